Context: an optimization exercise on an open-source flow, tuned for small area, a short achievable clock period and few clock cycles per item. The choices shown serve that exercise and are no tape-out recipe. Where RTL was checked, it was by simulation tests only, not by an equivalence proof against the original. Order is by start time. A run may have started before the one above it ended, and the first run may already hold edits. The series may have gaps, and a smaller design here may also do less where the tests do not look. No functional check of the RTL was part of runs 2 to 4. Power is estimated from default activity; no workload was simulated.

==> design/flow/design.v <==
module enc_filter (
    input  wire        clk,
    input  wire        rst,
    input  wire        line_in,
    input  wire [15:0] min_edge,
    output reg         level,      
    output wire        accept,     
    output wire        reject      
);
    reg        sample;
    reg        pending;
    reg [15:0] elapsed;
    assign reject = pending && (sample == level);
    assign accept = pending && (sample != level) && (elapsed == min_edge);
    always @(posedge clk) begin
        if (rst) begin
            sample  <= line_in;
            level   <= line_in;
            pending <= 1'b0;
            elapsed <= 16'd0;
        end else begin
            sample <= line_in;
            if (!pending) begin
                if (sample != level) begin
                    pending <= 1'b1;
                    elapsed <= 16'd1;
                end
            end else if (reject) begin
                pending <= 1'b0;
            end else if (accept) begin
                pending <= 1'b0;
                level   <= sample;
            end else begin
                elapsed <= elapsed + 16'd1;
            end
        end
    end
endmodule
module pos_scaler (
    input  wire        clk,
    input  wire        rst,
    input  wire [63:0] count_c,     
    input  wire        req_valid,
    output wire        req_ready,
    input  wire        req_set,
    input  wire [63:0] req_value,
    input  wire [31:0] pos_num,     
    input  wire [30:0] pos_den,     
    output reg         resp_valid,
    output reg  [63:0] resp_pos
);
    localparam S_IDLE = 2'd0;
    localparam S_MUL  = 2'd1;
    localparam S_DIV  = 2'd2;
    localparam S_FIX  = 2'd3;
    reg [1:0]  state;
    reg [6:0]  step;
    reg        neg;           
    reg        op_set;
    reg [63:0] value;
    reg [63:0] offset;
    reg [30:0] den;
    reg [63:0] mcand;         
    reg [95:0] prod;          
    reg [31:0] rem;
    assign req_ready = (state == S_IDLE);
    wire [63:0] c_mag = count_c[63] ? (~count_c + 64'd1) : count_c;
    wire [31:0] n_mag = pos_num[31] ? (~pos_num + 32'd1) : pos_num;
    wire [64:0] mul_sum = {1'b0, prod[95:32]} + (prod[0] ? {1'b0, mcand} : 65'd0);
    wire [32:0] rem_sh  = {rem, prod[95]};
    wire [32:0] rem_sub = rem_sh - {2'b00, den};
    wire        q_bit   = !rem_sub[32];
    wire [63:0] q_lo    = prod[63:0];
    wire [63:0] q_floor = neg ? (~q_lo + 64'd1 - ((rem != 32'd0) ? 64'd1 : 64'd0)) : q_lo;
    always @(posedge clk) begin
        if (rst) begin
            state      <= S_IDLE;
            step       <= 7'd0;
            offset     <= 64'd0;
            resp_valid <= 1'b0;
            resp_pos   <= 64'd0;
            neg        <= 1'b0;
            op_set     <= 1'b0;
            value      <= 64'd0;
            den        <= 31'd1;
            mcand      <= 64'd0;
            prod       <= 96'd0;
            rem        <= 32'd0;
        end else begin
            resp_valid <= 1'b0;
            case (state)
                S_IDLE: begin
                    if (req_valid) begin
                        mcand  <= c_mag;
                        prod   <= {64'd0, n_mag};
                        neg    <= count_c[63] ^ pos_num[31];
                        den    <= pos_den;
                        op_set <= req_set;
                        value  <= req_value;
                        step   <= 7'd0;
                        state  <= S_MUL;
                    end
                end
                S_MUL: begin
                    prod <= {mul_sum, prod[31:1]};
                    step <= step + 7'd1;
                    if (step == 7'd31) begin
                        step  <= 7'd0;
                        rem   <= 32'd0;
                        state <= S_DIV;
                    end
                end
                S_DIV: begin
                    rem  <= q_bit ? rem_sub[31:0] : rem_sh[31:0];
                    prod <= {prod[94:0], q_bit};
                    step <= step + 7'd1;
                    if (step == 7'd95) begin
                        state <= S_FIX;
                    end
                end
                S_FIX: begin
                    if (op_set) begin
                        offset   <= value - q_floor;
                        resp_pos <= value;
                    end else begin
                        resp_pos <= offset + q_floor;
                    end
                    resp_valid <= 1'b1;
                    state      <= S_IDLE;
                end
            endcase
        end
    end
endmodule
module enc_scaler (
    input  wire        clk,
    input  wire        rst,
    input  wire        enc_a,
    input  wire        enc_b,
    input  wire [15:0] min_edge,
    input  wire        cnt_load,
    input  wire [31:0] cnt_load_count,
    input  wire [31:0] cnt_load_ext,
    input  wire        fault_load,
    input  wire [31:0] fault_load_val,
    input  wire        status_clr,
    output wire        filt_a,
    output wire        filt_b,
    output reg  [31:0] count,
    output reg  [31:0] count_ext,
    output reg         wrap_flag,
    output reg  [31:0] fault_count,
    output reg         fault_sat,
    input  wire        req_valid,
    output wire        req_ready,
    input  wire        req_set,
    input  wire [63:0] req_value,
    input  wire [31:0] pos_num,
    input  wire [30:0] pos_den,
    output wire        resp_valid,
    output wire [63:0] resp_pos
);
    wire acc_a, rej_a, acc_b, rej_b;
    enc_filter u_fa (
        .clk(clk), .rst(rst), .line_in(enc_a), .min_edge(min_edge),
        .level(filt_a), .accept(acc_a), .reject(rej_a)
    );
    enc_filter u_fb (
        .clk(clk), .rst(rst), .line_in(enc_b), .min_edge(min_edge),
        .level(filt_b), .accept(acc_b), .reject(rej_b)
    );
    wire both    = acc_a && acc_b;
    wire step_en = (acc_a ^ acc_b) && !cnt_load;
    wire up      = acc_a ? ((~filt_a) != filt_b) : (filt_a == (~filt_b));
    wire wrap_up = step_en &&  up && (count == 32'h7FFF_FFFF);
    wire wrap_dn = step_en && !up && (count == 32'h8000_0000);
    wire [2:0]  fault_inc = (rej_a ? 3'd2 : 3'd0) + (rej_b ? 3'd2 : 3'd0) + (both ? 3'd1 : 3'd0);
    wire [32:0] fault_sum = {1'b0, fault_count} + {30'd0, fault_inc};
    wire [31:0] fault_next = fault_sum[32] ? 32'hFFFF_FFFF : fault_sum[31:0];
    always @(posedge clk) begin
        if (rst) begin
            count       <= 32'd0;
            count_ext   <= 32'd0;
            wrap_flag   <= 1'b0;
            fault_count <= 32'd0;
            fault_sat   <= 1'b0;
        end else begin
            if (cnt_load) begin
                count     <= cnt_load_count;
                count_ext <= cnt_load_ext;
            end else if (step_en) begin
                count <= up ? count + 32'd1 : count - 32'd1;
                if (wrap_up)
                    count_ext <= count_ext + 32'd1;
                else if (wrap_dn)
                    count_ext <= count_ext - 32'd1;
            end
            if (wrap_up || wrap_dn)
                wrap_flag <= 1'b1;
            else if (status_clr)
                wrap_flag <= 1'b0;
            if (fault_load) begin
                fault_count <= fault_load_val;
            end else begin
                fault_count <= fault_next;
            end
            if (!fault_load && fault_inc != 3'd0 && fault_next == 32'hFFFF_FFFF)
                fault_sat <= 1'b1;
            else if (status_clr)
                fault_sat <= 1'b0;
        end
    end
    wire [63:0] count_c = {count_ext, 32'd0} + {{32{count[31]}}, count};
    pos_scaler u_ps (
        .clk(clk), .rst(rst), .count_c(count_c),
        .req_valid(req_valid), .req_ready(req_ready),
        .req_set(req_set), .req_value(req_value),
        .pos_num(pos_num), .pos_den(pos_den),
        .resp_valid(resp_valid), .resp_pos(resp_pos)
    );
endmodule
==> design/flow/run.sh <==
#!/bin/bash
# synth_recipe.tcl (not shown) runs the flow's synth.tcl, then flattens the netlist and writes it again
# the make line also repeats each setting of config.mk as NAME=value (left out here)
make -C /OpenROAD-flow-scripts/flow DESIGN_CONFIG=/design/flow/config.mk WORK_HOME=/design/flow/orfs CLKGATE_MAP_FILE= SYNTH_SCRIPT=/design/flow/synth_recipe.tcl finish
==> design/flow/config.mk <==
export PLATFORM = sky130hd
export DESIGN_NAME = enc_scaler
export DESIGN_NICKNAME = enc_scaler
export VERILOG_FILES = /design/flow/design.v
export SDC_FILE = /design/flow/constraint.sdc
export NUM_CORES = 4
export LEC_CHECK = 0
export CAP_MARGIN = 20
export CORE_MARGIN = 2
export CORE_UTILIZATION = 40
export PLACE_DENSITY = 0.6
export SLEW_MARGIN = 20
==> design/flow/constraint.sdc <==
create_clock -name core_clock -period 10.0 [get_ports {clk}]
set_input_delay 2.0000 -clock core_clock [delete_from_list [all_inputs] [get_ports {clk}]]
set_output_delay 2.0000 -clock core_clock [all_outputs]
set_load 0.01 [all_outputs]
==> metrics.yaml, run 1 <==
yosys:
  avgSynthCellArea_um2: 7.345
  synthesis.area_mm2: 0.04701
  ys_warn_count: 3
  yosys.area.top_type: "dfxtp_1"
  synth-seq-area-share_pct: 24.02
  synth_edf_count: 2
  synth_fp_nets: 7052
  yosys_register_bits: 563
  synthFlopType: "dfxtp_1"
  netlist.area_leader.share_pct: 23.89
  async_flop_share_pct: 0
  synth_cells: 6400
  synth.distinct_cells: 102
  yosys-top-cells-area: "dfxtp_1 24%, ha_1 11%, a21oi_1 7.9%"
place:
  port_buffers: 413
  hpwlAfterDp_um: 116500
  gp_congestion: 0.9151
setup_path:
  crit_slowest_cell: "xnor2_1"
  worstPathMaxFanout: 18
  cp.required_ns: 10.57
  path_cells: "clkdlybuf4s50_1 > xor2_1 > nor4_1 > nand2_1 > or4_1 > mux2i_1 > xnor2_1 > and3_1 > inv_1 > fa_1 > a21o_1 > a21o_1 > a2111oi_2 > o211ai_1 > a2111oi_2 > nor4_1 > o221a_2 > a221oi_2 > o21bai_1 > a2111oi_0 > a31oi_1 > a31oi_1"
  endpoint_kind: "register"
  path_buf_inv: 2
  path_class: "input port to register"
  cp.arrival_ns: 8.70
  start_kind: "input port"
  slowest_delay_ns: 0.65
  cp_top_family: "compound AO/OA/AOI/OAI gates"
final_layout:
  areaGrowthSynthToFinish_pct: 16.04
  final_layout_size_suffix_gt1_share_pct: 3.938
  layout_commonest_cell: "nand2_1"
  nets: 7224
  most-common-layout-cells: "798 x nand2_1, 739 x a21oi_1, 571 x nor2_1"
timing:
  fin_crit_sh_pct: 81.35
  rsz0062_at_grt: "no"
  maxSlewHeadroom_pct: 27.29
  hold_viol: 0
  skew_ns: 0.03537
  worstMarginPinSlew_ns: 1.090
  fmax_mhz: 122.9
  finalSetupTns_ns: 0
  min_period_ns: 8.135
  drv_slew: 0
  finalSetupViolations: 0
clock_network:
  clock_path_buffers: 3
  htree_levels: 3
  cts_tree: "built"
  clkLatencyLatePin_ns: 0.65
  numClockSinks: 563
  cts_setup_buffers: 0
  hold_buffers: 0
  cts.root.buffer_cell: "clkbuf_16"
  numCtsBuffers: 73
  cts.reportedPaths.clkPinSlew_ns: 0.06
  cts_resized: 0
floorplanning:
  rows: 125
  coreArea_mm2: 0.1164
  die_w_um: 346.8
  die_h_um: 346.8
  die_area_mm2: 0.1203
  start_util_pct: 40.40
  ios: 414
min_path:
  holdCritPathClass: "register to register"
detailed_routing:
  detail_route.wl_per_cell_um: 18.92
  dr.first_iter.drc_count: 3387
  vias: 46400
  route.antenna.remaining_nets: 0
  drt_first_pass_iters: 6
  drc: 0
  viasPerCell: 5.688
  finalWirelength_um: 154400
global_routing:
  grt_util_all_layers_pct: 24.40
  grt_pass1_vias: 43080
  grt_overflow: 0
  grt_pass1_wl_um: 239800
  antenna_found_initial: 7
  grt_max_degree: 99
pwr:
  p_leak_nw: 22.28
  power_mw: 12.59
  vdd_drop_max_v: 0.0001181
  power_density_mw_per_mm2: 230.8
run:
  drv_cap: 0
run_status:
  status: "no timing/DRC/antenna violations"
power breakdown:
group | leakage [nW] | internal (mW) | switching, mW | total (mW)
registers | 4.60 | 2.51 | 0.322 | 2.83
clock network | 1.22 | 1.66 | 1.11 | 2.77
logic | 16.5 | 2.72 | 4.27 | 6.98
total | 22.3 | 6.89 | 5.70 | 12.6
flip-flops by register name, summed over array words and instances (netlist names), 7 cells and up:
signal / count
u_fb.elapsed: 16
u_ps.prod: 96
fault_count: 32
count: 32
u_ps.value: 64
u_ps.mcand: 64
u_ps.offset: 64
u_ps.den: 31
u_ps.step: 7
u_ps.resp_pos: 64
count_ext: 32
u_ps.rem: 32
u_fa.elapsed: 16
cells in the mapped netlist (42+ instances only):
cell type / number
o211ai_1: 90
a22oi_1: 89
nand2_1: 800
o21ai_0: 396
nand4_1: 91
o31ai_1: 47
o21bai_1: 49
nor2_1: 573
a221oi_1: 42
dfxtp_1: 561
inv_1: 252
xnor2_1: 281
xor2_1: 206
nand3_1: 124
and3_1: 64
clkbuf_1: 296
a21o_1: 257
nand2b_1: 51
nor3_1: 79
a21oi_1: 740
and2_1: 97
ha_1: 396
a31oi_1: 53
nor2b_1: 57
a211oi_1: 122
o21a_1: 48
cell type report:
cell class,count,area (µm²)
flip-flops and latches,563,11300
clock inverters,33,369.1
well taps,1524,1907
diodes,6,15.01
inverters,254,953.4
fillers,11770,61810
multi-input cells,5231,33500
repair buffers,449,4399
clock buffers,98,2105
worst paths after layout:
check | from | endpoint | slack, ns | depth (start not counted)
max | min_edge[7] | count_ext[30] | 1.86 | 22
min | u_ps.mcand[40] | u_ps.mcand[40] | 0.45 | 2
max reg2reg | u_ps.rem[23] | u_ps.offset[61] | 2.42 | 30
min reg2reg | u_ps.mcand[40] | u_ps.mcand[40] | 0.45 | 2
kinds of logic after synthesis:
logic type	synth area share, %
flip-flops	24.02
buffers and inverters	4.905
multiplexers	0.9795
AND/OR/NAND/NOR	20.76
adder cells (fa/ha/maj)	10.88
XOR/XNOR	9.124
AO/OA/AOI/OAI	29.33
stage by stage:
stage	std cells	setup WS [ns]	area, µm²	util [%]	hold WS (ns)
final	8158	1.865	54550	46.88	0.4527
after global routing	8157	1.415	54550	46.88	0.4605
after CTS	8152	1.872	54520	46.86	0.4536
after detailed placement	8021	1.196	52050	44.73	0.4448
after global placement	8021	1.208	52050	44.73	0.4362
after floorplan	6400	2.651	47010	-	0.4273
layer usage:
metal	up-vias	share of wire, %	GRT usage (%)
li1	23400	-	-
met1	21610	46	32.55
met2	1186	46	40.24
met3	203	5.2	3.648
met4	0	3.1	7.817
met5	-	0	0
tightest hold or removal path: stages (launching register included):
cell and delay (ns):
dfxtp_1 0.30, nand2_1 0.05, a21oi_1 0.05
Testbench counts, summed over its fixed seeds: cycles 104,008, items 800.
==> inputs of run 2 (changes only) <==
==> design/flow/design.v (replaced) <==
module enc_filter (
    input  wire        clk,
    input  wire        rst,
    input  wire        line_in,
    input  wire [15:0] min_edge,
    output reg         level,      
    output wire        accept,     
    output wire        reject      
);
    reg        sample;
    reg        pending;
    reg        last;
    reg [15:0] left;
    wire diff = sample ^ level;
    assign reject = pending & ~diff;
    assign accept = pending & diff & last;
    always @(posedge clk) begin
        if (rst) begin
            sample  <= line_in;
            level   <= line_in;
            pending <= 1'b0;
        end else begin
            sample <= line_in;
            if (!pending) begin
                if (diff) begin
                    pending <= 1'b1;
                    left    <= min_edge;
                    last    <= (min_edge == 16'd1);
                end
            end else if (!diff || last) begin
                pending <= 1'b0;
                if (diff)
                    level <= sample;
            end else begin
                left <= left - 16'd1;
                last <= (left == 16'd2);
            end
        end
    end
endmodule
module pos_scaler (
    input  wire        clk,
    input  wire        rst,
    input  wire [31:0] count,       
    input  wire [31:0] count_ext,   
    input  wire        req_valid,
    output wire        req_ready,
    input  wire        req_set,
    input  wire [63:0] req_value,
    input  wire [31:0] pos_num,     
    input  wire [30:0] pos_den,     
    output reg         resp_valid,
    output wire [63:0] resp_pos
);
    localparam S_IDLE = 2'd0;
    localparam S_MUL  = 2'd1;
    localparam S_DIV  = 2'd2;
    localparam S_FIN  = 2'd3;
    reg [1:0]  state;
    reg [6:0]  cnt;           
    reg [4:0]  mcyc;          
    reg        neg;           
    reg        op_set;
    reg        wfix;          
    reg        yprev;         
    reg [63:0] offset;
    reg [30:0] den;
    reg [31:0] R;             
    reg [31:0] H;             
    reg [63:0] L;             
    assign req_ready = (state == S_IDLE);
    assign resp_pos  = L;
    wire c_sign = count_ext[31] ^ (count[31] & (count_ext[30:0] == 31'd0));
    wire c_wrap = (count_ext == 32'h8000_0000) & count[31];
    wire [4:0] pairs_c [0:7];
    wire [4:0] pairs_e [0:7];
    reg  [15:0] pnz;
    reg  [4:0]  m_need;
    integer j;
    genvar g;
    generate
        for (g = 0; g < 8; g = g + 1) begin : g_pairs
            if (g == 0) begin : g_first
                assign pairs_c[g] = {count[3:0], 1'b0};
                assign pairs_e[g] = {count_ext[3:0], 1'b0};
            end else begin : g_rest
                assign pairs_c[g] = count[4*g+3:4*g-1];
                assign pairs_e[g] = count_ext[4*g+3:4*g-1];
            end
        end
    endgenerate
    always @(*) begin
        for (j = 0; j < 8; j = j + 1) begin
            pnz[j]     = (pairs_c[j] != 5'b00000) & (pairs_c[j] != 5'b11111);
            pnz[j + 8] = (pairs_e[j] != 5'b00000) & (pairs_e[j] != 5'b11111);
        end
        m_need = 5'd1;
        for (j = 0; j < 16; j = j + 1)
            if (pnz[j]) m_need = j + 1;
    end
    wire [2:0] b0 = {L[1], L[0], yprev};
    wire [2:0] b1 = {L[3], L[2], L[1]};
    wire top_digit = (cnt[3:0] == 4'd15) & wfix;    
    wire one0 = b0[1] ^ b0[0];
    wire two0 = (b0 == 3'b100) | (b0 == 3'b011);
    wire ng0  = (b0[2] & ~(b0[1] & b0[0])) ^ neg;
    wire one1 = b1[1] ^ b1[0];
    wire two1 = (b1 == 3'b100) | (b1 == 3'b011);
    wire ng1  = ((b1[2] & ~(b1[1] & b1[0])) ^ neg) ^ top_digit;
    wire [33:0] nx  = {{2{R[31]}}, R};
    wire [33:0] pp0 = one0 ? nx : (two0 ? {nx[32:0], 1'b0} : 34'd0);
    wire [33:0] pp1 = one1 ? nx : (two1 ? {nx[32:0], 1'b0} : 34'd0);
    wire        n0  = ng0 & (one0 | two0);
    wire        n1  = ng1 & (one1 | two1);
    wire [35:0] op_a = {{4{H[31]}}, H};
    wire [35:0] op_b = {{2{pp0[33] ^ n0}}, pp0 ^ {34{n0}}};
    wire [35:0] op_c = {pp1 ^ {34{n1}}, n1, n1};
    wire [35:0] cs_s = op_a ^ op_b ^ op_c;
    wire [35:0] cs_c = (op_a & op_b) | (op_a & op_c) | (op_b & op_c);
    wire [35:0] msum = cs_s + {cs_c[34:0], n0} + {35'd0, n1};
    wire [30:0] sm1  = den | (den >> 1);
    wire [30:0] sm2  = sm1 | (sm1 >> 2);
    wire [30:0] sm4  = sm2 | (sm2 >> 4);
    wire [30:0] sm8  = sm4 | (sm4 >> 8);
    wire [30:0] sm16 = sm8 | (sm8 >> 16);
    wire [30:0] ge_p = ~(sm16 >> 1);
    wire [95:0] V = {H, L};
    wire [46:0] w16 = {R[30:0], V[95:80]};
    wire [38:0] w8  = {R[30:0], V[95:88]};
    wire ok16 = (cnt >= 7'd16) & ~|w16[46:31] & ~|(w16[30:0] & ge_p);
    wire ok8  = (cnt >= 7'd8)  & ~|w8[38:31]  & ~|(w8[30:0]  & ge_p);
    wire [31:0] t1_in = {R[30:0], V[95]};
    wire [32:0] t1    = {1'b0, t1_in} - {2'b00, den};
    wire        q1    = ~t1[32];
    wire [30:0] r1    = q1 ? t1[30:0] : t1_in[30:0];
    wire [31:0] t2_in = {r1, V[94]};
    wire [32:0] t2    = {1'b0, t2_in} - {2'b00, den};
    wire        q2    = ~t2[32];
    wire [30:0] r2    = q2 ? t2[30:0] : t2_in[30:0];
    wire [6:0] cnt_dec = ok16 ? cnt - 7'd16 : (ok8 ? cnt - 7'd8 : cnt - 7'd2);
    reg [63:0] qmask;
    integer k;
    always @(*) begin
        for (k = 0; k < 64; k = k + 1)
            qmask[k] = (k < 36) ? 1'b1 : ((((k - 32) >> 2) < mcyc) ? 1'b1 : 1'b0);
    end
    wire [63:0] q    = L & qmask;
    wire        rz   = (R[30:0] == 31'd0);
    wire        inv  = neg ^ op_set;
    wire        cin  = op_set ? (~neg | ~rz) : (neg & rz);
    wire [63:0] fsum = offset + (q ^ {64{inv}}) + {63'd0, cin};
    always @(posedge clk) begin
        if (rst) begin
            state      <= S_IDLE;
            resp_valid <= 1'b0;
            offset     <= 64'd0;
        end else begin
            resp_valid <= 1'b0;
            case (state)
                S_IDLE: begin
                    L      <= {count_ext, count};
                    H      <= 32'd0;
                    R      <= pos_num;
                    den    <= pos_den;
                    neg    <= c_sign ^ pos_num[31];
                    wfix   <= c_wrap;
                    mcyc   <= m_need;
                    op_set <= req_set;
                    yprev  <= 1'b0;
                    cnt    <= 7'd0;
                    if (req_valid) begin
                        if (req_set)
                            offset <= req_value;
                        state <= S_MUL;
                    end
                end
                S_MUL: begin
                    H     <= msum[35:4];
                    L     <= {msum[3:0], L[63:4]};
                    yprev <= (cnt[3:0] == 4'd7) ? 1'b0 : L[3];
                    if (cnt[4:0] + 5'd1 == mcyc) begin
                        R     <= 32'd0;
                        cnt   <= 7'd32 + {mcyc, 2'b00};
                        state <= S_DIV;
                    end else begin
                        cnt <= cnt + 7'd1;
                    end
                end
                S_DIV: begin
                    if (ok16) begin
                        R <= {1'b0, w16[30:0]};
                        {H, L} <= {V[79:0], 16'd0};
                    end else if (ok8) begin
                        R <= {1'b0, w8[30:0]};
                        {H, L} <= {V[87:0], 8'd0};
                    end else begin
                        R <= {1'b0, r2};
                        {H, L} <= {V[93:0], q1, q2};
                    end
                    cnt <= cnt_dec;
                    if (cnt_dec == 7'd0)
                        state <= S_FIN;
                end
                S_FIN: begin
                    if (op_set) begin
                        offset <= fsum;
                        L      <= offset;
                    end else begin
                        L      <= fsum;
                    end
                    resp_valid <= 1'b1;
                    state      <= S_IDLE;
                end
            endcase
        end
    end
endmodule
module enc_scaler (
    input  wire        clk,
    input  wire        rst,
    input  wire        enc_a,
    input  wire        enc_b,
    input  wire [15:0] min_edge,
    input  wire        cnt_load,
    input  wire [31:0] cnt_load_count,
    input  wire [31:0] cnt_load_ext,
    input  wire        fault_load,
    input  wire [31:0] fault_load_val,
    input  wire        status_clr,
    output wire        filt_a,
    output wire        filt_b,
    output reg  [31:0] count,
    output reg  [31:0] count_ext,
    output reg         wrap_flag,
    output reg  [31:0] fault_count,
    output reg         fault_sat,
    input  wire        req_valid,
    output wire        req_ready,
    input  wire        req_set,
    input  wire [63:0] req_value,
    input  wire [31:0] pos_num,
    input  wire [30:0] pos_den,
    output wire        resp_valid,
    output wire [63:0] resp_pos
);
    wire acc_a, rej_a, acc_b, rej_b;
    enc_filter u_fa (
        .clk(clk), .rst(rst), .line_in(enc_a), .min_edge(min_edge),
        .level(filt_a), .accept(acc_a), .reject(rej_a)
    );
    enc_filter u_fb (
        .clk(clk), .rst(rst), .line_in(enc_b), .min_edge(min_edge),
        .level(filt_b), .accept(acc_b), .reject(rej_b)
    );
    wire both    = acc_a & acc_b;
    wire step_en = (acc_a ^ acc_b) & ~cnt_load;
    wire up      = acc_a ? (filt_a == filt_b) : (filt_a != filt_b);
    wire wrap_up = step_en &  up & (count == 32'h7FFF_FFFF);
    wire wrap_dn = step_en & ~up & (count == 32'h8000_0000);
    wire [2:0]  fault_inc  = {rej_a & rej_b, rej_a ^ rej_b, both};
    wire [32:0] fault_sum  = {1'b0, fault_count} + {30'd0, fault_inc};
    wire [31:0] fault_next = fault_sum[32] ? 32'hFFFF_FFFF : fault_sum[31:0];
    always @(posedge clk) begin
        if (rst) begin
            count       <= 32'd0;
            count_ext   <= 32'd0;
            wrap_flag   <= 1'b0;
            fault_count <= 32'd0;
            fault_sat   <= 1'b0;
        end else begin
            if (cnt_load) begin
                count     <= cnt_load_count;
                count_ext <= cnt_load_ext;
            end else begin
                if (step_en)
                    count <= count + {{31{~up}}, 1'b1};
                if (wrap_up | wrap_dn)
                    count_ext <= count_ext + {{31{wrap_dn}}, 1'b1};
            end
            if (wrap_up | wrap_dn)
                wrap_flag <= 1'b1;
            else if (status_clr)
                wrap_flag <= 1'b0;
            if (fault_load)
                fault_count <= fault_load_val;
            else
                fault_count <= fault_next;
            if (!fault_load && fault_inc != 3'd0 && fault_next == 32'hFFFF_FFFF)
                fault_sat <= 1'b1;
            else if (status_clr)
                fault_sat <= 1'b0;
        end
    end
    pos_scaler u_ps (
        .clk(clk), .rst(rst), .count(count), .count_ext(count_ext),
        .req_valid(req_valid), .req_ready(req_ready),
        .req_set(req_set), .req_value(req_value),
        .pos_num(pos_num), .pos_den(pos_den),
        .resp_valid(resp_valid), .resp_pos(resp_pos)
    );
endmodule
==> run 2 against run 1 <==
Net effect:
- first-iteration DRC count grew 23%
- cell count down 25%
- non-clock buffer count increased by 15
- synthesized area fell by 21%
- hold slack better by 0.029 ns
- register-to-register slack got worse by 0.50 ns
- clock skew decreased by 0.012 ns
- routed wire length grew 1.4%
- worst setup slack gained 0.058 ns
- die area fell by 21%
- critical path type is now register to register
- largest cell class unchanged
==> metrics.yaml, run 2 <==
timing:
  skew_ns: 0.02326  # was 0.03537 ns
  fmax_mhz: 123.8  # was 122.9 MHz
  finalSetupViolations: 0  # unchanged
  worstMarginPinSlew_ns: 1.102  # was 1.090 ns
  drv_slew: 0  # unchanged
  rsz0062_at_grt: "no"  # unchanged
  maxSlewHeadroom_pct: 26.43  # was 27.29%
  min_period_ns: 8.077  # was 8.135 ns
  hold_viol: 0  # unchanged
  fin_crit_sh_pct: 80.77  # was 81.35%
  finalSetupTns_ns: 0  # unchanged
floorplanning:
  start_util_pct: 40.37  # was 40.40%
  die_w_um: 308.4  # was 346.8 µm
  ios: 414  # unchanged
  coreArea_mm2: 0.09180  # was 0.1164 mm²
  die_area_mm2: 0.09510  # was 0.1203 mm²
  rows: 111  # was 125
  die_h_um: 308.4  # was 346.8 µm
clock_network:
  numClockSinks: 380  # was 563
  clkLatencyLatePin_ns: 0.65  # about the same
  htree_levels: 2  # was 3
  clock_path_buffers: 3  # unchanged
  cts_resized: 0  # unchanged
  hold_buffers: 0  # unchanged
  numCtsBuffers: 51  # was 73
  cts_tree: "built"  # unchanged
  cts.reportedPaths.clkPinSlew_ns: 0.07  # was 0.06 ns
  cts.root.buffer_cell: "clkbuf_16"  # unchanged
  cts_setup_buffers: 0  # unchanged
run:
  drv_cap: 0  # unchanged
final_layout:
  final_layout_size_suffix_gt1_share_pct: 4.592  # was 3.938%
  most-common-layout-cells: "496 x a21oi_1, 423 x nor2_1, 410 x clkdlybuf4s50_1"  # was 798 x nand2_1, 739 x a21oi_1, 571 x nor2_1
  layout_commonest_cell: "a21oi_1"  # was nand2_1
  nets: 5374  # was 7224
  top_regs: "u_ps.L x64, u_ps.offset x64"
  areaGrowthSynthToFinish_pct: 18.36  # was 16.04%
  fillers: 9098  # was 11770
yosys:
  synth_fp_nets: 5134  # was 7052
  avgSynthCellArea_um2: 8.065  # was 7.345 µm²
  yosys-top-cells-area: "edfxtp_1 17%, dfxtp_1 9.1%, ha_1 8.4%"  # was dfxtp_1 24%, ha_1 11%, a21oi_1 7.9%
  netlist.area_leader.share_pct: 17.10  # was 23.89%
  synthesis.area_mm2: 0.03706  # was 0.04701 mm²
  synth.most_common_cell: "a21oi_1"  # was nand2_1
  yosys.area.top_type: "edfxtp_1"  # was dfxtp_1
  async_flop_share_pct: 0  # unchanged
  synthFlopType: "edfxtp_1"  # was dfxtp_1
  synth_cells: 4595  # was 6400
  synth-seq-area-share_pct: 26.23  # was 24.02%
  synth.distinct_cells: 89  # was 102
  yosys_register_bits: 380  # was 563
  ys_warn_count: 3  # unchanged
  synth_edf_count: 211  # was 2
  synth_common_cells: "496 x a21oi_1, 428 x nor2_1, 403 x nand2_1"  # was 800 x nand2_1, 740 x a21oi_1, 573 x nor2_1
min_path:
  holdCritPathClass: "register to register"  # unchanged
setup_path:
  r2r_slack_ns: 1.92  # was 2.42 ns
  cp.required_ns: 10.40  # was 10.57 ns
  start_kind: "register"  # was input port
  worstPathMaxFanout: 30  # was 18
  path_class: "register to register"  # was input port to register
  cp.arrival_ns: 8.48  # was 8.70 ns
  endpoint_kind: "register"  # unchanged
global_routing:
  grt_max_degree: 146  # was 99
  grt_pass1_wl_um: 231200  # was 239800 µm
  grt_overflow: 0  # unchanged
  grt_pass1_vias: 35540  # was 43080
  grt_util_all_layers_pct: 31.81  # was 24.40%
  antenna_found_initial: 3  # was 7
detailed_routing:
  dr.first_iter.drc_count: 4173  # was 3387
  finalWirelength_um: 156600  # was 154400 µm
  drc: 0  # unchanged
  detail_route.wl_per_cell_um: 25.58  # was 18.92 µm
  vias: 37290  # was 46400
  route.antenna.remaining_nets: 0  # unchanged
  drt_first_pass_iters: 8  # was 6
  viasPerCell: 6.091  # was 5.688
run_status:
  status: "no timing/DRC/antenna violations"  # unchanged
place:
  hpwlAfterDp_um: 117800  # was 116500 µm
  port_buffers: 413  # unchanged
  gp_congestion: 0.9895  # was 0.9151
run 2: path summary, 6_finish.rpt:
| kind | from | cells after the start | endpoint |
|---|---|---|---|
| min reg2reg | fault_sat | 1 | fault_sat |
| max | u_ps.H[31] | 23 | u_ps.R[30] |
| max reg2reg | u_ps.H[31] | 23 | u_ps.R[30] |
| min | fault_sat | 1 | fault_sat |
run 2: worst max-delay path, stage by stage (launching register included):
cell       delay [ns]
edfxtp_1         0.65
inv_1            0.15
ha_1             0.26
fa_1             0.41
nor2b_1          0.14
o21a_1           0.17
o21ai_1          0.13
a2111oi_2        0.58
o21ai_0          0.19
and2_1           0.23
o211a_1          0.58
o21ai_0          0.56
fa_1             0.31
a21o_1           0.14
a21oi_2          0.09
o21ai_1          0.23
a41oi_2          0.26
o211a_1          0.31
a211oi_2         0.46
o31a_1           0.32
a221o_1          0.43
or2_4            0.57
mux2_1           0.37
a32o_1           0.26
run 2: metal layers:
layer	up-vias	routed length (µm)	part of all wire (%)	track usage (%)
met5	-	13	0.0083	0
met2	1635	72390	46	52.00
met1	18040	65370	42	41.59
met4	2	6492	4.1	12.31
met3	307	12340	7.9	5.683
li1	17310	-	-	-
run 2: area by class of cell:
type | count | area [µm²] | area share [%]
Antenna cell | 2 | 5.005 | 0.01141
Clock inverter | 31 | 260.3 | 0.5933
Timing Repair Buffer | 464 | 4531 | 10.33
Multi-Input combinational cell | 3732 | 25620 | 58.42
Inverter | 206 | 775.7 | 1.769
Clock buffer | 65 | 1390 | 3.169
Sequential cell | 380 | 9722 | 22.16
Tap cell | 1243 | 1555 | 3.546
run 2: per-stage QoR:
| stage | util, % | area, µm² | std cells | hold slack, ns | setup WS, ns |
|---|---|---|---|---|---|
| detailed placement | 45.97 | 42200 | 6025 | 0.4734 | 2.145 |
| global placement | 45.95 | 42180 | 6024 | 0.4627 | 2.309 |
| finish | 47.78 | 43860 | 6123 | 0.4818 | 1.923 |
| floorplan | - | 37060 | 4595 | 0.4840 | 3.717 |
| CTS | 47.77 | 43850 | 6121 | 0.4871 | 2.142 |
| global route | 47.78 | 43860 | 6122 | 0.5084 | 1.682 |
run 2: logic make-up (layout without fill, tap and decap cells):
group | Yosys count | after routing | synth area share [%]
AO/OA/AOI/OAI | 1487 | 1487 | 25.71
XOR/XNOR | 396 | 396 | 9.396
adder cells (fa/ha/maj) | 291 | 291 | 10.70
buffers and inverters | 483 | 766 | 5.010
flip-flops | 380 | 380 | 26.23
multiplexers | 240 | 240 | 6.570
other | 0 | 2 | 0
AND/OR/NAND/NOR | 1318 | 1318 | 16.39
Power of run 2 is not shown: the default activity estimate is doubtful for this run.
==> inputs of run 3 (changes only) <==
--- a/design/flow/config.mk
+++ b/design/flow/config.mk
@@ -7,2 +7,3 @@
 export LEC_CHECK = 0
+export ABC_CLOCK_PERIOD_IN_PS = 3000
 export CAP_MARGIN = 20
==> run 3 against run 2 <==
Net effect:
- sequential share of layout area did not move
- hold slack did not move
- count of clock-buffer cells in the layout did not move
- routed wire length did not move
- synthesized area did not move
- non-clock buffer count did not move
- largest cell class unchanged
- cell count did not move
- design area did not move
- maximum frequency did not move
- synthesized cell count did not move
- critical path depth did not move
- clock skew did not move
==> metrics.yaml, run 3 <==
clock_network:
  cts_setup_buffers: 0  # unchanged
  cts.reportedPaths.clkPinSlew_ns: 0.07  # about the same
  cts_tree: "built"  # unchanged
  cts_resized: 0  # unchanged
  clkLatencyLatePin_ns: 0.65  # about the same
  htree_levels: 2  # unchanged
  hold_buffers: 0  # unchanged
  numCtsBuffers: 51  # unchanged
  clock_path_buffers: 3  # unchanged
  numClockSinks: 380  # unchanged
  cts.root.buffer_cell: "clkbuf_16"  # unchanged
timing:
  rsz0062_at_grt: "no"  # unchanged
  hold_viol: 0  # unchanged
  fin_crit_sh_pct: 80.77  # unchanged
  finalSetupViolations: 0  # unchanged
  fmax_mhz: 123.8  # unchanged
  drv_slew: 0  # unchanged
  worstMarginPinSlew_ns: 1.102  # unchanged
  min_period_ns: 8.077  # unchanged
  maxSlewHeadroom_pct: 26.43  # unchanged
  finalSetupTns_ns: 0  # unchanged
  skew_ns: 0.02326  # unchanged
global_routing:
  grt_max_degree: 146  # unchanged
  top_usage_layer: "met2"  # unchanged
  antenna_found_initial: 3  # unchanged
  grt_overflow: 0  # unchanged
  grt_pass1_vias: 35540  # unchanged
  grt_util_all_layers_pct: 31.81  # unchanged
  met2_usage_pct: 52.00  # unchanged
  use_met1_pct: 41.59  # unchanged
  grt_pass1_wl_um: 231200  # unchanged
  grtUsageMet3_pct: 5.683  # unchanged
yosys:
  synth_cells: 4595  # unchanged
  netlist.area_leader.share_pct: 17.10  # unchanged
  synth.distinct_cells: 89  # unchanged
  synth-seq-area-share_pct: 26.23  # unchanged
  synth_common_cells: "496 x a21oi_1, 428 x nor2_1, 403 x nand2_1"  # unchanged
  yosys-top-cells-area: "edfxtp_1 17%, dfxtp_1 9.1%, ha_1 8.4%"  # unchanged
  synth_edf_count: 211  # unchanged
  synthesis.area_mm2: 0.03706  # unchanged
  synthFlopType: "edfxtp_1"  # unchanged
  yosys.area.top_type: "edfxtp_1"  # unchanged
  avgSynthCellArea_um2: 8.065  # unchanged
  synth.most_common_cell: "a21oi_1"  # unchanged
  synth_fp_nets: 5134  # unchanged
  async_flop_share_pct: 0  # unchanged
  yosys_register_bits: 380  # unchanged
  ys_warn_count: 3  # unchanged
floorplanning:
  die_w_um: 308.4  # unchanged
  coreArea_mm2: 0.09180  # unchanged
  die_h_um: 308.4  # unchanged
  start_util_pct: 40.37  # unchanged
  die_area_mm2: 0.09510  # unchanged
  rows: 111  # unchanged
  ios: 414  # unchanged
final_layout:
  layout_commonest_cell: "a21oi_1"  # unchanged
  top_regs: "u_ps.L x64, u_ps.offset x64"  # unchanged
  final_layout_size_suffix_gt1_share_pct: 4.592  # unchanged
  most-common-layout-cells: "496 x a21oi_1, 423 x nor2_1, 410 x clkdlybuf4s50_1"  # unchanged
  utilization_pct: 47.78  # unchanged
  areaGrowthSynthToFinish_pct: 18.36  # unchanged
  nets: 5374  # unchanged
  fillers: 9098  # unchanged
setup_path:
  reg2reg_depth: 23  # unchanged
  worstPathMaxFanout: 30  # unchanged
  endpoint_kind: "register"  # unchanged
  cp.arrival_ns: 8.48  # about the same
  start_kind: "register"  # unchanged
  cp.required_ns: 10.40  # about the same
  crit_slowest_cell: "edfxtp_1"  # unchanged
  path_cells: "inv_1 > ha_1 > fa_1 > nor2b_1 > o21a_1 > o21ai_1 > a2111oi_2 > o21ai_0 > and2_1 > o211a_1 > o21ai_0 > fa_1 > a21o_1 > a21oi_2 > o21ai_1 > a41oi_2 > o211a_1 > a211oi_2 > o31a_1 > a221o_1 > or2_4 > mux2_1 > a32o_1"  # unchanged
  path_class: "register to register"  # unchanged
  slowest_delay_ns: 0.65  # about the same
detailed_routing:
  dr.first_iter.drc_count: 4173  # unchanged
  drt_first_pass_iters: 8  # unchanged
  detail_route.wl_per_cell_um: 25.58  # unchanged
  vias: 37290  # unchanged
  drc: 0  # unchanged
  route.antenna.remaining_nets: 0  # unchanged
  finalWirelength_um: 156600  # unchanged
  viasPerCell: 6.091  # unchanged
min_path:
  holdCritPathClass: "register to register"  # unchanged
  hold_path_depth: 1  # unchanged
place:
  hpwlAfterDp_um: 117800  # unchanged
  gp_congestion: 0.9895  # unchanged
  port_buffers: 413  # unchanged
run_status:
  status: "no timing/DRC/antenna violations"  # unchanged
run:
  drv_cap: 0  # unchanged
==> run 3: cell counts in the layout (fill, tap and decap cells not counted) <==
No cell type changed its count.
==> run 3: per-layer routing <==
| layer | wire length (µm) | up-vias |
|---|---|---|
| li1 | - | 17310 |
| met1 | 65370 | 18040 |
| met2 | 72390 | 1635 |
| met3 | 12340 | 307 |
| met4 | 6492 | 2 |
| met5 | 13 | - |
==> run 3: logic make-up after synthesis <==
family          synth area share [%]
mux                            6.570
flops                          26.23
simple gates                   16.39
fa+ha+maj                      10.70
compound gates                 25.71
xor+xnor                       9.396
buf+inv                        5.010
==> run 3: worst max-delay path, delay by kind of cell (launching register included) <==
family          cells  cell delay (ns)
flops               1             0.65
simple gates        3             0.94
fa+ha+maj           3             0.98
compound gates     15             4.71
mux                 1             0.37
buf+inv             1             0.15
==> run 3: final cells by class <==
cell class	count	area, µm²	share of cell area (%)
clock buffers	65	1390	3.169
well taps	1243	1555	3.546
clock inverters	31	260.3	0.5933
flip-flops and latches	380	9722	22.16
repair buffers	464	4531	10.33
diodes	2	5.005	0.01141
inverters	206	775.7	1.769
multi-input cells	3732	25620	58.42
==> run 3: path summary, 6_finish.rpt <==
kind         slack, ns          to  startpoint
max               1.92  u_ps.R[30]  u_ps.H[31]
min               0.48   fault_sat   fault_sat
max reg2reg       1.92  u_ps.R[30]  u_ps.H[31]
min reg2reg       0.48   fault_sat   fault_sat
==> run 3: stage by stage <==
step,instance area (µm²),instances,setup WS (ns),hold slack [ns]
2_1_floorplan,37060,4595,3.717,0.4840
3_3_place_gp,42180,6024,2.309,0.4627
3_5_place_dp,42200,6025,2.145,0.4734
4_1_cts,43850,6121,2.142,0.4871
5_1_grt,43860,6122,1.682,0.5084
6_report,43860,6123,1.923,0.4818
Power of run 3 is not shown: the default activity estimate is doubtful for this run.
==> inputs of run 4 (changes only) <==
--- a/design/flow/design.v
+++ b/design/flow/design.v
@@ -14,2 +14,10 @@
     wire diff = sample ^ level;
+    reg [16:0] brw;
+    integer i;
+    always @(*) begin
+        brw[0] = 1'b1;
+        for (i = 0; i < 16; i = i + 1)
+            brw[i+1] = brw[i] & ~left[i];
+    end
+    wire [15:0] left_dec = left ^ brw[15:0];
     assign reject = pending & ~diff;
@@ -34,3 +42,3 @@
             end else begin
-                left <= left - 16'd1;
+                left <= left_dec;
                 last <= (left == 16'd2);
@@ -70,2 +78,4 @@
     reg [63:0] L;             
+    reg        fhi;           
+    reg        fcy;           
     assign req_ready = (state == S_IDLE);
@@ -114,8 +124,13 @@
     wire        n1  = ng1 & (one1 | two1);
-    wire [35:0] op_a = {{4{H[31]}}, H};
-    wire [35:0] op_b = {{2{pp0[33] ^ n0}}, pp0 ^ {34{n0}}};
-    wire [35:0] op_c = {pp1 ^ {34{n1}}, n1, n1};
+    wire        fin  = (state == S_FIN);
+    wire [31:0] fq;
+    wire        fcin;
+    wire [35:0] op_a = fin ? {4'd0, offset[31:0]} : {{4{H[31]}}, H};
+    wire [35:0] op_b = fin ? {4'd0, fq} : {{2{pp0[33] ^ n0}}, pp0 ^ {34{n0}}};
+    wire [35:0] op_c = fin ? 36'd0 : {pp1 ^ {34{n1}}, n1, n1};
+    wire        ci0  = fin ? fcin : n0;
+    wire        ci1  = fin ? 1'b0 : n1;
     wire [35:0] cs_s = op_a ^ op_b ^ op_c;
     wire [35:0] cs_c = (op_a & op_b) | (op_a & op_c) | (op_b & op_c);
-    wire [35:0] msum = cs_s + {cs_c[34:0], n0} + {35'd0, n1};
+    wire [35:0] msum = cs_s + {cs_c[34:0], ci0} + {35'd0, ci1};
     wire [30:0] sm1  = den | (den >> 1);
@@ -140,13 +155,12 @@
     wire [6:0] cnt_dec = ok16 ? cnt - 7'd16 : (ok8 ? cnt - 7'd8 : cnt - 7'd2);
-    reg [63:0] qmask;
+    reg [31:0] qmask;
     integer k;
     always @(*) begin
-        for (k = 0; k < 64; k = k + 1)
-            qmask[k] = (k < 36) ? 1'b1 : ((((k - 32) >> 2) < mcyc) ? 1'b1 : 1'b0);
+        for (k = 0; k < 32; k = k + 1)
+            qmask[k] = ~fhi | ((k >> 2) < mcyc);
     end
-    wire [63:0] q    = L & qmask;
-    wire        rz   = (R[30:0] == 31'd0);
-    wire        inv  = neg ^ op_set;
-    wire        cin  = op_set ? (~neg | ~rz) : (neg & rz);
-    wire [63:0] fsum = offset + (q ^ {64{inv}}) + {63'd0, cin};
+    wire rz  = (R[30:0] == 31'd0);
+    wire inv = neg ^ op_set;
+    assign fq   = (L[31:0] & qmask) ^ {32{inv}};
+    assign fcin = fhi ? fcy : (op_set ? (~neg | ~rz) : (neg & rz));
     always @(posedge clk) begin
@@ -169,2 +183,3 @@
                     yprev  <= 1'b0;
+                    fhi    <= 1'b0;
                     cnt    <= 7'd0;
@@ -204,10 +219,15 @@
                 S_FIN: begin
+                    fcy <= msum[32];
+                    fhi <= 1'b1;
                     if (op_set) begin
-                        offset <= fsum;
-                        L      <= offset;
+                        offset <= {msum[31:0], offset[63:32]};
+                        L      <= {offset[31:0], L[63:32]};
                     end else begin
-                        L      <= fsum;
+                        offset <= {offset[31:0], offset[63:32]};
+                        L      <= {msum[31:0], L[63:32]};
+                    end
+                    if (fhi) begin
+                        resp_valid <= 1'b1;
+                        state      <= S_IDLE;
                     end
-                    resp_valid <= 1'b1;
-                    state      <= S_IDLE;
                 end
@@ -257,7 +277,31 @@
     wire up      = acc_a ? (filt_a == filt_b) : (filt_a != filt_b);
-    wire wrap_up = step_en &  up & (count == 32'h7FFF_FFFF);
-    wire wrap_dn = step_en & ~up & (count == 32'h8000_0000);
-    wire [2:0]  fault_inc  = {rej_a & rej_b, rej_a ^ rej_b, both};
-    wire [32:0] fault_sum  = {1'b0, fault_count} + {30'd0, fault_inc};
-    wire [31:0] fault_next = fault_sum[32] ? 32'hFFFF_FFFF : fault_sum[31:0];
+    reg  [32:0] c_inc, c_dec, e_inc, e_dec;
+    integer i;
+    always @(*) begin
+        c_inc[0] = 1'b1; c_dec[0] = 1'b1;
+        e_inc[0] = 1'b1; e_dec[0] = 1'b1;
+        for (i = 0; i < 32; i = i + 1) begin
+            c_inc[i+1] = c_inc[i] &  count[i];
+            c_dec[i+1] = c_dec[i] & ~count[i];
+            e_inc[i+1] = e_inc[i] &  count_ext[i];
+            e_dec[i+1] = e_dec[i] & ~count_ext[i];
+        end
+    end
+    wire at_max  = c_inc[31] & ~count[31];       
+    wire at_min  = c_dec[31] &  count[31];       
+    wire wrap_up = step_en &  up & at_max;
+    wire wrap_dn = step_en & ~up & at_min;
+    wire [31:0] count_step = count ^ (up ? c_inc[31:0] : c_dec[31:0]);
+    wire [31:0] ext_step   = count_ext ^ (wrap_dn ? e_dec[31:0] : e_inc[31:0]);
+    wire [2:0] fault_inc = {rej_a & rej_b, rej_a ^ rej_b, both};
+    wire [3:0] f_lo      = {1'b0, fault_count[2:0]} + {1'b0, fault_inc};
+    reg  [29:0] f_all;                           
+    always @(*) begin
+        f_all[0] = 1'b1;
+        for (i = 0; i < 29; i = i + 1)
+            f_all[i+1] = f_all[i] & fault_count[i+3];
+    end
+    wire        f_ovf      = f_lo[3] & f_all[29];
+    wire [31:0] fault_next = f_ovf ? 32'hFFFF_FFFF :
+                             {fault_count[31:3] ^ (f_all[28:0] & {29{f_lo[3]}}), f_lo[2:0]};
     always @(posedge clk) begin
@@ -275,5 +319,5 @@
                 if (step_en)
-                    count <= count + {{31{~up}}, 1'b1};
+                    count <= count_step;
                 if (wrap_up | wrap_dn)
-                    count_ext <= count_ext + {{31{wrap_dn}}, 1'b1};
+                    count_ext <= ext_step;
             end
@@ -287,3 +331,3 @@
                 fault_count <= fault_next;
-            if (!fault_load && fault_inc != 3'd0 && fault_next == 32'hFFFF_FFFF)
+            if (!fault_load && fault_inc != 3'd0 && (f_ovf | (f_all[29] & (f_lo == 4'b0111))))
                 fault_sat <= 1'b1;
--- a/design/flow/config.mk
+++ b/design/flow/config.mk
@@ -7,3 +7,2 @@
 export LEC_CHECK = 0
-export ABC_CLOCK_PERIOD_IN_PS = 3000
 export CAP_MARGIN = 20
@@ -12,2 +11,3 @@
 export PLACE_DENSITY = 0.6
+export SETUP_SLACK_MARGIN = 5
 export SLEW_MARGIN = 20
==> run 4 against run 3 <==
Net effect:
- largest cell class unchanged
- still clean on timing, DRC and antenna
- count of clock-buffer cells in the layout decreased by 2
- highest routed layer unchanged
- sequential share of layout area increased by 0.18 points
- synthesized area decreased by 13%
- cell count decreased by 11%
==> metrics.yaml, run 4 <==
setup_path:
  endpoint_kind: "register"  # unchanged
  worstPathMaxFanout: 9  # was 30
  start_kind: "register"  # unchanged
  path_class: "register to register"  # unchanged
  cp.required_ns: 10.37  # was 10.40 ns
  cp.arrival_ns: 6.10  # was 8.48 ns
yosys:
  avgSynthCellArea_um2: 8.394  # was 8.065 µm²
  synth_common_cells: "358 x nand2_1, 302 x a21oi_1, 294 x inv_1, 294 x nor2_1, 253 x mux2i_1"  # was 496 x a21oi_1, 428 x nor2_1, 403 x nand2_1
  synth.distinct_cells: 98  # was 89
  synthesis.area_mm2: 0.03233  # was 0.03706 mm²
  netlist.area_leader.share_pct: 19.78  # was 17.10%
  async_flop_share_pct: 0  # unchanged
  yosys.area.top_type: "edfxtp_1"  # unchanged
  synth.most_common_cell: "nand2_1"  # was a21oi_1
  synth-seq-area-share_pct: 30.24  # was 26.23%
  synth_cells: 3852  # was 4595
  ys_warn_count: 3  # unchanged
  synth_edf_count: 213  # was 211
  yosys_register_bits: 382  # was 380
  synthFlopType: "edfxtp_1"  # unchanged
  synth_fp_nets: 4291  # was 5134
  yosys-top-cells-area: "edfxtp_1 20%, dfxtp_1 10%, mux2i_1 7.8%"  # was edfxtp_1 17%, dfxtp_1 9.1%, ha_1 8.4%
clock_network:
  cts_tree: "built"  # unchanged
  hold_buffers: 0  # unchanged
  clock_path_buffers: 3  # unchanged
  cts.root.buffer_cell: "clkbuf_16"  # unchanged
  htree_levels: 2  # unchanged
  cts.reportedPaths.clkPinSlew_ns: 0.06  # was 0.07 ns
  numCtsBuffers: 49  # was 51
  clkLatencyLatePin_ns: 0.66  # was 0.65 ns
  numClockSinks: 382  # was 380
final_layout:
  utilization_pct: 54.52  # was 47.78%
  layoutNonFillerInstCount: 5440  # was 6123
  fillers: 7314  # was 9098
  antennaDiodeCount: 0  # was 2
  areaGrowthSynthToFinish_pct: 35.38  # was 18.36%
  final_layout_size_suffix_gt1_share_pct: 17.76  # was 4.592%
  top_regs: "u_ps.L x64, u_ps.offset x64"  # unchanged
  layout_commonest_cell: "clkdlybuf4s50_1"  # was a21oi_1
  fin_area_mm2: 0.04378  # was 0.04386 mm²
  nets: 4778  # was 5374
  most-common-layout-cells: "411 x clkdlybuf4s50_1, 338 x nand2_1, 278 x nor2_1"  # was 496 x a21oi_1, 423 x nor2_1, 410 x clkdlybuf4s50_1
global_routing:
  grt_pass1_vias: 31990  # was 35540
  grt_pass1_wl_um: 216000  # was 231200 µm
  grt_max_degree: 98  # was 146
  grt_overflow: 0  # unchanged
  antenna_found_initial: 2  # was 3
  grt_util_all_layers_pct: 34.81  # was 31.81%
place:
  hpwlAfterDp_um: 107600  # was 117800 µm
  placedInstanceArea_mm2: 0.03760  # was 0.04220 mm²
  gp_congestion: 1.050  # was 0.9895
  port_buffers: 413  # unchanged
  dp_cells: 5130  # was 6025
timing:
  finalSetupTns_ns: 0  # unchanged
  fin_crit_sh_pct: 57.25  # was 80.77%
  drv_slew: 0  # unchanged
  worstMarginPinSlew_ns: 1.112  # was 1.102 ns
  skew_ns: 0.04302  # was 0.02326 ns
  min_period_ns: 5.725  # was 8.077 ns
  maxSlewHeadroom_pct: 25.77  # was 26.43%
  finalSetupViolations: 0  # unchanged
  rsz0062_at_grt: "yes"  # was no
  hold_viol: 0  # unchanged
  fmax_mhz: 174.7  # was 123.8 MHz
detailed_routing:
  viasPerCell: 6.205  # was 6.091
  dr.first_iter.drc_count: 4097  # was 4173
  drc: 0  # unchanged
  finalWirelength_um: 152100  # was 156600 µm
  route.antenna.remaining_nets: 0  # unchanged
  detail_route.wl_per_cell_um: 27.95  # was 25.58 µm
  drt_first_pass_iters: 9  # was 8
  vias: 33750  # was 37290
floorplanning:
  coreArea_mm2: 0.08029  # was 0.09180 mm²
  rows: 104  # was 111
  start_util_pct: 40.27  # was 40.37%
  die_w_um: 288.3  # was 308.4 µm
  ios: 414  # unchanged
  die_h_um: 288.3  # was 308.4 µm
  die_area_mm2: 0.08313  # was 0.09510 mm²
run:
  drv_cap: 0  # unchanged
min_path:
  holdCritPathClass: "register to register"  # unchanged
run_status:
  status: "no timing/DRC/antenna violations"  # unchanged
-- run 4: cell count changes after synthesis, sizes merged, moves of 33 or more --
cell / delta
a21oi: -194
nor2: -135
ha: -96
inv: +91
a21o: -87
xor2: -82
clkbuf: -67
o21ai: -62
nand2: -45
mux2i: +39
buf: +36
xnor2: -35
nor2b: -33
-- run 4: critical path, stage by stage (launching register included) --
cell      delay [ns]
edfxtp_1        0.58
ha_1            0.33
a21o_1          0.24
a21o_1          0.19
a21oi_1         0.14
o211ai_1        0.13
a211o_1         0.33
o211a_4         0.28
nand2b_4        0.22
buf_6           0.19
mux2i_4         0.19
fa_2            0.35
a21o_1          0.20
a211oi_2        0.28
o211a_4         0.22
o21ai_4         0.07
a211o_1         0.30
nand2_2         0.14
o21ai_4         0.11
or2_4           0.37
mux2i_2         0.21
a21oi_1         0.09
a221o_1         0.27
-- run 4: what timing repair did --
item | 4_1_cts | 5_1_grt
endpoints found under the setup margin | 133 | 108
gates cloned | 9 | 4
setup buffers | 109 | 96
resized for setup | 261 | 226
pin swaps | 104 | 139
-- run 4: layout make-up --
class,instances,area [µm²],area share (%)
clock buffer,63,1415,3.233
clock inverter,29,436.7,0.9975
inverter,297,1129,2.578
multi-input combinational,2934,23080,52.72
sequential,382,9779,22.34
tap,1060,1326,3.030
timing repair buffer,675,6611,15.10
-- run 4: cells by family after synthesis --
group                      count (synthesis)  share of synthesized area, %
and+or+nand+nor                         1038                         14.98
xor gates and xnor gates                 279                         7.600
DFF                                      382                         30.24
AOI/OAI and AO/OA                       1123                         23.08
muxes                                    296                         9.329
adders and majority gates                191                         8.296
buffers and inverters                    543                         6.478
-- run 4: through the flow --
stage               setup slack, ns  hold WS (ns)
floorplan                     4.856        0.4315
global placement              3.454        0.4377
detailed placement            3.489        0.4463
CTS                           4.393        0.4527
global route                  4.156        0.4690
finish                        4.275        0.4509
-- run 4: path summary, 6_finish.rpt --
kind / from / end / slack, ns / cells after the start
min: u_ps.offset[47] / u_ps.offset[47] / 0.45 / 2
max reg2reg: u_ps.R[17] / u_ps.R[6] / 4.28 / 22
max: u_ps.R[17] / u_ps.R[6] / 4.28 / 22
min reg2reg: u_ps.offset[47] / u_ps.offset[47] / 0.45 / 2
-- run 4: per-layer routing --
| layer | GRT usage [%] | vias up | wire [µm] |
|---|---|---|---|
| met5 | 0 | - | 21 |
| li1 | - | 15010 | - |
| met4 | 17.46 | 4 | 9726 |
| met1 | 44.41 | 16230 | 58770 |
| met3 | 9.479 | 506 | 16900 |
| met2 | 54.11 | 1998 | 66640 |
Power of run 4 is left out: the tool's default activity adds up to more than one toggle a clock period on the data nets, which glitch-free logic cannot reach.
==> inputs of run 5 (changes only) <==
--- a/design/flow/design.v
+++ b/design/flow/design.v
@@ -146,10 +146,13 @@
     wire ok8  = (cnt >= 7'd8)  & ~|w8[38:31]  & ~|(w8[30:0]  & ge_p);
-    wire [31:0] t1_in = {R[30:0], V[95]};
-    wire [32:0] t1    = {1'b0, t1_in} - {2'b00, den};
-    wire        q1    = ~t1[32];
-    wire [30:0] r1    = q1 ? t1[30:0] : t1_in[30:0];
-    wire [31:0] t2_in = {r1, V[94]};
-    wire [32:0] t2    = {1'b0, t2_in} - {2'b00, den};
-    wire        q2    = ~t2[32];
-    wire [30:0] r2    = q2 ? t2[30:0] : t2_in[30:0];
+    wire [33:0] xw  = {1'b0, R[30:0], V[95], V[94]};
+    wire [33:0] dv1 = {3'b000, den};
+    wire [33:0] dv2 = {2'b00, den, 1'b0};
+    wire [33:0] dA  = xw - dv1;
+    wire [33:0] dB  = xw - dv2;
+    wire [33:0] c3s = xw ^ ~dv1 ^ ~dv2;
+    wire [33:0] c3c = (xw & ~dv1) | (xw & ~dv2) | (~dv1 & ~dv2);
+    wire [33:0] dC  = c3s + {c3c[32:0], 1'b1} + 34'd1;    
+    wire        q1  = ~dB[33];
+    wire        q2  = q1 ? ~dC[33] : ~dA[33];
+    wire [30:0] r2  = q1 ? (q2 ? dC[30:0] : dB[30:0]) : (q2 ? dA[30:0] : xw[30:0]);
     wire [6:0] cnt_dec = ok16 ? cnt - 7'd16 : (ok8 ? cnt - 7'd8 : cnt - 7'd2);
==> run 5 against run 4 <==
Net effect:
- still clean
- routed wire length grew 2.5%
- hold slack gained 0.0016 ns
- flip-flop and latch count is the same
- critical path depth shrank 2
- largest cell class unchanged
==> metrics.yaml, run 5 <==
yosys:
  synth_common_cells: "494 x nand2_1, 362 x nor2_1, 323 x a21oi_1"  # was 358 x nand2_1, 302 x a21oi_1, 294 x inv_1, 294 x nor2_1, 253 x mux2i_1
  synth_cells: 4290  # was 3852
  netlist.area_leader.share_pct: 18.33  # was 19.78%
  synth_fp_nets: 4793  # was 4291
  synth.distinct_cells: 94  # was 98
  yosys.area.top_type: "edfxtp_1"  # unchanged
  ys_warn_count: 3  # unchanged
  async_flop_share_pct: 0  # unchanged
  avgSynthCellArea_um2: 8.133  # was 8.394 µm²
  synth_edf_count: 213  # unchanged
  yosys_register_bits: 382  # unchanged
  yosys-top-cells-area: "edfxtp_1 18%, dfxtp_1 9.7%, ha_1 6.6%"  # was edfxtp_1 20%, dfxtp_1 10%, mux2i_1 7.8%
  synth.most_common_cell: "nand2_1"  # unchanged
  synthFlopType: "edfxtp_1"  # unchanged
  synthesis.area_mm2: 0.03489  # was 0.03233 mm²
  synth-seq-area-share_pct: 28.03  # was 30.24%
clock_network:
  htree_levels: 2  # unchanged
  numCtsBuffers: 48  # was 49
  clkLatencyLatePin_ns: 0.63  # was 0.66 ns
  cts.reportedPaths.clkPinSlew_ns: 0.07  # was 0.06 ns
  cts_tree: "built"  # unchanged
  numClockSinks: 382  # unchanged
  clock_path_buffers: 3  # unchanged
  hold_buffers: 0  # unchanged
  cts.root.buffer_cell: "clkbuf_16"  # unchanged
timing:
  min_period_ns: 5.282  # was 5.725 ns
  skew_ns: 0.02112  # was 0.04302 ns
  finalSetupTns_ns: 0  # unchanged
  finalSetupViolations: 0  # unchanged
  fin_crit_sh_pct: 52.82  # was 57.25%
  fmax_mhz: 189.3  # was 174.7 MHz
  maxSlewHeadroom_pct: 26.41  # was 25.77%
  worstMarginPinSlew_ns: 1.102  # was 1.112 ns
  drv_slew: 0  # unchanged
  rsz0062_at_grt: "yes"  # unchanged
  hold_viol: 0  # unchanged
final_layout:
  areaGrowthSynthToFinish_pct: 26.28  # was 35.38%
  layout_commonest_cell: "nand2_1"  # was clkdlybuf4s50_1
  most-common-layout-cells: "481 x nand2_1, 411 x clkdlybuf4s50_1, 352 x nor2_1"  # was 411 x clkdlybuf4s50_1, 338 x nand2_1, 278 x nor2_1
  layoutNonFillerInstCount: 5827  # was 5440
  fin_area_mm2: 0.04406  # was 0.04378 mm²
  nets: 5130  # was 4778
  top_regs: "u_ps.L x64, u_ps.offset x64"  # unchanged
  final_layout_size_suffix_gt1_share_pct: 10.33  # was 17.76%
setup_path:
  path_class: "register to register"  # unchanged
  reg2reg_depth: 20  # was 22
  r2r_slack_ns: 4.72  # was 4.28 ns
  slowest_delay_ns: 0.56  # was 0.58 ns
  worstPathMaxFanout: 7  # was 9
  cp.arrival_ns: 5.75  # was 6.10 ns
  reg2reg_to: "u_ps.L[63]"  # was u_ps.R[6]
  rr_startpoint: "u_ps.L[1]"  # was u_ps.R[17]
  start_kind: "register"  # unchanged
  cp.required_ns: 10.47  # was 10.37 ns
  crit_slowest_cell: "fa_1"  # was edfxtp_1
  cpMostUsedCell: "a21o_1"  # unchanged
  endpoint_kind: "register"  # unchanged
  crit_path_start: "u_ps.L[1]"  # was u_ps.R[17]
  path_cells: "ha_2 > nor2b_4 > buf_4 > xnor3_2 > xnor2_2 > nand2_1 > fa_1 > inv_1 > ha_4 > nand4_1 > o221ai_2 > a21o_1 > a21o_1 > a2111oi_4 > nor2_2 > a311o_1 > a21oi_4 > mux2_4 > or4_4 > o211ai_1"  # was ha_1 > a21o_1 > a21o_1 > a21oi_1 > o211ai_1 > a211o_1 > o211a_4 > nand2b_4 > buf_6 > mux2i_4 > fa_2 > a21o_1 > a211oi_2 > o211a_4 > o21ai_4 > a211o_1 > nand2_2 > o21ai_4 > or2_4 > mux2i_2 > a21oi_1 > a221o_1
place:
  port_buffers: 413  # unchanged
  hpwlAfterDp_um: 113600  # was 107600 µm
  gp_congestion: 1.007  # was 1.050
  placedInstanceArea_mm2: 0.04005  # was 0.03760 mm²
  dp_cells: 5628  # was 5130
detailed_routing:
  drc: 0  # unchanged
  viasPerCell: 6.123  # was 6.205
  route.antenna.remaining_nets: 0  # unchanged
  drt_first_pass_iters: 8  # was 9
  finalWirelength_um: 155900  # was 152100 µm
  dr.first_iter.drc_count: 3969  # was 4097
  vias: 35680  # was 33750
  detail_route.wl_per_cell_um: 26.75  # was 27.95 µm
floorplanning:
  rows: 108  # was 104
  die_area_mm2: 0.08960  # was 0.08313 mm²
  die_h_um: 299.3  # was 288.3 µm
  ios: 414  # unchanged
  start_util_pct: 40.28  # was 40.27%
  coreArea_mm2: 0.08662  # was 0.08029 mm²
  die_w_um: 299.3  # was 288.3 µm
min_path:
  hp-start: "u_ps.offset[46]"  # was u_ps.offset[47]
  hold_end: "u_ps.offset[46]"  # was u_ps.offset[47]
  hold_path_depth: 2  # unchanged
  holdCritPathClass: "register to register"  # unchanged
run_status:
  status: "no timing/DRC/antenna violations"  # unchanged
global_routing:
  antenna_found_initial: 10  # was 2
  met2_usage_pct: 53.04  # was 54.11%
  use_met1_pct: 42.31  # was 44.41%
  grtUsageMet3_pct: 7.045  # was 9.479%
  grt_util_all_layers_pct: 33.36  # was 34.81%
  grt_overflow: 0  # unchanged
  top_usage_layer: "met2"  # unchanged
  grt_pass1_wl_um: 225700  # was 216000 µm
  grt_max_degree: 94  # was 98
  grt_pass1_vias: 34080  # was 31990
run:
  drv_cap: 0  # unchanged
-- run 5: cell count changes in the layout (fill, tap and decap cells not counted), moves of 31 or more --
cell     before  now
buf_6        44   13
buf_4       193  137
fa_1         35   69
ha_1        104  155
a21oi_1     259  306
o21ai_0     174  218
nand2_1     338  481
xor2_1       36  107
nor2_1      278  352
-- run 5: layout make-up --
type | instances | area [µm²]
Antenna cell | 6 | 15.01
Clock buffer | 65 | 1444
Clock inverter | 24 | 247.7
Fill cell | 8263 | 42560
Inverter | 273 | 1035
Multi-Input combinational cell | 3348 | 24530
Sequential cell | 382 | 9779
Tap cell | 1155 | 1445
Timing Repair Buffer | 574 | 5562
-- run 5: logic make-up after synthesis --
| family | synth area share (%) |
|---|---|
| DFF | 28.03 |
| xor gates and xnor gates | 8.022 |
| adders and majority gates | 10.65 |
| AOI/OAI and AO/OA | 23.22 |
| muxes | 6.928 |
| and+or+nand+nor | 17.00 |
| buffers and inverters | 6.150 |
-- run 5: worst max-delay path by stage --
stage	end	slack (ns)	cells past startpoint
floorplan	u_ps.L[63]	4.73	22
global placement	u_ps.L[63]	3.27	20
detailed placement	u_ps.L[63]	3.15	20
CTS	u_ps.L[63]	4.72	20
global route	u_ps.L[56]	4.62	24
finish	u_ps.L[63]	4.72	20
-- run 5: timing repair --
| action | CTS | global route |
|---|---|---|
| cloned | 4 | 1 |
| endpoints found under the setup margin | 150 | 105 |
| gates resized for setup | 148 | 124 |
| setup buffers | 70 | 29 |
| pin swaps | 44 | 74 |
-- run 5: through the flow --
| step | hold WS, ns | setup WS (ns) | utilization [%] |
|---|---|---|---|
| 2_1_floorplan | 0.4315 | 4.734 | - |
| 3_3_place_gp | 0.4375 | 3.270 | 46.24 |
| 3_5_place_dp | 0.4445 | 3.149 | 46.24 |
| 4_1_cts | 0.4532 | 4.720 | 49.82 |
| 5_1_grt | 0.4682 | 4.618 | 50.86 |
| 6_report | 0.4524 | 4.718 | 50.87 |
-- run 5: per-layer routing --
metal,vias up,wire (µm)
li1,16200,-
met1,17040,60450
met2,1992,69900
met3,443,15350
met4,8,10110
met5,-,56
-- run 5: critical path: cells and delay by family (launching register included) --
| kind | cells | cell delay, ns |
|---|---|---|
| buffers and inverters | 2 | 0.21 |
| muxes | 1 | 0.31 |
| and+or+nand+nor | 5 | 0.90 |
| adders and majority gates | 3 | 1.10 |
| xor gates and xnor gates | 2 | 0.54 |
| AOI/OAI and AO/OA | 7 | 1.52 |
| DFF | 1 | 0.53 |
Testbench counts for the RTL of run 5, summed over its fixed seeds: cycles 31,325, items 800.
Power of run 5 is left out for the same reason.
==> inputs of run 6 (changes only) <==
--- a/design/flow/design.v
+++ b/design/flow/design.v
@@ -67,4 +67,6 @@
     reg [1:0]  state;
+    reg [63:0] offset;
     reg [6:0]  cnt;           
     reg [4:0]  mcyc;          
+    reg [7:1]  tmask;         
     reg        neg;           
@@ -72,5 +74,5 @@
     reg        wfix;          
-    reg        yprev;         
-    reg [63:0] offset;
+    reg        s_one0, s_two0, s_ng0, s_one1, s_two1, s_ng1;   
     reg [30:0] den;
+    reg [32:0] den3;          
     reg [31:0] R;             
@@ -82,6 +84,8 @@
     assign resp_pos  = L;
+    wire st_idle = (state == S_IDLE);
+    wire st_mul  = (state == S_MUL);
+    wire st_div  = (state == S_DIV);
+    wire fin     = (state == S_FIN);
     wire c_sign = count_ext[31] ^ (count[31] & (count_ext[30:0] == 31'd0));
     wire c_wrap = (count_ext == 32'h8000_0000) & count[31];
-    wire [4:0] pairs_c [0:7];
-    wire [4:0] pairs_e [0:7];
     reg  [15:0] pnz;
@@ -89,18 +93,8 @@
     integer j;
-    genvar g;
-    generate
-        for (g = 0; g < 8; g = g + 1) begin : g_pairs
-            if (g == 0) begin : g_first
-                assign pairs_c[g] = {count[3:0], 1'b0};
-                assign pairs_e[g] = {count_ext[3:0], 1'b0};
-            end else begin : g_rest
-                assign pairs_c[g] = count[4*g+3:4*g-1];
-                assign pairs_e[g] = count_ext[4*g+3:4*g-1];
-            end
-        end
-    endgenerate
     always @(*) begin
-        for (j = 0; j < 8; j = j + 1) begin
-            pnz[j]     = (pairs_c[j] != 5'b00000) & (pairs_c[j] != 5'b11111);
-            pnz[j + 8] = (pairs_e[j] != 5'b00000) & (pairs_e[j] != 5'b11111);
+        pnz[0] = ({count[3:0], 1'b0} != 5'b00000) & ({count[3:0], 1'b0} != 5'b11111);
+        pnz[8] = ({count_ext[3:0], 1'b0} != 5'b00000) & ({count_ext[3:0], 1'b0} != 5'b11111);
+        for (j = 1; j < 8; j = j + 1) begin
+            pnz[j]     = (count[4*j-1 +: 5] != 5'b00000) & (count[4*j-1 +: 5] != 5'b11111);
+            pnz[j + 8] = (count_ext[4*j-1 +: 5] != 5'b00000) & (count_ext[4*j-1 +: 5] != 5'b11111);
         end
@@ -110,17 +104,18 @@
     end
-    wire [2:0] b0 = {L[1], L[0], yprev};
-    wire [2:0] b1 = {L[3], L[2], L[1]};
-    wire top_digit = (cnt[3:0] == 4'd15) & wfix;    
-    wire one0 = b0[1] ^ b0[0];
-    wire two0 = (b0 == 3'b100) | (b0 == 3'b011);
-    wire ng0  = (b0[2] & ~(b0[1] & b0[0])) ^ neg;
-    wire one1 = b1[1] ^ b1[0];
-    wire two1 = (b1 == 3'b100) | (b1 == 3'b011);
-    wire ng1  = ((b1[2] & ~(b1[1] & b1[0])) ^ neg) ^ top_digit;
+    function [2:0] booth;
+        input [2:0] b;
+        begin
+            booth[2] = b[1] ^ b[0];
+            booth[1] = (b == 3'b100) | (b == 3'b011);
+            booth[0] = b[2] & ~(b[1] & b[0]);
+        end
+    endfunction
+    wire       nx_y   = (cnt[3:0] == 4'd7) ? 1'b0 : L[3];     
+    wire [2:0] nb0    = st_idle ? booth({count[1:0], 1'b0}) : booth({L[5:4], nx_y});
+    wire [2:0] nb1    = st_idle ? booth(count[3:1]) : booth(L[7:5]);
+    wire       nneg   = st_idle ? (c_sign ^ pos_num[31]) : neg;
+    wire       ntop   = ~st_idle & (cnt[3:0] == 4'd14) & wfix;    
     wire [33:0] nx  = {{2{R[31]}}, R};
-    wire [33:0] pp0 = one0 ? nx : (two0 ? {nx[32:0], 1'b0} : 34'd0);
-    wire [33:0] pp1 = one1 ? nx : (two1 ? {nx[32:0], 1'b0} : 34'd0);
-    wire        n0  = ng0 & (one0 | two0);
-    wire        n1  = ng1 & (one1 | two1);
-    wire        fin  = (state == S_FIN);
+    wire [33:0] pp0 = s_one0 ? nx : (s_two0 ? {nx[32:0], 1'b0} : 34'd0);
+    wire [33:0] pp1 = s_one1 ? nx : (s_two1 ? {nx[32:0], 1'b0} : 34'd0);
     wire [31:0] fq;
@@ -128,6 +123,6 @@
     wire [35:0] op_a = fin ? {4'd0, offset[31:0]} : {{4{H[31]}}, H};
-    wire [35:0] op_b = fin ? {4'd0, fq} : {{2{pp0[33] ^ n0}}, pp0 ^ {34{n0}}};
-    wire [35:0] op_c = fin ? 36'd0 : {pp1 ^ {34{n1}}, n1, n1};
-    wire        ci0  = fin ? fcin : n0;
-    wire        ci1  = fin ? 1'b0 : n1;
+    wire [35:0] op_b = fin ? {4'd0, fq} : {{2{pp0[33] ^ s_ng0}}, pp0 ^ {34{s_ng0}}};
+    wire [35:0] op_c = fin ? 36'd0 : {pp1 ^ {34{s_ng1}}, s_ng1, s_ng1};
+    wire        ci0  = fin ? fcin : s_ng0;
+    wire        ci1  = ~fin & s_ng1;
     wire [35:0] cs_s = op_a ^ op_b ^ op_c;
@@ -144,12 +139,8 @@
     wire [38:0] w8  = {R[30:0], V[95:88]};
-    wire ok16 = (cnt >= 7'd16) & ~|w16[46:31] & ~|(w16[30:0] & ge_p);
-    wire ok8  = (cnt >= 7'd8)  & ~|w8[38:31]  & ~|(w8[30:0]  & ge_p);
+    wire ok16 = (cnt[6:4] != 3'd0) & ~|w16[46:31] & ~|(w16[30:0] & ge_p);
+    wire ok8  = (cnt[6:3] != 4'd0) & ~|w8[38:31]  & ~|(w8[30:0]  & ge_p);
     wire [33:0] xw  = {1'b0, R[30:0], V[95], V[94]};
-    wire [33:0] dv1 = {3'b000, den};
-    wire [33:0] dv2 = {2'b00, den, 1'b0};
-    wire [33:0] dA  = xw - dv1;
-    wire [33:0] dB  = xw - dv2;
-    wire [33:0] c3s = xw ^ ~dv1 ^ ~dv2;
-    wire [33:0] c3c = (xw & ~dv1) | (xw & ~dv2) | (~dv1 & ~dv2);
-    wire [33:0] dC  = c3s + {c3c[32:0], 1'b1} + 34'd1;    
+    wire [33:0] dA  = xw - {3'b000, den};
+    wire [33:0] dB  = xw - {2'b00, den, 1'b0};
+    wire [33:0] dC  = xw - {1'b0, den3};
     wire        q1  = ~dB[33];
@@ -162,3 +153,3 @@
         for (k = 0; k < 32; k = k + 1)
-            qmask[k] = ~fhi | ((k >> 2) < mcyc);
+            qmask[k] = (k < 4) ? 1'b1 : (~fhi | tmask[k >> 2]);
     end
@@ -177,13 +168,2 @@
                 S_IDLE: begin
-                    L      <= {count_ext, count};
-                    H      <= 32'd0;
-                    R      <= pos_num;
-                    den    <= pos_den;
-                    neg    <= c_sign ^ pos_num[31];
-                    wfix   <= c_wrap;
-                    mcyc   <= m_need;
-                    op_set <= req_set;
-                    yprev  <= 1'b0;
-                    fhi    <= 1'b0;
-                    cnt    <= 7'd0;
                     if (req_valid) begin
@@ -195,25 +175,6 @@
                 S_MUL: begin
-                    H     <= msum[35:4];
-                    L     <= {msum[3:0], L[63:4]};
-                    yprev <= (cnt[3:0] == 4'd7) ? 1'b0 : L[3];
-                    if (cnt[4:0] + 5'd1 == mcyc) begin
-                        R     <= 32'd0;
-                        cnt   <= 7'd32 + {mcyc, 2'b00};
+                    if (cnt[4:0] + 5'd1 == mcyc)
                         state <= S_DIV;
-                    end else begin
-                        cnt <= cnt + 7'd1;
-                    end
                 end
                 S_DIV: begin
-                    if (ok16) begin
-                        R <= {1'b0, w16[30:0]};
-                        {H, L} <= {V[79:0], 16'd0};
-                    end else if (ok8) begin
-                        R <= {1'b0, w8[30:0]};
-                        {H, L} <= {V[87:0], 8'd0};
-                    end else begin
-                        R <= {1'b0, r2};
-                        {H, L} <= {V[93:0], q1, q2};
-                    end
-                    cnt <= cnt_dec;
                     if (cnt_dec == 7'd0)
@@ -222,11 +183,6 @@
                 S_FIN: begin
-                    fcy <= msum[32];
-                    fhi <= 1'b1;
-                    if (op_set) begin
+                    if (op_set)
                         offset <= {msum[31:0], offset[63:32]};
-                        L      <= {offset[31:0], L[63:32]};
-                    end else begin
+                    else
                         offset <= {offset[31:0], offset[63:32]};
-                        L      <= {msum[31:0], L[63:32]};
-                    end
                     if (fhi) begin
@@ -239,2 +195,54 @@
     end
+    always @(posedge clk) begin
+        {s_one0, s_two0, s_ng0} <= {nb0[2:1], (nb0[0] ^ nneg) & (nb0[2] | nb0[1])};
+        {s_one1, s_two1, s_ng1} <= {nb1[2:1], (nb1[0] ^ nneg ^ ntop) & (nb1[2] | nb1[1])};
+        case (state)
+            S_IDLE: begin
+                L      <= {count_ext, count};
+                H      <= 32'd0;
+                R      <= pos_num;
+                den    <= pos_den;
+                neg    <= c_sign ^ pos_num[31];
+                wfix   <= c_wrap;
+                mcyc   <= m_need;
+                for (j = 1; j < 8; j = j + 1)
+                    tmask[j] <= (j < m_need);
+                op_set <= req_set;
+                fhi    <= 1'b0;
+                cnt    <= 7'd0;
+            end
+            S_MUL: begin
+                H    <= msum[35:4];
+                L    <= {msum[3:0], L[63:4]};
+                den3 <= {1'b0, den, 1'b0} + {2'b00, den};
+                if (cnt[4:0] + 5'd1 == mcyc) begin
+                    R   <= 32'd0;
+                    cnt <= 7'd32 + {mcyc, 2'b00};
+                end else begin
+                    cnt <= cnt + 7'd1;
+                end
+            end
+            S_DIV: begin
+                if (ok16) begin
+                    R <= {1'b0, w16[30:0]};
+                    {H, L} <= {V[79:0], 16'd0};
+                end else if (ok8) begin
+                    R <= {1'b0, w8[30:0]};
+                    {H, L} <= {V[87:0], 8'd0};
+                end else begin
+                    R <= {1'b0, r2};
+                    {H, L} <= {V[93:0], q1, q2};
+                end
+                cnt <= cnt_dec;
+            end
+            S_FIN: begin
+                fcy <= msum[32];
+                fhi <= 1'b1;
+                if (op_set)
+                    L <= {offset[31:0], L[63:32]};
+                else
+                    L <= {msum[31:0], L[63:32]};
+            end
+        endcase
+    end
 endmodule
@@ -278,3 +286,3 @@
     wire both    = acc_a & acc_b;
-    wire step_en = (acc_a ^ acc_b) & ~cnt_load;
+    wire step    = acc_a ^ acc_b;                
     wire up      = acc_a ? (filt_a == filt_b) : (filt_a != filt_b);
@@ -294,4 +302,4 @@
     wire at_min  = c_dec[31] &  count[31];       
-    wire wrap_up = step_en &  up & at_max;
-    wire wrap_dn = step_en & ~up & at_min;
+    wire wrap_up = step &  up & at_max;          
+    wire wrap_dn = step & ~up & at_min;
     wire [31:0] count_step = count ^ (up ? c_inc[31:0] : c_dec[31:0]);
@@ -321,3 +329,3 @@
             end else begin
-                if (step_en)
+                if (step)
                     count <= count_step;
@@ -326,3 +334,3 @@
             end
-            if (wrap_up | wrap_dn)
+            if ((wrap_up | wrap_dn) & ~cnt_load)
                 wrap_flag <= 1'b1;
==> run 6 against run 5 <==
Net effect:
- still clean on timing, DRC and antenna
- non-clock buffer count decreased by 23
- design area increased by 2.1%
- hold slack got worse by 0.00094 ns
- synthesized cell count increased by 4.5%
- critical path depth decreased by 1
- first-iteration DRC count increased by 4.4%
- count of clock-buffer cells in the layout increased by 14
- global-route usage decreased by 0.63 points
- synthesized area increased by 4.9%
- routed wire length increased by 4.0%
- clock skew increased by 0.026 ns
- cell count increased by 3.5%
==> metrics.yaml, run 6 <==
yosys:
  synthesis.area_mm2: 0.03662  # was 0.03489 mm²
  synth.most_common_cell: "a21oi_1"  # was nand2_1
  ys_warn_count: 3  # unchanged
  netlist.area_leader.share_pct: 15.34  # was 18.33%
  synth_common_cells: "454 x a21oi_1, 361 x nor2_1, 354 x nand2_1"  # was 494 x nand2_1, 362 x nor2_1, 323 x a21oi_1
  yosys_register_bits: 427  # was 382
  avgSynthCellArea_um2: 8.172  # was 8.133 µm²
  synth-seq-area-share_pct: 28.46  # was 28.03%
  synth_edf_count: 187  # was 213
  async_flop_share_pct: 0  # unchanged
  synth_fp_nets: 5016  # was 4793
  synthFlopType: "dfxtp_1"  # was edfxtp_1
  synth.distinct_cells: 102  # was 94
  yosys.area.top_type: "edfxtp_1"  # unchanged
  synth_cells: 4481  # was 4290
  yosys-top-cells-area: "edfxtp_1 15%, dfxtp_1 13%, ha_1 8.4%"  # was edfxtp_1 18%, dfxtp_1 9.7%, ha_1 6.6%
detailed_routing:
  detail_route.wl_per_cell_um: 26.87  # was 26.75 µm
  drt_first_pass_iters: 9  # was 8
  vias: 37200  # was 35680
  finalWirelength_um: 162100  # was 155900 µm
  route.antenna.remaining_nets: 0  # unchanged
  viasPerCell: 6.166  # was 6.123
  dr.first_iter.drc_count: 4145  # was 3969
  drc: 0  # unchanged
timing:
  fmax_mhz: 199.2  # was 189.3 MHz
  drv_slew: 0  # unchanged
  worstMarginPinSlew_ns: 1.038  # was 1.102 ns
  hold_viol: 0  # unchanged
  fin_crit_sh_pct: 50.21  # was 52.82%
  finalSetupTns_ns: 0  # unchanged
  finalSetupViolations: 0  # unchanged
  fin_ws_ns: 4.979  # was 4.718 ns
  min_period_ns: 5.021  # was 5.282 ns
  rsz0062_at_grt: "yes"  # unchanged
  skew_ns: 0.04762  # was 0.02112 ns
  maxSlewHeadroom_pct: 29.04  # was 26.41%
global_routing:
  grt_overflow: 0  # unchanged
  grt_pass1_wl_um: 232200  # was 225700 µm
  grt_max_degree: 144  # was 94
  antenna_found_initial: 4  # was 10
  grt_pass1_vias: 35130  # was 34080
  grt_util_all_layers_pct: 32.74  # was 33.36%
setup_path:
  slowest_delay_ns: 0.54  # was 0.56 ns
  path_cells: "buf_12 > xor2_4 > buf_4 > and3_1 > nor3_2 > a21oi_1 > fa_1 > inv_1 > ha_1 > and2_1 > nand4_1 > nor2_1 > a2111o_1 > a31oi_2 > o21bai_2 > a21oi_1 > xnor2_2 > a221oi_1 > a21oi_1"  # was ha_2 > nor2b_4 > buf_4 > xnor3_2 > xnor2_2 > nand2_1 > fa_1 > inv_1 > ha_4 > nand4_1 > o221ai_2 > a21o_1 > a21o_1 > a2111oi_4 > nor2_2 > a311o_1 > a21oi_4 > mux2_4 > or4_4 > o211ai_1
  crit_slowest_cell: "fa_1"  # unchanged
  cp.required_ns: 10.50  # was 10.47 ns
  cp_top_family: "compound AO/OA/AOI/OAI gates"  # unchanged
  endpoint_kind: "register"  # unchanged
  path_buf_inv: 3  # was 2
  cp.arrival_ns: 5.52  # was 5.75 ns
  path_class: "register to register"  # unchanged
  cpMostUsedCell: "a21oi_1"  # was a21o_1
  start_kind: "register"  # unchanged
  worstPathMaxFanout: 11  # was 7
place:
  gp_congestion: 0.9673  # was 1.007
  pre_cts_slack_ns: 3.536  # was 3.149 ns
  hpwlAfterDp_um: 117600  # was 113600 µm
  port_buffers: 413  # unchanged
final_layout:
  register_area_mm2: 0.01043  # was 0.009779 mm²
  areaGrowthSynthToFinish_pct: 22.89  # was 26.28%
  multiInputGateArea_mm2: 0.02439  # was 0.02453 mm²
  final_layout_size_suffix_gt1_share_pct: 7.684  # was 10.33%
  layout_commonest_cell: "a21oi_1"  # was nand2_1
  most-common-layout-cells: "443 x a21oi_1, 411 x clkdlybuf4s50_1, 359 x nor2_1"  # was 481 x nand2_1, 411 x clkdlybuf4s50_1, 352 x nor2_1
  nets: 5346  # was 5130
  top_regs: "u_ps.L x64, u_ps.offset x64, u_ps.den3 x33"  # was u_ps.L x64, u_ps.offset x64
  utilization_pct: 49.77  # was 50.87%
  fillers: 8791  # was 8263
clock_network:
  numClockSinks: 427  # was 382
  hold_buffers: 0  # unchanged
  numCtsBuffers: 53  # was 48
  clkLatencyLatePin_ns: 0.68  # was 0.63 ns
  cts.root.buffer_cell: "clkbuf_16"  # unchanged
  clock_path_buffers: 3  # unchanged
  cts_tree: "built"  # unchanged
  cts.reportedPaths.clkPinSlew_ns: 0.06  # was 0.07 ns
  htree_levels: 2  # unchanged
floorplanning:
  ios: 414  # unchanged
  die_h_um: 306.6  # was 299.3 µm
  coreArea_mm2: 0.09042  # was 0.08662 mm²
  die_w_um: 306.6  # was 299.3 µm
  die_area_mm2: 0.09398  # was 0.08960 mm²
  rows: 110  # was 108
  start_util_pct: 40.50  # was 40.28%
run_status:
  status: "no timing/DRC/antenna violations"  # unchanged
run:
  drv_cap: 0  # unchanged
min_path:
  holdCritPathClass: "register to register"  # unchanged
[run 6: per-stage QoR]
stage                     hold slack (ns)  instance area (µm²)  cells
after CTS                          0.4528                44050   5976
after global routing               0.4737                45000   6031
final                              0.4515                45000   6033
after floorplan                    0.4315                36620   4481
after global placement             0.4382                41740   5859
after detailed placement           0.4453                41740   5859
[run 6: worst min-delay path, cell delays in order, from the launching register on]
cell	delay, ns
dfxtp_1	0.31
nand2_1	0.05
a21oi_1	0.05
[run 6: kinds of logic (layout without fill, tap and decap cells)]
family	after synthesis	after routing	share of synthesized area (%)
simple gates	1240	1240	16.03
fa+ha+maj	287	287	10.65
flops	427	427	28.46
other cells	0	3	0
compound gates	1348	1349	23.70
buf+inv	604	973	6.379
mux	264	264	7.326
xor+xnor	311	314	7.459
[run 6: area by class of cell]
type                    count  share of cell area (%)
repair buffers            551                   12.59
inverters                 322                   2.744
clock inverters            19                  0.5338
multi-input cells        3454                   54.20
well taps                1176                   3.270
repair inverters            2                 0.05005
clock buffers              79                   3.412
flip-flops and latches    427                   23.18
diodes                      3                 0.01668
[run 6: final timing paths]
kind | cells past startpoint | start | end | slack, ns
hold reg to reg | 2 | u_ps.offset[36] | u_ps.offset[36] | 0.45
setup / recovery | 19 | u_ps.op_set | u_ps.L[62] | 4.98
setup reg to reg | 19 | u_ps.op_set | u_ps.L[62] | 4.98
hold / removal | 2 | u_ps.offset[36] | u_ps.offset[36] | 0.45
[run 6: what timing repair did]
item / CTS / global route
resized for setup: 53 / 73
pin swaps: 7 / 20
hold endpoints to repair: 0 / 0
cloned: 6 / 10
setup buffers: 13 / 44
setup endpoints to repair: 128 / 84
[run 6: per-layer routing]
layer,track usage (%),vias to the layer above,wire length [µm]
met5,0,-,47
met3,6.733,451,16000
met2,51.66,2099,71510
li1,-,16890,-
met1,42.27,17750,64360
met4,16.89,6,10170
Testbench counts for the RTL of run 6, summed over its fixed seeds: cycles 31,325, items 800.
Power of run 6 is not shown: the default activity estimate is doubtful for this run.
==> inputs of run 7 (changes only) <==
--- a/design/flow/design.v
+++ b/design/flow/design.v
@@ -62,28 +62,39 @@
 );
-    localparam S_IDLE = 2'd0;
-    localparam S_MUL  = 2'd1;
-    localparam S_DIV  = 2'd2;
-    localparam S_FIN  = 2'd3;
-    reg [1:0]  state;
+    localparam M_IDLE = 2'd0;
+    localparam M_MUL  = 2'd1;
+    localparam M_DONE = 2'd2;
+    localparam D_IDLE = 2'd0;
+    localparam D_DIV  = 2'd1;
+    localparam D_FIN1 = 2'd2;
+    localparam D_FIN2 = 2'd3;
+    reg [1:0]  mstate;
+    reg [1:0]  dstate;
     reg [63:0] offset;
-    reg [6:0]  cnt;           
+    reg [3:0]  cntm;          
     reg [4:0]  mcyc;          
-    reg [7:1]  tmask;         
-    reg        neg;           
-    reg        op_set;
+    reg [7:1]  tmm;           
+    reg        negm;          
+    reg        setm;
     reg        wfix;          
     reg        s_one0, s_two0, s_ng0, s_one1, s_two1, s_ng1;   
+    reg [30:0] denm;
+    reg [31:0] NM;            
+    reg [31:0] HM;            
+    reg [63:0] LM;            
+    reg [63:0] valm;          
+    reg [6:0]  cntd;          
+    reg [7:1]  tmd;
+    reg        negd;
+    reg        setd;
+    reg        invd;          
     reg [30:0] den;
     reg [32:0] den3;          
-    reg [31:0] R;             
-    reg [31:0] H;             
-    reg [63:0] L;             
-    reg        fhi;           
+    reg [30:0] R;             
+    reg [95:0] V;             
     reg        fcy;           
-    assign req_ready = (state == S_IDLE);
-    assign resp_pos  = L;
-    wire st_idle = (state == S_IDLE);
-    wire st_mul  = (state == S_MUL);
-    wire st_div  = (state == S_DIV);
-    wire fin     = (state == S_FIN);
+    wire d_free  = (dstate == D_IDLE);
+    wire xfer    = (mstate == M_DONE) & d_free;
+    wire m_take  = (mstate == M_IDLE) | xfer;
+    assign req_ready = m_take;
+    assign resp_pos  = V[63:0];
     wire c_sign = count_ext[31] ^ (count[31] & (count_ext[30:0] == 31'd0));
@@ -112,20 +123,17 @@
     endfunction
-    wire       nx_y   = (cnt[3:0] == 4'd7) ? 1'b0 : L[3];     
-    wire [2:0] nb0    = st_idle ? booth({count[1:0], 1'b0}) : booth({L[5:4], nx_y});
-    wire [2:0] nb1    = st_idle ? booth(count[3:1]) : booth(L[7:5]);
-    wire       nneg   = st_idle ? (c_sign ^ pos_num[31]) : neg;
-    wire       ntop   = ~st_idle & (cnt[3:0] == 4'd14) & wfix;    
-    wire [33:0] nx  = {{2{R[31]}}, R};
+    wire       nx_y = (cntm == 4'd7) ? 1'b0 : LM[3];     
+    wire [2:0] nb0  = m_take ? booth({count[1:0], 1'b0}) : booth({LM[5:4], nx_y});
+    wire [2:0] nb1  = m_take ? booth(count[3:1]) : booth(LM[7:5]);
+    wire       nneg = m_take ? (c_sign ^ pos_num[31]) : negm;
+    wire       ntop = ~m_take & (cntm == 4'd14) & wfix;    
+    wire [33:0] nx  = {{2{NM[31]}}, NM};
     wire [33:0] pp0 = s_one0 ? nx : (s_two0 ? {nx[32:0], 1'b0} : 34'd0);
     wire [33:0] pp1 = s_one1 ? nx : (s_two1 ? {nx[32:0], 1'b0} : 34'd0);
-    wire [31:0] fq;
-    wire        fcin;
-    wire [35:0] op_a = fin ? {4'd0, offset[31:0]} : {{4{H[31]}}, H};
-    wire [35:0] op_b = fin ? {4'd0, fq} : {{2{pp0[33] ^ s_ng0}}, pp0 ^ {34{s_ng0}}};
-    wire [35:0] op_c = fin ? 36'd0 : {pp1 ^ {34{s_ng1}}, s_ng1, s_ng1};
-    wire        ci0  = fin ? fcin : s_ng0;
-    wire        ci1  = ~fin & s_ng1;
+    wire [35:0] op_a = {{4{HM[31]}}, HM};
+    wire [35:0] op_b = {{2{pp0[33] ^ s_ng0}}, pp0 ^ {34{s_ng0}}};
+    wire [35:0] op_c = {pp1 ^ {34{s_ng1}}, s_ng1, s_ng1};
     wire [35:0] cs_s = op_a ^ op_b ^ op_c;
     wire [35:0] cs_c = (op_a & op_b) | (op_a & op_c) | (op_b & op_c);
-    wire [35:0] msum = cs_s + {cs_c[34:0], ci0} + {35'd0, ci1};
+    wire [35:0] msum = cs_s + {cs_c[34:0], s_ng0} + {35'd0, s_ng1};
+    wire m_last = ({1'b0, cntm} + 5'd1 == mcyc);
     wire [30:0] sm1  = den | (den >> 1);
@@ -136,8 +144,7 @@
     wire [30:0] ge_p = ~(sm16 >> 1);
-    wire [95:0] V = {H, L};
-    wire [46:0] w16 = {R[30:0], V[95:80]};
-    wire [38:0] w8  = {R[30:0], V[95:88]};
-    wire ok16 = (cnt[6:4] != 3'd0) & ~|w16[46:31] & ~|(w16[30:0] & ge_p);
-    wire ok8  = (cnt[6:3] != 4'd0) & ~|w8[38:31]  & ~|(w8[30:0]  & ge_p);
-    wire [33:0] xw  = {1'b0, R[30:0], V[95], V[94]};
+    wire [46:0] w16 = {R, V[95:80]};
+    wire [38:0] w8  = {R, V[95:88]};
+    wire ok16 = (cntd[6:4] != 3'd0) & ~|w16[46:31] & ~|(w16[30:0] & ge_p);
+    wire ok8  = (cntd[6:3] != 4'd0) & ~|w8[38:31]  & ~|(w8[30:0]  & ge_p);
+    wire [33:0] xw  = {1'b0, R, V[95], V[94]};
     wire [33:0] dA  = xw - {3'b000, den};
@@ -148,4 +155,5 @@
     wire [30:0] r2  = q1 ? (q2 ? dC[30:0] : dB[30:0]) : (q2 ? dA[30:0] : xw[30:0]);
-    wire [6:0] cnt_dec = ok16 ? cnt - 7'd16 : (ok8 ? cnt - 7'd8 : cnt - 7'd2);
-    reg [31:0] qmask;
+    wire [6:0] cnt_dec = ok16 ? cntd - 7'd16 : (ok8 ? cntd - 7'd8 : cntd - 7'd2);
+    wire        fhi = (dstate == D_FIN2);
+    reg  [31:0] qmask;
     integer k;
@@ -153,11 +161,12 @@
         for (k = 0; k < 32; k = k + 1)
-            qmask[k] = (k < 4) ? 1'b1 : (~fhi | tmask[k >> 2]);
+            qmask[k] = (k < 4) ? 1'b1 : (~fhi | tmd[k >> 2]);
     end
-    wire rz  = (R[30:0] == 31'd0);
-    wire inv = neg ^ op_set;
-    assign fq   = (L[31:0] & qmask) ^ {32{inv}};
-    assign fcin = fhi ? fcy : (op_set ? (~neg | ~rz) : (neg & rz));
+    wire        rz   = (R == 31'd0);
+    wire [31:0] fq   = (V[31:0] & qmask) ^ {32{invd}};
+    wire        fcin = fhi ? fcy : (setd ? (~negd | ~rz) : (negd & rz));
+    wire [32:0] fsum = {1'b0, offset[31:0]} + {1'b0, fq} + {32'd0, fcin};
     always @(posedge clk) begin
         if (rst) begin
-            state      <= S_IDLE;
+            mstate     <= M_IDLE;
+            dstate     <= D_IDLE;
             resp_valid <= 1'b0;
@@ -166,27 +175,30 @@
             resp_valid <= 1'b0;
-            case (state)
-                S_IDLE: begin
-                    if (req_valid) begin
-                        if (req_set)
-                            offset <= req_value;
-                        state <= S_MUL;
+            case (mstate)
+                M_IDLE: if (req_valid) mstate <= M_MUL;
+                M_MUL:  if (m_last) mstate <= M_DONE;
+                default: if (xfer) mstate <= req_valid ? M_MUL : M_IDLE;
+            endcase
+            case (dstate)
+                D_IDLE: begin
+                    if (xfer) begin
+                        dstate <= D_DIV;
+                        if (setm)
+                            offset <= valm;
                     end
                 end
-                S_MUL: begin
-                    if (cnt[4:0] + 5'd1 == mcyc)
-                        state <= S_DIV;
-                end
-                S_DIV: begin
-                    if (cnt_dec == 7'd0)
-                        state <= S_FIN;
+                D_DIV: if (cnt_dec == 7'd0) dstate <= D_FIN1;
+                D_FIN1: begin
+                    dstate <= D_FIN2;
+                    if (setd)
+                        offset <= {fsum[31:0], offset[63:32]};
+                    else
+                        offset <= {offset[31:0], offset[63:32]};
                 end
-                S_FIN: begin
-                    if (op_set)
-                        offset <= {msum[31:0], offset[63:32]};
+                default: begin
+                    dstate     <= D_IDLE;
+                    resp_valid <= 1'b1;
+                    if (setd)
+                        offset <= {fsum[31:0], offset[63:32]};
                     else
                         offset <= {offset[31:0], offset[63:32]};
-                    if (fhi) begin
-                        resp_valid <= 1'b1;
-                        state      <= S_IDLE;
-                    end
                 end
@@ -198,48 +210,53 @@
         {s_one1, s_two1, s_ng1} <= {nb1[2:1], (nb1[0] ^ nneg ^ ntop) & (nb1[2] | nb1[1])};
-        case (state)
-            S_IDLE: begin
-                L      <= {count_ext, count};
-                H      <= 32'd0;
-                R      <= pos_num;
-                den    <= pos_den;
-                neg    <= c_sign ^ pos_num[31];
-                wfix   <= c_wrap;
-                mcyc   <= m_need;
-                for (j = 1; j < 8; j = j + 1)
-                    tmask[j] <= (j < m_need);
-                op_set <= req_set;
-                fhi    <= 1'b0;
-                cnt    <= 7'd0;
-            end
-            S_MUL: begin
-                H    <= msum[35:4];
-                L    <= {msum[3:0], L[63:4]};
-                den3 <= {1'b0, den, 1'b0} + {2'b00, den};
-                if (cnt[4:0] + 5'd1 == mcyc) begin
-                    R   <= 32'd0;
-                    cnt <= 7'd32 + {mcyc, 2'b00};
-                end else begin
-                    cnt <= cnt + 7'd1;
-                end
+        if (m_take) begin
+            LM   <= {count_ext, count};
+            HM   <= 32'd0;
+            NM   <= pos_num;
+            denm <= pos_den;
+            valm <= req_value;
+            negm <= c_sign ^ pos_num[31];
+            wfix <= c_wrap;
+            mcyc <= m_need;
+            for (j = 1; j < 8; j = j + 1)
+                tmm[j] <= (j < m_need);
+            setm <= req_set;
+            cntm <= 4'd0;
+        end else if (mstate == M_MUL) begin
+            HM   <= msum[35:4];
+            LM   <= {msum[3:0], LM[63:4]};
+            cntm <= cntm + 4'd1;
+        end
+    end
+    always @(posedge clk) begin
+        case (dstate)
+            D_IDLE: begin
+                V    <= {HM, LM};
+                R    <= 31'd0;
+                den  <= denm;
+                den3 <= {1'b0, denm, 1'b0} + {2'b00, denm};
+                cntd <= 7'd32 + {mcyc, 2'b00};
+                tmd  <= tmm;
+                negd <= negm;
+                setd <= setm;
+                invd <= negm ^ setm;
             end
-            S_DIV: begin
+            D_DIV: begin
                 if (ok16) begin
-                    R <= {1'b0, w16[30:0]};
-                    {H, L} <= {V[79:0], 16'd0};
+                    R <= w16[30:0];
+                    V <= {V[79:0], 16'd0};
                 end else if (ok8) begin
-                    R <= {1'b0, w8[30:0]};
-                    {H, L} <= {V[87:0], 8'd0};
+                    R <= w8[30:0];
+                    V <= {V[87:0], 8'd0};
                 end else begin
-                    R <= {1'b0, r2};
-                    {H, L} <= {V[93:0], q1, q2};
+                    R <= r2;
+                    V <= {V[93:0], q1, q2};
                 end
-                cnt <= cnt_dec;
+                cntd <= cnt_dec;
             end
-            S_FIN: begin
-                fcy <= msum[32];
-                fhi <= 1'b1;
-                if (op_set)
-                    L <= {offset[31:0], L[63:32]};
+            default: begin
+                fcy <= fsum[32];
+                if (setd)
+                    V[63:0] <= {offset[31:0], V[63:32]};
                 else
-                    L <= {msum[31:0], L[63:32]};
+                    V[63:0] <= {fsum[31:0], V[63:32]};
             end
==> run 7 against run 6 <==
Net effect:
- still clean
- count of clock-buffer cells in the layout up 34
- sequential share of layout area is 10 points higher
- die area increased by 19%
- via count is 1.0% higher
- global-route usage decreased by 6.7 points
- maximum frequency increased by 4.1%
- cell count rose by 8.0%
- largest cell class unchanged
- hold slack worse by 0.033 ns
- critical path depth shrank 14
- synthesized area is 19% higher
- synthesized cell count is 6.9% higher
- non-clock buffer count decreased by 81
==> metrics.yaml, run 7 <==
setup_path:
  path_buf_inv: 3  # unchanged
  r2r_slack_ns: 5.20  # was 4.98 ns
  worstPathMaxFanout: 83  # was 11
  reg2reg_depth: 18  # was 19
  cp.depth: 5  # was 19
  cp_top_family: "buffers and inverters"  # was compound AO/OA/AOI/OAI gates
  endpoint: "req_ready"  # was u_ps.L[62]
  endpoint_kind: "output port"  # was register
  path_cells: "inv_1 > ha_4 > o21ai_4 > inv_8 > clkdlybuf4s50_1"  # was buf_12 > xor2_4 > buf_4 > and3_1 > nor3_2 > a21oi_1 > fa_1 > inv_1 > ha_1 > and2_1 > nand4_1 > nor2_1 > a2111o_1 > a31oi_2 > o21bai_2 > a21oi_1 > xnor2_2 > a221oi_1 > a21oi_1
  crit_path_start: "u_ps.dstate[1]"  # was u_ps.op_set
  slowest_delay_ns: 0.64  # was 0.54 ns
  cp.required_ns: 8.00  # was 10.50 ns
  start_kind: "register"  # unchanged
  reg2reg_to: "u_ps.HM[25]"  # was u_ps.L[62]
  rr_startpoint: "u_ps.s_one1"  # was u_ps.op_set
  cp.arrival_ns: 2.82  # was 5.52 ns
  path_class: "register to output port"  # was register to register
  crit_slowest_cell: "clkdlybuf4s50_1"  # was fa_1
final_layout:
  largest_register: "u_ps.V"
  nets: 5563  # was 5346
  most-common-layout-cells: "584 x nand2_1, 411 x clkdlybuf4s50_1, 384 x edfxtp_1"  # was 443 x a21oi_1, 411 x clkdlybuf4s50_1, 359 x nor2_1
  areaGrowthSynthToFinish_pct: 18.23  # was 22.89%
  layoutNonFillerInstCount: 6516  # was 6033
  layout_commonest_cell: "nand2_1"  # was a21oi_1
  final_layout_size_suffix_gt1_share_pct: 6.026  # was 7.684%
  fin_area_mm2: 0.05162  # was 0.04500 mm²
  largest_register_ffs: 96
  fillers: 10410  # was 8791
min_path:
  holdCritPathClass: "register to register"  # unchanged
pwr:
  clkPwrFrac_pct: 22.4
  switching_share_pct: 42.95
  p_sw_mw: 5.853
  power_density_mw_per_mm2: 264.0
  p_comb_share_pct: 47.4
  p_leak_nw: 20.71
  pwr-share-seq_pct: 30.3
  internal_power_mw: 7.773
  vdd_drop_max_v: 0.0002896
floorplanning:
  ios: 414  # unchanged
  die_w_um: 334.4  # was 306.6 µm
  die_h_um: 334.4  # was 306.6 µm
  rows: 121  # was 110
  die_area_mm2: 0.1118  # was 0.09398 mm²
  start_util_pct: 40.22  # was 40.50%
  coreArea_mm2: 0.1086  # was 0.09042 mm²
clock_network:
  htree_levels: 3  # was 2
  cts.root.buffer_cell: "clkbuf_16"  # unchanged
  numClockSinks: 662  # was 427
  clkLatencyLatePin_ns: 0.68  # about the same
  cts_tree: "built"  # unchanged
  numCtsBuffers: 81  # was 53
  hold_buffers: 0  # unchanged
  clock_path_buffers: 3  # unchanged
  cts.reportedPaths.clkPinSlew_ns: 0.06  # about the same
yosys:
  yosys-top-cells-area: "edfxtp_1 26%, dfxtp_1 13%, ha_1 7.0%"  # was edfxtp_1 15%, dfxtp_1 13%, ha_1 8.4%
  avgSynthCellArea_um2: 9.111  # was 8.172 µm²
  synth_common_cells: "585 x nand2_1, 384 x edfxtp_1, 350 x a21oi_1"  # was 454 x a21oi_1, 361 x nor2_1, 354 x nand2_1
  yosys.area.top_type: "edfxtp_1"  # unchanged
  synth-seq-area-share_pct: 39.16  # was 28.46%
  synth.distinct_cells: 84  # was 102
  synth.most_common_cell: "nand2_1"  # was a21oi_1
  synth_edf_count: 384  # was 187
  ys_warn_count: 3  # unchanged
  netlist.area_leader.share_pct: 26.41  # was 15.34%
  async_flop_share_pct: 0  # unchanged
  synthesis.area_mm2: 0.04366  # was 0.03662 mm²
  synth_cells: 4792  # was 4481
  synth_fp_nets: 5327  # was 5016
  yosys_register_bits: 662  # was 427
  synthFlopType: "edfxtp_1"  # was dfxtp_1
timing:
  drv_slew: 0  # unchanged
  hold_viol: 0  # unchanged
  fin_ws_ns: 5.178  # was 4.979 ns
  skew_ns: 0.05237  # was 0.04762 ns
  maxSlewHeadroom_pct: 30.68  # was 29.04%
  fin_crit_sh_pct: 48.22  # was 50.21%
  fmax_mhz: 207.4  # was 199.2 MHz
  finalSetupViolations: 0  # unchanged
  rsz0062_at_grt: "yes"  # unchanged
  finalSetupTns_ns: 0  # unchanged
  worstMarginPinSlew_ns: 1.030  # was 1.038 ns
  fin_hold_ws_ns: 0.4182  # was 0.4515 ns
  min_period_ns: 4.822  # was 5.021 ns
detailed_routing:
  viasPerCell: 5.768  # was 6.166
  dr.first_iter.drc_count: 3638  # was 4145
  detail_route.wl_per_cell_um: 23.06  # was 26.87 µm
  drc: 0  # unchanged
  vias: 37590  # was 37200
  finalWirelength_um: 150300  # was 162100 µm
  route.antenna.remaining_nets: 0  # unchanged
  drt_first_pass_iters: 6  # was 9
place:
  port_buffers: 413  # unchanged
  pre_cts_slack_ns: 4.414  # was 3.536 ns
  gp_congestion: 0.9428  # was 0.9673
  placedInstanceArea_mm2: 0.04860  # was 0.04174 mm²
  dp_cells: 6347  # was 5859
  hpwlAfterDp_um: 111600  # was 117600 µm
global_routing:
  antenna_found_initial: 7  # was 4
  grt_pass1_wl_um: 223000  # was 232200 µm
  grt_pass1_vias: 35530  # was 35130
  grt_max_degree: 102  # was 144
  grt_overflow: 0  # unchanged
  grt_util_all_layers_pct: 25.99  # was 32.74%
run_status:
  status: "no timing/DRC/antenna violations"  # unchanged
run:
  drv_cap: 0  # unchanged
==> run 7: cell count changes in the layout (fill, tap and decap cells not counted), moves of 36 or more <==
cell / change
edfxtp_1: +197
dfxtp_1: +40
xor2_1: +36
o21ai_0: +74
a21oi_1: -98
inv_1: -78
nand2_1: +232
mux2i_1: -36
buf_4: -51
==> run 7: power by group through the flow <==
stage / Clock (mW) / Sequential, mW / Combinational [mW]
floorplan: 0 / 3.76 / 4.65
global placement: 0 / 4.14 / 6.26
detailed placement: 0 / 4.14 / 6.28
CTS: 3.10 / 4.09 / 6.34
global route: 3.20 / 4.15 / 7.06
finish: 3.05 / 4.12 / 6.45
==> run 7: worst min path at each step <==
stage,start,endpoint,depth (start not counted)
after floorplan,u_ps.tmm[1],u_ps.tmd[1],0
after global placement,u_ps.tmm[3],u_ps.tmd[3],0
after detailed placement,u_ps.tmm[4],u_ps.tmd[4],0
after CTS,u_ps.tmm[4],u_ps.tmd[4],0
after global routing,u_ps.tmm[3],u_ps.tmd[3],0
final,u_ps.tmm[4],u_ps.tmd[4],0
==> run 7: cell families (layout without fill, tap and decap cells) <==
logic type	after synthesis	in the layout	synth area share (%)
XOR/XNOR	363	363	7.282
multiplexers	238	238	5.574
adder cells (fa/ha/maj)	287	287	8.965
flip-flops	662	662	39.16
AND/OR/NAND/NOR	1387	1388	14.54
other	0	7	0
AO/OA/AOI/OAI	1289	1289	19.02
buffers and inverters	566	868	5.462
==> run 7: cell type report <==
| cell class | count | area, µm² | area share [%] |
|---|---|---|---|
| diodes | 7 | 17.52 | 0.03394 |
| clock buffers | 113 | 2318 | 4.492 |
| clock inverters | 37 | 430.4 | 0.8339 |
| inverters | 248 | 939.7 | 1.820 |
| multi-input cells | 3565 | 24430 | 47.34 |
| flip-flops and latches | 662 | 17110 | 33.14 |
| well taps | 1414 | 1769 | 3.428 |
| repair buffers | 470 | 4601 | 8.913 |
==> run 7: layer usage <==
metal	GRT usage [%]	vias to the layer above	routed length, µm
met2	40.50	1477	67210
met4	8.405	0	5237
met5	0	-	0
li1	-	17800	-
met3	7.674	263	15080
met1	34.50	18050	62730
==> run 7: worst reg2reg max path, delay by kind of cell, from the launching register on <==
kind | cells | cell delay [ns]
AO/OA/AOI/OAI | 8 | 1.85
XOR/XNOR | 1 | 0.18
AND/OR/NAND/NOR | 5 | 1.16
adder cells (fa/ha/maj) | 2 | 0.74
buffers and inverters | 2 | 0.44
flip-flops | 1 | 0.32
==> run 7: timing repair <==
| action | 4_1_cts | 5_1_grt |
|---|---|---|
| gates cloned | 1 | 0 |
| gates resized for setup | 10 | 21 |
| pin swaps | 1 | 12 |
| endpoints found under the setup margin | 24 | 26 |
| hold endpoints to repair | 0 | 0 |
| setup buffers | 1 | 9 |
==> run 7: metrics by stage <==
step / power [mW] / util [%]
2_1_floorplan: 8.415 / -
3_3_place_gp: 10.40 / 44.77
3_5_place_dp: 10.41 / 44.77
4_1_cts: 13.53 / 47.37
5_1_grt: 14.42 / 47.55
6_report: 13.63 / 47.55
Testbench counts for the RTL of run 7, summed over its fixed seeds: cycles 22,767, items 800.
==> inputs of run 8 (changes only) <==
--- a/design/flow/design.v
+++ b/design/flow/design.v
@@ -67,9 +67,18 @@
     localparam D_DIV  = 2'd1;
-    localparam D_FIN1 = 2'd2;
-    localparam D_FIN2 = 2'd3;
+    localparam D_DONE = 2'd2;
+    localparam F_IDLE = 2'd0;
+    localparam F_LO   = 2'd1;
+    localparam F_HI   = 2'd2;
     reg [1:0]  mstate;
-    reg [1:0]  dstate;
+    reg [1:0]  dst0, dst1;
+    reg [1:0]  fstate;
+    reg        fturn;         
     reg [63:0] offset;
-    reg [3:0]  cntm;          
-    reg [4:0]  mcyc;          
+    reg [63:0] QF;            
+    reg [7:1]  tmf;
+    reg        negf, setf, invf;
+    reg        rzf;           
+    reg        fcy;           
+    reg [2:0]  cntm;          
+    reg [3:0]  mcyc;          
     reg [7:1]  tmm;           
@@ -78,3 +87,3 @@
     reg        wfix;          
-    reg        s_one0, s_two0, s_ng0, s_one1, s_two1, s_ng1;   
+    reg [3:0]  s_one, s_two, s_ng;                    
     reg [30:0] denm;
@@ -84,32 +93,26 @@
     reg [63:0] valm;          
-    reg [6:0]  cntd;          
-    reg [7:1]  tmd;
-    reg        negd;
-    reg        setd;
-    reg        invd;          
-    reg [30:0] den;
-    reg [32:0] den3;          
-    reg [30:0] R;             
-    reg [95:0] V;             
-    reg        fcy;           
-    wire d_free  = (dstate == D_IDLE);
-    wire xfer    = (mstate == M_DONE) & d_free;
-    wire m_take  = (mstate == M_IDLE) | xfer;
+    wire fmove;
+    wire free0 = (dst0 == D_IDLE) | ((dst0 == D_DONE) & fmove & ~fturn);
+    wire free1 = (dst1 == D_IDLE) | ((dst1 == D_DONE) & fmove & fturn);
+    wire xfer  = (mstate == M_DONE) & (free0 | free1);
+    wire tgt   = ~free0;      
+    wire hold_other = tgt ? ((dst0 != D_IDLE) & ~(fmove & ~fturn))
+                          : ((dst1 != D_IDLE) & ~(fmove & fturn));
+    wire m_take = (mstate == M_IDLE) | xfer;
     assign req_ready = m_take;
-    assign resp_pos  = V[63:0];
     wire c_sign = count_ext[31] ^ (count[31] & (count_ext[30:0] == 31'd0));
     wire c_wrap = (count_ext == 32'h8000_0000) & count[31];
-    reg  [15:0] pnz;
-    reg  [4:0]  m_need;
+    reg  [7:0]  qnz;
+    reg  [3:0]  m_need;
     integer j;
     always @(*) begin
-        pnz[0] = ({count[3:0], 1'b0} != 5'b00000) & ({count[3:0], 1'b0} != 5'b11111);
-        pnz[8] = ({count_ext[3:0], 1'b0} != 5'b00000) & ({count_ext[3:0], 1'b0} != 5'b11111);
-        for (j = 1; j < 8; j = j + 1) begin
-            pnz[j]     = (count[4*j-1 +: 5] != 5'b00000) & (count[4*j-1 +: 5] != 5'b11111);
-            pnz[j + 8] = (count_ext[4*j-1 +: 5] != 5'b00000) & (count_ext[4*j-1 +: 5] != 5'b11111);
-        end
-        m_need = 5'd1;
-        for (j = 0; j < 16; j = j + 1)
-            if (pnz[j]) m_need = j + 1;
+        qnz[0] = ({count[7:0], 1'b0} != 9'h000) & ({count[7:0], 1'b0} != 9'h1FF);
+        qnz[4] = ({count_ext[7:0], 1'b0} != 9'h000) & ({count_ext[7:0], 1'b0} != 9'h1FF);
+        for (j = 1; j < 4; j = j + 1) begin
+            qnz[j]     = (count[8*j-1 +: 9] != 9'h000) & (count[8*j-1 +: 9] != 9'h1FF);
+            qnz[j + 4] = (count_ext[8*j-1 +: 9] != 9'h000) & (count_ext[8*j-1 +: 9] != 9'h1FF);
+        end
+        m_need = 4'd1;
+        for (j = 0; j < 8; j = j + 1)
+            if (qnz[j]) m_need = j + 1;
     end
@@ -123,36 +126,58 @@
     endfunction
-    wire       nx_y = (cntm == 4'd7) ? 1'b0 : LM[3];     
-    wire [2:0] nb0  = m_take ? booth({count[1:0], 1'b0}) : booth({LM[5:4], nx_y});
-    wire [2:0] nb1  = m_take ? booth(count[3:1]) : booth(LM[7:5]);
+    wire       nx_y = (cntm == 3'd3) ? 1'b0 : LM[7];     
+    wire [8:0] nbits = m_take ? {count[7:0], 1'b0} : {LM[15:8], nx_y};
     wire       nneg = m_take ? (c_sign ^ pos_num[31]) : negm;
-    wire       ntop = ~m_take & (cntm == 4'd14) & wfix;    
-    wire [33:0] nx  = {{2{NM[31]}}, NM};
-    wire [33:0] pp0 = s_one0 ? nx : (s_two0 ? {nx[32:0], 1'b0} : 34'd0);
-    wire [33:0] pp1 = s_one1 ? nx : (s_two1 ? {nx[32:0], 1'b0} : 34'd0);
-    wire [35:0] op_a = {{4{HM[31]}}, HM};
-    wire [35:0] op_b = {{2{pp0[33] ^ s_ng0}}, pp0 ^ {34{s_ng0}}};
-    wire [35:0] op_c = {pp1 ^ {34{s_ng1}}, s_ng1, s_ng1};
-    wire [35:0] cs_s = op_a ^ op_b ^ op_c;
-    wire [35:0] cs_c = (op_a & op_b) | (op_a & op_c) | (op_b & op_c);
-    wire [35:0] msum = cs_s + {cs_c[34:0], s_ng0} + {35'd0, s_ng1};
-    wire m_last = ({1'b0, cntm} + 5'd1 == mcyc);
-    wire [30:0] sm1  = den | (den >> 1);
-    wire [30:0] sm2  = sm1 | (sm1 >> 2);
-    wire [30:0] sm4  = sm2 | (sm2 >> 4);
-    wire [30:0] sm8  = sm4 | (sm4 >> 8);
-    wire [30:0] sm16 = sm8 | (sm8 >> 16);
-    wire [30:0] ge_p = ~(sm16 >> 1);
-    wire [46:0] w16 = {R, V[95:80]};
-    wire [38:0] w8  = {R, V[95:88]};
-    wire ok16 = (cntd[6:4] != 3'd0) & ~|w16[46:31] & ~|(w16[30:0] & ge_p);
-    wire ok8  = (cntd[6:3] != 4'd0) & ~|w8[38:31]  & ~|(w8[30:0]  & ge_p);
-    wire [33:0] xw  = {1'b0, R, V[95], V[94]};
-    wire [33:0] dA  = xw - {3'b000, den};
-    wire [33:0] dB  = xw - {2'b00, den, 1'b0};
-    wire [33:0] dC  = xw - {1'b0, den3};
-    wire        q1  = ~dB[33];
-    wire        q2  = q1 ? ~dC[33] : ~dA[33];
-    wire [30:0] r2  = q1 ? (q2 ? dC[30:0] : dB[30:0]) : (q2 ? dA[30:0] : xw[30:0]);
-    wire [6:0] cnt_dec = ok16 ? cntd - 7'd16 : (ok8 ? cntd - 7'd8 : cntd - 7'd2);
-    wire        fhi = (dstate == D_FIN2);
+    wire       ntop = ~m_take & (cntm == 3'd6) & wfix;    
+    reg  [2:0] nb [0:3];
+    integer t;
+    always @(*) begin
+        for (t = 0; t < 4; t = t + 1)
+            nb[t] = booth(nbits[2*t +: 3]);
+    end
+    wire [33:0] nx = {{2{NM[31]}}, NM};
+    reg  [39:0] pp [0:3];
+    reg  [33:0] px;
+    always @(*) begin
+        for (t = 0; t < 4; t = t + 1) begin
+            px    = (s_one[t] ? nx : (s_two[t] ? {nx[32:0], 1'b0} : 34'd0)) ^ {34{s_ng[t]}};
+            pp[t] = {{6{px[33]}}, px} << (2 * t);
+        end
+    end
+    wire [39:0] op_h = {{8{HM[31]}}, HM};
+    wire [39:0] ng_b = {33'd0, s_ng[3], 1'b0, s_ng[2], 1'b0, s_ng[1], 1'b0, s_ng[0]};
+    wire [39:0] a1s  = op_h ^ pp[0] ^ pp[1];
+    wire [39:0] a1c  = {((op_h & pp[0]) | (op_h & pp[1]) | (pp[0] & pp[1])), 1'b0};
+    wire [39:0] a2s  = pp[2] ^ pp[3] ^ ng_b;
+    wire [39:0] a2c  = {((pp[2] & pp[3]) | (pp[2] & ng_b) | (pp[3] & ng_b)), 1'b0};
+    wire [39:0] b1s  = a1s ^ a1c ^ a2s;
+    wire [39:0] b1c  = {((a1s & a1c) | (a1s & a2s) | (a1c & a2s)), 1'b0};
+    wire [39:0] c1s  = b1s ^ b1c ^ a2c;
+    wire [39:0] c1c  = {((b1s & b1c) | (b1s & a2c) | (b1c & a2c)), 1'b0};
+    wire [39:0] msum = c1s + c1c;
+    wire m_last = ({1'b0, cntm} + 4'd1 == mcyc);
+    wire [32:0] den3m = {1'b0, denm, 1'b0} + {2'b00, denm};
+    wire        last0, last1;
+    wire [63:0] vlo0, vlo1, val0, val1;
+    wire [30:0] rem0, rem1;
+    wire [7:1]  tm0, tm1;
+    wire        neg0, neg1, set0, set1;
+    pos_div u_d0 (
+        .clk(clk), .load(xfer & ~tgt),
+        .ld_h(HM), .ld_l(LM), .ld_den(denm), .ld_den3(den3m), .ld_m(mcyc),
+        .ld_tm(tmm), .ld_neg(negm), .ld_set(setm), .ld_val(valm),
+        .div_en(dst0 == D_DIV),
+        .last(last0), .vlo(vlo0), .rem(rem0), .tm(tm0), .neg(neg0), .set(set0),
+        .val(val0)
+    );
+    pos_div u_d1 (
+        .clk(clk), .load(xfer & tgt),
+        .ld_h(HM), .ld_l(LM), .ld_den(denm), .ld_den3(den3m), .ld_m(mcyc),
+        .ld_tm(tmm), .ld_neg(negm), .ld_set(setm), .ld_val(valm),
+        .div_en(dst1 == D_DIV),
+        .last(last1), .vlo(vlo1), .rem(rem1), .tm(tm1), .neg(neg1), .set(set1),
+        .val(val1)
+    );
+    assign fmove = (fstate == F_IDLE) & (fturn ? (dst1 == D_DONE) : (dst0 == D_DONE));
+    assign resp_pos = QF;
+    wire        fhi = (fstate == F_HI);
     reg  [31:0] qmask;
@@ -161,7 +186,6 @@
         for (k = 0; k < 32; k = k + 1)
-            qmask[k] = (k < 4) ? 1'b1 : (~fhi | tmd[k >> 2]);
+            qmask[k] = (k < 4) ? 1'b1 : (~fhi | tmf[k >> 2]);
     end
-    wire        rz   = (R == 31'd0);
-    wire [31:0] fq   = (V[31:0] & qmask) ^ {32{invd}};
-    wire        fcin = fhi ? fcy : (setd ? (~negd | ~rz) : (negd & rz));
+    wire [31:0] fq   = (QF[31:0] & qmask) ^ {32{invf}};
+    wire        fcin = fhi ? fcy : (setf ? (~negf | ~rzf) : (negf & rzf));
     wire [32:0] fsum = {1'b0, offset[31:0]} + {1'b0, fq} + {32'd0, fcin};
@@ -170,3 +194,6 @@
             mstate     <= M_IDLE;
-            dstate     <= D_IDLE;
+            dst0       <= D_IDLE;
+            dst1       <= D_IDLE;
+            fstate     <= F_IDLE;
+            fturn      <= 1'b0;
             resp_valid <= 1'b0;
@@ -180,22 +207,29 @@
             endcase
-            case (dstate)
-                D_IDLE: begin
-                    if (xfer) begin
-                        dstate <= D_DIV;
-                        if (setm)
-                            offset <= valm;
+            case (dst0)
+                D_IDLE: if (xfer & ~tgt) dst0 <= D_DIV;
+                D_DIV:  if (last0) dst0 <= D_DONE;
+                default: if (fmove & ~fturn) dst0 <= (xfer & ~tgt) ? D_DIV : D_IDLE;
+            endcase
+            case (dst1)
+                D_IDLE: if (xfer & tgt) dst1 <= D_DIV;
+                D_DIV:  if (last1) dst1 <= D_DONE;
+                default: if (fmove & fturn) dst1 <= (xfer & tgt) ? D_DIV : D_IDLE;
+            endcase
+            if (xfer)
+                fturn <= hold_other ? ~tgt : tgt;
+            else if (fmove)
+                fturn <= ~fturn;
+            case (fstate)
+                F_IDLE: begin
+                    if (fmove) begin
+                        fstate <= F_LO;
+                        if (fturn ? set1 : set0)
+                            offset <= fturn ? val1 : val0;
                     end
                 end
-                D_DIV: if (cnt_dec == 7'd0) dstate <= D_FIN1;
-                D_FIN1: begin
-                    dstate <= D_FIN2;
-                    if (setd)
-                        offset <= {fsum[31:0], offset[63:32]};
-                    else
-                        offset <= {offset[31:0], offset[63:32]};
-                end
                 default: begin
-                    dstate     <= D_IDLE;
-                    resp_valid <= 1'b1;
-                    if (setd)
+                    fstate <= fhi ? F_IDLE : F_HI;
+                    if (fhi)
+                        resp_valid <= 1'b1;
+                    if (setf)
                         offset <= {fsum[31:0], offset[63:32]};
@@ -208,4 +242,23 @@
     always @(posedge clk) begin
-        {s_one0, s_two0, s_ng0} <= {nb0[2:1], (nb0[0] ^ nneg) & (nb0[2] | nb0[1])};
-        {s_one1, s_two1, s_ng1} <= {nb1[2:1], (nb1[0] ^ nneg ^ ntop) & (nb1[2] | nb1[1])};
+        if (fstate == F_IDLE) begin
+            QF   <= fturn ? vlo1 : vlo0;
+            rzf  <= fturn ? (rem1 == 31'd0) : (rem0 == 31'd0);
+            tmf  <= fturn ? tm1 : tm0;
+            negf <= fturn ? neg1 : neg0;
+            setf <= fturn ? set1 : set0;
+            invf <= fturn ? (neg1 ^ set1) : (neg0 ^ set0);
+        end else begin
+            fcy <= fsum[32];
+            if (setf)
+                QF <= {offset[31:0], QF[63:32]};
+            else
+                QF <= {fsum[31:0], QF[63:32]};
+        end
+    end
+    always @(posedge clk) begin
+        for (t = 0; t < 4; t = t + 1) begin
+            s_one[t] <= nb[t][2];
+            s_two[t] <= nb[t][1];
+            s_ng[t]  <= (nb[t][0] ^ nneg ^ (t == 3 ? ntop : 1'b0)) & (nb[t][2] | nb[t][1]);
+        end
         if (m_take) begin
@@ -220,45 +273,83 @@
             for (j = 1; j < 8; j = j + 1)
-                tmm[j] <= (j < m_need);
+                tmm[j] <= (j < {m_need, 1'b0});
             setm <= req_set;
-            cntm <= 4'd0;
+            cntm <= 3'd0;
         end else if (mstate == M_MUL) begin
-            HM   <= msum[35:4];
-            LM   <= {msum[3:0], LM[63:4]};
-            cntm <= cntm + 4'd1;
+            HM   <= msum[39:8];
+            LM   <= {msum[7:0], LM[63:8]};
+            cntm <= cntm + 3'd1;
         end
     end
+endmodule
+module pos_div (
+    input  wire        clk,
+    input  wire        load,
+    input  wire [31:0] ld_h,
+    input  wire [63:0] ld_l,
+    input  wire [30:0] ld_den,
+    input  wire [32:0] ld_den3,
+    input  wire [3:0]  ld_m,
+    input  wire [7:1]  ld_tm,
+    input  wire        ld_neg,
+    input  wire        ld_set,
+    input  wire [63:0] ld_val,
+    input  wire        div_en,
+    output wire        last,
+    output wire [63:0] vlo,
+    output wire [30:0] rem,
+    output reg  [7:1]  tm,
+    output reg         neg,
+    output reg         set,
+    output reg  [63:0] val
+);
+    reg [6:0]  cntd;          
+    reg [30:0] den;
+    reg [32:0] den3;          
+    reg [30:0] R;             
+    reg [95:0] V;             
+    assign vlo = V[63:0];
+    assign rem = R;
+    wire [30:0] sm1  = den | (den >> 1);
+    wire [30:0] sm2  = sm1 | (sm1 >> 2);
+    wire [30:0] sm4  = sm2 | (sm2 >> 4);
+    wire [30:0] sm8  = sm4 | (sm4 >> 8);
+    wire [30:0] sm16 = sm8 | (sm8 >> 16);
+    wire [30:0] ge_p = ~(sm16 >> 1);
+    wire [46:0] w16 = {R, V[95:80]};
+    wire [38:0] w8  = {R, V[95:88]};
+    wire ok16 = (cntd[6:4] != 3'd0) & ~|w16[46:31] & ~|(w16[30:0] & ge_p);
+    wire ok8  = (cntd[6:3] != 4'd0) & ~|w8[38:31]  & ~|(w8[30:0]  & ge_p);
+    wire [33:0] xw  = {1'b0, R, V[95], V[94]};
+    wire [33:0] dA  = xw - {3'b000, den};
+    wire [33:0] dB  = xw - {2'b00, den, 1'b0};
+    wire [33:0] dC  = xw - {1'b0, den3};
+    wire        q1  = ~dB[33];
+    wire        q2  = q1 ? ~dC[33] : ~dA[33];
+    wire [30:0] r2  = q1 ? (q2 ? dC[30:0] : dB[30:0]) : (q2 ? dA[30:0] : xw[30:0]);
+    wire [6:0] cnt_dec = ok16 ? cntd - 7'd16 : (ok8 ? cntd - 7'd8 : cntd - 7'd2);
+    assign last = (cnt_dec == 7'd0);
     always @(posedge clk) begin
-        case (dstate)
-            D_IDLE: begin
-                V    <= {HM, LM};
-                R    <= 31'd0;
-                den  <= denm;
-                den3 <= {1'b0, denm, 1'b0} + {2'b00, denm};
-                cntd <= 7'd32 + {mcyc, 2'b00};
-                tmd  <= tmm;
-                negd <= negm;
-                setd <= setm;
-                invd <= negm ^ setm;
+        if (load) begin
+            V    <= {ld_h, ld_l};
+            R    <= 31'd0;
+            den  <= ld_den;
+            den3 <= ld_den3;
+            cntd <= 7'd32 + {ld_m, 3'b000};
+            tm   <= ld_tm;
+            neg  <= ld_neg;
+            set  <= ld_set;
+            val  <= ld_val;
+        end else if (div_en) begin
+            if (ok16) begin
+                R <= w16[30:0];
+                V <= {V[79:0], 16'd0};
+            end else if (ok8) begin
+                R <= w8[30:0];
+                V <= {V[87:0], 8'd0};
+            end else begin
+                R <= r2;
+                V <= {V[93:0], q1, q2};
             end
-            D_DIV: begin
-                if (ok16) begin
-                    R <= w16[30:0];
-                    V <= {V[79:0], 16'd0};
-                end else if (ok8) begin
-                    R <= w8[30:0];
-                    V <= {V[87:0], 8'd0};
-                end else begin
-                    R <= r2;
-                    V <= {V[93:0], q1, q2};
-                end
-                cntd <= cnt_dec;
-            end
-            default: begin
-                fcy <= fsum[32];
-                if (setd)
-                    V[63:0] <= {offset[31:0], V[63:32]};
-                else
-                    V[63:0] <= {fsum[31:0], V[63:32]};
-            end
-        endcase
+            cntd <= cnt_dec;
+        end
     end
==> run 8 against run 7 <==
Net effect:
- sequential share of layout area increased by 1.5 points
- clock power increased by 51%
- design area increased by 60%
- register-to-register slack got worse by 0.26 ns
- worst setup slack got worse by 0.24 ns
- count of clock-buffer cells in the layout increased by 50
- critical path type is now register to register
- critical endpoint is now u_ps.HM[23]
- largest power group unchanged
==> metrics.yaml, run 8 <==
run_status:
  status: "no timing/DRC/antenna violations"  # unchanged
floorplanning:
  die_area_mm2: 0.1802  # was 0.1118 mm²
  ios: 414  # unchanged
  die_w_um: 424.5  # was 334.4 µm
  die_h_um: 424.5  # was 334.4 µm
  coreArea_mm2: 0.1759  # was 0.1086 mm²
  rows: 154  # was 121
  start_util_pct: 40.21  # was 40.22%
pwr:
  p_leak_nw: 31.97  # was 20.71 nW
  p_sw_mw: 11.19  # was 5.853 mW
  pwr-share-seq_pct: 23.5  # was 30.3%
  p_comb_share_pct: 58.4  # was 47.4%
  power_density_mw_per_mm2: 309.0  # was 264.0 mW/mm²
  clkPwrFrac_pct: 18.1  # was 22.4%
  switching_share_pct: 43.97  # was 42.95%
  vdd_drop_max_v: 0.0003213  # was 0.0002896 V
  power_mw: 25.44  # was 13.63 mW
  internal_power_mw: 14.26  # was 7.773 mW
yosys:
  synth_fp_nets: 8507  # was 5327
  synth.most_common_cell: "nand2_1"  # unchanged
  yosys-top-cells-area: "edfxtp_1 30%, dfxtp_1 9.9%, ha_1 6.8%"  # was edfxtp_1 26%, dfxtp_1 13%, ha_1 7.0%
  synth-seq-area-share_pct: 40.30  # was 39.16%
  synth_cells: 7761  # was 4792
  netlist.area_leader.share_pct: 30.40  # was 26.41%
  yosys.area.top_type: "edfxtp_1"  # unchanged
  avgSynthCellArea_um2: 9.114  # was 9.111 µm²
  ys_warn_count: 6  # was 3
  synthFlopType: "edfxtp_1"  # unchanged
  async_flop_share_pct: 0  # unchanged
  synthesis.area_mm2: 0.07073  # was 0.04366 mm²
  yosys_register_bits: 1066  # was 662
  synth.distinct_cells: 96  # was 84
  synth_edf_count: 716  # was 384
  synth_common_cells: "1036 x nand2_1, 716 x edfxtp_1, 609 x o21ai_0"  # was 585 x nand2_1, 384 x edfxtp_1, 350 x a21oi_1
global_routing:
  grt_util_all_layers_pct: 26.69  # was 25.99%
  antenna_found_initial: 10  # was 7
  grt_pass1_wl_um: 369600  # was 223000 µm
  grt_overflow: 0  # unchanged
  grt_pass1_vias: 58070  # was 35530
  grt_max_degree: 212  # was 102
min_path:
  hp-start: "u_ps.valm[5]"  # was u_ps.tmm[4]
  hold_end: "u_ps.u_d1.val[5]"  # was u_ps.tmd[4]
  hold_path_depth: 0  # unchanged
  holdCritPathClass: "register to register"  # unchanged
setup_path:
  r2r_slack_ns: 4.94  # was 5.20 ns
  cpMostUsedCell: "buf_6"
  path_cells: "buf_12 > nor2b_4 > buf_6 > buf_6 > buf_6 > a22oi_2 > xor2_1 > fa_1 > fa_1 > inv_2 > fa_1 > ha_4 > o21a_1 > o21ai_2 > o31ai_4 > a21boi_4 > o21ai_2 > a21o_1 > buf_6 > nor2_2 > o21bai_1 > a21oi_2 > xor2_1 > a221oi_1"  # was inv_1 > ha_4 > o21ai_4 > inv_8 > clkdlybuf4s50_1
  crit_slowest_cell: "fa_1"  # was clkdlybuf4s50_1
  path_class: "register to register"  # was register to output port
  start_kind: "register"  # unchanged
  reg2reg_to: "u_ps.HM[23]"  # was u_ps.HM[25]
  rr_startpoint: "u_ps.s_one[0]"  # was u_ps.s_one1
  reg2reg_depth: 24  # was 18
  path_buf_inv: 6  # was 3
  cp.depth: 24  # was 5
  cp.required_ns: 10.65  # was 8.00 ns
  endpoint_kind: "register"  # was output port
  cp.arrival_ns: 5.71  # was 2.82 ns
  crit_path_start: "u_ps.s_one[0]"  # was u_ps.dstate[1]
  cp_top_family: "adder cells"  # was buffers and inverters
  worstPathMaxFanout: 5  # was 83
  slowest_delay_ns: 0.53  # was 0.64 ns
run:
  drv_cap: 0  # unchanged
timing:
  worstMarginPinSlew_ns: 1.164  # was 1.030 ns
  fin_hold_ws_ns: 0.4325  # was 0.4182 ns
  fin_ws_ns: 4.940  # was 5.178 ns
  drv_slew: 0  # unchanged
  maxSlewHeadroom_pct: 22.42  # was 30.68%
  skew_ns: 0.07163  # was 0.05237 ns
  fin_crit_sh_pct: 50.60  # was 48.22%
  finalSetupViolations: 0  # unchanged
  finalSetupTns_ns: 0  # unchanged
  min_period_ns: 5.060  # was 4.822 ns
  hold_viol: 0  # unchanged
  rsz0062_at_grt: "yes"  # unchanged
  fmax_mhz: 197.6  # was 207.4 MHz
final_layout:
  most-common-layout-cells: "1030 x nand2_1, 716 x edfxtp_1, 597 x o21ai_0"  # was 584 x nand2_1, 411 x clkdlybuf4s50_1, 384 x edfxtp_1
  utilization_pct: 46.81  # was 47.55%
  final_layout_size_suffix_gt1_share_pct: 6.704  # was 6.026%
  fin_area_mm2: 0.08234  # was 0.05162 mm²
  nets: 8751  # was 5563
  register_area_mm2: 0.02852  # was 0.01711 mm²
  multiInputGateArea_mm2: 0.03932  # was 0.02443 mm²
  areaGrowthSynthToFinish_pct: 16.42  # was 18.23%
  top_regs: "u_ps.u_d0.V x96, u_ps.u_d1.V x96"
  fillers: 16720  # was 10410
  layout_commonest_cell: "nand2_1"  # unchanged
  layoutNonFillerInstCount: 10460  # was 6516
place:
  dp_cells: 10150  # was 6347
  pre_cts_slack_ns: 3.973  # was 4.414 ns
  placedInstanceArea_mm2: 0.07682  # was 0.04860 mm²
  port_buffers: 413  # unchanged
  hpwlAfterDp_um: 179500  # was 111600 µm
  gp_congestion: 0.9649  # was 0.9428
detailed_routing:
  route.antenna.remaining_nets: 0  # unchanged
  top_layer_used: "met5"  # was met4
  drt_first_pass_iters: 6  # unchanged
  viasPerCell: 5.828  # was 5.768
  drc: 0  # unchanged
  dr.first_iter.drc_count: 6241  # was 3638
  detail_route.wl_per_cell_um: 23.89  # was 23.06 µm
  finalWirelength_um: 249800  # was 150300 µm
  m1WireLength_um: 106100  # was 62730 µm
  wl_met2_um: 113200  # was 67210 µm
  vias: 60940  # was 37590
  met3WireLength_um: 18780  # was 15080 µm
clock_network:
  cts_tree: "built"  # unchanged
  cts.root.buffer_cell: "clkbuf_16"  # unchanged
  numCtsBuffers: 121  # was 81
  cts.reportedPaths.clkPinSlew_ns: 0.06  # about the same
  clkLatencyLatePin_ns: 0.81  # was 0.68 ns
  htree_levels: 3  # unchanged
  numClockSinks: 1066  # was 662
  clock_path_buffers: 3  # unchanged
run 8: cell count changes after synthesis, moves of 183 or more:
cell,delta
nor2_1,+217
inv_1,+257
a21oi_1,+183
o21ai_0,+298
edfxtp_1,+332
nand2_1,+451
run 8: layout make-up:
type | count | area share (%)
multi-input combinational | 5756 | 47.75
sequential | 1066 | 34.64
timing repair buffer | 550 | 6.639
clock buffer | 163 | 4.080
tap | 2340 | 3.556
inverter | 505 | 2.363
clock inverter | 69 | 0.9072
timing repair inverter | 5 | 0.05318
antenna | 3 | 0.009117
run 8: how the worst max path moves through the flow:
stage                             end  slack (ns)
final                     u_ps.HM[23]        4.94
after global routing      u_ps.HM[29]        4.74
after CTS                   req_ready        4.91
after detailed placement  u_ps.HM[31]        3.97
after global placement    u_ps.HM[28]        3.97
after floorplan             req_ready        4.29
run 8: routing by layer:
| metal | vias up | global-route usage [%] |
|---|---|---|
| met5 | - | 0 |
| met4 | 8 | 11.70 |
| met2 | 2502 | 42.43 |
| met3 | 486 | 4.288 |
| li1 | 28420 | - |
| met1 | 29530 | 35.82 |
run 8: cells by family after synthesis:
kind of cell               count (synthesis)  share of synthesized area, %
xor gates and xnor gates                 511                         6.328
AOI/OAI and AO/OA                       2125                         19.07
other                                      1                      0.005302
and+or+nand+nor                         2267                         14.20
DFF                                     1066                         40.30
buffers and inverters                    946                         5.123
adders and majority gates                498                         10.01
muxes                                    347                         4.960
run 8: what timing repair did:
| item | CTS | global route |
|---|---|---|
| hold buffers | 0 | 0 |
| cloned | 12 | 2 |
| resized for setup | 94 | 75 |
| pin swaps | 31 | 42 |
| endpoints found under the setup margin | 165 | 107 |
| setup buffers | 38 | 24 |
run 8: power by group through the flow:
stage,logic (mW),clock network (mW),registers (mW)
floorplan,9.63,0,5.63
global route,16.3,4.87,5.98
finish,14.9,4.61,5.97
CTS,13.9,4.69,5.93
detailed placement,13.0,0,6.02
global placement,13.0,0,6.02
Testbench counts for the RTL of run 8, summed over its fixed seeds: cycles 12,471, items 800.
==> inputs of run 9 (changes only) <==
--- a/design/flow/design.v
+++ b/design/flow/design.v
@@ -100,3 +100,4 @@
                           : ((dst1 != D_IDLE) & ~(fmove & fturn));
-    wire m_take = (mstate == M_IDLE) | xfer;
+    reg  rdy;                 
+    wire m_take = rdy;
     assign req_ready = m_take;
@@ -191,9 +192,53 @@
     wire [32:0] fsum = {1'b0, offset[31:0]} + {1'b0, fq} + {32'd0, fcin};
+    reg [1:0] mstate_n, dst0_n, dst1_n, fstate_n;
+    reg       fturn_n;
+    always @(*) begin
+        mstate_n = mstate;
+        dst0_n   = dst0;
+        dst1_n   = dst1;
+        fstate_n = fstate;
+        fturn_n  = fturn;
+        case (mstate)
+            M_IDLE: if (req_valid) mstate_n = M_MUL;
+            M_MUL:  if (m_last) mstate_n = M_DONE;
+            default: if (xfer) mstate_n = req_valid ? M_MUL : M_IDLE;
+        endcase
+        case (dst0)
+            D_IDLE: if (xfer & ~tgt) dst0_n = D_DIV;
+            D_DIV:  if (last0) dst0_n = D_DONE;
+            default: if (fmove & ~fturn) dst0_n = (xfer & ~tgt) ? D_DIV : D_IDLE;
+        endcase
+        case (dst1)
+            D_IDLE: if (xfer & tgt) dst1_n = D_DIV;
+            D_DIV:  if (last1) dst1_n = D_DONE;
+            default: if (fmove & fturn) dst1_n = (xfer & tgt) ? D_DIV : D_IDLE;
+        endcase
+        if (xfer)
+            fturn_n = hold_other ? ~tgt : tgt;
+        else if (fmove)
+            fturn_n = ~fturn;
+        case (fstate)
+            F_IDLE: if (fmove) fstate_n = F_LO;
+            default: fstate_n = fhi ? F_IDLE : F_HI;
+        endcase
+        if (rst) begin
+            mstate_n = M_IDLE;
+            dst0_n   = D_IDLE;
+            dst1_n   = D_IDLE;
+            fstate_n = F_IDLE;
+            fturn_n  = 1'b0;
+        end
+    end
+    wire fmove_n = (fstate_n == F_IDLE) & (fturn_n ? (dst1_n == D_DONE) : (dst0_n == D_DONE));
+    wire free0_n = (dst0_n == D_IDLE) | ((dst0_n == D_DONE) & fmove_n & ~fturn_n);
+    wire free1_n = (dst1_n == D_IDLE) | ((dst1_n == D_DONE) & fmove_n & fturn_n);
+    wire take_n  = (mstate_n == M_IDLE) | ((mstate_n == M_DONE) & (free0_n | free1_n));
     always @(posedge clk) begin
+        mstate <= mstate_n;
+        dst0   <= dst0_n;
+        dst1   <= dst1_n;
+        fstate <= fstate_n;
+        fturn  <= fturn_n;
+        rdy    <= take_n;
         if (rst) begin
-            mstate     <= M_IDLE;
-            dst0       <= D_IDLE;
-            dst1       <= D_IDLE;
-            fstate     <= F_IDLE;
-            fturn      <= 1'b0;
             resp_valid <= 1'b0;
@@ -201,40 +246,12 @@
         end else begin
-            resp_valid <= 1'b0;
-            case (mstate)
-                M_IDLE: if (req_valid) mstate <= M_MUL;
-                M_MUL:  if (m_last) mstate <= M_DONE;
-                default: if (xfer) mstate <= req_valid ? M_MUL : M_IDLE;
-            endcase
-            case (dst0)
-                D_IDLE: if (xfer & ~tgt) dst0 <= D_DIV;
-                D_DIV:  if (last0) dst0 <= D_DONE;
-                default: if (fmove & ~fturn) dst0 <= (xfer & ~tgt) ? D_DIV : D_IDLE;
-            endcase
-            case (dst1)
-                D_IDLE: if (xfer & tgt) dst1 <= D_DIV;
-                D_DIV:  if (last1) dst1 <= D_DONE;
-                default: if (fmove & fturn) dst1 <= (xfer & tgt) ? D_DIV : D_IDLE;
-            endcase
-            if (xfer)
-                fturn <= hold_other ? ~tgt : tgt;
-            else if (fmove)
-                fturn <= ~fturn;
-            case (fstate)
-                F_IDLE: begin
-                    if (fmove) begin
-                        fstate <= F_LO;
-                        if (fturn ? set1 : set0)
-                            offset <= fturn ? val1 : val0;
-                    end
-                end
-                default: begin
-                    fstate <= fhi ? F_IDLE : F_HI;
-                    if (fhi)
-                        resp_valid <= 1'b1;
-                    if (setf)
-                        offset <= {fsum[31:0], offset[63:32]};
-                    else
-                        offset <= {offset[31:0], offset[63:32]};
-                end
-            endcase
+            resp_valid <= fhi;
+            if (fmove) begin
+                if (fturn ? set1 : set0)
+                    offset <= fturn ? val1 : val0;
+            end else if (fstate != F_IDLE) begin
+                if (setf)
+                    offset <= {fsum[31:0], offset[63:32]};
+                else
+                    offset <= {offset[31:0], offset[63:32]};
+            end
         end
==> run 9 against run 8 <==
Net effect:
- count of clock-buffer cells in the layout rose by 8
- hold slack improved by 0.0038 ns
- largest cell class unchanged
- sequential power fell by 5.0%
- combinational power fell by 13%
- routed wire length fell by 0.78%
- register-to-register slack got worse by 0.30 ns
- cell count fell by 1.9%
- global-route usage fell by 0.18 points
- non-clock buffer count fell by 12
==> metrics.yaml, run 9 <==
run_status:
  status: "no timing/DRC/antenna violations"  # unchanged
setup_path:
  slowest_delay_ns: 0.50  # was 0.53 ns
  crit_slowest_cell: "fa_1"  # unchanged
  rr_startpoint: "u_ps.s_one[0]"  # unchanged
  r2r_slack_ns: 4.64  # was 4.94 ns
  reg2reg_depth: 23  # was 24
  path_class: "register to register"  # unchanged
  reg2reg_to: "u_ps.HM[17]"  # was u_ps.HM[23]
  cp.arrival_ns: 6.05  # was 5.71 ns
  cp.required_ns: 10.69  # was 10.65 ns
  path_cells: "buf_12 > nor2b_4 > buf_6 > buf_6 > a22oi_1 > xor2_1 > fa_1 > fa_1 > inv_1 > fa_1 > ha_4 > o21a_1 > o2111ai_2 > o211ai_1 > a31o_4 > a2111oi_4 > nor2_2 > a21o_1 > a2111oi_4 > nor3_2 > a31oi_1 > xnor2_1 > a22o_1"  # was buf_12 > nor2b_4 > buf_6 > buf_6 > buf_6 > a22oi_2 > xor2_1 > fa_1 > fa_1 > inv_2 > fa_1 > ha_4 > o21a_1 > o21ai_2 > o31ai_4 > a21boi_4 > o21ai_2 > a21o_1 > buf_6 > nor2_2 > o21bai_1 > a21oi_2 > xor2_1 > a221oi_1
  endpoint_kind: "register"  # unchanged
  cpMostUsedCell: "fa_1"  # was buf_6
  worstPathMaxFanout: 5  # unchanged
  start_kind: "register"  # unchanged
yosys:
  yosys-top-cells-area: "edfxtp_1 31%, dfxtp_1 10%, ha_1 6.9%"  # was edfxtp_1 30%, dfxtp_1 9.9%, ha_1 6.8%
  synth.most_common_cell: "nand2_1"  # unchanged
  synthesis.area_mm2: 0.07034  # was 0.07073 mm²
  netlist.area_leader.share_pct: 30.57  # was 30.40%
  async_flop_share_pct: 0  # unchanged
  synth_fp_nets: 8325  # was 8507
  synth_edf_count: 716  # unchanged
  ys_warn_count: 6  # unchanged
  synth_common_cells: "916 x nand2_1, 716 x edfxtp_1, 594 x a21oi_1"  # was 1036 x nand2_1, 716 x edfxtp_1, 609 x o21ai_0
  synth.distinct_cells: 106  # was 96
  synth_cells: 7577  # was 7761
  yosys.area.top_type: "edfxtp_1"  # unchanged
  synthFlopType: "edfxtp_1"  # unchanged
  avgSynthCellArea_um2: 9.283  # was 9.114 µm²
  synth-seq-area-share_pct: 40.56  # was 40.30%
  yosys_register_bits: 1067  # was 1066
global_routing:
  antenna_found_initial: 9  # was 10
  grt_util_all_layers_pct: 26.51  # was 26.69%
  grt_overflow: 0  # unchanged
  grt_pass1_wl_um: 364900  # was 369600 µm
  grt_pass1_vias: 56950  # was 58070
  grt_max_degree: 203  # was 212
pwr:
  power_mw: 23.51  # was 25.44 mW
  power_density_mw_per_mm2: 286.2  # was 309.0 mW/mm²
  vdd_drop_max_v: 0.0003659  # was 0.0003213 V
  p_leak_nw: 31.55  # was 31.97 nW
min_path:
  hold_path_depth: 0  # unchanged
  hold_end: "u_ps.u_d1.val[62]"  # was u_ps.u_d1.val[5]
  holdCritPathClass: "register to register"  # unchanged
  hp-start: "u_ps.valm[62]"  # was u_ps.valm[5]
timing:
  maxSlewHeadroom_pct: 26.99  # was 22.42%
  fmax_mhz: 186.6  # was 197.6 MHz
  min_period_ns: 5.360  # was 5.060 ns
  drv_slew: 0  # unchanged
  hold_viol: 0  # unchanged
  finalSetupViolations: 0  # unchanged
  skew_ns: 0.05273  # was 0.07163 ns
  fin_crit_sh_pct: 53.60  # was 50.60%
  rsz0062_at_grt: "yes"  # unchanged
  fin_hold_ws_ns: 0.4362  # was 0.4325 ns
  worstMarginPinSlew_ns: 1.095  # was 1.164 ns
  finalSetupTns_ns: 0  # unchanged
clock_network:
  hold_buffers: 0  # unchanged
  numClockSinks: 1067  # was 1066
  htree_levels: 4  # was 3
  cts.reportedPaths.clkPinSlew_ns: 0.06  # about the same
  clkLatencyLatePin_ns: 0.82  # was 0.81 ns
  numCtsBuffers: 130  # was 121
  cts_tree: "built"  # unchanged
  cts.root.buffer_cell: "clkbuf_16"  # unchanged
  clock_path_buffers: 3  # unchanged
run:
  drv_cap: 0  # unchanged
detailed_routing:
  detail_route.wl_per_cell_um: 24.18  # was 23.89 µm
  viasPerCell: 5.849  # was 5.828
  drt_first_pass_iters: 10  # was 6
  route.antenna.remaining_nets: 0  # unchanged
  drc: 0  # unchanged
  dr.first_iter.drc_count: 6263  # was 6241
  finalWirelength_um: 247900  # was 249800 µm
  vias: 59980  # was 60940
floorplanning:
  start_util_pct: 40.38  # was 40.21%
  die_area_mm2: 0.1792  # was 0.1802 mm²
  die_w_um: 423.3  # was 424.5 µm
  coreArea_mm2: 0.1742  # was 0.1759 mm²
  die_h_um: 423.3  # was 424.5 µm
  rows: 153  # was 154
  ios: 414  # unchanged
final_layout:
  final_layout_size_suffix_gt1_share_pct: 7.456  # was 6.704%
  most-common-layout-cells: "910 x nand2_1, 716 x edfxtp_1, 586 x a21oi_1"  # was 1030 x nand2_1, 716 x edfxtp_1, 597 x o21ai_0
  areaGrowthSynthToFinish_pct: 16.80  # was 16.42%
  nets: 8564  # was 8751
  top_regs: "u_ps.u_d0.V x96, u_ps.u_d1.V x96"  # unchanged
  layout_commonest_cell: "nand2_1"  # unchanged
place:
  gp_congestion: 0.9867  # was 0.9649
  port_buffers: 413  # unchanged
  hpwlAfterDp_um: 179000  # was 179500 µm
-- run 9: cell types whose count changed in the layout (fill, tap and decap cells not counted), sizes merged, moves of 15 or more --
| cell | delta |
|---|---|
| a22oi | -19 |
| o21ai | -29 |
| nand2b | +20 |
| nand3 | -47 |
| inv | -23 |
| mux2 | +53 |
| nor2b | +17 |
| a21oi | +63 |
| nor2 | -57 |
| buf | -16 |
| nand2 | -119 |
| mux2i | -27 |
| o21a | +15 |
-- run 9: critical path: cells and delay by family (launching register included) --
family	cells	cell delay, ns
and+or+nand+nor	3	0.38
buffers and inverters	4	0.46
AOI/OAI and AO/OA	10	2.06
DFF	1	0.35
xor gates and xnor gates	2	0.28
adders and majority gates	4	1.74
-- run 9: worst max path at each step --
stage,startpoint,end,slack (ns),cells after the start
floorplan,u_ps.s_two[0],u_ps.HM[17],4.99,22
CTS,u_ps.s_one[0],u_ps.HM[17],4.59,22
finish,u_ps.s_one[0],u_ps.HM[17],4.64,23
global placement,u_ps.s_one[0],u_ps.HM[28],4.25,24
global route,u_ps.s_one[1],u_ps.HM[15],4.45,25
detailed placement,u_ps.s_one[0],u_ps.HM[30],4.18,24
-- run 9: layer usage --
layer  global-route usage (%)  part of all wire (%)  up-vias
li1                         -                     -    27870
met3                    5.093                   8.2      504
met4                    10.44                   4.4        2
met1                    36.00                    42    29000
met5                        0                0.0056        -
met2                    41.52                    45     2606
-- run 9: power by group --
| part | internal [mW] | switching, mW | total (mW) |
|---|---|---|---|
| combinational | 5.76 | 7.22 | 13.0 |
| clock | 2.79 | 2.08 | 4.86 |
| sequential | 5.10 | 0.575 | 5.67 |
-- run 9: area by class of cell --
class / instances / area, µm²
Timing Repair Buffer: 538 / 5434
Inverter: 479 / 1831
Clock buffer: 171 / 3488
Sequential cell: 1067 / 28560
Tap cell: 2325 / 2909
Multi-Input combinational cell: 5600 / 39110
Antenna cell: 3 / 7.507
Clock inverter: 71 / 813.3
Fill cell: 16540 / 92050
-- run 9: timing repair --
| item | CTS | global route |
|---|---|---|
| gates resized for setup | 102 | 73 |
| pin swaps | 48 | 52 |
| gates cloned | 7 | 2 |
| setup endpoints to repair | 158 | 175 |
| setup buffers | 19 | 22 |
-- run 9: cells by family (layout without fill, tap and decap cells) --
logic type	Yosys count	in the layout	share of synthesized area, %
compound gates	2136	2136	19.24
simple gates	2091	2091	13.45
flops	1067	1067	40.56
buf+inv	910	1259	4.970
fa+ha+maj	500	500	10.10
xor+xnor	499	499	6.214
mux	373	373	5.458
other cells	1	4	0.005332
-- run 9: metrics by stage --
stage	setup slack (ns)	util [%]	std cells	cell area (µm²)
after CTS	4.586	46.85	10230	81620
after global placement	4.254	43.91	9959	76480
final	4.640	47.16	10250	82150
after floorplan	4.988	-	7577	70500
after detailed placement	4.180	43.91	9959	76480
after global routing	4.452	47.16	10250	82150
Testbench counts for the RTL of run 9, summed over its fixed seeds: cycles 12,471, items 800.
==> inputs of run 10 (changes only) <==
--- a/design/flow/design.v
+++ b/design/flow/design.v
@@ -77,5 +77,4 @@
     reg [63:0] QF;            
-    reg [7:1]  tmf;
-    reg        negf, setf, invf;
-    reg        rzf;           
+    reg        setf, invf;
+    reg        fcin0;         
     reg        fcy;           
@@ -93,7 +92,7 @@
     reg [63:0] valm;          
-    wire fmove;
+    reg  fmove;               
+    reg  xfer;                
+    reg  tgt;                 
     wire free0 = (dst0 == D_IDLE) | ((dst0 == D_DONE) & fmove & ~fturn);
     wire free1 = (dst1 == D_IDLE) | ((dst1 == D_DONE) & fmove & fturn);
-    wire xfer  = (mstate == M_DONE) & (free0 | free1);
-    wire tgt   = ~free0;      
     wire hold_other = tgt ? ((dst0 != D_IDLE) & ~(fmove & ~fturn))
@@ -180,14 +179,18 @@
     );
-    assign fmove = (fstate == F_IDLE) & (fturn ? (dst1 == D_DONE) : (dst0 == D_DONE));
     assign resp_pos = QF;
     wire        fhi = (fstate == F_HI);
-    reg  [31:0] qmask;
+    wire [31:0] fq   = QF[31:0] ^ {32{invf}};
+    wire        fcin = fhi ? fcy : fcin0;
+    wire [32:0] fsum = {1'b0, offset[31:0]} + {1'b0, fq} + {32'd0, fcin};
+    wire [63:0] mv   = fturn ? vlo1 : vlo0;
+    wire [7:1]  mtm  = fturn ? tm1 : tm0;
+    reg  [63:0] mq;
     integer k;
     always @(*) begin
-        for (k = 0; k < 32; k = k + 1)
-            qmask[k] = (k < 4) ? 1'b1 : (~fhi | tmf[k >> 2]);
+        for (k = 0; k < 64; k = k + 1)
+            mq[k] = mv[k] & ((k < 36) ? 1'b1 : mtm[(k - 32) >> 2]);
     end
-    wire [31:0] fq   = (QF[31:0] & qmask) ^ {32{invf}};
-    wire        fcin = fhi ? fcy : (setf ? (~negf | ~rzf) : (negf & rzf));
-    wire [32:0] fsum = {1'b0, offset[31:0]} + {1'b0, fq} + {32'd0, fcin};
+    wire mneg = fturn ? neg1 : neg0;
+    wire mset = fturn ? set1 : set0;
+    wire mrz  = fturn ? (rem1 == 31'd0) : (rem0 == 31'd0);
     reg [1:0] mstate_n, dst0_n, dst1_n, fstate_n;
@@ -234,3 +237,4 @@
     wire free1_n = (dst1_n == D_IDLE) | ((dst1_n == D_DONE) & fmove_n & fturn_n);
-    wire take_n  = (mstate_n == M_IDLE) | ((mstate_n == M_DONE) & (free0_n | free1_n));
+    wire xfer_n  = (mstate_n == M_DONE) & (free0_n | free1_n);
+    wire take_n  = (mstate_n == M_IDLE) | xfer_n;
     always @(posedge clk) begin
@@ -242,2 +246,5 @@
         rdy    <= take_n;
+        fmove  <= fmove_n;
+        xfer   <= xfer_n;
+        tgt    <= ~free0_n;
         if (rst) begin
@@ -260,8 +267,6 @@
         if (fstate == F_IDLE) begin
-            QF   <= fturn ? vlo1 : vlo0;
-            rzf  <= fturn ? (rem1 == 31'd0) : (rem0 == 31'd0);
-            tmf  <= fturn ? tm1 : tm0;
-            negf <= fturn ? neg1 : neg0;
-            setf <= fturn ? set1 : set0;
-            invf <= fturn ? (neg1 ^ set1) : (neg0 ^ set0);
+            QF    <= mq;
+            setf  <= mset;
+            invf  <= mneg ^ mset;
+            fcin0 <= mset ? (~mneg | ~mrz) : (mneg & mrz);
         end else begin
@@ -338,2 +343,4 @@
     wire ok8  = (cntd[6:3] != 4'd0) & ~|w8[38:31]  & ~|(w8[30:0]  & ge_p);
+    wire [34:0] w4 = {R, V[95:92]};
+    wire ok4  = (cntd[6:2] != 5'd0) & ~|w4[34:31]  & ~|(w4[30:0]  & ge_p);
     wire [33:0] xw  = {1'b0, R, V[95], V[94]};
@@ -345,3 +352,3 @@
     wire [30:0] r2  = q1 ? (q2 ? dC[30:0] : dB[30:0]) : (q2 ? dA[30:0] : xw[30:0]);
-    wire [6:0] cnt_dec = ok16 ? cntd - 7'd16 : (ok8 ? cntd - 7'd8 : cntd - 7'd2);
+    wire [6:0] cnt_dec = ok16 ? cntd - 7'd16 : (ok8 ? cntd - 7'd8 : (ok4 ? cntd - 7'd4 : cntd - 7'd2));
     assign last = (cnt_dec == 7'd0);
@@ -365,2 +372,5 @@
                 V <= {V[87:0], 8'd0};
+            end else if (ok4) begin
+                R <= w4[30:0];
+                V <= {V[91:0], 4'd0};
             end else begin
==> run 10 against run 9 <==
Net effect:
- still clean on timing, DRC and antenna
- synthesized area grew 2.9%
- power grew 11%
- clock power rose by 0.8%
- critical path type unchanged
==> metrics.yaml, run 10 <==
run_status:
  status: "no timing/DRC/antenna violations"  # unchanged
run:
  drv_cap: 0  # unchanged
yosys:
  yosys.area.top_type: "edfxtp_1"  # unchanged
  synth_cells: 7965  # was 7577
  synth_fp_nets: 8717  # was 8325
  synth-seq-area-share_pct: 39.28  # was 40.56%
  synth_common_cells: "953 x nand2_1, 711 x edfxtp_1, 625 x a21oi_1"  # was 916 x nand2_1, 716 x edfxtp_1, 594 x a21oi_1
  synth.most_common_cell: "nand2_1"  # unchanged
  netlist.area_leader.share_pct: 29.49  # was 30.57%
  ys_warn_count: 6  # unchanged
  async_flop_share_pct: 0  # unchanged
  avgSynthCellArea_um2: 9.089  # was 9.283 µm²
  yosys_register_bits: 1065  # was 1067
  synth_edf_count: 711  # was 716
  synthesis.area_mm2: 0.07239  # was 0.07034 mm²
  synthFlopType: "edfxtp_1"  # unchanged
  yosys-top-cells-area: "edfxtp_1 29%, dfxtp_1 9.8%, ha_1 6.8%"  # was edfxtp_1 31%, dfxtp_1 10%, ha_1 6.9%
  synth.distinct_cells: 85  # was 106
floorplanning:
  start_util_pct: 40.14  # was 40.38%
  coreArea_mm2: 0.1804  # was 0.1742 mm²
  die_h_um: 429.4  # was 423.3 µm
  ios: 414  # unchanged
  rows: 156  # was 153
  die_w_um: 429.4  # was 423.3 µm
  die_area_mm2: 0.1844  # was 0.1792 mm²
final_layout:
  areaGrowthSynthToFinish_pct: 16.34  # was 16.80%
  top_regs: "u_ps.u_d0.V x96, u_ps.u_d1.V x96"  # unchanged
  most-common-layout-cells: "951 x nand2_1, 711 x edfxtp_1, 607 x a21oi_1"  # was 910 x nand2_1, 716 x edfxtp_1, 586 x a21oi_1
  nets: 8903  # was 8564
  layout_commonest_cell: "nand2_1"  # unchanged
  final_layout_size_suffix_gt1_share_pct: 7.190  # was 7.456%
pwr:
  power_density_mw_per_mm2: 310.8  # was 286.2 mW/mm²
  power_mw: 26.18  # was 23.51 mW
  p_leak_nw: 31.77  # was 31.55 nW
  vdd_drop_max_v: 0.0004883  # was 0.0003659 V
detailed_routing:
  route.antenna.remaining_nets: 0  # unchanged
  finalWirelength_um: 262900  # was 247900 µm
  vias: 64090  # was 59980
  dr.first_iter.drc_count: 7391  # was 6263
  drt_first_pass_iters: 10  # unchanged
  viasPerCell: 6.026  # was 5.849
  drc: 0  # unchanged
  detail_route.wl_per_cell_um: 24.72  # was 24.18 µm
clock_network:
  htree_levels: 4  # unchanged
  cts.root.buffer_cell: "clkbuf_16"  # unchanged
  clock_path_buffers: 3  # unchanged
  cts.reportedPaths.clkPinSlew_ns: 0.06  # about the same
  numCtsBuffers: 130  # unchanged
  cts_tree: "built"  # unchanged
  numClockSinks: 1065  # was 1067
  clkLatencyLatePin_ns: 0.82  # about the same
setup_path:
  cp.arrival_ns: 5.87  # was 6.05 ns
  path_buf_inv: 4  # unchanged
  cp.required_ns: 10.72  # was 10.69 ns
  slowest_delay_ns: 0.59  # was 0.50 ns
  cp_top_family: "adder cells"  # was compound AO/OA/AOI/OAI gates
  worstPathMaxFanout: 15  # was 5
  crit_slowest_cell: "fa_2"  # was fa_1
  path_cells: "buf_12 > nor2b_4 > buf_6 > buf_16 > a22oi_1 > xor2_1 > fa_1 > fa_1 > fa_2 > inv_1 > ha_4 > a21o_1 > a21o_1 > a221oi_2 > a21o_1 > a31oi_4 > a211o_1 > a31oi_1 > xnor2_1 > nand2_1 > a21oi_1"  # was buf_12 > nor2b_4 > buf_6 > buf_6 > a22oi_1 > xor2_1 > fa_1 > fa_1 > inv_1 > fa_1 > ha_4 > o21a_1 > o2111ai_2 > o211ai_1 > a31o_4 > a2111oi_4 > nor2_2 > a21o_1 > a2111oi_4 > nor3_2 > a31oi_1 > xnor2_1 > a22o_1
  start_kind: "register"  # unchanged
  endpoint_kind: "register"  # unchanged
  cpMostUsedCell: "a21o_1"  # was fa_1
  path_class: "register to register"  # unchanged
global_routing:
  grt_pass1_wl_um: 391000  # was 364900 µm
  grt_util_all_layers_pct: 27.51  # was 26.51%
  antenna_found_initial: 10  # was 9
  grt_pass1_vias: 61030  # was 56950
  grt_overflow: 0  # unchanged
  grt_max_degree: 186  # was 203
timing:
  skew_ns: 0.04563  # was 0.05273 ns
  fmax_mhz: 194.3  # was 186.6 MHz
  maxSlewHeadroom_pct: 19.54  # was 26.99%
  drv_slew: 0  # unchanged
  fin_crit_sh_pct: 51.47  # was 53.60%
  fin_hold_ws_ns: 0.4297  # was 0.4362 ns
  worstMarginPinSlew_ns: 1.202  # was 1.095 ns
  finalSetupTns_ns: 0  # unchanged
  finalSetupViolations: 0  # unchanged
  min_period_ns: 5.147  # was 5.360 ns
  rsz0062_at_grt: "yes"  # unchanged
  hold_viol: 0  # unchanged
place:
  hpwlAfterDp_um: 190600  # was 179000 µm
  gp_congestion: 0.9819  # was 0.9867
  port_buffers: 413  # unchanged
min_path:
  holdCritPathClass: "register to register"  # unchanged
==> run 10: changes by cell type after synthesis, sizes merged, moves of 27 or more <==
cell    change
mux2i      -68
a22oi      +28
nand3      +27
nor2      +120
a31oi      +30
a22o       +27
a311oi    +148
buf        -36
a21oi      +28
nand2      +36
a211oi     +46
o21ai     -171
clkbuf     +91
==> run 10: kinds of logic after synthesis <==
family                   after synthesis  share of synthesized area (%)
AO/OA/AOI/OAI                       2301                          20.95
AND/OR/NAND/NOR                     2293                          14.22
flip-flops                          1065                          39.28
buffers and inverters                991                          5.201
XOR/XNOR                             507                          6.134
adder cells (fa/ha/maj)              504                          9.883
multiplexers                         303                          4.326
other                                  1                       0.005180
==> run 10: routing by layer <==
layer	wire, µm	global-route usage, %
met1	109600	36.91
met2	117600	42.82
met3	23560	5.472
met4	12100	12.35
met5	66	0
==> run 10: through the flow <==
step / util (%) / setup WS (ns) / instance area, µm² / instances
finish: 46.70 / 4.853 / 84220 / 10640
global route: 46.70 / 4.652 / 84220 / 10630
CTS: 46.40 / 4.778 / 83680 / 10610
detailed placement: 43.47 / 4.091 / 78400 / 10340
global placement: 43.47 / 4.027 / 78400 / 10340
floorplan: - / 5.033 / 72400 / 7965
==> run 10: worst register-to-register path, stage by stage (launching register included) <==
cell and delay, ns:
dfxtp_4 0.35, buf_12 0.13, nor2b_4 0.20, buf_6 0.14, buf_16 0.14, a22oi_1 0.09, xor2_1 0.18, fa_1 0.55
fa_1 0.45, fa_2 0.59, inv_1 0.09, ha_4 0.27, a21o_1 0.17, a21o_1 0.19, a221oi_2 0.28, a21o_1 0.22
a31oi_4 0.11, a211o_1 0.31, a31oi_1 0.24, xnor2_1 0.14, nand2_1 0.06, a21oi_1 0.15
==> run 10: what timing repair did <==
item / 4_1_cts / 5_1_grt
gates cloned: 7 / 0
endpoints found under the hold margin: 0 / 0
setup buffers: 24 / 18
setup endpoints to repair: 154 / 162
pin swaps: 58 / 85
hold buffers: 0 / 0
resized for setup: 103 / 89
==> run 10: final timing paths <==
kind	from	end	slack [ns]	cells after the start
max reg2reg	u_ps.s_one[0]	u_ps.HM[29]	4.85	21
min	u_ps.setm	u_ps.u_d0.set	0.43	0
max	u_ps.s_one[0]	u_ps.HM[29]	4.85	21
min reg2reg	u_ps.setm	u_ps.u_d0.set	0.43	0
==> run 10: final cells by class <==
type | count | area (µm²)
Antenna cell | 4 | 10.01
Clock inverter | 69 | 832.0
Sequential cell | 1065 | 28480
Inverter | 505 | 1916
Clock buffer | 173 | 3602
Tap cell | 2370 | 2965
Fill cell | 17010 | 96130
Timing Repair Buffer | 540 | 5445
Multi-Input combinational cell | 5909 | 40980
==> run 10: power by group <==
part	switching, mW	leakage, nW	internal [mW]
clock network	2.09	2.13	2.82
logic	8.74	20.0	6.56
registers	0.629	9.59	5.34
total	11.5	31.8	14.7
Testbench counts for the RTL of run 10, summed over its fixed seeds: cycles 12,057, items 800.
==> inputs of run 11 (changes only) <==
--- a/design/flow/design.v
+++ b/design/flow/design.v
@@ -65,2 +65,3 @@
     localparam M_DONE = 2'd2;
+    localparam M_PREP = 2'd3;      
     localparam D_IDLE = 2'd0;
@@ -72,5 +73,6 @@
     reg [1:0]  mstate;
-    reg [1:0]  dst0, dst1;
+    reg [1:0]  dst [0:2];     
     reg [1:0]  fstate;
-    reg        fturn;         
+    reg [1:0]  nxt;           
+    reg [1:0]  fturn;         
     reg [63:0] offset;
@@ -86,3 +88,3 @@
     reg        wfix;          
-    reg [3:0]  s_one, s_two, s_ng;                    
+    reg [39:0] PS, PC;        
     reg [30:0] denm;
@@ -94,7 +96,2 @@
     reg  xfer;                
-    reg  tgt;                 
-    wire free0 = (dst0 == D_IDLE) | ((dst0 == D_DONE) & fmove & ~fturn);
-    wire free1 = (dst1 == D_IDLE) | ((dst1 == D_DONE) & fmove & fturn);
-    wire hold_other = tgt ? ((dst0 != D_IDLE) & ~(fmove & ~fturn))
-                          : ((dst1 != D_IDLE) & ~(fmove & fturn));
     reg  rdy;                 
@@ -127,5 +124,6 @@
     wire       nx_y = (cntm == 3'd3) ? 1'b0 : LM[7];     
-    wire [8:0] nbits = m_take ? {count[7:0], 1'b0} : {LM[15:8], nx_y};
-    wire       nneg = m_take ? (c_sign ^ pos_num[31]) : negm;
-    wire       ntop = ~m_take & (cntm == 3'd6) & wfix;    
+    wire       prep = (mstate == M_PREP);
+    wire [8:0] nbits = prep ? {LM[7:0], 1'b0} : {LM[15:8], nx_y};
+    wire       nneg = negm;
+    wire       ntop = ~prep & (cntm == 3'd6) & wfix;      
     reg  [2:0] nb [0:3];
@@ -136,2 +134,10 @@
     end
+    reg  [3:0]  s_one, s_two, s_ng;
+    always @(*) begin
+        for (t = 0; t < 4; t = t + 1) begin
+            s_one[t] = nb[t][2];
+            s_two[t] = nb[t][1];
+            s_ng[t]  = (nb[t][0] ^ nneg ^ (t == 3 ? ntop : 1'b0)) & (nb[t][2] | nb[t][1]);
+        end
+    end
     wire [33:0] nx = {{2{NM[31]}}, NM};
@@ -145,12 +151,12 @@
     end
-    wire [39:0] op_h = {{8{HM[31]}}, HM};
     wire [39:0] ng_b = {33'd0, s_ng[3], 1'b0, s_ng[2], 1'b0, s_ng[1], 1'b0, s_ng[0]};
-    wire [39:0] a1s  = op_h ^ pp[0] ^ pp[1];
-    wire [39:0] a1c  = {((op_h & pp[0]) | (op_h & pp[1]) | (pp[0] & pp[1])), 1'b0};
-    wire [39:0] a2s  = pp[2] ^ pp[3] ^ ng_b;
-    wire [39:0] a2c  = {((pp[2] & pp[3]) | (pp[2] & ng_b) | (pp[3] & ng_b)), 1'b0};
-    wire [39:0] b1s  = a1s ^ a1c ^ a2s;
-    wire [39:0] b1c  = {((a1s & a1c) | (a1s & a2s) | (a1c & a2s)), 1'b0};
-    wire [39:0] c1s  = b1s ^ b1c ^ a2c;
-    wire [39:0] c1c  = {((b1s & b1c) | (b1s & a2c) | (b1c & a2c)), 1'b0};
+    wire [39:0] a1s  = pp[0] ^ pp[1] ^ pp[2];
+    wire [39:0] a1c  = {((pp[0] & pp[1]) | (pp[0] & pp[2]) | (pp[1] & pp[2])), 1'b0};
+    wire [39:0] a2s  = pp[3] ^ ng_b ^ a1s;
+    wire [39:0] a2c  = {((pp[3] & ng_b) | (pp[3] & a1s) | (ng_b & a1s)), 1'b0};
+    wire [39:0] b1s  = a1c ^ a2s ^ a2c;
+    wire [39:0] b1c  = {((a1c & a2s) | (a1c & a2c) | (a2s & a2c)), 1'b0};
+    wire [39:0] op_h = {{8{HM[31]}}, HM};
+    wire [39:0] c1s  = op_h ^ PS ^ PC;
+    wire [39:0] c1c  = {((op_h & PS) | (op_h & PC) | (PS & PC)), 1'b0};
     wire [39:0] msum = c1s + c1c;
@@ -158,23 +164,21 @@
     wire [32:0] den3m = {1'b0, denm, 1'b0} + {2'b00, denm};
-    wire        last0, last1;
-    wire [63:0] vlo0, vlo1, val0, val1;
-    wire [30:0] rem0, rem1;
-    wire [7:1]  tm0, tm1;
-    wire        neg0, neg1, set0, set1;
-    pos_div u_d0 (
-        .clk(clk), .load(xfer & ~tgt),
-        .ld_h(HM), .ld_l(LM), .ld_den(denm), .ld_den3(den3m), .ld_m(mcyc),
-        .ld_tm(tmm), .ld_neg(negm), .ld_set(setm), .ld_val(valm),
-        .div_en(dst0 == D_DIV),
-        .last(last0), .vlo(vlo0), .rem(rem0), .tm(tm0), .neg(neg0), .set(set0),
-        .val(val0)
-    );
-    pos_div u_d1 (
-        .clk(clk), .load(xfer & tgt),
-        .ld_h(HM), .ld_l(LM), .ld_den(denm), .ld_den3(den3m), .ld_m(mcyc),
-        .ld_tm(tmm), .ld_neg(negm), .ld_set(setm), .ld_val(valm),
-        .div_en(dst1 == D_DIV),
-        .last(last1), .vlo(vlo1), .rem(rem1), .tm(tm1), .neg(neg1), .set(set1),
-        .val(val1)
-    );
+    wire [2:0]  last;
+    wire [63:0] vlo [0:2];
+    wire [63:0] val [0:2];
+    wire [30:0] rem [0:2];
+    wire [7:1]  tmd [0:2];
+    wire [2:0]  negd, setd;
+    genvar g;
+    generate
+        for (g = 0; g < 3; g = g + 1) begin : g_div
+            pos_div u_d (
+                .clk(clk), .load(xfer & (nxt == g)),
+                .ld_h(HM), .ld_l(LM), .ld_den(denm), .ld_den3(den3m), .ld_m(mcyc),
+                .ld_tm(tmm), .ld_neg(negm), .ld_set(setm), .ld_val(valm),
+                .div_en(dst[g] == D_DIV),
+                .last(last[g]), .vlo(vlo[g]), .rem(rem[g]), .tm(tmd[g]),
+                .neg(negd[g]), .set(setd[g]), .val(val[g])
+            );
+        end
+    endgenerate
     assign resp_pos = QF;
@@ -184,4 +188,4 @@
     wire [32:0] fsum = {1'b0, offset[31:0]} + {1'b0, fq} + {32'd0, fcin};
-    wire [63:0] mv   = fturn ? vlo1 : vlo0;
-    wire [7:1]  mtm  = fturn ? tm1 : tm0;
+    wire [63:0] mv   = vlo[fturn];
+    wire [7:1]  mtm  = tmd[fturn];
     reg  [63:0] mq;
@@ -192,32 +196,31 @@
     end
-    wire mneg = fturn ? neg1 : neg0;
-    wire mset = fturn ? set1 : set0;
-    wire mrz  = fturn ? (rem1 == 31'd0) : (rem0 == 31'd0);
-    reg [1:0] mstate_n, dst0_n, dst1_n, fstate_n;
-    reg       fturn_n;
+    wire mneg = negd[fturn];
+    wire mset = setd[fturn];
+    wire mrz  = (rem[fturn] == 31'd0);
+    function [1:0] inc3;
+        input [1:0] x;
+        inc3 = (x == 2'd2) ? 2'd0 : x + 2'd1;
+    endfunction
+    reg [1:0] mstate_n, fstate_n, nxt_n, fturn_n;
+    reg [1:0] dst_n [0:2];
+    integer u;
     always @(*) begin
         mstate_n = mstate;
-        dst0_n   = dst0;
-        dst1_n   = dst1;
         fstate_n = fstate;
-        fturn_n  = fturn;
+        nxt_n    = xfer ? inc3(nxt) : nxt;
+        fturn_n  = fmove ? inc3(fturn) : fturn;
         case (mstate)
-            M_IDLE: if (req_valid) mstate_n = M_MUL;
+            M_IDLE: if (req_valid) mstate_n = M_PREP;
+            M_PREP: mstate_n = M_MUL;
             M_MUL:  if (m_last) mstate_n = M_DONE;
-            default: if (xfer) mstate_n = req_valid ? M_MUL : M_IDLE;
-        endcase
-        case (dst0)
-            D_IDLE: if (xfer & ~tgt) dst0_n = D_DIV;
-            D_DIV:  if (last0) dst0_n = D_DONE;
-            default: if (fmove & ~fturn) dst0_n = (xfer & ~tgt) ? D_DIV : D_IDLE;
-        endcase
-        case (dst1)
-            D_IDLE: if (xfer & tgt) dst1_n = D_DIV;
-            D_DIV:  if (last1) dst1_n = D_DONE;
-            default: if (fmove & fturn) dst1_n = (xfer & tgt) ? D_DIV : D_IDLE;
+            default: if (xfer) mstate_n = req_valid ? M_PREP : M_IDLE;
         endcase
-        if (xfer)
-            fturn_n = hold_other ? ~tgt : tgt;
-        else if (fmove)
-            fturn_n = ~fturn;
+        for (u = 0; u < 3; u = u + 1) begin
+            dst_n[u] = dst[u];
+            case (dst[u])
+                D_IDLE: if (xfer & (nxt == u)) dst_n[u] = D_DIV;
+                D_DIV:  if (last[u]) dst_n[u] = D_DONE;
+                default: if (fmove & (fturn == u)) dst_n[u] = (xfer & (nxt == u)) ? D_DIV : D_IDLE;
+            endcase
+        end
         case (fstate)
@@ -228,12 +231,13 @@
             mstate_n = M_IDLE;
-            dst0_n   = D_IDLE;
-            dst1_n   = D_IDLE;
             fstate_n = F_IDLE;
-            fturn_n  = 1'b0;
+            nxt_n    = 2'd0;
+            fturn_n  = 2'd0;
+            for (u = 0; u < 3; u = u + 1)
+                dst_n[u] = D_IDLE;
         end
     end
-    wire fmove_n = (fstate_n == F_IDLE) & (fturn_n ? (dst1_n == D_DONE) : (dst0_n == D_DONE));
-    wire free0_n = (dst0_n == D_IDLE) | ((dst0_n == D_DONE) & fmove_n & ~fturn_n);
-    wire free1_n = (dst1_n == D_IDLE) | ((dst1_n == D_DONE) & fmove_n & fturn_n);
-    wire xfer_n  = (mstate_n == M_DONE) & (free0_n | free1_n);
+    wire fmove_n = (fstate_n == F_IDLE) & (dst_n[fturn_n] == D_DONE);
+    wire free_n  = (dst_n[nxt_n] == D_IDLE) |
+                   ((dst_n[nxt_n] == D_DONE) & fmove_n & (fturn_n == nxt_n));
+    wire xfer_n  = (mstate_n == M_DONE) & free_n;
     wire take_n  = (mstate_n == M_IDLE) | xfer_n;
@@ -241,6 +245,7 @@
         mstate <= mstate_n;
-        dst0   <= dst0_n;
-        dst1   <= dst1_n;
         fstate <= fstate_n;
+        nxt    <= nxt_n;
         fturn  <= fturn_n;
+        for (u = 0; u < 3; u = u + 1)
+            dst[u] <= dst_n[u];
         rdy    <= take_n;
@@ -248,3 +253,2 @@
         xfer   <= xfer_n;
-        tgt    <= ~free0_n;
         if (rst) begin
@@ -255,4 +259,4 @@
             if (fmove) begin
-                if (fturn ? set1 : set0)
-                    offset <= fturn ? val1 : val0;
+                if (mset)
+                    offset <= val[fturn];
             end else if (fstate != F_IDLE) begin
@@ -280,7 +284,4 @@
     always @(posedge clk) begin
-        for (t = 0; t < 4; t = t + 1) begin
-            s_one[t] <= nb[t][2];
-            s_two[t] <= nb[t][1];
-            s_ng[t]  <= (nb[t][0] ^ nneg ^ (t == 3 ? ntop : 1'b0)) & (nb[t][2] | nb[t][1]);
-        end
+        PS <= b1s;
+        PC <= b1c;
         if (m_take) begin
==> run 11 against run 10 <==
Net effect:
- critical path type unchanged
- highest routed layer unchanged
- global-route usage grew 3.1 points
- combinational power shrank 6%
- critical endpoint is now u_ps.rdy
- flip-flop and latch count grew 335
- still clean
==> metrics.yaml, run 11 <==
yosys:
  synth_mux_area_share_pct: 4.641  # was 4.326%
  yosys.area_share.simple_pct: 15.10  # was 14.22%
  synth_fp_nets: 11380  # was 8717
  synthAdderAreaFrac_pct: 9.104  # was 9.883%
  netlist.area_leader.share_pct: 30.15  # was 29.49%
  synthesis.area_mm2: 0.09431  # was 0.07239 mm²
  synth-seq-area-share_pct: 39.77  # was 39.28%
  ys_warn_count: 12  # was 6
  synth-compound-area-share_pct: 21.47  # was 20.95%
  synthFlopType: "edfxtp_1"  # unchanged
  synth.most_common_cell: "nand2_1"  # unchanged
  synth_xor_area_share_pct: 5.182  # was 6.134%
  yosys_register_bits: 1400  # was 1065
  synth_edf_count: 947  # was 711
  synth_cells: 10520  # was 7965
  avgSynthCellArea_um2: 8.966  # was 9.089 µm²
  yosys.area.top_type: "edfxtp_1"  # unchanged
  synth.distinct_cells: 111  # was 85
  synth_comb_area_leader: "compound AO/OA/AOI/OAI gates"  # unchanged
  async_flop_share_pct: 0  # unchanged
  synth_common_cells: "1392 x nand2_1, 947 x edfxtp_1, 914 x nor2_1"  # was 953 x nand2_1, 711 x edfxtp_1, 625 x a21oi_1
  yosys-top-cells-area: "edfxtp_1 30%, dfxtp_1 9.6%, ha_1 6.6%"  # was edfxtp_1 29%, dfxtp_1 9.8%, ha_1 6.8%
pwr:
  power_density_mw_per_mm2: 277.0  # was 310.8 mW/mm²
  p_leak_nw: 41.52  # was 31.77 nW
  vdd_drop_max_v: 0.0001793  # was 0.0004883 V
clock_network:
  hold_buffers: 0  # unchanged
  clock_path_buffers: 3  # unchanged
  cts_tree: "built"  # unchanged
  htree_levels: 4  # unchanged
  numClockSinks: 1400  # was 1065
  cts.reportedPaths.clkPinSlew_ns: 0.06  # about the same
  numCtsBuffers: 167  # was 130
  clkLatencyLatePin_ns: 0.89  # was 0.82 ns
  cts.root.buffer_cell: "clkbuf_16"  # unchanged
timing:
  worstMarginPinSlew_ns: 1.186  # was 1.202 ns
  finalSetupViolations: 0  # unchanged
  skew_ns: 0.1091  # was 0.04563 ns
  hold_viol: 0  # unchanged
  maxSlewHeadroom_pct: 20.84  # was 19.54%
  rsz0062_at_grt: "yes"  # unchanged
  finalSetupTns_ns: 0  # unchanged
  fmax_mhz: 195.5  # was 194.3 MHz
  min_period_ns: 5.116  # was 5.147 ns
  fin_ws_ns: 4.884  # was 4.853 ns
  fin_crit_sh_pct: 51.16  # was 51.47%
  drv_slew: 0  # unchanged
setup_path:
  crit_slowest_cell: "or4_1"  # was fa_2
  path_class: "register to register"  # unchanged
  slowest_delay_ns: 0.62  # was 0.59 ns
  rr_startpoint: "u_ps.g_div[1].u_d.R[26]"  # was u_ps.s_one[0]
  reg2reg_to: "u_ps.rdy"  # was u_ps.HM[29]
  path_buf_inv: 2  # was 4
  cp_top_family: "simple AND/OR/NAND/NOR gates"  # was adder cells
  path_cells: "or4_1 > nor3_2 > o21ai_0 > nor4bb_2 > and4_1 > nand3_2 > buf_12 > or3_1 > nand4_1 > and4bb_1 > a21oi_1 > a211oi_2 > a41oi_1 > a31oi_1 > buf_4"  # was buf_12 > nor2b_4 > buf_6 > buf_16 > a22oi_1 > xor2_1 > fa_1 > fa_1 > fa_2 > inv_1 > ha_4 > a21o_1 > a21o_1 > a221oi_2 > a21o_1 > a31oi_4 > a211o_1 > a31oi_1 > xnor2_1 > nand2_1 > a21oi_1
  cp.required_ns: 10.70  # was 10.72 ns
  start_kind: "register"  # unchanged
  endpoint_kind: "register"  # unchanged
  cp.arrival_ns: 5.82  # was 5.87 ns
  reg2reg_depth: 15  # was 21
  worstPathMaxFanout: 40  # was 15
  r2r_slack_ns: 4.88  # was 4.85 ns
place:
  dp_cells: 13570  # was 10340
  gp_congestion: 0.9928  # was 0.9819
  pre_cts_slack_ns: 3.925  # was 4.091 ns
  placedInstanceArea_mm2: 0.1013  # was 0.07840 mm²
  port_buffers: 413  # unchanged
  hpwlAfterDp_um: 274400  # was 190600 µm
final_layout:
  final_layout_size_suffix_gt1_share_pct: 7.076  # was 7.190%
  layoutNonFillerInstCount: 13960  # was 10640
  largest_register: "u_ps.g_div.u_d.V"
  nets: 11520  # was 8903
  layout_commonest_cell: "nand2_1"  # unchanged
  most-common-layout-cells: "1384 x nand2_1, 947 x edfxtp_1, 910 x nor2_1"  # was 951 x nand2_1, 711 x edfxtp_1, 607 x a21oi_1
  areaGrowthSynthToFinish_pct: 15.14  # was 16.34%
  fin_area_mm2: 0.1086  # was 0.08422 mm²
  largest_register_ffs: 288
  utilization_pct: 46.26  # was 46.70%
  top_regs: "u_ps.g_div.u_d.V x288, u_ps.g_div.u_d.val x192, u_ps.g_div.u_d.den3 x96"  # was u_ps.u_d0.V x96, u_ps.u_d1.V x96
  fillers: 22420  # was 17010
detailed_routing:
  dr.first_iter.drc_count: 10720  # was 7391
  route.antenna.remaining_nets: 0  # unchanged
  viasPerCell: 6.181  # was 6.026
  drt_first_pass_iters: 14  # was 10
  detail_route.wl_per_cell_um: 27.34  # was 24.72 µm
  vias: 86310  # was 64090
  drc: 0  # unchanged
  finalWirelength_um: 381700  # was 262900 µm
floorplanning:
  coreArea_mm2: 0.2347  # was 0.1804 mm²
  die_area_mm2: 0.2397  # was 0.1844 mm²
  start_util_pct: 40.17  # was 40.14%
  rows: 178  # was 156
  die_w_um: 489.6  # was 429.4 µm
  ios: 414  # unchanged
  die_h_um: 489.6  # was 429.4 µm
global_routing:
  grt_pass1_wl_um: 550500  # was 391000 µm
  grt_util_all_layers_pct: 30.63  # was 27.51%
  grt_overflow: 0  # unchanged
  grt_max_degree: 184  # was 186
  grt_pass1_vias: 81310  # was 61030
  antenna_found_initial: 31  # was 10
min_path:
  holdCritPathClass: "register to register"  # unchanged
  hold_path_depth: 0  # unchanged
  hp-start: "u_ps.valm[5]"  # was u_ps.setm
  hold_end: "u_ps.g_div[1].u_d.val[5]"  # was u_ps.u_d0.set
run:
  drv_cap: 0  # unchanged
run_status:
  status: "no timing/DRC/antenna violations"  # unchanged
-- run 11: metal layers --
| metal | vias to the layer above | GRT usage (%) | part of all wire, % |
|---|---|---|---|
| met5 | - | 0 | 0.019 |
| met3 | 916 | 5.973 | 9.5 |
| met4 | 14 | 14.89 | 5.5 |
| li1 | 38750 | - | - |
| met2 | 4535 | 46.14 | 43 |
| met1 | 42090 | 42.00 | 42 |
-- run 11: worst max-delay path by stage --
stage / startpoint / end / slack (ns) / depth (start not counted)
finish: u_ps.g_div[1].u_d.R[26] / u_ps.rdy / 4.88 / 15
floorplan: u_ps.invf / u_ps.offset[58] / 5.51 / 17
detailed placement: u_ps.g_div[0].u_d.V[95] / u_ps.g_div[0].u_d.R[23] / 3.93 / 19
CTS: u_ps.g_div[0].u_d.V[95] / u_ps.g_div[0].u_d.R[23] / 4.93 / 19
global route: u_ps.denm[2] / u_ps.g_div[1].u_d.den3[30] / 4.95 / 16
global placement: u_ps.g_div[0].u_d.V[95] / u_ps.g_div[0].u_d.R[8] / 4.05 / 19
-- run 11: kinds of logic after synthesis --
family,count (synthesis)
AND/OR/NAND/NOR,3205
AO/OA/AOI/OAI,3133
flip-flops,1400
buffers and inverters,1178
adder cells (fa/ha/maj),616
XOR/XNOR,558
multiplexers,427
other,1
-- run 11: area by class of cell --
type                    instances  area, µm²  area share (%)
multi-input cells            7950      53190           48.99
clock buffers                 221       4584           4.222
repair buffers                609       5869           5.405
well taps                    3150       3941           3.630
inverters                     523       1993           1.836
flip-flops and latches       1400      37540           34.57
clock inverters                94       1421           1.309
diodes                         17      42.54         0.03918
-- run 11: where the power goes --
group | switching, mW | total (mW) | internal (mW)
logic | 8.66 | 14.4 | 5.78
registers | 1.64 | 8.92 | 7.28
clock network | 2.79 | 6.71 | 3.92
-- run 11: stage by stage --
step,total power [mW],hold WS (ns)
4_1_cts,29.65,0.4377
3_5_place_dp,22.74,0.4468
2_1_floorplan,17.95,0.4313
6_report,30.07,0.4527
5_1_grt,31.75,0.4440
3_3_place_gp,22.60,0.4408
-- run 11: repair_timing --
| action | in CTS | in global routing |
|---|---|---|
| setup buffers | 16 | 32 |
| endpoints found under the setup margin | 168 | 191 |
| pin swaps | 9 | 20 |
| cloned | 4 | 8 |
| gates resized for setup | 62 | 105 |
Testbench counts for the RTL of run 11, summed over its fixed seeds: cycles 9,226, items 800.
==> inputs of run 12 (changes only) <==
==> design/flow/flow/run.sh (new file) <==
#!/bin/bash
set -euo pipefail
bash standard.sh SETUP_SLACK_MARGIN=5.5 finish > flow_make.log 2>&1
==> design/flow/standard.sh (new file) <==
#!/bin/bash
# synth_recipe.tcl (not shown) runs the flow's synth.tcl, then flattens the netlist and writes it again
# the make line also repeats each setting of config.mk as NAME=value (left out here)
make -C /OpenROAD-flow-scripts/flow DESIGN_CONFIG=/design/flow/config.mk WORK_HOME=/design/flow/orfs CLKGATE_MAP_FILE= SYNTH_SCRIPT=/design/flow/synth_recipe.tcl "${@:-finish}"
--- a/design/flow/config.mk
+++ b/design/flow/config.mk
@@ -11,3 +11,2 @@
 export PLACE_DENSITY = 0.6
-export SETUP_SLACK_MARGIN = 5
 export SLEW_MARGIN = 20
removed: design/flow/run.sh
==> run 12 against run 11 <==
Net effect:
- synthesized area unchanged
- non-clock buffer count up 130
- die area unchanged
- utilization grew 0.89 points
- critical endpoint unchanged
- routed wire length increased by 2.0%
- sequential power barely moved
- global-route usage grew 0.58 points
- power rose by 2.2%
- design area up 1.9%
- clock skew down 0.0012 ns
- count of clock-buffer cells in the layout is the same
- sequential share of layout area down 0.61 points
==> metrics.yaml, run 12 <==
run_status:
  status: "no timing/DRC/antenna violations"  # unchanged
run:
  drv_cap: 0  # unchanged
floorplanning:
  ios: 414  # unchanged
  rows: 178  # unchanged
  start_util_pct: 40.17  # unchanged
  die_h_um: 489.6  # unchanged
  coreArea_mm2: 0.2347  # unchanged
  die_area_mm2: 0.2397  # unchanged
  die_w_um: 489.6  # unchanged
setup_path:
  cp_top_family: "simple AND/OR/NAND/NOR gates"  # unchanged
  cp.arrival_ns: 5.21  # was 5.82 ns
  path_buf_inv: 2  # unchanged
  reg2reg_depth: 15  # unchanged
  crit_path_start: "u_ps.g_div[1].u_d.R[26]"  # unchanged
  crit_slowest_cell: "or4_1"  # unchanged
  cp.depth: 15  # unchanged
  rr_startpoint: "u_ps.g_div[1].u_d.R[26]"  # unchanged
  cp.required_ns: 10.70  # about the same
  path_class: "register to register"  # unchanged
  path_cells: "or4_1 > nor3_4 > o21ai_1 > nor4bb_4 > and4_4 > nand3_4 > buf_12 > or3_1 > nand4_1 > and4bb_2 > a211o_1 > a31oi_2 > a21o_1 > a31oi_1 > buf_4"  # was or4_1 > nor3_2 > o21ai_0 > nor4bb_2 > and4_1 > nand3_2 > buf_12 > or3_1 > nand4_1 > and4bb_1 > a21oi_1 > a211oi_2 > a41oi_1 > a31oi_1 > buf_4
  start_kind: "register"  # unchanged
  r2r_slack_ns: 5.49  # was 4.88 ns
  reg2reg_to: "u_ps.rdy"  # unchanged
  endpoint_kind: "register"  # unchanged
  slowest_delay_ns: 0.63  # was 0.62 ns
  worstPathMaxFanout: 6  # was 40
place:
  gp_congestion: 0.9928  # unchanged
  pre_cts_slack_ns: 3.925  # unchanged
  dp_cells: 13570  # unchanged
  hpwlAfterDp_um: 274400  # unchanged
  port_buffers: 413  # unchanged
pwr:
  p_sw_mw: 13.37  # was 13.09 mW
  pwr-share-seq_pct: 29.0  # was 29.6%
  p_comb_share_pct: 49.1  # was 48.0%
  power_mw: 30.73  # was 30.07 mW
  power_density_mw_per_mm2: 277.7  # was 277.0 mW/mm²
  switching_share_pct: 43.49  # was 43.52%
  p_leak_nw: 42.48  # was 41.52 nW
  clkPwrFrac_pct: 21.9  # was 22.3%
  internal_power_mw: 17.37  # was 16.99 mW
  vdd_drop_max_v: 0.0001867  # was 0.0001793 V
final_layout:
  final_layout_size_suffix_gt1_share_pct: 9.269  # was 7.076%
  nets: 11650  # was 11520
  layoutNonFillerInstCount: 14090  # was 13960
  fillers: 22260  # was 22420
  areaGrowthSynthToFinish_pct: 17.35  # was 15.14%
  top_regs: "u_ps.g_div.u_d.V x288, u_ps.g_div.u_d.val x192, u_ps.g_div.u_d.den3 x96"  # unchanged
  most-common-layout-cells: "1381 x nand2_1, 947 x edfxtp_1, 904 x nor2_1"  # was 1384 x nand2_1, 947 x edfxtp_1, 910 x nor2_1
  largest_register: "u_ps.g_div.u_d.V"  # unchanged
  layout_commonest_cell: "nand2_1"  # unchanged
  largest_register_ffs: 288  # unchanged
timing:
  rsz0062_at_grt: "yes"  # unchanged
  finalSetupTns_ns: 0  # unchanged
  worstMarginPinSlew_ns: 1.177  # was 1.186 ns
  fmax_mhz: 222.0  # was 195.5 MHz
  finalSetupViolations: 0  # unchanged
  skew_ns: 0.1079  # was 0.1091 ns
  fin_crit_sh_pct: 45.05  # was 51.16%
  maxSlewHeadroom_pct: 20.93  # was 20.84%
  min_period_ns: 4.505  # was 5.116 ns
  hold_viol: 0  # unchanged
  drv_slew: 0  # unchanged
  fin_ws_ns: 5.495  # was 4.884 ns
clock_network:
  cts_tree: "built"  # unchanged
  numCtsBuffers: 167  # unchanged
  htree_levels: 4  # unchanged
  hold_buffers: 0  # unchanged
  clkLatencyLatePin_ns: 0.89  # about the same
  cts.reportedPaths.clkPinSlew_ns: 0.06  # about the same
  cts.root.buffer_cell: "clkbuf_16"  # unchanged
  clock_path_buffers: 3  # unchanged
  numClockSinks: 1400  # unchanged
yosys:
  synth_cells: 10520  # unchanged
  yosys.area.top_type: "edfxtp_1"  # unchanged
  avgSynthCellArea_um2: 8.966  # unchanged
  async_flop_share_pct: 0  # unchanged
  synth_common_cells: "1392 x nand2_1, 947 x edfxtp_1, 914 x nor2_1"  # unchanged
  netlist.area_leader.share_pct: 30.15  # unchanged
  synth-seq-area-share_pct: 39.77  # unchanged
  synthFlopType: "edfxtp_1"  # unchanged
  synth.distinct_cells: 111  # unchanged
  synthesis.area_mm2: 0.09431  # unchanged
  synth_fp_nets: 11380  # unchanged
  yosys-top-cells-area: "edfxtp_1 30%, dfxtp_1 9.6%, ha_1 6.6%"  # unchanged
  ys_warn_count: 12  # unchanged
  yosys_register_bits: 1400  # unchanged
  synth.most_common_cell: "nand2_1"  # unchanged
  synth_edf_count: 947  # unchanged
global_routing:
  grt_pass1_vias: 82240  # was 81310
  grt_util_all_layers_pct: 31.21  # was 30.63%
  grt_max_degree: 184  # unchanged
  grt_overflow: 0  # unchanged
  grt_pass1_wl_um: 559600  # was 550500 µm
  antenna_found_initial: 31  # unchanged
min_path:
  hold_end: "u_ps.g_div[1].u_d.val[5]"  # unchanged
  holdCritPathClass: "register to register"  # unchanged
  hold_path_depth: 0  # unchanged
  hp-start: "u_ps.valm[5]"  # unchanged
detailed_routing:
  detail_route.wl_per_cell_um: 27.62  # was 27.34 µm
  drt_first_pass_iters: 17  # was 14
  viasPerCell: 6.202  # was 6.181
  drc: 0  # unchanged
  dr.first_iter.drc_count: 10790  # was 10720
  finalWirelength_um: 389200  # was 381700 µm
  route.antenna.remaining_nets: 0  # unchanged
  vias: 87400  # was 86310
-- run 12: per-stage QoR --
stage | hold WS (ns) | utilization [%] | instance area, µm²
6_report | 0.4545 | 47.15 | 110700
5_1_grt | 0.4440 | 47.14 | 110700
4_1_cts | 0.4377 | 46.56 | 109300
3_5_place_dp | 0.4468 | 43.15 | 101300
3_3_place_gp | 0.4408 | 43.15 | 101300
2_1_floorplan | 0.4313 | - | 94310
-- run 12: logic make-up after synthesis --
| family | synth area share, % |
|---|---|
| compound gates | 21.47 |
| xor+xnor | 5.182 |
| fa+ha+maj | 9.104 |
| buf+inv | 4.731 |
| flops | 39.77 |
| mux | 4.641 |
| other cells | 0.003976 |
| simple gates | 15.10 |
-- run 12: power by group through the flow --
stage | sequential, mW | clock (mW) | combinational (mW)
finish | 8.92 | 6.72 | 15.1
global route | 8.92 | 7.00 | 16.5
CTS | 8.82 | 6.79 | 14.5
detailed placement | 8.94 | 0 | 13.8
global placement | 8.94 | 0 | 13.7
floorplan | 8.00 | 0 | 9.96
-- run 12: repair_timing --
item	in CTS	in global routing
pin swaps	37	55
gates cloned	19	6
resized for setup	207	160
setup buffers	88	80
endpoints found under the setup margin	411	206
-- run 12: how the worst max path moves through the flow --
stage / endpoint / slack [ns]
2_1_floorplan: u_ps.offset[58] / 5.51
3_3_place_gp: u_ps.g_div[0].u_d.R[8] / 4.05
3_5_place_dp: u_ps.g_div[0].u_d.R[23] / 3.93
4_1_cts: u_ps.g_div[0].u_d.R[23] / 5.46
5_1_grt: u_ps.xfer / 5.47
6_report: u_ps.rdy / 5.49
-- run 12: per-layer routing --
layer  track usage (%)  up-vias  wire length [µm]  share of wire [%]
met5                 0        -               172              0.044
met4             16.10       17             23360                6.0
met3             6.358     1025             38410                9.9
met2             46.61     4833            166500                 43
met1             42.61    42480            160800                 41
li1                  -    39040                 -                  -
-- run 12: area by class of cell --
type	instances	area [µm²]	area share, %
multi-input cells	7952	53900	48.70
flip-flops and latches	1400	37580	33.96
repair buffers	739	7218	6.522
clock buffers	221	4584	4.142
well taps	3150	3941	3.561
inverters	523	1993	1.801
clock inverters	94	1421	1.284
diodes	12	30.03	0.02713
==> inputs of run 13 (changes only) <==
--- a/design/flow/config.mk
+++ b/design/flow/config.mk
@@ -9,4 +9,4 @@
 export CORE_MARGIN = 2
-export CORE_UTILIZATION = 40
-export PLACE_DENSITY = 0.6
+export CORE_UTILIZATION = 55
+export PLACE_DENSITY = 0.75
 export SLEW_MARGIN = 20
==> run 13 against run 12 <==
Net effect:
- still clean
- cell count decreased by 6.9%
- maximum frequency up 1.5%
- hold slack barely moved
- design area shrank 1.7%
- routed wire length down 2.7%
- non-clock buffer count shrank 38
- first-iteration DRC count up 15%
- worst setup slack gained 0.065 ns
==> metrics.yaml, run 13 <==
run_status:
  status: "no timing/DRC/antenna violations"  # unchanged
global_routing:
  grt_overflow: 0  # unchanged
  antenna_found_initial: 27  # was 31
  grt_pass1_wl_um: 546100  # was 559600 µm
  grt_max_degree: 131  # was 184
  grt_util_all_layers_pct: 41.64  # was 31.21%
  grt_pass1_vias: 82810  # was 82240
detailed_routing:
  viasPerCell: 6.749  # was 6.202
  dr.first_iter.drc_count: 12400  # was 10790
  detail_route.wl_per_cell_um: 28.89  # was 27.62 µm
  drt_first_pass_iters: 15  # was 17
  vias: 88510  # was 87400
  route.antenna.remaining_nets: 0  # unchanged
  drc: 0  # unchanged
  finalWirelength_um: 378900  # was 389200 µm
yosys:
  ys_warn_count: 12  # unchanged
  synth-seq-area-share_pct: 39.77  # unchanged
  synth_edf_count: 947  # unchanged
  yosys.area.top_type: "edfxtp_1"  # unchanged
  synth_fp_nets: 11380  # unchanged
  yosys_register_bits: 1400  # unchanged
  async_flop_share_pct: 0  # unchanged
  synth.most_common_cell: "nand2_1"  # unchanged
  synthFlopType: "edfxtp_1"  # unchanged
  synth_common_cells: "1392 x nand2_1, 947 x edfxtp_1, 914 x nor2_1"  # unchanged
  yosys-top-cells-area: "edfxtp_1 30%, dfxtp_1 9.6%, ha_1 6.6%"  # unchanged
  avgSynthCellArea_um2: 8.966  # unchanged
  netlist.area_leader.share_pct: 30.15  # unchanged
  synthesis.area_mm2: 0.09431  # unchanged
  synth.distinct_cells: 111  # unchanged
  synth_cells: 10520  # unchanged
pwr:
  power_density_mw_per_mm2: 280.1  # was 277.7 mW/mm²
  p_leak_nw: 42.13  # was 42.48 nW
  vdd_drop_max_v: 0.0002649  # was 0.0001867 V
timing:
  drv_slew: 0  # unchanged
  worstMarginPinSlew_ns: 1.241  # was 1.177 ns
  rsz0062_at_grt: "yes"  # unchanged
  min_period_ns: 4.440  # was 4.505 ns
  hold_viol: 0  # unchanged
  skew_ns: 0.04998  # was 0.1079 ns
  maxSlewHeadroom_pct: 16.77  # was 20.93%
  finalSetupViolations: 0  # unchanged
  fin_ws_ns: 5.560  # was 5.495 ns
  finalSetupTns_ns: 0  # unchanged
  fmax_mhz: 225.2  # was 222.0 MHz
  fin_crit_sh_pct: 44.40  # was 45.05%
run:
  drv_cap: 0  # unchanged
setup_path:
  worstPathMaxFanout: 46  # was 6
  path_cells: "or4_1 > nor3_2 > o21ai_1 > nor4bb_1 > and4_2 > nand3_4 > buf_12 > nor2_4 > buf_4 > a222oi_1 > a21oi_1"  # was or4_1 > nor3_4 > o21ai_1 > nor4bb_4 > and4_4 > nand3_4 > buf_12 > or3_1 > nand4_1 > and4bb_2 > a211o_1 > a31oi_2 > a21o_1 > a31oi_1 > buf_4
  path_class: "register to register"  # unchanged
  cp.required_ns: 10.69  # was 10.70 ns
  cp.arrival_ns: 5.13  # was 5.21 ns
  crit_slowest_cell: "buf_4"  # was or4_1
  slowest_delay_ns: 0.62  # was 0.63 ns
  endpoint_kind: "register"  # unchanged
  start_kind: "register"  # unchanged
final_layout:
  most-common-layout-cells: "1382 x nand2_1, 947 x edfxtp_1, 906 x nor2_1"  # was 1381 x nand2_1, 947 x edfxtp_1, 904 x nor2_1
  top_regs: "u_ps.g_div.u_d.V x288, u_ps.g_div.u_d.val x192, u_ps.g_div.u_d.den3 x96"  # unchanged
  fillers: 13920  # was 22260
  areaGrowthSynthToFinish_pct: 15.38  # was 17.35%
  largest_register_ffs: 288  # unchanged
  final_layout_size_suffix_gt1_share_pct: 8.883  # was 9.269%
  utilization_pct: 64.06  # was 47.15%
  layout_commonest_cell: "nand2_1"  # unchanged
  nets: 11600  # was 11650
  largest_register: "u_ps.g_div.u_d.V"  # unchanged
clock_network:
  htree_levels: 4  # unchanged
  numCtsBuffers: 160  # was 167
  cts_tree: "built"  # unchanged
  clock_path_buffers: 3  # unchanged
  clkLatencyLatePin_ns: 0.85  # was 0.89 ns
  cts.reportedPaths.clkPinSlew_ns: 0.06  # about the same
  numClockSinks: 1400  # unchanged
  cts.root.buffer_cell: "clkbuf_16"  # unchanged
place:
  gp_congestion: 1.027  # was 0.9928
  hpwlAfterDp_um: 266300  # was 274400 µm
  pre_cts_slack_ns: 3.888  # was 3.925 ns
  port_buffers: 413  # unchanged
floorplanning:
  coreArea_mm2: 0.1698  # was 0.2347 mm²
  rows: 151  # was 178
  die_h_um: 418.1  # was 489.6 µm
  ios: 414  # unchanged
  die_area_mm2: 0.1748  # was 0.2397 mm²
  start_util_pct: 55.52  # was 40.17%
  die_w_um: 418.1  # was 489.6 µm
min_path:
  holdCritPathClass: "register to register"  # unchanged
## run 13: power breakdown
group	internal, mW	switching (mW)
clock network	3.74	2.65
logic	6.14	9.10
registers	7.28	1.55
## run 13: through the flow
stage / cells / hold slack (ns) / power (mW) / instance area, µm²
6_report: 13120 / 0.4540 / 30.47 / 108800
4_1_cts: 13010 / 0.4516 / 29.50 / 107200
5_1_grt: 13100 / 0.4668 / 31.91 / 108800
3_3_place_gp: 12640 / 0.4361 / 22.33 / 100100
3_5_place_dp: 12640 / 0.4363 / 22.63 / 100100
2_1_floorplan: 10520 / 0.4313 / 17.95 / 94310
## run 13: cell type report
type | instances | area, µm² | area share [%]
Timing Repair Buffer | 701 | 6918 | 6.358
Sequential cell | 1400 | 37550 | 34.51
Clock buffer | 200 | 4415 | 4.058
Inverter | 523 | 1993 | 1.832
Tap cell | 2218 | 2775 | 2.551
Clock inverter | 100 | 1269 | 1.166
Antenna cell | 22 | 55.05 | 0.05060
Multi-Input combinational cell | 7951 | 53830 | 49.47
## run 13: kinds of logic (layout without fill, tap and decap cells)
kind of cell	count (synthesis)	after routing	share of synthesized area (%)
AOI/OAI and AO/OA	3133	3135	21.47
muxes	427	428	4.641
xor gates and xnor gates	558	558	5.182
DFF	1400	1400	39.77
adders and majority gates	616	616	9.104
and+or+nand+nor	3205	3213	15.10
other	1	23	0.003976
buffers and inverters	1178	1524	4.731
## run 13: final timing paths
kind	start	endpoint	slack, ns	cells after the start
hold reg to reg	u_ps.offset[44]	u_ps.offset[44]	0.45	2
setup / recovery	u_ps.g_div[1].u_d.R[23]	u_ps.g_div[1].u_d.V[20]	5.56	11
hold / removal	u_ps.offset[44]	u_ps.offset[44]	0.45	2
setup reg to reg	u_ps.g_div[1].u_d.R[23]	u_ps.g_div[1].u_d.V[20]	5.56	11
## run 13: repair_timing
| action | in CTS | in global routing |
|---|---|---|
| hold buffers | 0 | 0 |
| pin swaps | 31 | 53 |
| setup buffers | 65 | 69 |
| endpoints found under the setup margin | 406 | 373 |
| gates resized for setup | 164 | 163 |
| cloned | 13 | 11 |
## run 13: worst max-delay path: cells and delay by family (launching register included)
kind	cells	cell delay, ns
simple gates	6	2.21
compound gates	3	0.72
flops	1	0.41
buf+inv	2	0.84
## run 13: routing by layer
layer  vias to the layer above  share of wire [%]  track usage (%)
li1                      38940                  -                -
met5                         -              0.021                0
met4                        14                8.1            28.53
met2                      5731                 44            63.71
met3                      1314                 11            9.699
met1                     42510                 37            52.29
==> inputs of run 14 (changes only) <==
==> design/flow/flow/run.sh (replaced) <==
#!/bin/bash
set -euo pipefail
bash standard.sh SETUP_SLACK_MARGIN=6 finish > flow_make.log 2>&1
--- a/design/flow/config.mk
+++ b/design/flow/config.mk
@@ -9,4 +9,4 @@
 export CORE_MARGIN = 2
-export CORE_UTILIZATION = 55
-export PLACE_DENSITY = 0.75
+export CORE_UTILIZATION = 40
+export PLACE_DENSITY = 0.6
 export SLEW_MARGIN = 20
==> run 14 against run 13 <==
Net effect:
- count of clock-buffer cells in the layout grew 8
- still clean
- routed wire length grew 6.1%
- flip-flop and latch count is the same
- clock power grew 3.4%
- clock skew grew 0.052 ns
- global-route usage shrank 9.8 points
- power grew 9.1%
- synthesized cell count is the same
==> metrics.yaml, run 14 <==
global_routing:
  antenna_found_initial: 28  # was 27
  grt_max_degree: 170  # was 131
  grt_pass1_vias: 83300  # was 82810
  grt_pass1_wl_um: 569200  # was 546100 µm
  grt_overflow: 0  # unchanged
  grt_util_all_layers_pct: 31.80  # was 41.64%
clock_network:
  numCtsBuffers: 167  # was 160
  hold_buffers: 0  # unchanged
  clkLatencyLatePin_ns: 0.88  # was 0.85 ns
  htree_levels: 4  # unchanged
  clock_path_buffers: 3  # unchanged
  cts.root.buffer_cell: "clkbuf_16"  # unchanged
  cts_tree: "built"  # unchanged
  cts.reportedPaths.clkPinSlew_ns: 0.07  # was 0.06 ns
  numClockSinks: 1400  # unchanged
floorplanning:
  ios: 414  # unchanged
  coreArea_mm2: 0.2347  # was 0.1698 mm²
  die_w_um: 489.6  # was 418.1 µm
  die_h_um: 489.6  # was 418.1 µm
  start_util_pct: 40.17  # was 55.52%
  rows: 178  # was 151
  die_area_mm2: 0.2397  # was 0.1748 mm²
setup_path:
  start_kind: "register"  # unchanged
  path_cells: "nor3_4 > nand4_1 > buf_6 > nor4_4 > a211o_1 > nor4_4 > buf_4 > and2_4 > buf_12 > a211o_1 > nor3b_4 > nand3_4 > o21ai_2 > o2bb2ai_2 > a41oi_2 > a2111oi_2"  # was or4_1 > nor3_2 > o21ai_1 > nor4bb_1 > and4_2 > nand3_4 > buf_12 > nor2_4 > buf_4 > a222oi_1 > a21oi_1
  endpoint_kind: "register"  # unchanged
  slowest_delay_ns: 0.55  # was 0.62 ns
  reg2reg_depth: 16  # was 11
  crit_slowest_cell: "edfxtp_1"  # was buf_4
  cp.required_ns: 10.75  # was 10.69 ns
  cp.arrival_ns: 5.01  # was 5.13 ns
  worstPathMaxFanout: 6  # was 46
  path_class: "register to register"  # unchanged
min_path:
  holdCritPathClass: "register to register"  # unchanged
  hold_path_depth: 2  # unchanged
timing:
  skew_ns: 0.1023  # was 0.04998 ns
  maxSlewHeadroom_pct: 18.39  # was 16.77%
  rsz0062_at_grt: "yes"  # unchanged
  finalSetupTns_ns: 0  # unchanged
  finalSetupViolations: 0  # unchanged
  worstMarginPinSlew_ns: 1.224  # was 1.241 ns
  fin_crit_sh_pct: 42.59  # was 44.40%
  fmax_mhz: 234.8  # was 225.2 MHz
  min_period_ns: 4.259  # was 4.440 ns
  drv_slew: 0  # unchanged
  hold_viol: 0  # unchanged
yosys:
  synth.most_common_cell: "nand2_1"  # unchanged
  yosys-top-cells-area: "edfxtp_1 30%, dfxtp_1 9.6%, ha_1 6.6%"  # unchanged
  synth-seq-area-share_pct: 39.77  # unchanged
  netlist.area_leader.share_pct: 30.15  # unchanged
  ys_warn_count: 12  # unchanged
  avgSynthCellArea_um2: 8.966  # unchanged
  synth_fp_nets: 11380  # unchanged
  synthFlopType: "edfxtp_1"  # unchanged
  yosys.area.top_type: "edfxtp_1"  # unchanged
  synth_common_cells: "1392 x nand2_1, 947 x edfxtp_1, 914 x nor2_1"  # unchanged
  synth_cells: 10520  # unchanged
  synth_edf_count: 947  # unchanged
  async_flop_share_pct: 0  # unchanged
  yosys_register_bits: 1400  # unchanged
  synthesis.area_mm2: 0.09431  # unchanged
  synth.distinct_cells: 111  # unchanged
final_layout:
  areaGrowthSynthToFinish_pct: 23.57  # was 15.38%
  top_regs: "u_ps.g_div.u_d.V x288, u_ps.g_div.u_d.val x192, u_ps.g_div.u_d.den3 x96"  # unchanged
  final_layout_size_suffix_gt1_share_pct: 15.27  # was 8.883%
  fillers: 21840  # was 13920
  nets: 11960  # was 11600
  most-common-layout-cells: "1364 x nand2_1, 947 x edfxtp_1, 892 x nor2_1"  # was 1382 x nand2_1, 947 x edfxtp_1, 906 x nor2_1
  largest_register: "u_ps.g_div.u_d.V"  # unchanged
  largest_register_ffs: 288  # unchanged
  layoutNonFillerInstCount: 14400  # was 13120
  layout_commonest_cell: "nand2_1"  # unchanged
  fin_area_mm2: 0.1165  # was 0.1088 mm²
run_status:
  status: "no timing/DRC/antenna violations"  # unchanged
detailed_routing:
  viasPerCell: 6.216  # was 6.749
  vias: 89480  # was 88510
  top_layer_used: "met5"  # unchanged
  drt_first_pass_iters: 11  # was 15
  finalWirelength_um: 401800  # was 378900 µm
  wl_met2_um: 174000  # was 166000 µm
  met3WireLength_um: 39650  # was 41450 µm
  dr.first_iter.drc_count: 10850  # was 12400
  drc: 0  # unchanged
  detail_route.wl_per_cell_um: 27.92  # was 28.89 µm
  route.antenna.remaining_nets: 0  # unchanged
  m1WireLength_um: 163800  # was 140800 µm
place:
  dp_cells: 13570  # was 12640
  placedInstanceArea_mm2: 0.1014  # was 0.1001 mm²
  port_buffers: 413  # unchanged
  hpwlAfterDp_um: 275100  # was 266300 µm
  gp_congestion: 1.022  # was 1.027
pwr:
  power_density_mw_per_mm2: 285.4  # was 280.1 mW/mm²
  vdd_drop_max_v: 0.0001605  # was 0.0002649 V
  p_leak_nw: 44.86  # was 42.13 nW
run:
  drv_cap: 0  # unchanged
## run 14: logic make-up after synthesis
| family | share of synthesized area (%) |
|---|---|
| fa+ha+maj | 9.104 |
| compound gates | 21.47 |
| other cells | 0.003976 |
| xor+xnor | 5.182 |
| buf+inv | 4.731 |
| mux | 4.641 |
| flops | 39.77 |
| simple gates | 15.10 |
## run 14: path summary, 6_finish.rpt
| kind | startpoint | endpoint | slack [ns] |
|---|---|---|---|
| worst max-delay path | u_ps.g_div[2].u_d.den[18] | u_ps.xfer | 5.74 |
| worst min register to register | u_ps.offset[44] | u_ps.offset[44] | 0.45 |
| worst min-delay path | u_ps.offset[44] | u_ps.offset[44] | 0.45 |
| worst max register to register | u_ps.g_div[2].u_d.den[18] | u_ps.xfer | 5.74 |
## run 14: where the power goes
| group | switching [mW] | internal (mW) |
|---|---|---|
| Combinational | 10.0 | 7.73 |
| Sequential | 1.60 | 7.31 |
| Clock | 2.82 | 3.79 |
## run 14: metrics by stage
| step | power [mW] | util, % | hold WS, ns | setup WS, ns |
|---|---|---|---|---|
| after floorplan | 17.98 | - | 0.4313 | 5.710 |
| after CTS | 31.52 | 48.18 | 0.4455 | 5.888 |
| final | 33.25 | 49.64 | 0.4548 | 5.741 |
| after global routing | 34.84 | 49.63 | 0.4749 | 5.673 |
| after detailed placement | 22.69 | 43.18 | 0.4463 | 4.018 |
| after global placement | 22.55 | 43.17 | 0.4407 | 4.156 |
## run 14: repair_timing
action	in CTS	in global routing
pin swaps	171	256
setup buffers	304	152
resized for setup	655	449
endpoints found under the setup margin	707	498
cloned	33	12
## run 14: area by class of cell
type                    instances  area (µm²)  area share (%)
multi-input cells            7950       56160           48.19
diodes                         11       27.53         0.02362
inverters                     523        2011           1.725
repair buffers               1049       10690           9.177
well taps                    3150        3941           3.382
clock buffers                 208        4476           3.841
clock inverters               104        1466           1.258
flip-flops and latches       1400       37750           32.40
## run 14: routing by layer
layer | track usage [%] | up-vias
met3 | 6.099 | 1098
met5 | 0 | -
met2 | 48.17 | 5080
met1 | 43.12 | 43640
met4 | 16.27 | 22
li1 | - | 39650
## run 14: critical path, delay by kind of cell, from the launching register on
kind / cells / cell delay [ns]
DFF: 1 / 0.55
buffers and inverters: 3 / 0.54
and+or+nand+nor: 7 / 1.57
AOI/OAI and AO/OA: 6 / 1.48

==> separate check: timing with driven ports <==
The results above use ideal ports. As a check the final layouts listed here were re-extracted and re-timed, cells and wires unchanged.
Step 1 sets driving cells, clkbuf_16 on the clock port and buf_2 on the other inputs (assumed; they add their load-dependent delay and slew).
Step 2 times the ports against the registers' clock, not the clock port: input delays grow and output delays shrink by t, the midpoint of the rising clock arrivals with the driver on.
Slacks: no drivers / after step 1 / after step 2; pairs: no drivers / after step 1.
| run | t (ns) | setup WS [ns] | worst setup path after step 2 | worst register clock-pin slew, ns |
|---|---|---|---|---|
| run 1 | 0.714 | 1.865 / 1.918 / 1.205 | input to register | 0.07 / 0.07 |
| run 2 | 0.709 | 1.923 / 1.923 / 1.923 | register to register | 0.07 / 0.07 |
| run 3 | 0.709 | 1.923 / 1.923 / 1.923 | register to register | 0.07 / 0.07 |
| run 4 | 0.716 | 4.275 / 4.275 / 4.275 | register to register | 0.07 / 0.07 |
| run 5 | 0.688 | 4.718 / 4.718 / 4.718 | register to register | 0.08 / 0.08 |
| run 6 | 0.727 | 4.979 / 4.979 / 4.979 | register to register | 0.07 / 0.07 |
| run 7 | 0.730 | 5.178 / 5.104 / 5.203 | register to register | 0.06 / 0.06 |
| run 8 | 0.858 | 4.940 / 4.940 / 4.940 | register to register | 0.07 / 0.07 |
| run 9 | 0.883 | 4.640 / 4.640 / 4.640 | register to register | 0.07 / 0.07 |
| run 10 | 0.885 | 4.853 / 4.853 / 4.853 | register to register | 0.07 / 0.07 |
| run 11 | 0.943 | 4.884 / 4.884 / 4.884 | register to register | 0.07 / 0.07 |
| run 12 | 0.943 | 5.495 / 5.495 / 5.495 | register to register | 0.07 / 0.07 |
| run 13 | 0.917 | 5.560 / 5.560 / 5.404 | input to register | 0.07 / 0.07 |
| run 14 | 0.928 | 5.741 / 5.741 / 5.677 | input to register | 0.07 / 0.07 |
After both steps every run listed still meets setup and hold. For run 1, which loses most, drivers alone change the setup slack by +0.053 ns; drivers and shift together by -0.660 ns.
